This is an optimization exercise on Yosys and OpenROAD, whose aim is small area, a short achievable clock period and few clock cycles, not a production implementation. The RTL was checked by simulation tests, not by an equivalence proof against the original design. Order is by start time. A run may have started before the one above it ended, and the first run may already hold edits. The series may have gaps, and a smaller design here may also do less where the tests do not look. Power figures rest on the tool's default switching activity, not on a simulated workload.

--- design/flow/design.v ---
module ovgar_xu (
    input  wire        clk,
    input  wire        rst,           
    input  wire        in_valid,
    output wire        in_ready,
    input  wire [31:0] in_insn,
    input  wire [31:0] in_a,          
    input  wire [31:0] in_b,          
    output reg         out_valid,
    output reg  [31:0] out_result,
    output reg         out_wen,
    output reg  [3:0]  out_vd,
    output wire [3:0]  out_flags,     
    output reg         out_illegal
);
    localparam [1:0] S_IDLE = 2'd0, S_MUL1 = 2'd1, S_MUL2 = 2'd2, S_DIV = 2'd3;
    localparam signed [65:0] ACC_MAX = 66'sh0_0000_7FFF_FFFF_FFFF;
    localparam signed [65:0] ACC_MIN = -66'sh0_0000_8000_0000_0000;
    reg [1:0]  state;
    reg        fz, fn, fc, fv;
    reg [47:0] acc;
    assign in_ready  = (state == S_IDLE);
    assign out_flags = {fz, fn, fc, fv};
    wire [5:0]  op    = in_insn[31:26];
    wire [3:0]  vd    = in_insn[25:22];
    wire [3:0]  va    = in_insn[21:18];
    wire [3:0]  vb    = in_insn[17:14];
    wire [7:0]  sub   = in_insn[7:0];
    wire [5:0]  m     = in_insn[13:8];
    wire [17:0] imm18 = in_insn[17:0];
    wire [21:0] imm22 = in_insn[21:0];
    wire [31:0] imm_sext = {{14{imm18[17]}}, imm18};
    wire [31:0] imm_zext = {14'd0, imm18};
    localparam [1:0] C_ONE = 2'd0, C_MUL = 2'd1, C_DIV = 2'd2;
    reg       dec_legal;
    reg [1:0] dec_class;
    always @* begin
        dec_legal = 1'b0;
        dec_class = C_ONE;
        case (op)
            6'h01: begin
                case (sub)
                    8'h00, 8'h01, 8'h02, 8'h03, 8'h04, 8'h05, 8'h06, 8'h07,
                    8'h09, 8'h0A:
                        dec_legal = (m == 6'd0);
                    8'h08: dec_legal = (m == 6'd0) && (vd == 4'd0);
                    8'h0B, 8'h0E:
                        dec_legal = (m == 6'd0) && (vb == 4'd0);
                    8'h0C: dec_legal = (m[5] == 1'b0) && (vb == 4'd0);
                    8'h0D: dec_legal = (m[5:4] == 2'b00);
                    default: dec_legal = 1'b0;
                endcase
            end
            6'h02: begin
                case (sub)
                    8'h00: begin dec_legal = (m == 6'd0);       dec_class = C_MUL; end
                    8'h01: begin dec_legal = (m[5:1] == 5'd0);  dec_class = C_MUL; end
                    8'h02: begin dec_legal = (m[5:2] == 4'd0);  dec_class = C_DIV; end
                    default: dec_legal = 1'b0;
                endcase
            end
            6'h03: begin
                case (sub)
                    8'h00, 8'h01, 8'h02: begin
                        dec_legal = (m[5:2] == 4'd0) && (m[1:0] != 2'd3) && (vd == 4'd0);
                        dec_class = C_MUL;
                    end
                    8'h03: dec_legal = (va == 4'd0) && (vb == 4'd0);
                    8'h04: dec_legal = (m[5] == 1'b0) && (vd == 4'd0) && (vb == 4'd0);
                    default: dec_legal = 1'b0;
                endcase
            end
            6'h08, 6'h0A, 6'h0B, 6'h0C: dec_legal = 1'b1;
            6'h09:                       dec_legal = (vd == 4'd0);
            6'h0D, 6'h0E, 6'h0F:         dec_legal = (imm18[17:5] == 13'd0);
            6'h18:                       dec_legal = 1'b1;
            6'h19:                       dec_legal = (imm22[21:16] == 6'd0);
            default:                     dec_legal = 1'b0;
        endcase
    end
    function cond_true;
        input [3:0] code;
        input z, n, c, v;
        begin
            case (code)
                4'd0:  cond_true = 1'b1;
                4'd1:  cond_true = z;
                4'd2:  cond_true = !z;
                4'd3:  cond_true = n;
                4'd4:  cond_true = !n;
                4'd5:  cond_true = c;
                4'd6:  cond_true = !c;
                4'd7:  cond_true = v;
                4'd8:  cond_true = !v;
                4'd9:  cond_true = c && !z;
                4'd10: cond_true = !c || z;
                4'd11: cond_true = (n == v);
                4'd12: cond_true = (n != v);
                4'd13: cond_true = !z && (n == v);
                4'd14: cond_true = z || (n != v);
                default: cond_true = 1'b0;    
            endcase
        end
    endfunction
    reg [31:0] one_res;
    reg        one_wen;
    reg        one_z, one_n, one_c, one_v;
    reg [47:0] one_acc;
    reg [32:0] sum33;
    reg [31:0] opb;
    reg [4:0]  shamt;
    reg [5:0]  clz;
    reg signed [31:0] sat_lo, sat_hi;
    reg signed [48:0] accr_t;
    reg signed [79:0] accw_t;
    integer i;
    always @* begin
        one_res = 32'd0;
        one_wen = 1'b1;
        one_z   = fz;
        one_n   = fn;
        one_c   = fc;
        one_v   = fv;
        one_acc = acc;
        sum33   = 33'd0;
        opb     = in_b;
        shamt   = 5'd0;
        clz     = 6'd0;
        sat_lo  = 32'sd0;
        sat_hi  = 32'sd0;
        accr_t  = 49'sd0;
        accw_t  = 80'sd0;
        if (op[5:3] == 3'b001) begin
            opb = (op == 6'h08 || op == 6'h09) ? imm_sext : imm_zext;
        end
        if ((op == 6'h01 && (sub == 8'h00)) || op == 6'h08) begin
            sum33   = {1'b0, in_a} + {1'b0, opb};
            one_res = sum33[31:0];
            one_c   = sum33[32];
            one_v   = (in_a[31] == opb[31]) && (one_res[31] != in_a[31]);
        end else if ((op == 6'h01 && (sub == 8'h01 || sub == 8'h08)) || op == 6'h09) begin
            sum33   = {1'b0, in_a} - {1'b0, opb};
            one_res = sum33[31:0];
            one_c   = !sum33[32];
            one_v   = (in_a[31] != opb[31]) && (one_res[31] != in_a[31]);
            one_wen = !(sub == 8'h08 && op == 6'h01) && (op != 6'h09);
        end else if ((op == 6'h01 && sub == 8'h02) || op == 6'h0A) begin
            one_res = in_a & opb;
        end else if ((op == 6'h01 && sub == 8'h03) || op == 6'h0B) begin
            one_res = in_a | opb;
        end else if ((op == 6'h01 && sub == 8'h04) || op == 6'h0C) begin
            one_res = in_a ^ opb;
        end else if ((op == 6'h01 && sub == 8'h05) || op == 6'h0D) begin
            shamt   = opb[4:0];
            one_res = in_a << shamt;
            if (shamt != 5'd0) one_c = in_a[5'd0 - shamt];    
        end else if ((op == 6'h01 && sub == 8'h06) || op == 6'h0E) begin
            shamt   = opb[4:0];
            one_res = in_a >> shamt;
            if (shamt != 5'd0) one_c = in_a[shamt - 5'd1];
        end else if ((op == 6'h01 && sub == 8'h07) || op == 6'h0F) begin
            shamt   = opb[4:0];
            one_res = $signed(in_a) >>> shamt;
            if (shamt != 5'd0) one_c = in_a[shamt - 5'd1];
        end else if (op == 6'h01 && sub == 8'h09) begin
            one_res = ($signed(in_a) <= $signed(in_b)) ? in_a : in_b;
        end else if (op == 6'h01 && sub == 8'h0A) begin
            one_res = ($signed(in_a) >= $signed(in_b)) ? in_a : in_b;
        end else if (op == 6'h01 && sub == 8'h0B) begin
            one_res = in_a[31] ? (32'd0 - in_a) : in_a;
        end else if (op == 6'h01 && sub == 8'h0C) begin
            sat_hi = $signed((32'd1 << m[4:0]) - 32'd1);
            sat_lo = $signed(32'hFFFF_FFFF << m[4:0]);
            if (m[4:0] == 5'd31) begin
                one_res = in_a;
                one_v   = 1'b0;
            end else if ($signed(in_a) > sat_hi) begin
                one_res = sat_hi;
                one_v   = 1'b1;
            end else if ($signed(in_a) < sat_lo) begin
                one_res = sat_lo;
                one_v   = 1'b1;
            end else begin
                one_res = in_a;
                one_v   = 1'b0;
            end
        end else if (op == 6'h01 && sub == 8'h0D) begin
            one_res = cond_true(m[3:0], fz, fn, fc, fv) ? in_a : in_b;
        end else if (op == 6'h01 && sub == 8'h0E) begin
            clz = 6'd32;
            for (i = 0; i < 32; i = i + 1)
                if (in_a[i]) clz = 6'd31 - i[5:0];
            one_res = {26'd0, clz};
        end else if (op == 6'h03 && sub == 8'h03) begin
            accr_t = $signed({acc[47], acc});
            if (m[5] && m[4:0] != 5'd0)
                accr_t = accr_t + $signed(49'd1 << (m[4:0] - 5'd1));
            accr_t = accr_t >>> m[4:0];
            if (accr_t > 49'sh0_7FFF_FFFF) begin
                one_res = 32'h7FFF_FFFF;
                one_v   = 1'b1;
            end else if (accr_t < -49'sh0_8000_0000) begin
                one_res = 32'h8000_0000;
                one_v   = 1'b1;
            end else begin
                one_res = accr_t[31:0];
                one_v   = 1'b0;
            end
        end else if (op == 6'h03 && sub == 8'h04) begin
            one_wen = 1'b0;
            accw_t  = $signed({{48{in_a[31]}}, in_a}) <<< m[4:0];
            if (accw_t > $signed({{32{1'b0}}, 48'h7FFF_FFFF_FFFF})) begin
                one_acc = 48'h7FFF_FFFF_FFFF;
                one_v   = 1'b1;
            end else if (accw_t < $signed({{32{1'b1}}, 48'h8000_0000_0000})) begin
                one_acc = 48'h8000_0000_0000;
                one_v   = 1'b1;
            end else begin
                one_acc = accw_t[47:0];
                one_v   = 1'b0;
            end
        end else if (op == 6'h18) begin
            one_res = {{10{imm22[21]}}, imm22};
        end else if (op == 6'h19) begin
            one_res = {imm22[15:0], 16'd0};
        end
        if (!((op == 6'h01 && sub == 8'h0D) || op == 6'h18 || op == 6'h19 ||
              (op == 6'h03 && sub == 8'h04))) begin
            one_z = (one_res == 32'd0);
            one_n = one_res[31];
        end
    end
    reg [31:0] x_a, x_b;
    reg [7:0]  x_sub;
    reg [1:0]  x_m;
    reg [5:0]  x_op;
    reg [3:0]  x_vd;
    reg signed [65:0] prod;
    reg [5:0]  div_cnt;
    reg [31:0] div_q;
    reg [31:0] div_r;
    reg [31:0] div_d;
    reg [31:0] div_n;
    wire x_unsigned = x_m[0];
    wire [32:0] mul_a = (x_op == 6'h03 && x_m[1:0] == 2'd1) ? {{17{x_a[15]}}, x_a[15:0]} :
                        (x_op == 6'h02 && x_sub == 8'h01 && x_unsigned) ? {1'b0, x_a} :
                        {x_a[31], x_a};
    wire [32:0] mul_b = (x_op == 6'h03 && x_m[1:0] == 2'd1) ? {{17{x_b[15]}}, x_b[15:0]} :
                        (x_op == 6'h02 && x_sub == 8'h01 && x_unsigned) ? {1'b0, x_b} :
                        {x_b[31], x_b};
    reg signed [65:0] p_term;
    reg signed [65:0] acc_sum;
    reg [47:0]        mac_acc;
    reg               mac_v;
    always @* begin
        case (x_m[1:0])
            2'd1:    p_term = prod <<< 1;
            2'd2:    p_term = prod >>> 31;
            default: p_term = prod;
        endcase
        case (x_sub)
            8'h00:   acc_sum = $signed({{18{acc[47]}}, acc}) + p_term;
            8'h01:   acc_sum = $signed({{18{acc[47]}}, acc}) - p_term;
            default: acc_sum = p_term;
        endcase
        if (acc_sum > ACC_MAX) begin
            mac_acc = 48'h7FFF_FFFF_FFFF;
            mac_v   = 1'b1;
        end else if (acc_sum < ACC_MIN) begin
            mac_acc = 48'h8000_0000_0000;
            mac_v   = 1'b1;
        end else begin
            mac_acc = acc_sum[47:0];
            mac_v   = 1'b0;
        end
    end
    wire        div_neg_a = !x_m[0] && x_a[31];
    wire        div_neg_b = !x_m[0] && x_b[31];
    wire [32:0] div_trial = {div_r, div_n[31]} - {1'b0, div_d};
    reg [31:0] div_out;
    always @* begin
        if (x_b == 32'd0) begin
            if (x_m[1])
                div_out = x_a;
            else if (x_m[0])
                div_out = 32'hFFFF_FFFF;
            else
                div_out = x_a[31] ? 32'h8000_0000 : 32'h7FFF_FFFF;
        end else if (!x_m[0] && x_a == 32'h8000_0000 && x_b == 32'hFFFF_FFFF) begin
            div_out = x_m[1] ? 32'd0 : 32'h7FFF_FFFF;
        end else if (x_m[1]) begin
            div_out = div_neg_a ? (32'd0 - div_r) : div_r;
        end else begin
            div_out = (div_neg_a != div_neg_b) ? (32'd0 - div_q) : div_q;
        end
    end
    always @(posedge clk) begin
        if (rst) begin
            state       <= S_IDLE;
            out_valid   <= 1'b0;
            out_result  <= 32'd0;
            out_wen     <= 1'b0;
            out_vd      <= 4'd0;
            out_illegal <= 1'b0;
            fz          <= 1'b0;
            fn          <= 1'b0;
            fc          <= 1'b0;
            fv          <= 1'b0;
            acc         <= 48'd0;
            x_a         <= 32'd0;
            x_b         <= 32'd0;
            x_sub       <= 8'd0;
            x_m         <= 2'd0;
            x_op        <= 6'd0;
            x_vd        <= 4'd0;
            prod        <= 66'sd0;
            div_cnt     <= 6'd0;
            div_q       <= 32'd0;
            div_r       <= 32'd0;
            div_d       <= 32'd0;
            div_n       <= 32'd0;
        end else begin
            out_valid <= 1'b0;
            case (state)
                S_IDLE: begin
                    if (in_valid) begin
                        x_a   <= in_a;
                        x_b   <= in_b;
                        x_sub <= sub;
                        x_m   <= m[1:0];
                        x_op  <= op;
                        x_vd  <= vd;
                        if (!dec_legal) begin
                            out_valid   <= 1'b1;
                            out_illegal <= 1'b1;
                            out_wen     <= 1'b0;
                            out_vd      <= vd;
                            out_result  <= 32'd0;
                        end else if (dec_class == C_MUL) begin
                            state <= S_MUL1;
                        end else if (dec_class == C_DIV) begin
                            state   <= S_DIV;
                            div_cnt <= 6'd0;
                            div_q   <= 32'd0;
                            div_r   <= 32'd0;
                            div_n   <= (!m[0] && in_a[31]) ? (32'd0 - in_a) : in_a;
                            div_d   <= (!m[0] && in_b[31]) ? (32'd0 - in_b) : in_b;
                        end else begin
                            out_valid   <= 1'b1;
                            out_illegal <= 1'b0;
                            out_wen     <= one_wen;
                            out_vd      <= vd;
                            out_result  <= one_res;
                            fz          <= one_z;
                            fn          <= one_n;
                            fc          <= one_c;
                            fv          <= one_v;
                            acc         <= one_acc;
                        end
                    end
                end
                S_MUL1: begin
                    prod  <= $signed(mul_a) * $signed(mul_b);
                    state <= S_MUL2;
                end
                S_MUL2: begin
                    state       <= S_IDLE;
                    out_valid   <= 1'b1;
                    out_illegal <= 1'b0;
                    out_vd      <= x_vd;
                    if (x_op == 6'h02) begin
                        out_wen    <= 1'b1;
                        out_result <= (x_sub == 8'h00) ? prod[31:0] : prod[63:32];
                        fz         <= ((x_sub == 8'h00) ? prod[31:0] : prod[63:32]) == 32'd0;
                        fn         <= (x_sub == 8'h00) ? prod[31] : prod[63];
                    end else begin
                        out_wen    <= 1'b0;
                        out_result <= 32'd0;
                        acc        <= mac_acc;
                        fv         <= mac_v;
                    end
                end
                S_DIV: begin
                    if (div_cnt == 6'd32) begin
                        state       <= S_IDLE;
                        out_valid   <= 1'b1;
                        out_illegal <= 1'b0;
                        out_wen     <= 1'b1;
                        out_vd      <= x_vd;
                        out_result  <= div_out;
                        fz          <= (div_out == 32'd0);
                        fn          <= div_out[31];
                    end else begin
                        div_cnt <= div_cnt + 6'd1;
                        div_n   <= {div_n[30:0], 1'b0};
                        if (!div_trial[32]) begin
                            div_r <= div_trial[31:0];
                            div_q <= {div_q[30:0], 1'b1};
                        end else begin
                            div_r <= {div_r[30:0], div_n[31]};
                            div_q <= {div_q[30:0], 1'b0};
                        end
                    end
                end
                default: state <= S_IDLE;
            endcase
        end
    end
endmodule
--- design/flow/run.sh ---
#!/bin/bash
# synth_recipe.tcl (not shown) runs the flow's synth.tcl, then flattens the netlist and writes it again
# the make line also repeats each setting of config.mk as NAME=value (left out here)
make -C /OpenROAD-flow-scripts/flow DESIGN_CONFIG=/design/flow/config.mk WORK_HOME=/design/flow/orfs CLKGATE_MAP_FILE= SYNTH_SCRIPT=/design/flow/synth_recipe.tcl finish
--- design/flow/config.mk ---
export PLATFORM = sky130hd
export DESIGN_NAME = ovgar_xu
export DESIGN_NICKNAME = ovgar_xu
export VERILOG_FILES = /design/flow/design.v
export SDC_FILE = /design/flow/constraint.sdc
export NUM_CORES = 4
export LEC_CHECK = 0
export CAP_MARGIN = 20
export CORE_MARGIN = 2
export CORE_UTILIZATION = 30
export SLEW_MARGIN = 20
--- design/flow/constraint.sdc ---
create_clock -name core_clock -period 11.0 [get_ports {clk}]
set_input_delay 2.2000 -clock core_clock [delete_from_list [all_inputs] [get_ports {clk}]]
set_output_delay 2.2000 -clock core_clock [all_outputs]
set_load 0.01 [all_outputs]
==> results of run 1 <==
## logic make-up (layout without fill, tap and decap cells)
logic type	Yosys count	in the layout
other	0	17
buffers and inverters	2238	2059
xor gates and xnor gates	382	382
AOI/OAI and AO/OA	3050	3050
DFF	377	377
muxes	394	394
adders and majority gates	1715	1715
and+or+nand+nor	4039	4039
## how the worst max path moves through the flow
| stage | slack (ns) | start | cells past startpoint | end |
|---|---|---|---|---|
| floorplan | 0.07 | x_m[1] | 46 | prod[64] |
| global placement | 0.26 | x_op[2] | 32 | prod[50] |
| detailed placement | 0.20 | x_op[2] | 31 | prod[50] |
| CTS | 0.15 | x_op[2] | 32 | prod[50] |
| global route | 0.04 | x_sub[4] | 35 | prod[64] |
| finish | 0.34 | x_sub[4] | 33 | prod[64] |
## synth_stat cells, drive strengths merged (47+ instances only)
cell type  instances  area (um^2)
buf              199          907
nor4              95          641
o221ai            78          683
a21o             185         1390
a22oi             93          698
o211ai           115          878
o21ai            680         3420
o22ai             47          294
nand2           1765         6630
and3              79          494
fa              1150        23000
nand3            149          746
nor2b            101          632
a221o             49          490
mux2i            285         2880
a31oi            112          707
a221oi            81          709
and2             194         1210
clkbuf           698         2620
mux4              63         1420
nand2b            93          582
inv             1325         4970
xnor2            270         2370
or3               80          500
nor2            1018         3820
a21oi            796         4010
ha               565         7070
nor3             239         1230
nand4            103          657
xor2             112          981
o31ai             88          674
a211oi           192         1460
o21a              79          594
dfxtp            377         7550
## repair_timing
item                                    CTS  global route
endpoints found under the setup margin    0            22
setup buffers                             0             2
gates resized for setup                   0             3
endpoints found under the hold margin     0             0
## routing by layer
metal / wire, um / GRT usage (%) / vias up
met5: 127 / 0 / -
met4: 42500 / 21.1 / 18
met3: 51300 / 7.17 / 1458
met2: 185000 / 40.5 / 5999
met1: 178000 / 36.6 / 47100
li1: - / - / 41300
## area by class of cell
| cell class | instances | area, um^2 |
|---|---|---|
| diodes | 17 | 42.5 |
| clock buffers | 61 | 1300 |
| clock inverters | 25 | 246 |
| fillers | 33100 | 207000 |
| inverters | 1341 | 5040 |
| multi-input cells | 9580 | 76800 |
| flip-flops and latches | 377 | 7560 |
| well taps | 4120 | 5150 |
| repair buffers | 632 | 5270 |
## sequential cells by signal (all words and copies together) (netlist names), 2 cells and up
signal / count
x_vd: 4
out_result: 32
x_a: 32
x_sub: 8
out_vd: 4
acc: 48
div_q: 32
x_op: 6
div_cnt: 6
div_d: 32
div_n: 32
prod: 66
x_m: 2
div_r: 32
state: 2
x_b: 32
## where the power goes
part | switching [mW] | leakage, nW | internal [mW]
clock network | 0.728 | 0.756 | 0.909
logic | 7.61 | 39.1 | 4.10
registers | 0.607 | 3.07 | 1.61
## worst max-delay path: cells and delay by family (launching register included)
| kind | cells | cell delay [ns] |
|---|---|---|
| compound gates | 12 | 2.10 |
| xor+xnor | 1 | 0.16 |
| fa+ha+maj | 9 | 4.73 |
| buf+inv | 3 | 0.75 |
| flops | 1 | 0.31 |
| mux | 1 | 0.18 |
| simple gates | 7 | 2.28 |
==> summary.txt, run 1 <==
Status
  – Status: timing/DRC/antenna clean

Global routing
  – First-pass GRT wire length: around 660000 um
  – Overflow after GRT: 0
  – Vias in the first global route: between 90000 and 100k
  – Global Route Usage Sum: 28.3%
  – Largest net degree at the start of global routing: roughly 120
  – Initial antenna violation count: 28

Cells and area
  – Design area: a little over 100000 um^2
  – Most common cell after layout, fill and taps aside: nand2_1
  – Most frequent cells in the layout: nand2_1 (1763), inv_1 (1313), fa_1 (1150), nor2_1 (1010), a21oi_1 (784)
  – Non-filler instance count after layout: 16200
  – Share of layout cells above drive strength 1: between 7 and 8%
  – Area Overhead vs Synth: 9.49%
  – Fin util: 32.9%
  – Nets: 13800

Die
  – Core ar.: ~310000 um^2
  – IO Pins: roughly 140
  – Die Y: ~560 um
  – Die width: between 500 and 600 um
  – Site Rows: slightly above 200
  – Initial Utilization: between 30% and 40%
  – Die area: around 310000 um^2

Critical path
  – Slowest-stage cell, CP: nor4_1
  – Crit path capture type: register
  – Worst Path Max Fanout: 13
  – Setup CP Type: reg2reg
  – CP required: between 10 and 15 ns
  – Max stage delay on crit path: between 0.8 and 0.9 ns
  – Crit start category: register
  – Path depth of the worst reg2reg path: 33
  – Worst reg2reg path endpoint: prod[64]
  – WP data arrival: approximately 11 ns
  – Reg2reg setup slack: around 0.34 ns
  – CP most frequent cell: fa_1
  – Reg2reg start: x_sub[4]

Placement
  – Post-DP HPWL: approximately 360000 um
  – IO Port Bufs: 142
  – Placed insts: 16000
  – Placed cell areas: 99800 um^2
  – RePlAce Congestion: 1.10
  – Pre-CTS setup slack: 0.197 ns

Detailed routing
  – WL final: ~460000 um
  – Vias: between 90000 and 100k
  – # DRC: 0
  – Final ANT Viol Nets: 0
  – DRT Pass-1 Iters: 10
  – Routed length per placed instance: 28.3 um
  – Detailed Route Iter0 Violations: around 13000
  – Via/cell ratio: 5.94

Pwr
  – Leak pwr: approximately 43 nW
  – Overall Power: around 16 mW
  – Pwr dens: between 150 and 200 nW/um^2
  – Maximum vdd drop: approximately 0.14 mV

STA
  – Clk_skew: roughly 0.052 ns
  – Max Slew Vio Count: 0
  – Endpoints failing hold: 0
  – Peak Freq: between 90 and 100 MHz
  – Tcrit/Tclk final: between 90% and 100%
  – Slew HR: 10.2%
  – Final setup fails: 0
  – Tmin final: about 11 ns
  – RSZ-0062 raised after global routing: false
  – Slew @ Worst Pin: 1.33 ns
  – PnR worst setup slack: about 0.34 ns
  – Setup TNS Final: 0 ns
  – Fin Hold WS: 0.453 ns

Logic synthesis
  – Net count after synthesis: between 10000 and 15000
  – Mapped cell area: between 90000 and 100000 um^2
  – Compound-Gate Fraction of Synth Area: 21.8%
  – Post-synth EDFFs: 0
  – Synth cell types: about 120
  – Register area share after synthesis: approximately 8.1%
  – Syn Inst Count: between 10000 and 15000
  – Post-synthesis adder-cell area fraction: 32.5%
  – #FFs+latches synth: 377
  – Mean Syn Cell Area: around 7.6 um^2
  – Asr flop ratio synth: 0%
  – Xor-xnor portion of the synthesized cell area: between 3 and 4%
  – Combinational family with the most area after synthesis: adder cells
  – YS warnings: 1
  – Simple-Gate Fraction of Synth Area: about a fifth
  – Mux share of post-synthesis cell area: 5.20%
  – Synth Flop Type: dfxtp_1

Job
  – Max-cap violations: 0

Hold path
  – HP Start: div_n[22]
  – Worst Hold Depth: 2
  – Hold Path Sink: div_n[22]
  – Hold Path Class: reg2reg

CTS
  – Worst skew pair latency: approximately 0.66 ns
  – Hold_buf cts: 0
  – CTS Root Cell: clkbuf_16
  – CTS clk-pin slew, worst paths: 0.06 ns
  – TritonCTS clock tree: built
  – Num CTS Buffers: 47
  – CTS H-Tree Depth: 2
  – CTS sink cnt: between 300 and 400
  – Clock Path Buffers: 3
Testbench counts, summed over its fixed seeds: cycles 88,921.
==> inputs of run 2 (changes only) <==
==> design/flow/design.v (replaced) <==
module ovgar_xu (
    input  wire        clk,
    input  wire        rst,           
    input  wire        in_valid,
    output wire        in_ready,
    input  wire [31:0] in_insn,
    input  wire [31:0] in_a,          
    input  wire [31:0] in_b,          
    output reg         out_valid,
    output reg  [31:0] out_result,
    output reg         out_wen,
    output reg  [3:0]  out_vd,
    output wire [3:0]  out_flags,     
    output reg         out_illegal
);
    reg        fz, fn, fc, fv;
    reg [47:0] acc;
    assign out_flags = {fz, fn, fc, fv};
    reg        div_first;    
    reg [4:0]  div_cnt;      
    assign in_ready = !div_first && (div_cnt[4:2] == 3'd0) && !(div_cnt[1] && div_cnt[0]);
    wire accept = in_valid && in_ready && !rst;
    wire [5:0]  in_op  = in_insn[31:26];
    wire [3:0]  in_vd  = in_insn[25:22];
    wire [3:0]  in_va  = in_insn[21:18];
    wire [3:0]  in_vb  = in_insn[17:14];
    wire [5:0]  in_m   = in_insn[13:8];
    wire [7:0]  in_sub = in_insn[7:0];
    wire [17:0] in_imm18 = in_insn[17:0];
    wire [21:0] in_imm22 = in_insn[21:0];
    reg legal0;
    always @* begin
        legal0 = 1'b0;
        case (in_op)
            6'h01: begin
                case (in_sub)
                    8'h00, 8'h01, 8'h02, 8'h03, 8'h04, 8'h05, 8'h06, 8'h07,
                    8'h09, 8'h0A:
                        legal0 = (in_m == 6'd0);
                    8'h08: legal0 = (in_m == 6'd0) && (in_vd == 4'd0);
                    8'h0B, 8'h0E:
                        legal0 = (in_m == 6'd0) && (in_vb == 4'd0);
                    8'h0C: legal0 = (in_m[5] == 1'b0) && (in_vb == 4'd0);
                    8'h0D: legal0 = (in_m[5:4] == 2'b00);
                    default: legal0 = 1'b0;
                endcase
            end
            6'h02: begin
                case (in_sub)
                    8'h00: legal0 = (in_m == 6'd0);
                    8'h01: legal0 = (in_m[5:1] == 5'd0);
                    8'h02: legal0 = (in_m[5:2] == 4'd0);
                    default: legal0 = 1'b0;
                endcase
            end
            6'h03: begin
                case (in_sub)
                    8'h00, 8'h01, 8'h02:
                        legal0 = (in_m[5:2] == 4'd0) && (in_m[1:0] != 2'd3) && (in_vd == 4'd0);
                    8'h03: legal0 = (in_va == 4'd0) && (in_vb == 4'd0);
                    8'h04: legal0 = (in_m[5] == 1'b0) && (in_vd == 4'd0) && (in_vb == 4'd0);
                    default: legal0 = 1'b0;
                endcase
            end
            6'h08, 6'h0A, 6'h0B, 6'h0C: legal0 = 1'b1;
            6'h09:                       legal0 = (in_vd == 4'd0);
            6'h0D, 6'h0E, 6'h0F:         legal0 = (in_imm18[17:5] == 13'd0);
            6'h18:                       legal0 = 1'b1;
            6'h19:                       legal0 = (in_imm22[21:16] == 6'd0);
            default:                     legal0 = 1'b0;
        endcase
    end
    wire in_r   = (in_op == 6'h01);
    wire in_i   = (in_op[5:3] == 3'b001);
    wire e_add  = (in_r && in_sub == 8'h00) || in_op == 6'h08;
    wire e_sub  = (in_r && (in_sub == 8'h01 || in_sub == 8'h08)) || in_op == 6'h09;
    wire e_and  = (in_r && in_sub == 8'h02) || in_op == 6'h0A;
    wire e_or   = (in_r && in_sub == 8'h03) || in_op == 6'h0B;
    wire e_xor  = (in_r && in_sub == 8'h04) || in_op == 6'h0C;
    wire e_shl  = (in_r && in_sub == 8'h05) || in_op == 6'h0D;
    wire e_shr  = (in_r && in_sub == 8'h06) || in_op == 6'h0E;
    wire e_sar  = (in_r && in_sub == 8'h07) || in_op == 6'h0F;
    wire e_min  = in_r && in_sub == 8'h09;
    wire e_max  = in_r && in_sub == 8'h0A;
    wire e_abs  = in_r && in_sub == 8'h0B;
    wire e_sat  = in_r && in_sub == 8'h0C;
    wire e_sel  = in_r && in_sub == 8'h0D;
    wire e_clz  = in_r && in_sub == 8'h0E;
    wire e_ldi  = (in_op == 6'h18);
    wire e_lui  = (in_op == 6'h19);
    wire e_mul  = (in_op == 6'h02) && (in_sub == 8'h00);
    wire e_mulh = (in_op == 6'h02) && (in_sub == 8'h01);
    wire e_div  = (in_op == 6'h02) && (in_sub == 8'h02);
    wire e_mac  = (in_op == 6'h03) && (in_sub == 8'h00 || in_sub == 8'h01 || in_sub == 8'h02);
    wire e_accr = (in_op == 6'h03) && (in_sub == 8'h03);
    wire e_accw = (in_op == 6'h03) && (in_sub == 8'h04);
    wire in_is_div = e_div && (in_m[5:2] == 4'd0);
    wire in_uns    = e_mulh && in_m[0];
    wire in_q15    = e_mac && (in_m[1:0] == 2'd1);
    wire [32:0] x0 = in_q15 ? {{17{in_a[15]}}, in_a[15:0]} : {in_a[31] && !in_uns, in_a};
    wire [32:0] y0 = e_accw ? ({32'd0, 1'b1} << in_m[4:0]) :
                     in_q15 ? {{17{in_b[15]}}, in_b[15:0]} : {in_b[31] && !in_uns, in_b};
    reg        v1;
    reg [31:0] i1;
    reg [32:0] x1, y1;
    reg        c_legal, c_wen, c_wzn, c_wv;
    reg        c_arith, c_inv, c_abs, c_imm, c_imms;
    reg        c_and, c_or, c_xor, c_shf, c_shl, c_sar, c_sat, c_clz, c_ldi, c_lui;
    reg        c_b, c_one, c_max, c_mm, c_sel, c_mul, c_mulh, c_mac, c_accr, c_accw;
    always @(posedge clk) begin
        v1        <= accept;
        div_first <= accept && in_is_div;
        i1        <= in_insn;
        x1        <= x0;
        y1        <= y0;
        c_legal   <= legal0;
        c_wen     <= legal0 && !(in_r && in_sub == 8'h08) && !(in_op == 6'h09) && !e_mac && !e_accw;
        c_wzn     <= legal0 && !e_sel && !e_ldi && !e_lui && !e_mac && !e_accw;
        c_wv      <= legal0 && (e_add || e_sub || e_sat || in_op == 6'h03);
        c_arith   <= e_add || e_sub;
        c_inv     <= !e_add;
        c_abs     <= e_abs;
        c_imm     <= in_i;
        c_imms    <= (in_op == 6'h08) || (in_op == 6'h09);
        c_and     <= e_and;
        c_or      <= e_or;
        c_xor     <= e_xor;
        c_shf     <= e_shl || e_shr || e_sar;
        c_shl     <= e_shl;
        c_sar     <= e_sar;
        c_sat     <= e_sat;
        c_clz     <= e_clz;
        c_ldi     <= e_ldi;
        c_lui     <= e_lui;
        c_b       <= e_sel || e_min || e_max;
        c_one     <= e_sel || e_min || e_max;
        c_max     <= e_max;
        c_mm      <= e_min || e_max;
        c_sel     <= e_sel;
        c_mul     <= e_mul;
        c_mulh    <= e_mulh;
        c_mac     <= legal0 && (e_mac || e_accw);
        c_accr    <= e_accr;
        c_accw    <= e_accw;
    end
    wire [31:0] a1 = x1[31:0];
    wire [31:0] b1 = y1[31:0];
    wire [3:0]  vd    = i1[25:22];
    wire [5:0]  m     = i1[13:8];
    wire [17:0] imm18 = i1[17:0];
    wire [21:0] imm22 = i1[21:0];
    wire [31:0] opb = !c_imm ? b1 : {{14{c_imms && imm18[17]}}, imm18};
    wire [31:0] ad_x   = c_abs ? 32'd0 : a1;
    wire [31:0] ad_y   = (c_abs ? a1 : opb) ^ {32{c_inv}};
    wire [33:0] ad_w   = {1'b0, ad_x, 1'b1} + {1'b0, ad_y, c_inv};
    wire [32:0] ad_s   = ad_w[33:1];
    wire        ad_v   = (ad_x[31] == ad_y[31]) && (ad_s[31] != ad_x[31]);
    wire        lt     = ad_s[31] ^ ad_v;             
    function [31:0] rev32;
        input [31:0] x;
        integer k;
        begin
            for (k = 0; k < 32; k = k + 1) rev32[k] = x[31 - k];
        end
    endfunction
    wire [4:0]  sh_n   = opb[4:0];
    wire [31:0] sh_src = c_shl ? rev32(a1) : a1;
    wire        sh_fil = c_sar && a1[31];
    wire [32:0] sh_l0  = {sh_src, 1'b0};
    wire [32:0] sh_l1  = sh_n[0] ? {sh_fil, sh_l0[32:1]}         : sh_l0;
    wire [32:0] sh_l2  = sh_n[1] ? {{2{sh_fil}}, sh_l1[32:2]}    : sh_l1;
    wire [32:0] sh_l3  = sh_n[2] ? {{4{sh_fil}}, sh_l2[32:4]}    : sh_l2;
    wire [32:0] sh_l4  = sh_n[3] ? {{8{sh_fil}}, sh_l3[32:8]}    : sh_l3;
    wire [32:0] sh_l5  = sh_n[4] ? {{16{sh_fil}}, sh_l4[32:16]}  : sh_l4;
    wire [31:0] sh_res = c_shl ? rev32(sh_l5[32:1]) : sh_l5[32:1];
    wire        sh_c   = sh_l5[0];
    wire [31:0] sat_hi = 32'hFFFF_FFFF << m[4:0];       
    wire        sat_ok = (((a1 ^ {32{a1[31]}}) & sat_hi) == 32'd0);
    wire [31:0] sat_res = sat_ok ? a1 : (a1[31] ? sat_hi : ~sat_hi);
    wire [5:0] clz;
    ovgar_lzc32 u_clz (.x(a1), .n(clz));
    wire [31:0] alu_res =
        ({32{c_arith}} & ad_s[31:0]) |
        ({32{c_and}}   & (a1 & opb)) |
        ({32{c_or}}    & (a1 | opb)) |
        ({32{c_xor}}   & (a1 ^ opb)) |
        ({32{c_shf}}   & sh_res) |
        ({32{c_abs}}   & (a1[31] ? ad_s[31:0] : a1)) |
        ({32{c_sat}}   & sat_res) |
        ({32{c_b}}     & b1) |
        ({32{c_clz}}   & {26'd0, clz}) |
        ({32{c_ldi}}   & {{10{imm22[21]}}, imm22}) |
        ({32{c_lui}}   & {imm22[15:0], 16'd0});
    wire [32:0] mu_y = c_one ? 33'd1 : y1;
    wire [63:0] mu_ra, mu_rb;
    ovgar_mul33 u_mul (.x(x1), .y(mu_y), .ra(mu_ra), .rb(mu_rb));
    reg        v2;
    reg        r2_ill, r2_wen, r2_wzn, r2_wc, r2_c, r2_wv, r2_v;
    reg        r2_mac, r2_sel, r2_accr;
    reg [1:0]  r2_lo;         
    reg [3:0]  r2_vd;
    reg [5:0]  r2_m;
    reg [31:0] r2_res;
    reg [63:0] r2_ra, r2_rb;
    reg [1:0]  r2_amode;      
    reg [1:0]  r2_form;       
    always @(posedge clk) begin
        v2       <= v1 && !div_first && !rst;
        r2_ill   <= !c_legal;
        r2_wen   <= c_wen;
        r2_wzn   <= c_wzn;
        r2_wc    <= c_legal && (c_arith || (c_shf && sh_n != 5'd0));
        r2_c     <= c_shf ? sh_c : ad_s[32];
        r2_wv    <= c_wv;
        r2_v     <= c_sat ? !sat_ok : ad_v;
        r2_mac   <= c_mac;
        r2_sel   <= c_sel;
        r2_accr  <= c_accr;
        r2_lo    <= c_mulh ? 2'd2 : (c_mul || (c_mm && (lt ^ c_max))) ? 2'd1 : 2'd0;
        r2_vd    <= vd;
        r2_m     <= m;
        r2_res   <= alu_res;
        r2_ra    <= mu_ra;
        r2_rb    <= mu_rb;
        r2_amode <= c_accw ? 2'd2 : i1[1:0];
        r2_form  <= c_accw ? 2'd0 : m[1:0];
    end
    wire        dv_sgn = !m[0];
    wire        dv_na  = dv_sgn && a1[31];
    wire        dv_nb  = dv_sgn && b1[31];
    wire [31:0] dv_an  = dv_na ? (32'd0 - a1) : a1;
    wire [31:0] dv_bn  = dv_nb ? (32'd0 - b1) : b1;
    wire [5:0]  dv_lza, dv_lzb;
    ovgar_lzc32 u_lza (.x(dv_na ? ~a1 : a1), .n(dv_lza));
    ovgar_lzc32 u_lzb (.x(dv_nb ? ~b1 : b1), .n(dv_lzb));
    wire        dv_bz  = (b1 == 32'd0);
    wire [6:0]  dv_j   = {1'b0, dv_lzb} - {1'b0, dv_lza} + {6'd0, dv_na};
    wire        dv_q0  = dv_j[6] || dv_bz;                                
    wire [5:0]  dv_jo  = dv_j[5:0] | 6'd1;                                 
    wire [34:0] dv_d0  = dv_q0 ? {1'b1, 34'd0} : ({3'd0, dv_bn} << dv_jo);
    reg [31:0] dv_r, dv_q;
    reg [34:0] dv_d;           
    reg        dv_qneg, dv_rneg, dv_rem, dv_s, dv_z;
    reg [3:0]  dv_vd;
    wire [33:0] dv_u   = dv_d[34:1];
    wire [32:0] dv_t1  = {1'b0, dv_r} - {1'b0, dv_u[31:0]};
    wire        dv_g1  = (dv_u[33:32] == 2'd0) && !dv_t1[32];
    wire [32:0] dv_t2  = {1'b0, dv_r} - {1'b0, dv_d[31:0]};
    wire        dv_g2  = (dv_d[34:32] == 3'd0) && !dv_t2[32];
    wire [36:0] dv_ca  = {5'd0, dv_r};
    wire [36:0] dv_cb  = ~{2'd0, dv_d};
    wire [36:0] dv_cc  = ~{3'd0, dv_u};
    wire [36:0] dv_cs  = dv_ca ^ dv_cb ^ dv_cc;
    wire [36:0] dv_cy  = (dv_ca & dv_cb) | (dv_ca & dv_cc) | (dv_cb & dv_cc);
    wire [37:0] dv_cw  = {dv_cs, 1'b1} + {dv_cy[35:0], 1'b1, 1'b1};
    wire [36:0] dv_t3  = dv_cw[37:1];
    wire        dv_g3  = !dv_t3[36];
    wire [31:0] dv_rn  = dv_g3 ? dv_t3[31:0] : dv_g2 ? dv_t2[31:0] : dv_g1 ? dv_t1[31:0] : dv_r;
    wire [1:0]  dv_dig = {dv_g2, dv_g3 || (dv_g1 && !dv_g2)};
    always @(posedge clk) begin
        if (div_first) begin
            dv_r    <= dv_an;
            dv_d    <= dv_d0;
            dv_q    <= 32'd0;
            dv_qneg <= !dv_bz && (dv_na ^ dv_nb);
            dv_rneg <= dv_na;
            dv_rem  <= m[1];
            dv_s    <= dv_sgn;
            dv_z    <= dv_bz;
            dv_vd   <= vd;
        end else begin
            dv_r    <= dv_rn;
            dv_d    <= {2'b0, dv_d[34:2]};
            dv_q    <= {dv_q[29:0], dv_dig};
        end
    end
    always @(posedge clk) begin
        if (rst)
            div_cnt <= 5'd0;
        else if (div_first)
            div_cnt <= dv_q0 ? 5'd1 : (dv_jo[5:1] + 5'd1);
        else if (div_cnt != 5'd0)
            div_cnt <= div_cnt - 5'd1;
    end
    wire dv_last = (div_cnt == 5'd1);
    wire [31:0] dv_qz  = {!dv_s || dv_rneg, {31{!dv_rneg}}};
    wire [31:0] dv_out = dv_rem ? dv_rn : dv_z ? dv_qz : {dv_q[29:0], dv_dig};
    wire [63:0] p2 = r2_ra + r2_rb;
    wire [63:0] p2_term = (r2_form == 2'd1) ? {p2[62:0], 1'b0} :
                          (r2_form == 2'd2) ? {{31{p2[63]}}, p2[63:31]} : p2;
    reg        v3;
    reg        r3_wen, r3_ill, r3_wzn, r3_wc, r3_c, r3_wv, r3_v;
    reg        r3_mac, r3_sel, r3_accr;
    reg [3:0]  r3_vd;
    reg [5:0]  r3_m;
    reg [63:0] r3_p;           
    reg        r3_neg, r3_zero;
    reg        r3_div, r3_dneg, r3_dovf;
    always @(posedge clk) begin
        v3      <= (v2 || dv_last) && !rst;
        r3_wen  <= r2_wen || dv_last;
        r3_ill  <= r2_ill && !dv_last;
        r3_wzn  <= r2_wzn || dv_last;
        r3_wc   <= r2_wc && !dv_last;
        r3_c    <= r2_c;
        r3_wv   <= r2_wv && !dv_last;
        r3_v    <= r2_v;
        r3_mac  <= r2_mac && !dv_last;
        r3_sel  <= r2_sel && !dv_last;
        r3_accr <= r2_accr && !dv_last;
        r3_div  <= dv_last;
        r3_dneg <= dv_rem ? dv_rneg : dv_qneg;
        r3_dovf <= dv_s && !dv_rem && !dv_z && !dv_qneg;
        r3_vd   <= dv_last ? dv_vd : r2_vd;
        r3_m    <= r2_m;
        r3_neg  <= (r2_amode == 2'd1);
        r3_zero <= (r2_amode == 2'd2);
        if (dv_last)
            r3_p[31:0] <= dv_out;
        else if (r2_mac)
            r3_p[31:0] <= p2_term[31:0] ^ {32{r2_amode == 2'd1}};
        else
            r3_p[31:0] <= (r2_lo == 2'd1) ? p2[31:0] : (r2_lo == 2'd2) ? p2[63:32] : r2_res;
        if (r2_mac)
            r3_p[63:32] <= p2_term[63:32] ^ {32{r2_amode == 2'd1}};
        else
            r3_p[63:32] <= p2[31:0];
    end
    function cond_true;
        input [3:0] code;
        input z, n, c, v;
        begin
            case (code)
                4'd0:  cond_true = 1'b1;
                4'd1:  cond_true = z;
                4'd2:  cond_true = !z;
                4'd3:  cond_true = n;
                4'd4:  cond_true = !n;
                4'd5:  cond_true = c;
                4'd6:  cond_true = !c;
                4'd7:  cond_true = v;
                4'd8:  cond_true = !v;
                4'd9:  cond_true = c && !z;
                4'd10: cond_true = !c || z;
                4'd11: cond_true = (n == v);
                4'd12: cond_true = (n != v);
                4'd13: cond_true = !z && (n == v);
                4'd14: cond_true = z || (n != v);
                default: cond_true = 1'b0;    
            endcase
        end
    endfunction
    wire [63:0] ac_base = r3_zero ? 64'd0 : {{16{acc[47]}}, acc};
    wire [64:0] ac_w    = {ac_base, 1'b1} + {r3_p, r3_neg};
    wire [63:0] ac_sum  = ac_w[64:1];
    wire        ac_ovf  = !((&ac_sum[63:47]) || !(|ac_sum[63:47]));
    wire [47:0] ac_new  = ac_ovf ? {ac_sum[63], {47{!ac_sum[63]}}} : ac_sum[47:0];
    wire [48:0] ar_u   = $signed({acc, 1'b0}) >>> r3_m[4:0];
    wire [47:0] ar_sh  = ar_u[48:1];
    wire        ar_inc = r3_m[5] && ar_u[0];
    wire        ar_c31 = ar_inc && (&ar_sh[30:0]);
    wire        ar_h0  = !(|ar_sh[47:31]);
    wire        ar_h1  = &ar_sh[47:31];
    wire        ar_ovf = !((ar_h0 && !ar_c31) || ar_h1);
    wire [31:0] ar_t   = ar_sh[31:0] + {31'd0, ar_inc};
    wire [31:0] ar_res = ar_ovf ? {ar_sh[47], {31{!ar_sh[47]}}} : ar_t;
    wire        ar_z   = !ar_ovf && (ar_inc ? (&ar_sh[31:0]) : !(|ar_sh[31:0]));
    wire [31:0] dv_sres = (r3_dovf && r3_p[31]) ? 32'h7FFF_FFFF :
                          r3_dneg ? (32'd0 - r3_p[31:0]) : r3_p[31:0];
    reg [31:0] o_res;
    always @* begin
        if (r3_div)
            o_res = dv_sres;
        else if (r3_accr)
            o_res = ar_res;
        else if (r3_sel && cond_true(r3_m[3:0], fz, fn, fc, fv))
            o_res = r3_p[63:32];
        else
            o_res = r3_p[31:0];
    end
    wire o_z = r3_accr ? ar_z : (o_res == 32'd0);
    wire o_v = r3_mac ? ac_ovf : r3_accr ? ar_ovf : r3_v;
    always @(posedge clk) begin
        out_result  <= o_res;
        out_wen     <= r3_wen;
        out_vd      <= r3_vd;
        out_illegal <= r3_ill;
        if (rst) begin
            out_valid <= 1'b0;
            fz        <= 1'b0;
            fn        <= 1'b0;
            fc        <= 1'b0;
            fv        <= 1'b0;
            acc       <= 48'd0;
        end else begin
            out_valid <= v3;
            if (v3 && r3_wzn) begin
                fz <= o_z;
                fn <= o_res[31];
            end
            if (v3 && r3_wc) fc <= r3_c;
            if (v3 && r3_wv) fv <= o_v;
            if (v3 && r3_mac) acc <= ac_new;
        end
    end
endmodule
module ovgar_lzc32 (
    input  wire [31:0] x,
    output wire [5:0]  n
);
    wire [15:0] z1;
    wire [15:0] c1;
    wire [7:0]  z2;
    wire [15:0] c2;
    wire [3:0]  z3;
    wire [11:0] c3;
    wire [1:0]  z4;
    wire [7:0]  c4;
    genvar g;
    generate
        for (g = 0; g < 16; g = g + 1) begin : l1
            assign z1[g] = !(x[2*g+1] | x[2*g]);
            assign c1[g] = !x[2*g+1];
        end
        for (g = 0; g < 8; g = g + 1) begin : l2
            assign z2[g] = z1[2*g+1] & z1[2*g];
            assign c2[2*g+1:2*g] = z1[2*g+1] ? {1'b1, c1[2*g]} : {1'b0, c1[2*g+1]};
        end
        for (g = 0; g < 4; g = g + 1) begin : l3
            assign z3[g] = z2[2*g+1] & z2[2*g];
            assign c3[3*g+2:3*g] = z2[2*g+1] ? {1'b1, c2[4*g+1:4*g]} : {1'b0, c2[4*g+3:4*g+2]};
        end
        for (g = 0; g < 2; g = g + 1) begin : l4
            assign z4[g] = z3[2*g+1] & z3[2*g];
            assign c4[4*g+3:4*g] = z3[2*g+1] ? {1'b1, c3[6*g+2:6*g]} : {1'b0, c3[6*g+5:6*g+3]};
        end
    endgenerate
    assign n = (z4[1] & z4[0]) ? 6'd32 :
               z4[1] ? {2'b01, c4[3:0]} : {2'b00, c4[7:4]};
endmodule
module ovgar_mul33 (
    input  wire [32:0] x,
    input  wire [32:0] y,
    output wire [63:0] ra,
    output wire [63:0] rb
);
    wire [34:0] yy = {y[32], y, 1'b0};
    wire [16:0] ng;
    wire [33:0] px0;
    wire [33:0] px1;
    wire [33:0] px2;
    wire [33:0] px3;
    wire [33:0] px4;
    wire [33:0] px5;
    wire [33:0] px6;
    wire [33:0] px7;
    wire [33:0] px8;
    wire [33:0] px9;
    wire [33:0] px10;
    wire [33:0] px11;
    wire [33:0] px12;
    wire [33:0] px13;
    wire [33:0] px14;
    wire [33:0] px15;
    wire [33:0] px16;
    genvar g;
    generate
        for (g = 0; g < 17; g = g + 1) begin : bo
            wire b0 = yy[2*g];
            wire b1 = yy[2*g+1];
            wire b2 = yy[2*g+2];
            wire one = b0 ^ b1;
            wire two = (b2 & ~b1 & ~b0) | (~b2 & b1 & b0);
            wire neg = b2 & ~(b1 & b0);
            wire [33:0] mag = ({34{one}} & {x[32], x}) | ({34{two}} & {x, 1'b0});
            wire [33:0] ppv = mag ^ {34{neg}};
            assign ng[g] = neg;
        end
    endgenerate
    assign px0 = {~bo[0].ppv[33], bo[0].ppv[32:0]};
    assign px1 = {~bo[1].ppv[33], bo[1].ppv[32:0]};
    assign px2 = {~bo[2].ppv[33], bo[2].ppv[32:0]};
    assign px3 = {~bo[3].ppv[33], bo[3].ppv[32:0]};
    assign px4 = {~bo[4].ppv[33], bo[4].ppv[32:0]};
    assign px5 = {~bo[5].ppv[33], bo[5].ppv[32:0]};
    assign px6 = {~bo[6].ppv[33], bo[6].ppv[32:0]};
    assign px7 = {~bo[7].ppv[33], bo[7].ppv[32:0]};
    assign px8 = {~bo[8].ppv[33], bo[8].ppv[32:0]};
    assign px9 = {~bo[9].ppv[33], bo[9].ppv[32:0]};
    assign px10 = {~bo[10].ppv[33], bo[10].ppv[32:0]};
    assign px11 = {~bo[11].ppv[33], bo[11].ppv[32:0]};
    assign px12 = {~bo[12].ppv[33], bo[12].ppv[32:0]};
    assign px13 = {~bo[13].ppv[33], bo[13].ppv[32:0]};
    assign px14 = {~bo[14].ppv[33], bo[14].ppv[32:0]};
    assign px15 = {~bo[15].ppv[33], bo[15].ppv[32:0]};
    assign px16 = {~bo[16].ppv[33], bo[16].ppv[32:0]};
    wire s1 = px0[24] ^ px1[22];
    wire c2 = px0[24] & px1[22];
    wire s3 = px0[25] ^ px1[23];
    wire c4 = px0[25] & px1[23];
    wire s5 = px0[26] ^ px1[24] ^ px2[22];
    wire c6 = (px0[26] & px1[24]) | (px0[26] & px2[22]) | (px1[24] & px2[22]);
    wire s7 = px3[20] ^ px4[18];
    wire c8 = px3[20] & px4[18];
    wire s9 = px0[27] ^ px1[25] ^ px2[23];
    wire c10 = (px0[27] & px1[25]) | (px0[27] & px2[23]) | (px1[25] & px2[23]);
    wire s11 = px3[21] ^ px4[19];
    wire c12 = px3[21] & px4[19];
    wire s13 = px0[28] ^ px1[26] ^ px2[24];
    wire c14 = (px0[28] & px1[26]) | (px0[28] & px2[24]) | (px1[26] & px2[24]);
    wire s15 = px3[22] ^ px4[20] ^ px5[18];
    wire c16 = (px3[22] & px4[20]) | (px3[22] & px5[18]) | (px4[20] & px5[18]);
    wire s17 = px6[16] ^ px7[14];
    wire c18 = px6[16] & px7[14];
    wire s19 = px0[29] ^ px1[27] ^ px2[25];
    wire c20 = (px0[29] & px1[27]) | (px0[29] & px2[25]) | (px1[27] & px2[25]);
    wire s21 = px3[23] ^ px4[21] ^ px5[19];
    wire c22 = (px3[23] & px4[21]) | (px3[23] & px5[19]) | (px4[21] & px5[19]);
    wire s23 = px6[17] ^ px7[15];
    wire c24 = px6[17] & px7[15];
    wire s25 = px0[30] ^ px1[28] ^ px2[26];
    wire c26 = (px0[30] & px1[28]) | (px0[30] & px2[26]) | (px1[28] & px2[26]);
    wire s27 = px3[24] ^ px4[22] ^ px5[20];
    wire c28 = (px3[24] & px4[22]) | (px3[24] & px5[20]) | (px4[22] & px5[20]);
    wire s29 = px6[18] ^ px7[16] ^ px8[14];
    wire c30 = (px6[18] & px7[16]) | (px6[18] & px8[14]) | (px7[16] & px8[14]);
    wire s31 = px9[12] ^ px10[10];
    wire c32 = px9[12] & px10[10];
    wire s33 = px0[31] ^ px1[29] ^ px2[27];
    wire c34 = (px0[31] & px1[29]) | (px0[31] & px2[27]) | (px1[29] & px2[27]);
    wire s35 = px3[25] ^ px4[23] ^ px5[21];
    wire c36 = (px3[25] & px4[23]) | (px3[25] & px5[21]) | (px4[23] & px5[21]);
    wire s37 = px6[19] ^ px7[17] ^ px8[15];
    wire c38 = (px6[19] & px7[17]) | (px6[19] & px8[15]) | (px7[17] & px8[15]);
    wire s39 = px9[13] ^ px10[11];
    wire c40 = px9[13] & px10[11];
    wire s41 = px0[32] ^ px1[30] ^ px2[28];
    wire c42 = (px0[32] & px1[30]) | (px0[32] & px2[28]) | (px1[30] & px2[28]);
    wire s43 = px3[26] ^ px4[24] ^ px5[22];
    wire c44 = (px3[26] & px4[24]) | (px3[26] & px5[22]) | (px4[24] & px5[22]);
    wire s45 = px6[20] ^ px7[18] ^ px8[16];
    wire c46 = (px6[20] & px7[18]) | (px6[20] & px8[16]) | (px7[18] & px8[16]);
    wire s47 = px9[14] ^ px10[12] ^ px11[10];
    wire c48 = (px9[14] & px10[12]) | (px9[14] & px11[10]) | (px10[12] & px11[10]);
    wire s49 = px12[8] ^ px13[6];
    wire c50 = px12[8] & px13[6];
    wire s51 = px0[33] ^ px1[31] ^ px2[29];
    wire c52 = (px0[33] & px1[31]) | (px0[33] & px2[29]) | (px1[31] & px2[29]);
    wire s53 = px3[27] ^ px4[25] ^ px5[23];
    wire c54 = (px3[27] & px4[25]) | (px3[27] & px5[23]) | (px4[25] & px5[23]);
    wire s55 = px6[21] ^ px7[19] ^ px8[17];
    wire c56 = (px6[21] & px7[19]) | (px6[21] & px8[17]) | (px7[19] & px8[17]);
    wire s57 = px9[15] ^ px10[13] ^ px11[11];
    wire c58 = (px9[15] & px10[13]) | (px9[15] & px11[11]) | (px10[13] & px11[11]);
    wire s59 = px12[9] ^ px13[7] ^ px14[5];
    wire c60 = (px12[9] & px13[7]) | (px12[9] & px14[5]) | (px13[7] & px14[5]);
    wire s61 = px1[32] ^ px2[30] ^ px3[28];
    wire c62 = (px1[32] & px2[30]) | (px1[32] & px3[28]) | (px2[30] & px3[28]);
    wire s63 = px4[26] ^ px5[24] ^ px6[22];
    wire c64 = (px4[26] & px5[24]) | (px4[26] & px6[22]) | (px5[24] & px6[22]);
    wire s65 = px7[20] ^ px8[18] ^ px9[16];
    wire c66 = (px7[20] & px8[18]) | (px7[20] & px9[16]) | (px8[18] & px9[16]);
    wire s67 = px10[14] ^ px11[12] ^ px12[10];
    wire c68 = (px10[14] & px11[12]) | (px10[14] & px12[10]) | (px11[12] & px12[10]);
    wire s69 = px13[8] ^ px14[6];
    wire c70 = px13[8] & px14[6];
    wire s71 = px1[33] ^ px2[31] ^ px3[29];
    wire c72 = (px1[33] & px2[31]) | (px1[33] & px3[29]) | (px2[31] & px3[29]);
    wire s73 = px4[27] ^ px5[25] ^ px6[23];
    wire c74 = (px4[27] & px5[25]) | (px4[27] & px6[23]) | (px5[25] & px6[23]);
    wire s75 = px7[21] ^ px8[19] ^ px9[17];
    wire c76 = (px7[21] & px8[19]) | (px7[21] & px9[17]) | (px8[19] & px9[17]);
    wire s77 = px10[15] ^ px11[13] ^ px12[11];
    wire c78 = (px10[15] & px11[13]) | (px10[15] & px12[11]) | (px11[13] & px12[11]);
    wire s79 = px2[32] ^ px3[30] ^ px4[28];
    wire c80 = (px2[32] & px3[30]) | (px2[32] & px4[28]) | (px3[30] & px4[28]);
    wire s81 = px5[26] ^ px6[24] ^ px7[22];
    wire c82 = (px5[26] & px6[24]) | (px5[26] & px7[22]) | (px6[24] & px7[22]);
    wire s83 = px8[20] ^ px9[18] ^ px10[16];
    wire c84 = (px8[20] & px9[18]) | (px8[20] & px10[16]) | (px9[18] & px10[16]);
    wire s85 = px11[14] ^ px12[12];
    wire c86 = px11[14] & px12[12];
    wire s87 = px2[33] ^ px3[31] ^ px4[29];
    wire c88 = (px2[33] & px3[31]) | (px2[33] & px4[29]) | (px3[31] & px4[29]);
    wire s89 = px5[27] ^ px6[25] ^ px7[23];
    wire c90 = (px5[27] & px6[25]) | (px5[27] & px7[23]) | (px6[25] & px7[23]);
    wire s91 = px8[21] ^ px9[19] ^ px10[17];
    wire c92 = (px8[21] & px9[19]) | (px8[21] & px10[17]) | (px9[19] & px10[17]);
    wire s93 = px3[32] ^ px4[30] ^ px5[28];
    wire c94 = (px3[32] & px4[30]) | (px3[32] & px5[28]) | (px4[30] & px5[28]);
    wire s95 = px6[26] ^ px7[24] ^ px8[22];
    wire c96 = (px6[26] & px7[24]) | (px6[26] & px8[22]) | (px7[24] & px8[22]);
    wire s97 = px9[20] ^ px10[18];
    wire c98 = px9[20] & px10[18];
    wire s99 = px3[33] ^ px4[31] ^ px5[29];
    wire c100 = (px3[33] & px4[31]) | (px3[33] & px5[29]) | (px4[31] & px5[29]);
    wire s101 = px6[27] ^ px7[25] ^ px8[23];
    wire c102 = (px6[27] & px7[25]) | (px6[27] & px8[23]) | (px7[25] & px8[23]);
    wire s103 = px4[32] ^ px5[30] ^ px6[28];
    wire c104 = (px4[32] & px5[30]) | (px4[32] & px6[28]) | (px5[30] & px6[28]);
    wire s105 = px7[26] ^ px8[24];
    wire c106 = px7[26] & px8[24];
    wire s107 = px4[33] ^ px5[31] ^ px6[29];
    wire c108 = (px4[33] & px5[31]) | (px4[33] & px6[29]) | (px5[31] & px6[29]);
    wire s109 = px5[32] ^ px6[30];
    wire c110 = px5[32] & px6[30];
    wire s111 = px0[16] ^ px1[14];
    wire c112 = px0[16] & px1[14];
    wire s113 = px0[17] ^ px1[15];
    wire c114 = px0[17] & px1[15];
    wire s115 = px0[18] ^ px1[16] ^ px2[14];
    wire c116 = (px0[18] & px1[16]) | (px0[18] & px2[14]) | (px1[16] & px2[14]);
    wire s117 = px3[12] ^ px4[10];
    wire c118 = px3[12] & px4[10];
    wire s119 = px0[19] ^ px1[17] ^ px2[15];
    wire c120 = (px0[19] & px1[17]) | (px0[19] & px2[15]) | (px1[17] & px2[15]);
    wire s121 = px3[13] ^ px4[11];
    wire c122 = px3[13] & px4[11];
    wire s123 = px0[20] ^ px1[18] ^ px2[16];
    wire c124 = (px0[20] & px1[18]) | (px0[20] & px2[16]) | (px1[18] & px2[16]);
    wire s125 = px3[14] ^ px4[12] ^ px5[10];
    wire c126 = (px3[14] & px4[12]) | (px3[14] & px5[10]) | (px4[12] & px5[10]);
    wire s127 = px6[8] ^ px7[6];
    wire c128 = px6[8] & px7[6];
    wire s129 = px0[21] ^ px1[19] ^ px2[17];
    wire c130 = (px0[21] & px1[19]) | (px0[21] & px2[17]) | (px1[19] & px2[17]);
    wire s131 = px3[15] ^ px4[13] ^ px5[11];
    wire c132 = (px3[15] & px4[13]) | (px3[15] & px5[11]) | (px4[13] & px5[11]);
    wire s133 = px6[9] ^ px7[7];
    wire c134 = px6[9] & px7[7];
    wire s135 = px0[22] ^ px1[20] ^ px2[18];
    wire c136 = (px0[22] & px1[20]) | (px0[22] & px2[18]) | (px1[20] & px2[18]);
    wire s137 = px3[16] ^ px4[14] ^ px5[12];
    wire c138 = (px3[16] & px4[14]) | (px3[16] & px5[12]) | (px4[14] & px5[12]);
    wire s139 = px6[10] ^ px7[8] ^ px8[6];
    wire c140 = (px6[10] & px7[8]) | (px6[10] & px8[6]) | (px7[8] & px8[6]);
    wire s141 = px9[4] ^ px10[2];
    wire c142 = px9[4] & px10[2];
    wire s143 = px0[23] ^ px1[21] ^ px2[19];
    wire c144 = (px0[23] & px1[21]) | (px0[23] & px2[19]) | (px1[21] & px2[19]);
    wire s145 = px3[17] ^ px4[15] ^ px5[13];
    wire c146 = (px3[17] & px4[15]) | (px3[17] & px5[13]) | (px4[15] & px5[13]);
    wire s147 = px6[11] ^ px7[9] ^ px8[7];
    wire c148 = (px6[11] & px7[9]) | (px6[11] & px8[7]) | (px7[9] & px8[7]);
    wire s149 = px9[5] ^ px10[3];
    wire c150 = px9[5] & px10[3];
    wire s151 = px2[20] ^ px3[18] ^ px4[16];
    wire c152 = (px2[20] & px3[18]) | (px2[20] & px4[16]) | (px3[18] & px4[16]);
    wire s153 = px5[14] ^ px6[12] ^ px7[10];
    wire c154 = (px5[14] & px6[12]) | (px5[14] & px7[10]) | (px6[12] & px7[10]);
    wire s155 = px8[8] ^ px9[6] ^ px10[4];
    wire c156 = (px8[8] & px9[6]) | (px8[8] & px10[4]) | (px9[6] & px10[4]);
    wire s157 = px11[2] ^ px12[0] ^ ng[12];
    wire c158 = (px11[2] & px12[0]) | (px11[2] & ng[12]) | (px12[0] & ng[12]);
    wire s159 = px2[21] ^ px3[19] ^ px4[17];
    wire c160 = (px2[21] & px3[19]) | (px2[21] & px4[17]) | (px3[19] & px4[17]);
    wire s161 = px5[15] ^ px6[13] ^ px7[11];
    wire c162 = (px5[15] & px6[13]) | (px5[15] & px7[11]) | (px6[13] & px7[11]);
    wire s163 = px8[9] ^ px9[7] ^ px10[5];
    wire c164 = (px8[9] & px9[7]) | (px8[9] & px10[5]) | (px9[7] & px10[5]);
    wire s165 = px11[3] ^ px12[1] ^ c2;
    wire c166 = (px11[3] & px12[1]) | (px11[3] & c2) | (px12[1] & c2);
    wire s167 = px5[16] ^ px6[14] ^ px7[12];
    wire c168 = (px5[16] & px6[14]) | (px5[16] & px7[12]) | (px6[14] & px7[12]);
    wire s169 = px8[10] ^ px9[8] ^ px10[6];
    wire c170 = (px8[10] & px9[8]) | (px8[10] & px10[6]) | (px9[8] & px10[6]);
    wire s171 = px11[4] ^ px12[2] ^ px13[0];
    wire c172 = (px11[4] & px12[2]) | (px11[4] & px13[0]) | (px12[2] & px13[0]);
    wire s173 = ng[13] ^ c4 ^ s5;
    wire c174 = (ng[13] & c4) | (ng[13] & s5) | (c4 & s5);
    wire s175 = px5[17] ^ px6[15] ^ px7[13];
    wire c176 = (px5[17] & px6[15]) | (px5[17] & px7[13]) | (px6[15] & px7[13]);
    wire s177 = px8[11] ^ px9[9] ^ px10[7];
    wire c178 = (px8[11] & px9[9]) | (px8[11] & px10[7]) | (px9[9] & px10[7]);
    wire s179 = px11[5] ^ px12[3] ^ px13[1];
    wire c180 = (px11[5] & px12[3]) | (px11[5] & px13[1]) | (px12[3] & px13[1]);
    wire s181 = c6 ^ c8 ^ s9;
    wire c182 = (c6 & c8) | (c6 & s9) | (c8 & s9);
    wire s183 = px8[12] ^ px9[10] ^ px10[8];
    wire c184 = (px8[12] & px9[10]) | (px8[12] & px10[8]) | (px9[10] & px10[8]);
    wire s185 = px11[6] ^ px12[4] ^ px13[2];
    wire c186 = (px11[6] & px12[4]) | (px11[6] & px13[2]) | (px12[4] & px13[2]);
    wire s187 = px14[0] ^ ng[14] ^ c10;
    wire c188 = (px14[0] & ng[14]) | (px14[0] & c10) | (ng[14] & c10);
    wire s189 = c12 ^ s13 ^ s15;
    wire c190 = (c12 & s13) | (c12 & s15) | (s13 & s15);
    wire s191 = px8[13] ^ px9[11] ^ px10[9];
    wire c192 = (px8[13] & px9[11]) | (px8[13] & px10[9]) | (px9[11] & px10[9]);
    wire s193 = px11[7] ^ px12[5] ^ px13[3];
    wire c194 = (px11[7] & px12[5]) | (px11[7] & px13[3]) | (px12[5] & px13[3]);
    wire s195 = px14[1] ^ c14 ^ c16;
    wire c196 = (px14[1] & c14) | (px14[1] & c16) | (c14 & c16);
    wire s197 = c18 ^ s19 ^ s21;
    wire c198 = (c18 & s19) | (c18 & s21) | (s19 & s21);
    wire s199 = px11[8] ^ px12[6] ^ px13[4];
    wire c200 = (px11[8] & px12[6]) | (px11[8] & px13[4]) | (px12[6] & px13[4]);
    wire s201 = px14[2] ^ px15[0] ^ ng[15];
    wire c202 = (px14[2] & px15[0]) | (px14[2] & ng[15]) | (px15[0] & ng[15]);
    wire s203 = c20 ^ c22 ^ c24;
    wire c204 = (c20 & c22) | (c20 & c24) | (c22 & c24);
    wire s205 = s25 ^ s27 ^ s29;
    wire c206 = (s25 & s27) | (s25 & s29) | (s27 & s29);
    wire s207 = px11[9] ^ px12[7] ^ px13[5];
    wire c208 = (px11[9] & px12[7]) | (px11[9] & px13[5]) | (px12[7] & px13[5]);
    wire s209 = px14[3] ^ px15[1] ^ c26;
    wire c210 = (px14[3] & px15[1]) | (px14[3] & c26) | (px15[1] & c26);
    wire s211 = c28 ^ c30 ^ c32;
    wire c212 = (c28 & c30) | (c28 & c32) | (c30 & c32);
    wire s213 = s33 ^ s35 ^ s37;
    wire c214 = (s33 & s35) | (s33 & s37) | (s35 & s37);
    wire s215 = px14[4] ^ px15[2] ^ px16[0];
    wire c216 = (px14[4] & px15[2]) | (px14[4] & px16[0]) | (px15[2] & px16[0]);
    wire s217 = ng[16] ^ c34 ^ c36;
    wire c218 = (ng[16] & c34) | (ng[16] & c36) | (c34 & c36);
    wire s219 = c38 ^ c40 ^ s41;
    wire c220 = (c38 & c40) | (c38 & s41) | (c40 & s41);
    wire s221 = s43 ^ s45 ^ s47;
    wire c222 = (s43 & s45) | (s43 & s47) | (s45 & s47);
    wire s223 = px15[3] ^ px16[1] ^ 1'b1;
    wire c224 = (px15[3] & px16[1]) | (px15[3] & 1'b1) | (px16[1] & 1'b1);
    wire s225 = c42 ^ c44 ^ c46;
    wire c226 = (c42 & c44) | (c42 & c46) | (c44 & c46);
    wire s227 = c48 ^ c50 ^ s51;
    wire c228 = (c48 & c50) | (c48 & s51) | (c50 & s51);
    wire s229 = s53 ^ s55 ^ s57;
    wire c230 = (s53 & s55) | (s53 & s57) | (s55 & s57);
    wire s231 = px15[4] ^ px16[2] ^ 1'b1;
    wire c232 = (px15[4] & px16[2]) | (px15[4] & 1'b1) | (px16[2] & 1'b1);
    wire s233 = c52 ^ c54 ^ c56;
    wire c234 = (c52 & c54) | (c52 & c56) | (c54 & c56);
    wire s235 = c58 ^ c60 ^ s61;
    wire c236 = (c58 & c60) | (c58 & s61) | (c60 & s61);
    wire s237 = s63 ^ s65 ^ s67;
    wire c238 = (s63 & s65) | (s63 & s67) | (s65 & s67);
    wire s239 = px13[9] ^ px14[7] ^ px15[5];
    wire c240 = (px13[9] & px14[7]) | (px13[9] & px15[5]) | (px14[7] & px15[5]);
    wire s241 = px16[3] ^ c62 ^ c64;
    wire c242 = (px16[3] & c62) | (px16[3] & c64) | (c62 & c64);
    wire s243 = c66 ^ c68 ^ c70;
    wire c244 = (c66 & c68) | (c66 & c70) | (c68 & c70);
    wire s245 = s71 ^ s73 ^ s75;
    wire c246 = (s71 & s73) | (s71 & s75) | (s73 & s75);
    wire s247 = px13[10] ^ px14[8] ^ px15[6];
    wire c248 = (px13[10] & px14[8]) | (px13[10] & px15[6]) | (px14[8] & px15[6]);
    wire s249 = px16[4] ^ 1'b1 ^ c72;
    wire c250 = (px16[4] & 1'b1) | (px16[4] & c72) | (1'b1 & c72);
    wire s251 = c74 ^ c76 ^ c78;
    wire c252 = (c74 & c76) | (c74 & c78) | (c76 & c78);
    wire s253 = s79 ^ s81 ^ s83;
    wire c254 = (s79 & s81) | (s79 & s83) | (s81 & s83);
    wire s255 = px11[15] ^ px12[13] ^ px13[11];
    wire c256 = (px11[15] & px12[13]) | (px11[15] & px13[11]) | (px12[13] & px13[11]);
    wire s257 = px14[9] ^ px15[7] ^ px16[5];
    wire c258 = (px14[9] & px15[7]) | (px14[9] & px16[5]) | (px15[7] & px16[5]);
    wire s259 = c80 ^ c82 ^ c84;
    wire c260 = (c80 & c82) | (c80 & c84) | (c82 & c84);
    wire s261 = c86 ^ s87 ^ s89;
    wire c262 = (c86 & s87) | (c86 & s89) | (s87 & s89);
    wire s263 = px11[16] ^ px12[14] ^ px13[12];
    wire c264 = (px11[16] & px12[14]) | (px11[16] & px13[12]) | (px12[14] & px13[12]);
    wire s265 = px14[10] ^ px15[8] ^ px16[6];
    wire c266 = (px14[10] & px15[8]) | (px14[10] & px16[6]) | (px15[8] & px16[6]);
    wire s267 = 1'b1 ^ c88 ^ c90;
    wire c268 = (1'b1 & c88) | (1'b1 & c90) | (c88 & c90);
    wire s269 = c92 ^ s93 ^ s95;
    wire c270 = (c92 & s93) | (c92 & s95) | (s93 & s95);
    wire s271 = px9[21] ^ px10[19] ^ px11[17];
    wire c272 = (px9[21] & px10[19]) | (px9[21] & px11[17]) | (px10[19] & px11[17]);
    wire s273 = px12[15] ^ px13[13] ^ px14[11];
    wire c274 = (px12[15] & px13[13]) | (px12[15] & px14[11]) | (px13[13] & px14[11]);
    wire s275 = px15[9] ^ px16[7] ^ c94;
    wire c276 = (px15[9] & px16[7]) | (px15[9] & c94) | (px16[7] & c94);
    wire s277 = c96 ^ c98 ^ s99;
    wire c278 = (c96 & c98) | (c96 & s99) | (c98 & s99);
    wire s279 = px9[22] ^ px10[20] ^ px11[18];
    wire c280 = (px9[22] & px10[20]) | (px9[22] & px11[18]) | (px10[20] & px11[18]);
    wire s281 = px12[16] ^ px13[14] ^ px14[12];
    wire c282 = (px12[16] & px13[14]) | (px12[16] & px14[12]) | (px13[14] & px14[12]);
    wire s283 = px15[10] ^ px16[8] ^ 1'b1;
    wire c284 = (px15[10] & px16[8]) | (px15[10] & 1'b1) | (px16[8] & 1'b1);
    wire s285 = c100 ^ c102 ^ s103;
    wire c286 = (c100 & c102) | (c100 & s103) | (c102 & s103);
    wire s287 = px7[27] ^ px8[25] ^ px9[23];
    wire c288 = (px7[27] & px8[25]) | (px7[27] & px9[23]) | (px8[25] & px9[23]);
    wire s289 = px10[21] ^ px11[19] ^ px12[17];
    wire c290 = (px10[21] & px11[19]) | (px10[21] & px12[17]) | (px11[19] & px12[17]);
    wire s291 = px13[15] ^ px14[13] ^ px15[11];
    wire c292 = (px13[15] & px14[13]) | (px13[15] & px15[11]) | (px14[13] & px15[11]);
    wire s293 = px16[9] ^ c104 ^ c106;
    wire c294 = (px16[9] & c104) | (px16[9] & c106) | (c104 & c106);
    wire s295 = px7[28] ^ px8[26] ^ px9[24];
    wire c296 = (px7[28] & px8[26]) | (px7[28] & px9[24]) | (px8[26] & px9[24]);
    wire s297 = px10[22] ^ px11[20] ^ px12[18];
    wire c298 = (px10[22] & px11[20]) | (px10[22] & px12[18]) | (px11[20] & px12[18]);
    wire s299 = px13[16] ^ px14[14] ^ px15[12];
    wire c300 = (px13[16] & px14[14]) | (px13[16] & px15[12]) | (px14[14] & px15[12]);
    wire s301 = px16[10] ^ 1'b1 ^ c108;
    wire c302 = (px16[10] & 1'b1) | (px16[10] & c108) | (1'b1 & c108);
    wire s303 = px5[33] ^ px6[31] ^ px7[29];
    wire c304 = (px5[33] & px6[31]) | (px5[33] & px7[29]) | (px6[31] & px7[29]);
    wire s305 = px8[27] ^ px9[25] ^ px10[23];
    wire c306 = (px8[27] & px9[25]) | (px8[27] & px10[23]) | (px9[25] & px10[23]);
    wire s307 = px11[21] ^ px12[19] ^ px13[17];
    wire c308 = (px11[21] & px12[19]) | (px11[21] & px13[17]) | (px12[19] & px13[17]);
    wire s309 = px14[15] ^ px15[13] ^ px16[11];
    wire c310 = (px14[15] & px15[13]) | (px14[15] & px16[11]) | (px15[13] & px16[11]);
    wire s311 = px6[32] ^ px7[30] ^ px8[28];
    wire c312 = (px6[32] & px7[30]) | (px6[32] & px8[28]) | (px7[30] & px8[28]);
    wire s313 = px9[26] ^ px10[24] ^ px11[22];
    wire c314 = (px9[26] & px10[24]) | (px9[26] & px11[22]) | (px10[24] & px11[22]);
    wire s315 = px12[20] ^ px13[18] ^ px14[16];
    wire c316 = (px12[20] & px13[18]) | (px12[20] & px14[16]) | (px13[18] & px14[16]);
    wire s317 = px15[14] ^ px16[12];
    wire c318 = px15[14] & px16[12];
    wire s319 = px6[33] ^ px7[31] ^ px8[29];
    wire c320 = (px6[33] & px7[31]) | (px6[33] & px8[29]) | (px7[31] & px8[29]);
    wire s321 = px9[27] ^ px10[25] ^ px11[23];
    wire c322 = (px9[27] & px10[25]) | (px9[27] & px11[23]) | (px10[25] & px11[23]);
    wire s323 = px12[21] ^ px13[19] ^ px14[17];
    wire c324 = (px12[21] & px13[19]) | (px12[21] & px14[17]) | (px13[19] & px14[17]);
    wire s325 = px7[32] ^ px8[30] ^ px9[28];
    wire c326 = (px7[32] & px8[30]) | (px7[32] & px9[28]) | (px8[30] & px9[28]);
    wire s327 = px10[26] ^ px11[24] ^ px12[22];
    wire c328 = (px10[26] & px11[24]) | (px10[26] & px12[22]) | (px11[24] & px12[22]);
    wire s329 = px13[20] ^ px14[18];
    wire c330 = px13[20] & px14[18];
    wire s331 = px7[33] ^ px8[31] ^ px9[29];
    wire c332 = (px7[33] & px8[31]) | (px7[33] & px9[29]) | (px8[31] & px9[29]);
    wire s333 = px10[27] ^ px11[25] ^ px12[23];
    wire c334 = (px10[27] & px11[25]) | (px10[27] & px12[23]) | (px11[25] & px12[23]);
    wire s335 = px8[32] ^ px9[30] ^ px10[28];
    wire c336 = (px8[32] & px9[30]) | (px8[32] & px10[28]) | (px9[30] & px10[28]);
    wire s337 = px11[26] ^ px12[24];
    wire c338 = px11[26] & px12[24];
    wire s339 = px8[33] ^ px9[31] ^ px10[29];
    wire c340 = (px8[33] & px9[31]) | (px8[33] & px10[29]) | (px9[31] & px10[29]);
    wire s341 = px9[32] ^ px10[30];
    wire c342 = px9[32] & px10[30];
    wire s343 = px0[10] ^ px1[8];
    wire c344 = px0[10] & px1[8];
    wire s345 = px0[11] ^ px1[9];
    wire c346 = px0[11] & px1[9];
    wire s347 = px0[12] ^ px1[10] ^ px2[8];
    wire c348 = (px0[12] & px1[10]) | (px0[12] & px2[8]) | (px1[10] & px2[8]);
    wire s349 = px3[6] ^ px4[4];
    wire c350 = px3[6] & px4[4];
    wire s351 = px0[13] ^ px1[11] ^ px2[9];
    wire c352 = (px0[13] & px1[11]) | (px0[13] & px2[9]) | (px1[11] & px2[9]);
    wire s353 = px3[7] ^ px4[5];
    wire c354 = px3[7] & px4[5];
    wire s355 = px0[14] ^ px1[12] ^ px2[10];
    wire c356 = (px0[14] & px1[12]) | (px0[14] & px2[10]) | (px1[12] & px2[10]);
    wire s357 = px3[8] ^ px4[6] ^ px5[4];
    wire c358 = (px3[8] & px4[6]) | (px3[8] & px5[4]) | (px4[6] & px5[4]);
    wire s359 = px6[2] ^ px7[0];
    wire c360 = px6[2] & px7[0];
    wire s361 = px0[15] ^ px1[13] ^ px2[11];
    wire c362 = (px0[15] & px1[13]) | (px0[15] & px2[11]) | (px1[13] & px2[11]);
    wire s363 = px3[9] ^ px4[7] ^ px5[5];
    wire c364 = (px3[9] & px4[7]) | (px3[9] & px5[5]) | (px4[7] & px5[5]);
    wire s365 = px6[3] ^ px7[1];
    wire c366 = px6[3] & px7[1];
    wire s367 = px2[12] ^ px3[10] ^ px4[8];
    wire c368 = (px2[12] & px3[10]) | (px2[12] & px4[8]) | (px3[10] & px4[8]);
    wire s369 = px5[6] ^ px6[4] ^ px7[2];
    wire c370 = (px5[6] & px6[4]) | (px5[6] & px7[2]) | (px6[4] & px7[2]);
    wire s371 = px8[0] ^ ng[8] ^ s111;
    wire c372 = (px8[0] & ng[8]) | (px8[0] & s111) | (ng[8] & s111);
    wire s373 = px2[13] ^ px3[11] ^ px4[9];
    wire c374 = (px2[13] & px3[11]) | (px2[13] & px4[9]) | (px3[11] & px4[9]);
    wire s375 = px5[7] ^ px6[5] ^ px7[3];
    wire c376 = (px5[7] & px6[5]) | (px5[7] & px7[3]) | (px6[5] & px7[3]);
    wire s377 = px8[1] ^ c112 ^ s113;
    wire c378 = (px8[1] & c112) | (px8[1] & s113) | (c112 & s113);
    wire s379 = px5[8] ^ px6[6] ^ px7[4];
    wire c380 = (px5[8] & px6[6]) | (px5[8] & px7[4]) | (px6[6] & px7[4]);
    wire s381 = px8[2] ^ px9[0] ^ ng[9];
    wire c382 = (px8[2] & px9[0]) | (px8[2] & ng[9]) | (px9[0] & ng[9]);
    wire s383 = c114 ^ s115 ^ s117;
    wire c384 = (c114 & s115) | (c114 & s117) | (s115 & s117);
    wire s385 = px5[9] ^ px6[7] ^ px7[5];
    wire c386 = (px5[9] & px6[7]) | (px5[9] & px7[5]) | (px6[7] & px7[5]);
    wire s387 = px8[3] ^ px9[1] ^ c116;
    wire c388 = (px8[3] & px9[1]) | (px8[3] & c116) | (px9[1] & c116);
    wire s389 = c118 ^ s119 ^ s121;
    wire c390 = (c118 & s119) | (c118 & s121) | (s119 & s121);
    wire s391 = px8[4] ^ px9[2] ^ px10[0];
    wire c392 = (px8[4] & px9[2]) | (px8[4] & px10[0]) | (px9[2] & px10[0]);
    wire s393 = ng[10] ^ c120 ^ c122;
    wire c394 = (ng[10] & c120) | (ng[10] & c122) | (c120 & c122);
    wire s395 = s123 ^ s125 ^ s127;
    wire c396 = (s123 & s125) | (s123 & s127) | (s125 & s127);
    wire s397 = px8[5] ^ px9[3] ^ px10[1];
    wire c398 = (px8[5] & px9[3]) | (px8[5] & px10[1]) | (px9[3] & px10[1]);
    wire s399 = c124 ^ c126 ^ c128;
    wire c400 = (c124 & c126) | (c124 & c128) | (c126 & c128);
    wire s401 = s129 ^ s131 ^ s133;
    wire c402 = (s129 & s131) | (s129 & s133) | (s131 & s133);
    wire s403 = px11[0] ^ ng[11] ^ c130;
    wire c404 = (px11[0] & ng[11]) | (px11[0] & c130) | (ng[11] & c130);
    wire s405 = c132 ^ c134 ^ s135;
    wire c406 = (c132 & c134) | (c132 & s135) | (c134 & s135);
    wire s407 = s137 ^ s139 ^ s141;
    wire c408 = (s137 & s139) | (s137 & s141) | (s139 & s141);
    wire s409 = px11[1] ^ c136 ^ c138;
    wire c410 = (px11[1] & c136) | (px11[1] & c138) | (c136 & c138);
    wire s411 = c140 ^ c142 ^ s143;
    wire c412 = (c140 & c142) | (c140 & s143) | (c142 & s143);
    wire s413 = s145 ^ s147 ^ s149;
    wire c414 = (s145 & s147) | (s145 & s149) | (s147 & s149);
    wire s415 = c144 ^ c146 ^ c148;
    wire c416 = (c144 & c146) | (c144 & c148) | (c146 & c148);
    wire s417 = c150 ^ s151 ^ s153;
    wire c418 = (c150 & s151) | (c150 & s153) | (s151 & s153);
    wire s419 = s155 ^ s157 ^ s1;
    wire c420 = (s155 & s157) | (s155 & s1) | (s157 & s1);
    wire s421 = c152 ^ c154 ^ c156;
    wire c422 = (c152 & c154) | (c152 & c156) | (c154 & c156);
    wire s423 = c158 ^ s159 ^ s161;
    wire c424 = (c158 & s159) | (c158 & s161) | (s159 & s161);
    wire s425 = s163 ^ s3 ^ s165;
    wire c426 = (s163 & s3) | (s163 & s165) | (s3 & s165);
    wire s427 = c160 ^ c162 ^ c164;
    wire c428 = (c160 & c162) | (c160 & c164) | (c162 & c164);
    wire s429 = s167 ^ s169 ^ s171;
    wire c430 = (s167 & s169) | (s167 & s171) | (s169 & s171);
    wire s431 = s7 ^ c166 ^ s173;
    wire c432 = (s7 & c166) | (s7 & s173) | (c166 & s173);
    wire s433 = c168 ^ c170 ^ c172;
    wire c434 = (c168 & c170) | (c168 & c172) | (c170 & c172);
    wire s435 = s175 ^ s177 ^ s179;
    wire c436 = (s175 & s177) | (s175 & s179) | (s177 & s179);
    wire s437 = s11 ^ c174 ^ s181;
    wire c438 = (s11 & c174) | (s11 & s181) | (c174 & s181);
    wire s439 = c176 ^ c178 ^ c180;
    wire c440 = (c176 & c178) | (c176 & c180) | (c178 & c180);
    wire s441 = s183 ^ s185 ^ s17;
    wire c442 = (s183 & s185) | (s183 & s17) | (s185 & s17);
    wire s443 = c182 ^ s187 ^ s189;
    wire c444 = (c182 & s187) | (c182 & s189) | (s187 & s189);
    wire s445 = c184 ^ c186 ^ s191;
    wire c446 = (c184 & c186) | (c184 & s191) | (c186 & s191);
    wire s447 = s193 ^ s23 ^ c188;
    wire c448 = (s193 & s23) | (s193 & c188) | (s23 & c188);
    wire s449 = c190 ^ s195 ^ s197;
    wire c450 = (c190 & s195) | (c190 & s197) | (s195 & s197);
    wire s451 = c192 ^ c194 ^ s199;
    wire c452 = (c192 & c194) | (c192 & s199) | (c194 & s199);
    wire s453 = s201 ^ s31 ^ c196;
    wire c454 = (s201 & s31) | (s201 & c196) | (s31 & c196);
    wire s455 = c198 ^ s203 ^ s205;
    wire c456 = (c198 & s203) | (c198 & s205) | (s203 & s205);
    wire s457 = c200 ^ c202 ^ s207;
    wire c458 = (c200 & c202) | (c200 & s207) | (c202 & s207);
    wire s459 = s39 ^ c204 ^ c206;
    wire c460 = (s39 & c204) | (s39 & c206) | (c204 & c206);
    wire s461 = s209 ^ s211 ^ s213;
    wire c462 = (s209 & s211) | (s209 & s213) | (s211 & s213);
    wire s463 = c208 ^ s215 ^ s49;
    wire c464 = (c208 & s215) | (c208 & s49) | (s215 & s49);
    wire s465 = c210 ^ c212 ^ c214;
    wire c466 = (c210 & c212) | (c210 & c214) | (c212 & c214);
    wire s467 = s217 ^ s219 ^ s221;
    wire c468 = (s217 & s219) | (s217 & s221) | (s219 & s221);
    wire s469 = c216 ^ s223 ^ s59;
    wire c470 = (c216 & s223) | (c216 & s59) | (s223 & s59);
    wire s471 = c218 ^ c220 ^ c222;
    wire c472 = (c218 & c220) | (c218 & c222) | (c220 & c222);
    wire s473 = s225 ^ s227 ^ s229;
    wire c474 = (s225 & s227) | (s225 & s229) | (s227 & s229);
    wire s475 = c224 ^ s231 ^ s69;
    wire c476 = (c224 & s231) | (c224 & s69) | (s231 & s69);
    wire s477 = c226 ^ c228 ^ c230;
    wire c478 = (c226 & c228) | (c226 & c230) | (c228 & c230);
    wire s479 = s233 ^ s235 ^ s237;
    wire c480 = (s233 & s235) | (s233 & s237) | (s235 & s237);
    wire s481 = c232 ^ s239 ^ s77;
    wire c482 = (c232 & s239) | (c232 & s77) | (s239 & s77);
    wire s483 = c234 ^ c236 ^ c238;
    wire c484 = (c234 & c236) | (c234 & c238) | (c236 & c238);
    wire s485 = s241 ^ s243 ^ s245;
    wire c486 = (s241 & s243) | (s241 & s245) | (s243 & s245);
    wire s487 = c240 ^ s247 ^ s85;
    wire c488 = (c240 & s247) | (c240 & s85) | (s247 & s85);
    wire s489 = c242 ^ c244 ^ c246;
    wire c490 = (c242 & c244) | (c242 & c246) | (c244 & c246);
    wire s491 = s249 ^ s251 ^ s253;
    wire c492 = (s249 & s251) | (s249 & s253) | (s251 & s253);
    wire s493 = c248 ^ s255 ^ s257;
    wire c494 = (c248 & s255) | (c248 & s257) | (s255 & s257);
    wire s495 = s91 ^ c250 ^ c252;
    wire c496 = (s91 & c250) | (s91 & c252) | (c250 & c252);
    wire s497 = c254 ^ s259 ^ s261;
    wire c498 = (c254 & s259) | (c254 & s261) | (s259 & s261);
    wire s499 = c256 ^ c258 ^ s263;
    wire c500 = (c256 & c258) | (c256 & s263) | (c258 & s263);
    wire s501 = s265 ^ s97 ^ c260;
    wire c502 = (s265 & s97) | (s265 & c260) | (s97 & c260);
    wire s503 = c262 ^ s267 ^ s269;
    wire c504 = (c262 & s267) | (c262 & s269) | (s267 & s269);
    wire s505 = c264 ^ c266 ^ s271;
    wire c506 = (c264 & c266) | (c264 & s271) | (c266 & s271);
    wire s507 = s273 ^ s101 ^ c268;
    wire c508 = (s273 & s101) | (s273 & c268) | (s101 & c268);
    wire s509 = c270 ^ s275 ^ s277;
    wire c510 = (c270 & s275) | (c270 & s277) | (s275 & s277);
    wire s511 = c272 ^ c274 ^ s279;
    wire c512 = (c272 & c274) | (c272 & s279) | (c274 & s279);
    wire s513 = s281 ^ s283 ^ s105;
    wire c514 = (s281 & s283) | (s281 & s105) | (s283 & s105);
    wire s515 = c276 ^ c278 ^ s285;
    wire c516 = (c276 & c278) | (c276 & s285) | (c278 & s285);
    wire s517 = c280 ^ c282 ^ c284;
    wire c518 = (c280 & c282) | (c280 & c284) | (c282 & c284);
    wire s519 = s287 ^ s289 ^ s291;
    wire c520 = (s287 & s289) | (s287 & s291) | (s289 & s291);
    wire s521 = s107 ^ c286 ^ s293;
    wire c522 = (s107 & c286) | (s107 & s293) | (c286 & s293);
    wire s523 = c288 ^ c290 ^ c292;
    wire c524 = (c288 & c290) | (c288 & c292) | (c290 & c292);
    wire s525 = s295 ^ s297 ^ s299;
    wire c526 = (s295 & s297) | (s295 & s299) | (s297 & s299);
    wire s527 = s109 ^ c294 ^ s301;
    wire c528 = (s109 & c294) | (s109 & s301) | (c294 & s301);
    wire s529 = c296 ^ c298 ^ c300;
    wire c530 = (c296 & c298) | (c296 & c300) | (c298 & c300);
    wire s531 = s303 ^ s305 ^ s307;
    wire c532 = (s303 & s305) | (s303 & s307) | (s305 & s307);
    wire s533 = s309 ^ c110 ^ c302;
    wire c534 = (s309 & c110) | (s309 & c302) | (c110 & c302);
    wire s535 = 1'b1 ^ c304 ^ c306;
    wire c536 = (1'b1 & c304) | (1'b1 & c306) | (c304 & c306);
    wire s537 = c308 ^ c310 ^ s311;
    wire c538 = (c308 & c310) | (c308 & s311) | (c310 & s311);
    wire s539 = s313 ^ s315 ^ s317;
    wire c540 = (s313 & s315) | (s313 & s317) | (s315 & s317);
    wire s541 = px15[15] ^ px16[13] ^ c312;
    wire c542 = (px15[15] & px16[13]) | (px15[15] & c312) | (px16[13] & c312);
    wire s543 = c314 ^ c316 ^ c318;
    wire c544 = (c314 & c316) | (c314 & c318) | (c316 & c318);
    wire s545 = s319 ^ s321 ^ s323;
    wire c546 = (s319 & s321) | (s319 & s323) | (s321 & s323);
    wire s547 = px15[16] ^ px16[14] ^ 1'b1;
    wire c548 = (px15[16] & px16[14]) | (px15[16] & 1'b1) | (px16[14] & 1'b1);
    wire s549 = c320 ^ c322 ^ c324;
    wire c550 = (c320 & c322) | (c320 & c324) | (c322 & c324);
    wire s551 = s325 ^ s327 ^ s329;
    wire c552 = (s325 & s327) | (s325 & s329) | (s327 & s329);
    wire s553 = px13[21] ^ px14[19] ^ px15[17];
    wire c554 = (px13[21] & px14[19]) | (px13[21] & px15[17]) | (px14[19] & px15[17]);
    wire s555 = px16[15] ^ c326 ^ c328;
    wire c556 = (px16[15] & c326) | (px16[15] & c328) | (c326 & c328);
    wire s557 = c330 ^ s331 ^ s333;
    wire c558 = (c330 & s331) | (c330 & s333) | (s331 & s333);
    wire s559 = px13[22] ^ px14[20] ^ px15[18];
    wire c560 = (px13[22] & px14[20]) | (px13[22] & px15[18]) | (px14[20] & px15[18]);
    wire s561 = px16[16] ^ 1'b1 ^ c332;
    wire c562 = (px16[16] & 1'b1) | (px16[16] & c332) | (1'b1 & c332);
    wire s563 = c334 ^ s335 ^ s337;
    wire c564 = (c334 & s335) | (c334 & s337) | (s335 & s337);
    wire s565 = px11[27] ^ px12[25] ^ px13[23];
    wire c566 = (px11[27] & px12[25]) | (px11[27] & px13[23]) | (px12[25] & px13[23]);
    wire s567 = px14[21] ^ px15[19] ^ px16[17];
    wire c568 = (px14[21] & px15[19]) | (px14[21] & px16[17]) | (px15[19] & px16[17]);
    wire s569 = c336 ^ c338 ^ s339;
    wire c570 = (c336 & c338) | (c336 & s339) | (c338 & s339);
    wire s571 = px11[28] ^ px12[26] ^ px13[24];
    wire c572 = (px11[28] & px12[26]) | (px11[28] & px13[24]) | (px12[26] & px13[24]);
    wire s573 = px14[22] ^ px15[20] ^ px16[18];
    wire c574 = (px14[22] & px15[20]) | (px14[22] & px16[18]) | (px15[20] & px16[18]);
    wire s575 = 1'b1 ^ c340 ^ s341;
    wire c576 = (1'b1 & c340) | (1'b1 & s341) | (c340 & s341);
    wire s577 = px9[33] ^ px10[31] ^ px11[29];
    wire c578 = (px9[33] & px10[31]) | (px9[33] & px11[29]) | (px10[31] & px11[29]);
    wire s579 = px12[27] ^ px13[25] ^ px14[23];
    wire c580 = (px12[27] & px13[25]) | (px12[27] & px14[23]) | (px13[25] & px14[23]);
    wire s581 = px15[21] ^ px16[19] ^ c342;
    wire c582 = (px15[21] & px16[19]) | (px15[21] & c342) | (px16[19] & c342);
    wire s583 = px10[32] ^ px11[30] ^ px12[28];
    wire c584 = (px10[32] & px11[30]) | (px10[32] & px12[28]) | (px11[30] & px12[28]);
    wire s585 = px13[26] ^ px14[24] ^ px15[22];
    wire c586 = (px13[26] & px14[24]) | (px13[26] & px15[22]) | (px14[24] & px15[22]);
    wire s587 = px16[20] ^ 1'b1;
    wire c588 = px16[20] & 1'b1;
    wire s589 = px10[33] ^ px11[31] ^ px12[29];
    wire c590 = (px10[33] & px11[31]) | (px10[33] & px12[29]) | (px11[31] & px12[29]);
    wire s591 = px13[27] ^ px14[25] ^ px15[23];
    wire c592 = (px13[27] & px14[25]) | (px13[27] & px15[23]) | (px14[25] & px15[23]);
    wire s593 = px11[32] ^ px12[30] ^ px13[28];
    wire c594 = (px11[32] & px12[30]) | (px11[32] & px13[28]) | (px12[30] & px13[28]);
    wire s595 = px14[26] ^ px15[24];
    wire c596 = px14[26] & px15[24];
    wire s597 = px11[33] ^ px12[31] ^ px13[29];
    wire c598 = (px11[33] & px12[31]) | (px11[33] & px13[29]) | (px12[31] & px13[29]);
    wire s599 = px12[32] ^ px13[30];
    wire c600 = px12[32] & px13[30];
    wire s601 = px0[6] ^ px1[4];
    wire c602 = px0[6] & px1[4];
    wire s603 = px0[7] ^ px1[5];
    wire c604 = px0[7] & px1[5];
    wire s605 = px0[8] ^ px1[6] ^ px2[4];
    wire c606 = (px0[8] & px1[6]) | (px0[8] & px2[4]) | (px1[6] & px2[4]);
    wire s607 = px3[2] ^ px4[0];
    wire c608 = px3[2] & px4[0];
    wire s609 = px0[9] ^ px1[7] ^ px2[5];
    wire c610 = (px0[9] & px1[7]) | (px0[9] & px2[5]) | (px1[7] & px2[5]);
    wire s611 = px3[3] ^ px4[1];
    wire c612 = px3[3] & px4[1];
    wire s613 = px2[6] ^ px3[4] ^ px4[2];
    wire c614 = (px2[6] & px3[4]) | (px2[6] & px4[2]) | (px3[4] & px4[2]);
    wire s615 = px5[0] ^ ng[5] ^ s343;
    wire c616 = (px5[0] & ng[5]) | (px5[0] & s343) | (ng[5] & s343);
    wire s617 = px2[7] ^ px3[5] ^ px4[3];
    wire c618 = (px2[7] & px3[5]) | (px2[7] & px4[3]) | (px3[5] & px4[3]);
    wire s619 = px5[1] ^ c344 ^ s345;
    wire c620 = (px5[1] & c344) | (px5[1] & s345) | (c344 & s345);
    wire s621 = px5[2] ^ px6[0] ^ ng[6];
    wire c622 = (px5[2] & px6[0]) | (px5[2] & ng[6]) | (px6[0] & ng[6]);
    wire s623 = c346 ^ s347 ^ s349;
    wire c624 = (c346 & s347) | (c346 & s349) | (s347 & s349);
    wire s625 = px5[3] ^ px6[1] ^ c348;
    wire c626 = (px5[3] & px6[1]) | (px5[3] & c348) | (px6[1] & c348);
    wire s627 = c350 ^ s351 ^ s353;
    wire c628 = (c350 & s351) | (c350 & s353) | (s351 & s353);
    wire s629 = ng[7] ^ c352 ^ c354;
    wire c630 = (ng[7] & c352) | (ng[7] & c354) | (c352 & c354);
    wire s631 = s355 ^ s357 ^ s359;
    wire c632 = (s355 & s357) | (s355 & s359) | (s357 & s359);
    wire s633 = c356 ^ c358 ^ c360;
    wire c634 = (c356 & c358) | (c356 & c360) | (c358 & c360);
    wire s635 = s361 ^ s363 ^ s365;
    wire c636 = (s361 & s363) | (s361 & s365) | (s363 & s365);
    wire s637 = c362 ^ c364 ^ c366;
    wire c638 = (c362 & c364) | (c362 & c366) | (c364 & c366);
    wire s639 = s367 ^ s369 ^ s371;
    wire c640 = (s367 & s369) | (s367 & s371) | (s369 & s371);
    wire s641 = c368 ^ c370 ^ s373;
    wire c642 = (c368 & c370) | (c368 & s373) | (c370 & s373);
    wire s643 = s375 ^ c372 ^ s377;
    wire c644 = (s375 & c372) | (s375 & s377) | (c372 & s377);
    wire s645 = c374 ^ c376 ^ s379;
    wire c646 = (c374 & c376) | (c374 & s379) | (c376 & s379);
    wire s647 = s381 ^ c378 ^ s383;
    wire c648 = (s381 & c378) | (s381 & s383) | (c378 & s383);
    wire s649 = c380 ^ c382 ^ s385;
    wire c650 = (c380 & c382) | (c380 & s385) | (c382 & s385);
    wire s651 = c384 ^ s387 ^ s389;
    wire c652 = (c384 & s387) | (c384 & s389) | (s387 & s389);
    wire s653 = c386 ^ s391 ^ c388;
    wire c654 = (c386 & s391) | (c386 & c388) | (s391 & c388);
    wire s655 = c390 ^ s393 ^ s395;
    wire c656 = (c390 & s393) | (c390 & s395) | (s393 & s395);
    wire s657 = c392 ^ s397 ^ c394;
    wire c658 = (c392 & s397) | (c392 & c394) | (s397 & c394);
    wire s659 = c396 ^ s399 ^ s401;
    wire c660 = (c396 & s399) | (c396 & s401) | (s399 & s401);
    wire s661 = c398 ^ c400 ^ c402;
    wire c662 = (c398 & c400) | (c398 & c402) | (c400 & c402);
    wire s663 = s403 ^ s405 ^ s407;
    wire c664 = (s403 & s405) | (s403 & s407) | (s405 & s407);
    wire s665 = c404 ^ c406 ^ c408;
    wire c666 = (c404 & c406) | (c404 & c408) | (c406 & c408);
    wire s667 = s409 ^ s411 ^ s413;
    wire c668 = (s409 & s411) | (s409 & s413) | (s411 & s413);
    wire s669 = c410 ^ c412 ^ c414;
    wire c670 = (c410 & c412) | (c410 & c414) | (c412 & c414);
    wire s671 = s415 ^ s417 ^ s419;
    wire c672 = (s415 & s417) | (s415 & s419) | (s417 & s419);
    wire s673 = c416 ^ c418 ^ c420;
    wire c674 = (c416 & c418) | (c416 & c420) | (c418 & c420);
    wire s675 = s421 ^ s423 ^ s425;
    wire c676 = (s421 & s423) | (s421 & s425) | (s423 & s425);
    wire s677 = c422 ^ c424 ^ s427;
    wire c678 = (c422 & c424) | (c422 & s427) | (c424 & s427);
    wire s679 = s429 ^ c426 ^ s431;
    wire c680 = (s429 & c426) | (s429 & s431) | (c426 & s431);
    wire s681 = c428 ^ c430 ^ s433;
    wire c682 = (c428 & c430) | (c428 & s433) | (c430 & s433);
    wire s683 = s435 ^ c432 ^ s437;
    wire c684 = (s435 & c432) | (s435 & s437) | (c432 & s437);
    wire s685 = c434 ^ c436 ^ s439;
    wire c686 = (c434 & c436) | (c434 & s439) | (c436 & s439);
    wire s687 = s441 ^ c438 ^ s443;
    wire c688 = (s441 & c438) | (s441 & s443) | (c438 & s443);
    wire s689 = c440 ^ c442 ^ s445;
    wire c690 = (c440 & c442) | (c440 & s445) | (c442 & s445);
    wire s691 = c444 ^ s447 ^ s449;
    wire c692 = (c444 & s447) | (c444 & s449) | (s447 & s449);
    wire s693 = c446 ^ s451 ^ c448;
    wire c694 = (c446 & s451) | (c446 & c448) | (s451 & c448);
    wire s695 = c450 ^ s453 ^ s455;
    wire c696 = (c450 & s453) | (c450 & s455) | (s453 & s455);
    wire s697 = c452 ^ s457 ^ c454;
    wire c698 = (c452 & s457) | (c452 & c454) | (s457 & c454);
    wire s699 = c456 ^ s459 ^ s461;
    wire c700 = (c456 & s459) | (c456 & s461) | (s459 & s461);
    wire s701 = c458 ^ s463 ^ c460;
    wire c702 = (c458 & s463) | (c458 & c460) | (s463 & c460);
    wire s703 = c462 ^ s465 ^ s467;
    wire c704 = (c462 & s465) | (c462 & s467) | (s465 & s467);
    wire s705 = c464 ^ s469 ^ c466;
    wire c706 = (c464 & s469) | (c464 & c466) | (s469 & c466);
    wire s707 = c468 ^ s471 ^ s473;
    wire c708 = (c468 & s471) | (c468 & s473) | (s471 & s473);
    wire s709 = c470 ^ s475 ^ c472;
    wire c710 = (c470 & s475) | (c470 & c472) | (s475 & c472);
    wire s711 = c474 ^ s477 ^ s479;
    wire c712 = (c474 & s477) | (c474 & s479) | (s477 & s479);
    wire s713 = c476 ^ s481 ^ c478;
    wire c714 = (c476 & s481) | (c476 & c478) | (s481 & c478);
    wire s715 = c480 ^ s483 ^ s485;
    wire c716 = (c480 & s483) | (c480 & s485) | (s483 & s485);
    wire s717 = c482 ^ s487 ^ c484;
    wire c718 = (c482 & s487) | (c482 & c484) | (s487 & c484);
    wire s719 = c486 ^ s489 ^ s491;
    wire c720 = (c486 & s489) | (c486 & s491) | (s489 & s491);
    wire s721 = c488 ^ s493 ^ c490;
    wire c722 = (c488 & s493) | (c488 & c490) | (s493 & c490);
    wire s723 = c492 ^ s495 ^ s497;
    wire c724 = (c492 & s495) | (c492 & s497) | (s495 & s497);
    wire s725 = c494 ^ s499 ^ c496;
    wire c726 = (c494 & s499) | (c494 & c496) | (s499 & c496);
    wire s727 = c498 ^ s501 ^ s503;
    wire c728 = (c498 & s501) | (c498 & s503) | (s501 & s503);
    wire s729 = c500 ^ s505 ^ c502;
    wire c730 = (c500 & s505) | (c500 & c502) | (s505 & c502);
    wire s731 = c504 ^ s507 ^ s509;
    wire c732 = (c504 & s507) | (c504 & s509) | (s507 & s509);
    wire s733 = c506 ^ s511 ^ s513;
    wire c734 = (c506 & s511) | (c506 & s513) | (s511 & s513);
    wire s735 = c508 ^ c510 ^ s515;
    wire c736 = (c508 & c510) | (c508 & s515) | (c510 & s515);
    wire s737 = c512 ^ c514 ^ s517;
    wire c738 = (c512 & c514) | (c512 & s517) | (c514 & s517);
    wire s739 = s519 ^ c516 ^ s521;
    wire c740 = (s519 & c516) | (s519 & s521) | (c516 & s521);
    wire s741 = c518 ^ c520 ^ s523;
    wire c742 = (c518 & c520) | (c518 & s523) | (c520 & s523);
    wire s743 = s525 ^ c522 ^ s527;
    wire c744 = (s525 & c522) | (s525 & s527) | (c522 & s527);
    wire s745 = c524 ^ c526 ^ s529;
    wire c746 = (c524 & c526) | (c524 & s529) | (c526 & s529);
    wire s747 = s531 ^ c528 ^ s533;
    wire c748 = (s531 & c528) | (s531 & s533) | (c528 & s533);
    wire s749 = c530 ^ c532 ^ s535;
    wire c750 = (c530 & c532) | (c530 & s535) | (c532 & s535);
    wire s751 = s537 ^ s539 ^ c534;
    wire c752 = (s537 & s539) | (s537 & c534) | (s539 & c534);
    wire s753 = c536 ^ c538 ^ c540;
    wire c754 = (c536 & c538) | (c536 & c540) | (c538 & c540);
    wire s755 = s541 ^ s543 ^ s545;
    wire c756 = (s541 & s543) | (s541 & s545) | (s543 & s545);
    wire s757 = s547 ^ c542 ^ c544;
    wire c758 = (s547 & c542) | (s547 & c544) | (c542 & c544);
    wire s759 = c546 ^ s549 ^ s551;
    wire c760 = (c546 & s549) | (c546 & s551) | (s549 & s551);
    wire s761 = c548 ^ s553 ^ c550;
    wire c762 = (c548 & s553) | (c548 & c550) | (s553 & c550);
    wire s763 = c552 ^ s555 ^ s557;
    wire c764 = (c552 & s555) | (c552 & s557) | (s555 & s557);
    wire s765 = c554 ^ s559 ^ c556;
    wire c766 = (c554 & s559) | (c554 & c556) | (s559 & c556);
    wire s767 = c558 ^ s561 ^ s563;
    wire c768 = (c558 & s561) | (c558 & s563) | (s561 & s563);
    wire s769 = c560 ^ s565 ^ s567;
    wire c770 = (c560 & s565) | (c560 & s567) | (s565 & s567);
    wire s771 = c562 ^ c564 ^ s569;
    wire c772 = (c562 & c564) | (c562 & s569) | (c564 & s569);
    wire s773 = c566 ^ c568 ^ s571;
    wire c774 = (c566 & c568) | (c566 & s571) | (c568 & s571);
    wire s775 = s573 ^ c570 ^ s575;
    wire c776 = (s573 & c570) | (s573 & s575) | (c570 & s575);
    wire s777 = c572 ^ c574 ^ s577;
    wire c778 = (c572 & c574) | (c572 & s577) | (c574 & s577);
    wire s779 = s579 ^ c576 ^ s581;
    wire c780 = (s579 & c576) | (s579 & s581) | (c576 & s581);
    wire s781 = c578 ^ c580 ^ s583;
    wire c782 = (c578 & c580) | (c578 & s583) | (c580 & s583);
    wire s783 = s585 ^ s587 ^ c582;
    wire c784 = (s585 & s587) | (s585 & c582) | (s587 & c582);
    wire s785 = px16[21] ^ c584 ^ c586;
    wire c786 = (px16[21] & c584) | (px16[21] & c586) | (c584 & c586);
    wire s787 = c588 ^ s589 ^ s591;
    wire c788 = (c588 & s589) | (c588 & s591) | (s589 & s591);
    wire s789 = px16[22] ^ 1'b1 ^ c590;
    wire c790 = (px16[22] & 1'b1) | (px16[22] & c590) | (1'b1 & c590);
    wire s791 = c592 ^ s593 ^ s595;
    wire c792 = (c592 & s593) | (c592 & s595) | (s593 & s595);
    wire s793 = px14[27] ^ px15[25] ^ px16[23];
    wire c794 = (px14[27] & px15[25]) | (px14[27] & px16[23]) | (px15[25] & px16[23]);
    wire s795 = c594 ^ c596 ^ s597;
    wire c796 = (c594 & c596) | (c594 & s597) | (c596 & s597);
    wire s797 = px14[28] ^ px15[26] ^ px16[24];
    wire c798 = (px14[28] & px15[26]) | (px14[28] & px16[24]) | (px15[26] & px16[24]);
    wire s799 = 1'b1 ^ c598 ^ s599;
    wire c800 = (1'b1 & c598) | (1'b1 & s599) | (c598 & s599);
    wire s801 = px12[33] ^ px13[31] ^ px14[29];
    wire c802 = (px12[33] & px13[31]) | (px12[33] & px14[29]) | (px13[31] & px14[29]);
    wire s803 = px15[27] ^ px16[25] ^ c600;
    wire c804 = (px15[27] & px16[25]) | (px15[27] & c600) | (px16[25] & c600);
    wire s805 = px13[32] ^ px14[30] ^ px15[28];
    wire c806 = (px13[32] & px14[30]) | (px13[32] & px15[28]) | (px14[30] & px15[28]);
    wire s807 = px16[26] ^ 1'b1;
    wire c808 = px16[26] & 1'b1;
    wire s809 = px13[33] ^ px14[31] ^ px15[29];
    wire c810 = (px13[33] & px14[31]) | (px13[33] & px15[29]) | (px14[31] & px15[29]);
    wire s811 = px14[32] ^ px15[30];
    wire c812 = px14[32] & px15[30];
    wire s813 = px0[4] ^ px1[2];
    wire c814 = px0[4] & px1[2];
    wire s815 = px0[5] ^ px1[3];
    wire c816 = px0[5] & px1[3];
    wire s817 = px2[2] ^ px3[0] ^ ng[3];
    wire c818 = (px2[2] & px3[0]) | (px2[2] & ng[3]) | (px3[0] & ng[3]);
    wire s819 = px2[3] ^ px3[1] ^ c602;
    wire c820 = (px2[3] & px3[1]) | (px2[3] & c602) | (px3[1] & c602);
    wire s821 = ng[4] ^ c604 ^ s605;
    wire c822 = (ng[4] & c604) | (ng[4] & s605) | (c604 & s605);
    wire s823 = c606 ^ c608 ^ s609;
    wire c824 = (c606 & c608) | (c606 & s609) | (c608 & s609);
    wire s825 = c610 ^ c612 ^ s613;
    wire c826 = (c610 & c612) | (c610 & s613) | (c612 & s613);
    wire s827 = c614 ^ s617 ^ c616;
    wire c828 = (c614 & s617) | (c614 & c616) | (s617 & c616);
    wire s829 = c618 ^ s621 ^ c620;
    wire c830 = (c618 & s621) | (c618 & c620) | (s621 & c620);
    wire s831 = c622 ^ c624 ^ s625;
    wire c832 = (c622 & c624) | (c622 & s625) | (c624 & s625);
    wire s833 = c626 ^ c628 ^ s629;
    wire c834 = (c626 & c628) | (c626 & s629) | (c628 & s629);
    wire s835 = c630 ^ c632 ^ s633;
    wire c836 = (c630 & c632) | (c630 & s633) | (c632 & s633);
    wire s837 = c634 ^ c636 ^ s637;
    wire c838 = (c634 & c636) | (c634 & s637) | (c636 & s637);
    wire s839 = c638 ^ s641 ^ c640;
    wire c840 = (c638 & s641) | (c638 & c640) | (s641 & c640);
    wire s841 = c642 ^ s645 ^ c644;
    wire c842 = (c642 & s645) | (c642 & c644) | (s645 & c644);
    wire s843 = c646 ^ s649 ^ c648;
    wire c844 = (c646 & s649) | (c646 & c648) | (s649 & c648);
    wire s845 = c650 ^ c652 ^ s653;
    wire c846 = (c650 & c652) | (c650 & s653) | (c652 & s653);
    wire s847 = c654 ^ c656 ^ s657;
    wire c848 = (c654 & c656) | (c654 & s657) | (c656 & s657);
    wire s849 = c658 ^ c660 ^ s661;
    wire c850 = (c658 & c660) | (c658 & s661) | (c660 & s661);
    wire s851 = c662 ^ c664 ^ s665;
    wire c852 = (c662 & c664) | (c662 & s665) | (c664 & s665);
    wire s853 = c666 ^ c668 ^ s669;
    wire c854 = (c666 & c668) | (c666 & s669) | (c668 & s669);
    wire s855 = c670 ^ c672 ^ s673;
    wire c856 = (c670 & c672) | (c670 & s673) | (c672 & s673);
    wire s857 = c674 ^ s677 ^ c676;
    wire c858 = (c674 & s677) | (c674 & c676) | (s677 & c676);
    wire s859 = c678 ^ s681 ^ c680;
    wire c860 = (c678 & s681) | (c678 & c680) | (s681 & c680);
    wire s861 = c682 ^ s685 ^ c684;
    wire c862 = (c682 & s685) | (c682 & c684) | (s685 & c684);
    wire s863 = c686 ^ s689 ^ c688;
    wire c864 = (c686 & s689) | (c686 & c688) | (s689 & c688);
    wire s865 = c690 ^ c692 ^ s693;
    wire c866 = (c690 & c692) | (c690 & s693) | (c692 & s693);
    wire s867 = c694 ^ c696 ^ s697;
    wire c868 = (c694 & c696) | (c694 & s697) | (c696 & s697);
    wire s869 = c698 ^ c700 ^ s701;
    wire c870 = (c698 & c700) | (c698 & s701) | (c700 & s701);
    wire s871 = c702 ^ c704 ^ s705;
    wire c872 = (c702 & c704) | (c702 & s705) | (c704 & s705);
    wire s873 = c706 ^ c708 ^ s709;
    wire c874 = (c706 & c708) | (c706 & s709) | (c708 & s709);
    wire s875 = c710 ^ c712 ^ s713;
    wire c876 = (c710 & c712) | (c710 & s713) | (c712 & s713);
    wire s877 = c714 ^ c716 ^ s717;
    wire c878 = (c714 & c716) | (c714 & s717) | (c716 & s717);
    wire s879 = c718 ^ c720 ^ s721;
    wire c880 = (c718 & c720) | (c718 & s721) | (c720 & s721);
    wire s881 = c722 ^ c724 ^ s725;
    wire c882 = (c722 & c724) | (c722 & s725) | (c724 & s725);
    wire s883 = c726 ^ c728 ^ s729;
    wire c884 = (c726 & c728) | (c726 & s729) | (c728 & s729);
    wire s885 = s733 ^ c730 ^ c732;
    wire c886 = (s733 & c730) | (s733 & c732) | (c730 & c732);
    wire s887 = c734 ^ s737 ^ c736;
    wire c888 = (c734 & s737) | (c734 & c736) | (s737 & c736);
    wire s889 = c738 ^ s741 ^ c740;
    wire c890 = (c738 & s741) | (c738 & c740) | (s741 & c740);
    wire s891 = c742 ^ s745 ^ c744;
    wire c892 = (c742 & s745) | (c742 & c744) | (s745 & c744);
    wire s893 = c746 ^ s749 ^ c748;
    wire c894 = (c746 & s749) | (c746 & c748) | (s749 & c748);
    wire s895 = c750 ^ s753 ^ s755;
    wire c896 = (c750 & s753) | (c750 & s755) | (s753 & s755);
    wire s897 = c754 ^ c756 ^ s757;
    wire c898 = (c754 & c756) | (c754 & s757) | (c756 & s757);
    wire s899 = c758 ^ c760 ^ s761;
    wire c900 = (c758 & c760) | (c758 & s761) | (c760 & s761);
    wire s901 = c762 ^ c764 ^ s765;
    wire c902 = (c762 & c764) | (c762 & s765) | (c764 & s765);
    wire s903 = s769 ^ c766 ^ c768;
    wire c904 = (s769 & c766) | (s769 & c768) | (c766 & c768);
    wire s905 = c770 ^ s773 ^ c772;
    wire c906 = (c770 & s773) | (c770 & c772) | (s773 & c772);
    wire s907 = c774 ^ s777 ^ c776;
    wire c908 = (c774 & s777) | (c774 & c776) | (s777 & c776);
    wire s909 = c778 ^ s781 ^ c780;
    wire c910 = (c778 & s781) | (c778 & c780) | (s781 & c780);
    wire s911 = c782 ^ s785 ^ s787;
    wire c912 = (c782 & s785) | (c782 & s787) | (s785 & s787);
    wire s913 = c786 ^ c788 ^ s789;
    wire c914 = (c786 & c788) | (c786 & s789) | (c788 & s789);
    wire s915 = s793 ^ c790 ^ c792;
    wire c916 = (s793 & c790) | (s793 & c792) | (c790 & c792);
    wire s917 = c794 ^ s797 ^ c796;
    wire c918 = (c794 & s797) | (c794 & c796) | (s797 & c796);
    wire s919 = c798 ^ s801 ^ c800;
    wire c920 = (c798 & s801) | (c798 & c800) | (s801 & c800);
    wire s921 = c802 ^ s805 ^ s807;
    wire c922 = (c802 & s805) | (c802 & s807) | (s805 & s807);
    wire s923 = px16[27] ^ c806 ^ c808;
    wire c924 = (px16[27] & c806) | (px16[27] & c808) | (c806 & c808);
    wire s925 = px16[28] ^ 1'b1 ^ c810;
    wire c926 = (px16[28] & 1'b1) | (px16[28] & c810) | (1'b1 & c810);
    wire s927 = px14[33] ^ px15[31] ^ px16[29];
    wire c928 = (px14[33] & px15[31]) | (px14[33] & px16[29]) | (px15[31] & px16[29]);
    wire s929 = px15[32] ^ px16[30];
    wire c930 = px15[32] & px16[30];
    wire s931 = px0[2] ^ px1[0];
    wire c932 = px0[2] & px1[0];
    wire s933 = px0[3] ^ px1[1];
    wire c934 = px0[3] & px1[1];
    wire s935 = px2[0] ^ ng[2] ^ s813;
    wire c936 = (px2[0] & ng[2]) | (px2[0] & s813) | (ng[2] & s813);
    wire s937 = px2[1] ^ c814 ^ s815;
    wire c938 = (px2[1] & c814) | (px2[1] & s815) | (c814 & s815);
    wire s939 = c816 ^ s817 ^ s601;
    wire c940 = (c816 & s817) | (c816 & s601) | (s817 & s601);
    wire s941 = c818 ^ s603 ^ s819;
    wire c942 = (c818 & s603) | (c818 & s819) | (s603 & s819);
    wire s943 = s607 ^ c820 ^ s821;
    wire c944 = (s607 & c820) | (s607 & s821) | (c820 & s821);
    wire s945 = s611 ^ c822 ^ s823;
    wire c946 = (s611 & c822) | (s611 & s823) | (c822 & s823);
    wire s947 = c824 ^ s825 ^ s615;
    wire c948 = (c824 & s825) | (c824 & s615) | (s825 & s615);
    wire s949 = c826 ^ s619 ^ s827;
    wire c950 = (c826 & s619) | (c826 & s827) | (s619 & s827);
    wire s951 = s623 ^ c828 ^ s829;
    wire c952 = (s623 & c828) | (s623 & s829) | (c828 & s829);
    wire s953 = s627 ^ c830 ^ s831;
    wire c954 = (s627 & c830) | (s627 & s831) | (c830 & s831);
    wire s955 = s631 ^ c832 ^ s833;
    wire c956 = (s631 & c832) | (s631 & s833) | (c832 & s833);
    wire s957 = s635 ^ c834 ^ s835;
    wire c958 = (s635 & c834) | (s635 & s835) | (c834 & s835);
    wire s959 = c836 ^ s837 ^ s639;
    wire c960 = (c836 & s837) | (c836 & s639) | (s837 & s639);
    wire s961 = c838 ^ s643 ^ s839;
    wire c962 = (c838 & s643) | (c838 & s839) | (s643 & s839);
    wire s963 = s647 ^ c840 ^ s841;
    wire c964 = (s647 & c840) | (s647 & s841) | (c840 & s841);
    wire s965 = s651 ^ c842 ^ s843;
    wire c966 = (s651 & c842) | (s651 & s843) | (c842 & s843);
    wire s967 = s655 ^ c844 ^ s845;
    wire c968 = (s655 & c844) | (s655 & s845) | (c844 & s845);
    wire s969 = s659 ^ c846 ^ s847;
    wire c970 = (s659 & c846) | (s659 & s847) | (c846 & s847);
    wire s971 = s663 ^ c848 ^ s849;
    wire c972 = (s663 & c848) | (s663 & s849) | (c848 & s849);
    wire s973 = s667 ^ c850 ^ s851;
    wire c974 = (s667 & c850) | (s667 & s851) | (c850 & s851);
    wire s975 = s671 ^ c852 ^ s853;
    wire c976 = (s671 & c852) | (s671 & s853) | (c852 & s853);
    wire s977 = c854 ^ s855 ^ s675;
    wire c978 = (c854 & s855) | (c854 & s675) | (s855 & s675);
    wire s979 = c856 ^ s679 ^ s857;
    wire c980 = (c856 & s679) | (c856 & s857) | (s679 & s857);
    wire s981 = s683 ^ c858 ^ s859;
    wire c982 = (s683 & c858) | (s683 & s859) | (c858 & s859);
    wire s983 = s687 ^ c860 ^ s861;
    wire c984 = (s687 & c860) | (s687 & s861) | (c860 & s861);
    wire s985 = s691 ^ c862 ^ s863;
    wire c986 = (s691 & c862) | (s691 & s863) | (c862 & s863);
    wire s987 = s695 ^ c864 ^ s865;
    wire c988 = (s695 & c864) | (s695 & s865) | (c864 & s865);
    wire s989 = s699 ^ c866 ^ s867;
    wire c990 = (s699 & c866) | (s699 & s867) | (c866 & s867);
    wire s991 = s703 ^ c868 ^ s869;
    wire c992 = (s703 & c868) | (s703 & s869) | (c868 & s869);
    wire s993 = s707 ^ c870 ^ s871;
    wire c994 = (s707 & c870) | (s707 & s871) | (c870 & s871);
    wire s995 = s711 ^ c872 ^ s873;
    wire c996 = (s711 & c872) | (s711 & s873) | (c872 & s873);
    wire s997 = s715 ^ c874 ^ s875;
    wire c998 = (s715 & c874) | (s715 & s875) | (c874 & s875);
    wire s999 = s719 ^ c876 ^ s877;
    wire c1000 = (s719 & c876) | (s719 & s877) | (c876 & s877);
    wire s1001 = s723 ^ c878 ^ s879;
    wire c1002 = (s723 & c878) | (s723 & s879) | (c878 & s879);
    wire s1003 = s727 ^ c880 ^ s881;
    wire c1004 = (s727 & c880) | (s727 & s881) | (c880 & s881);
    wire s1005 = s731 ^ c882 ^ s883;
    wire c1006 = (s731 & c882) | (s731 & s883) | (c882 & s883);
    wire s1007 = s735 ^ c884 ^ s885;
    wire c1008 = (s735 & c884) | (s735 & s885) | (c884 & s885);
    wire s1009 = s739 ^ c886 ^ s887;
    wire c1010 = (s739 & c886) | (s739 & s887) | (c886 & s887);
    wire s1011 = s743 ^ c888 ^ s889;
    wire c1012 = (s743 & c888) | (s743 & s889) | (c888 & s889);
    wire s1013 = s747 ^ c890 ^ s891;
    wire c1014 = (s747 & c890) | (s747 & s891) | (c890 & s891);
    wire s1015 = s751 ^ c892 ^ s893;
    wire c1016 = (s751 & c892) | (s751 & s893) | (c892 & s893);
    wire s1017 = s895 ^ c752 ^ c894;
    wire c1018 = (s895 & c752) | (s895 & c894) | (c752 & c894);
    wire s1019 = s759 ^ c896 ^ s897;
    wire c1020 = (s759 & c896) | (s759 & s897) | (c896 & s897);
    wire s1021 = s763 ^ c898 ^ s899;
    wire c1022 = (s763 & c898) | (s763 & s899) | (c898 & s899);
    wire s1023 = s767 ^ c900 ^ s901;
    wire c1024 = (s767 & c900) | (s767 & s901) | (c900 & s901);
    wire s1025 = s771 ^ c902 ^ s903;
    wire c1026 = (s771 & c902) | (s771 & s903) | (c902 & s903);
    wire s1027 = s775 ^ c904 ^ s905;
    wire c1028 = (s775 & c904) | (s775 & s905) | (c904 & s905);
    wire s1029 = s779 ^ c906 ^ s907;
    wire c1030 = (s779 & c906) | (s779 & s907) | (c906 & s907);
    wire s1031 = s783 ^ c908 ^ s909;
    wire c1032 = (s783 & c908) | (s783 & s909) | (c908 & s909);
    wire s1033 = s911 ^ c784 ^ c910;
    wire c1034 = (s911 & c784) | (s911 & c910) | (c784 & c910);
    wire s1035 = s791 ^ c912 ^ s913;
    wire c1036 = (s791 & c912) | (s791 & s913) | (c912 & s913);
    wire s1037 = s795 ^ c914 ^ s915;
    wire c1038 = (s795 & c914) | (s795 & s915) | (c914 & s915);
    wire s1039 = s799 ^ c916 ^ s917;
    wire c1040 = (s799 & c916) | (s799 & s917) | (c916 & s917);
    wire s1041 = s803 ^ c918 ^ s919;
    wire c1042 = (s803 & c918) | (s803 & s919) | (c918 & s919);
    wire s1043 = s921 ^ c804 ^ c920;
    wire c1044 = (s921 & c804) | (s921 & c920) | (c804 & c920);
    wire s1045 = s809 ^ c922 ^ s923;
    wire c1046 = (s809 & c922) | (s809 & s923) | (c922 & s923);
    wire s1047 = s811 ^ c924 ^ s925;
    wire c1048 = (s811 & c924) | (s811 & s925) | (c924 & s925);
    wire s1049 = s927 ^ c812 ^ c926;
    wire c1050 = (s927 & c812) | (s927 & c926) | (c812 & c926);
    wire s1051 = 1'b1 ^ c928 ^ s929;
    wire c1052 = (1'b1 & c928) | (1'b1 & s929) | (c928 & s929);
    wire s1053 = px15[33] ^ px16[31] ^ c930;
    wire c1054 = (px15[33] & px16[31]) | (px15[33] & c930) | (px16[31] & c930);
    assign ra = {c1052, c1050, c1048, c1046, c1044, c1042, c1040, c1038, c1036, c1034, c1032, c1030, c1028, c1026, c1024, c1022, c1020, c1018, c1016, c1014, c1012, c1010, c1008, c1006, c1004, c1002, c1000, c998, c996, c994, c992, c990, c988, c986, c984, c982, c980, c978, c976, c974, c972, c970, c968, c966, c964, c962, c960, c958, c956, c954, c952, c950, c948, c946, c944, c942, c940, c938, c936, c934, c932, s931, px0[1], px0[0]};
    assign rb = {s1053, s1051, s1049, s1047, s1045, s1043, s1041, s1039, s1037, s1035, s1033, s1031, s1029, s1027, s1025, s1023, s1021, s1019, s1017, s1015, s1013, s1011, s1009, s1007, s1005, s1003, s1001, s999, s997, s995, s993, s991, s989, s987, s985, s983, s981, s979, s977, s975, s973, s971, s969, s967, s965, s963, s961, s959, s957, s955, s953, s951, s949, s947, s945, s943, s941, s939, s937, s935, s933, ng[1], 1'b0, ng[0]};
endmodule
--- a/design/flow/config.mk
+++ b/design/flow/config.mk
@@ -7,5 +7,7 @@
 export LEC_CHECK = 0
 export CAP_MARGIN = 20
 export CORE_MARGIN = 2
-export CORE_UTILIZATION = 30
+export CORE_UTILIZATION = 55
+export SETUP_SLACK_MARGIN = 5
 export SLEW_MARGIN = 20
+export TNS_END_PERCENT = 100
==> summary.txt, run 2 <==
Status
  – Status: timing/DRC/antenna clean

Logic synthesis
  – Mapped cell area: 74900 um^2
  – Net count after synthesis: just over 10000
  – Top cells by area, synth: dfxtp_1 (16%), fa_1 (13%), xnor2_1 (7.5%), ha_1 (6.8%), a22oi_1 (5.3%)
  – Xor-xnor portion of the synthesized cell area: between 10% and 20%
  – Asr flop ratio synth: 0%
  – Synth cell types: a little under 100
  – Combinational family with the most area after synthesis: compound AO/OA/AOI/OAI gates
  – YS warnings: 1
  – Yosys top cell area share: between 10% and 20%
  – Syn Inst Count: between 9000 and 10000
  – Dominant cell type by area after synthesis: dfxtp_1
  – #FFs+latches synth: 600
  – Post-synth EDFFs: 9
  – Post-synthesis adder-cell area fraction: about a fifth
  – Mean Syn Cell Area: approximately 8.0 um^2
  – Simple-Gate Fraction of Synth Area: approximately 14%
  – Register area share after synthesis: around 16%
  – Compound-Gate Fraction of Synth Area: around a quarter
  – Synth Flop Type: dfxtp_1
  – Most instantiated library cell after synthesis: nand2_1
  – Mux share of post-synthesis cell area: 6.62%
  – Commonest cells in the netlist: nand2_1 (751), a21oi_1 (668), inv_1 (650)

Detailed routing
  – # DRC: 0
  – Vias: 75800
  – DRT Pass-1 Iters: 9
  – Detailed Route Iter0 Violations: approximately 12000
  – Via/cell ratio: about 7.0
  – Routed length per placed instance: 31.4 um
  – Final ANT Viol Nets: 0
  – WL final: between 300000 and 400000 um

STA
  – RSZ-0062 raised after global routing: true
  – Peak Freq: about 170 MHz
  – Clk_skew: around 0.062 ns
  – Endpoints failing hold: 0
  – Max Slew Vio Count: 0
  – Setup TNS Final: 0 ns
  – Slew @ Worst Pin: ~1.3 ns
  – Slew HR: 16.5%
  – Tmin final: just under 6 ns
  – Tcrit/Tclk final: a little over half
  – Final setup fails: 0

Cells and area
  – Most common cell after layout, fill and taps aside: nand2_1
  – Top flop regs: r2_ra (64), r3_p (64), r2_rb (63)
  – Fin util: 59.8%
  – Most frequent cells in the layout: nand2_1 (749), a21oi_1 (650), inv_1 (643), xnor2_1 (639), nor2_1 (613)
  – Share of layout cells above drive strength 1: slightly below 8%
  – Nets: around 10000
  – Area Overhead vs Synth: 8.08%
  – Filler cell count: 12400

Critical path
  – Worst Path Max Fanout: 33
  – Reg2reg start: y1[5]
  – Crit start category: register
  – Crit path capture type: register
  – WP data arrival: ~6.4 ns
  – Setup CP Type: reg2reg
  – CP required: roughly 12 ns
  – Crit. Startpoint: y1[5]

Die
  – Site Rows: about 140
  – Core ar.: about 140000 um^2
  – Die area: roughly 140000 um^2
  – IO Pins: 143
  – Die Y: 373 um
  – Die width: 373 um
  – Initial Utilization: approximately 55%

CTS
  – Worst skew pair latency: approximately 0.73 ns
  – Num CTS Buffers: 73
  – CTS H-Tree Depth: 3
  – Clock Path Buffers: 3
  – CTS clk-pin slew, worst paths: 0.07 ns
  – TritonCTS clock tree: built
  – CTS sink cnt: 600
  – CTS Root Cell: clkbuf_16
  – Hold_buf cts: 0

Global routing
  – Largest net degree at the start of global routing: 97
  – Vias in the first global route: 72600
  – Global Route Usage Sum: a little under half
  – Initial antenna violation count: 27
  – First-pass GRT wire length: 492000 um
  – Overflow after GRT: 0

Placement
  – Post-DP HPWL: between 200000 and 250000 um
  – IO Port Bufs: 142
  – RePlAce Congestion: 1.10

Pwr
  – Leak pwr: between 30 and 40 nW
  – Maximum vdd drop: between 0.2 and 0.3 mV
  – Pwr dens: between 200 and 300 nW/um^2

Job
  – Max-cap violations: 0

Hold path
  – Hold Path Class: reg2reg
  – HP Start: r3_vd[1]
## run 2: cell types whose count changed after synthesis, moves of 159 or more
cell / change
xor2_1: +232
ha_1: -159
xnor2_1: +372
nor2_1: -384
a22oi_1: +438
fa_1: -656
nand2_1: -1014
dfxtp_1: +214
inv_1: -669
## run 2: repair_timing
action	CTS	global route
cloned	2	1
setup endpoints to repair	112	114
pin swaps	3	5
resized for setup	31	77
setup buffers	8	16
## run 2: layout make-up
cell class,instances,area [um^2],share of cell area (%)
well taps,1781,2230,2.75
diodes,11,27.5,0.0340
multi-input cells,7268,57900,71.5
clock buffers,96,2060,2.54
inverters,683,2610,3.22
clock inverters,36,543,0.671
flip-flops and latches,600,12200,15.1
repair inverters,3,17.5,0.0216
repair buffers,381,3380,4.17
## run 2: per-layer routing
layer	global-route usage, %	part of all wire, %	vias to the layer above
met5	0.419	0.065	-
met4	35.2	9.1	22
met3	15.6	14	1517
met2	67.3	40	5915
met1	59.7	37	36000
li1	-	-	32300
## run 2: worst paths after layout
| path | endpoint | slack, ns | cells past startpoint |
|---|---|---|---|
| worst max-delay path | r2_rb[28] | 5.13 | 17 |
| worst min-delay path | out_vd[1] | 0.32 | 0 |
| worst max register to register | r2_rb[28] | 5.13 | 17 |
| worst min register to register | out_vd[1] | 0.32 | 0 |
## run 2: critical path, stage by stage (launching register included)
cell and delay [ns]:
dfxtp_2 0.61, inv_1 0.39, or3_1 0.47, a21oi_2 0.14, buf_4 0.54, a22oi_1 0.16
xor2_1 0.20, fa_1 0.57, inv_1 0.07, fa_1 0.49, inv_1 0.05, fa_1 0.51
inv_1 0.06, fa_1 0.35, inv_1 0.07, fa_1 0.41, inv_1 0.11, fa_1 0.46
## run 2: kinds of logic (layout without fill, tap and decap cells)
kind of cell | after synthesis | count (layout)
multiplexers | 381 | 381
other | 0 | 11
adder cells (fa/ha/maj) | 900 | 900
AND/OR/NAND/NOR | 2202 | 2202
flip-flops | 600 | 600
XOR/XNOR | 985 | 985
buffers and inverters | 1441 | 1199
AO/OA/AOI/OAI | 2800 | 2800
## run 2: power breakdown
part           switching [mW]  total [mW]  internal (mW)
combinational            11.1        17.6           6.52
clock                    1.11        2.68           1.57
sequential              0.620        3.62           3.00
## run 2: through the flow
step | hold slack [ns] | cells | setup WS, ns | total power [mW] | area (um^2)
after global placement | 0.311 | 10700 | 3.86 | 19.9 | 77700
after floorplan | 0.310 | 9309 | 5.31 | 14.2 | 74900
after CTS | 0.327 | 10800 | 5.01 | 23.1 | 80500
after global routing | 0.334 | 10800 | 4.97 | 25.4 | 80900
after detailed placement | 0.312 | 10700 | 3.74 | 20.3 | 77700
final | 0.321 | 10900 | 5.13 | 23.9 | 80900
Testbench counts for the RTL of run 2, summed over its fixed seeds: cycles 35,340.
==> inputs of run 3 (changes only) <==
==> design/flow/design.v (replaced) <==
module ovgar_xu (
    input  wire        clk,
    input  wire        rst,           
    input  wire        in_valid,
    output wire        in_ready,
    input  wire [31:0] in_insn,
    input  wire [31:0] in_a,          
    input  wire [31:0] in_b,          
    output reg         out_valid,
    output reg  [31:0] out_result,
    output reg         out_wen,
    output reg  [3:0]  out_vd,
    output wire [3:0]  out_flags,     
    output reg         out_illegal
);
    reg        fz, fn, fc, fv;
    reg [47:0] acc;
    assign out_flags = {fz, fn, fc, fv};
    reg        div_first;    
    reg [4:0]  div_cnt;      
    reg [4:0]  div_busy;     
    wire       dv_two;       
    assign in_ready = !dv_two && (div_busy == 5'd0);
    wire accept = in_valid && in_ready && !rst;
    wire [5:0]  in_op  = in_insn[31:26];
    wire [3:0]  in_vd  = in_insn[25:22];
    wire [3:0]  in_va  = in_insn[21:18];
    wire [3:0]  in_vb  = in_insn[17:14];
    wire [5:0]  in_m   = in_insn[13:8];
    wire [7:0]  in_sub = in_insn[7:0];
    wire [17:0] in_imm18 = in_insn[17:0];
    wire [21:0] in_imm22 = in_insn[21:0];
    reg legal0;
    always @* begin
        legal0 = 1'b0;
        case (in_op)
            6'h01: begin
                case (in_sub)
                    8'h00, 8'h01, 8'h02, 8'h03, 8'h04, 8'h05, 8'h06, 8'h07,
                    8'h09, 8'h0A:
                        legal0 = (in_m == 6'd0);
                    8'h08: legal0 = (in_m == 6'd0) && (in_vd == 4'd0);
                    8'h0B, 8'h0E:
                        legal0 = (in_m == 6'd0) && (in_vb == 4'd0);
                    8'h0C: legal0 = (in_m[5] == 1'b0) && (in_vb == 4'd0);
                    8'h0D: legal0 = (in_m[5:4] == 2'b00);
                    default: legal0 = 1'b0;
                endcase
            end
            6'h02: begin
                case (in_sub)
                    8'h00: legal0 = (in_m == 6'd0);
                    8'h01: legal0 = (in_m[5:1] == 5'd0);
                    8'h02: legal0 = (in_m[5:2] == 4'd0);
                    default: legal0 = 1'b0;
                endcase
            end
            6'h03: begin
                case (in_sub)
                    8'h00, 8'h01, 8'h02:
                        legal0 = (in_m[5:2] == 4'd0) && (in_m[1:0] != 2'd3) && (in_vd == 4'd0);
                    8'h03: legal0 = (in_va == 4'd0) && (in_vb == 4'd0);
                    8'h04: legal0 = (in_m[5] == 1'b0) && (in_vd == 4'd0) && (in_vb == 4'd0);
                    default: legal0 = 1'b0;
                endcase
            end
            6'h08, 6'h0A, 6'h0B, 6'h0C: legal0 = 1'b1;
            6'h09:                       legal0 = (in_vd == 4'd0);
            6'h0D, 6'h0E, 6'h0F:         legal0 = (in_imm18[17:5] == 13'd0);
            6'h18:                       legal0 = 1'b1;
            6'h19:                       legal0 = (in_imm22[21:16] == 6'd0);
            default:                     legal0 = 1'b0;
        endcase
    end
    wire in_r   = (in_op == 6'h01);
    wire in_i   = (in_op[5:3] == 3'b001);
    wire e_add  = (in_r && in_sub == 8'h00) || in_op == 6'h08;
    wire e_sub  = (in_r && (in_sub == 8'h01 || in_sub == 8'h08)) || in_op == 6'h09;
    wire e_and  = (in_r && in_sub == 8'h02) || in_op == 6'h0A;
    wire e_or   = (in_r && in_sub == 8'h03) || in_op == 6'h0B;
    wire e_xor  = (in_r && in_sub == 8'h04) || in_op == 6'h0C;
    wire e_shl  = (in_r && in_sub == 8'h05) || in_op == 6'h0D;
    wire e_shr  = (in_r && in_sub == 8'h06) || in_op == 6'h0E;
    wire e_sar  = (in_r && in_sub == 8'h07) || in_op == 6'h0F;
    wire e_min  = in_r && in_sub == 8'h09;
    wire e_max  = in_r && in_sub == 8'h0A;
    wire e_abs  = in_r && in_sub == 8'h0B;
    wire e_sat  = in_r && in_sub == 8'h0C;
    wire e_sel  = in_r && in_sub == 8'h0D;
    wire e_clz  = in_r && in_sub == 8'h0E;
    wire e_ldi  = (in_op == 6'h18);
    wire e_lui  = (in_op == 6'h19);
    wire e_mul  = (in_op == 6'h02) && (in_sub == 8'h00);
    wire e_mulh = (in_op == 6'h02) && (in_sub == 8'h01);
    wire e_div  = (in_op == 6'h02) && (in_sub == 8'h02);
    wire e_mac  = (in_op == 6'h03) && (in_sub == 8'h00 || in_sub == 8'h01 || in_sub == 8'h02);
    wire e_accr = (in_op == 6'h03) && (in_sub == 8'h03);
    wire e_accw = (in_op == 6'h03) && (in_sub == 8'h04);
    wire in_is_div = e_div && (in_m[5:2] == 4'd0);
    wire in_uns    = e_mulh && in_m[0];
    wire in_q15    = e_mac && (in_m[1:0] == 2'd1);
    wire        in_na  = !in_m[0] && in_a[31];
    wire        in_nb  = !in_m[0] && in_b[31];
    wire [5:0]  in_lzap, in_lzan, in_lzbp, in_lzbn;
    ovgar_lzc32 u_lzap (.x(in_a),  .n(in_lzap));
    ovgar_lzc32 u_lzan (.x(~in_a), .n(in_lzan));
    ovgar_lzc32 u_lzbp (.x(in_b),  .n(in_lzbp));
    ovgar_lzc32 u_lzbn (.x(~in_b), .n(in_lzbn));
    wire [5:0]  in_lza = in_na ? in_lzan : in_lzap;
    wire [5:0]  in_lzb = in_nb ? in_lzbn : in_lzbp;
    wire        in_bz  = (in_b == 32'd0);
    wire [32:0] x0 = in_q15 ? {{16{in_a[15]}}, in_a[15:0], 1'b0} : {in_a[31] && !in_uns, in_a};
    wire [32:0] y0 = e_accw ? ({32'd0, 1'b1} << in_m[4:0]) :
                     in_q15 ? {{17{in_b[15]}}, in_b[15:0]} : {in_b[31] && !in_uns, in_b};
    reg        v1;
    reg [31:0] i1;
    reg [32:0] x1, y1;
    reg [5:0]  r1_lza;
    reg [6:0]  r1_j;
    reg        r1_bz, r1_na;
    reg        c_legal, c_wen, c_wzn, c_wv;
    reg        c_arith, c_inv, c_abs, c_absu, c_imm, c_imms;
    reg        c_and, c_or, c_xor, c_shf, c_shl, c_sar, c_sat, c_clz, c_ldi, c_lui;
    reg        c_b, c_max, c_mm, c_sel, c_mul, c_mulh, c_mac, c_accr, c_accw;
    always @(posedge clk) begin
        v1        <= accept;
        div_first <= accept && in_is_div;
        r1_lza    <= in_lza;
        r1_j      <= {1'b0, in_lzb} - {1'b0, in_lza} + {6'd0, in_na};
        r1_bz     <= in_bz;
        r1_na     <= in_na;
        i1        <= in_insn;
        x1        <= x0;
        y1        <= y0;
        c_legal   <= legal0;
        c_wen     <= legal0 && !(in_r && in_sub == 8'h08) && !(in_op == 6'h09) && !e_mac && !e_accw;
        c_wzn     <= legal0 && !e_sel && !e_ldi && !e_lui && !e_mac && !e_accw;
        c_wv      <= legal0 && (e_add || e_sub || e_sat || in_op == 6'h03);
        c_arith   <= e_add || e_sub;
        c_inv     <= !e_add;
        c_abs     <= e_abs || e_div;
        c_absu    <= e_div && in_m[0];
        c_imm     <= in_i;
        c_imms    <= (in_op == 6'h08) || (in_op == 6'h09);
        c_and     <= e_and;
        c_or      <= e_or;
        c_xor     <= e_xor;
        c_shf     <= e_shl || e_shr || e_sar;
        c_shl     <= e_shl;
        c_sar     <= e_sar;
        c_sat     <= e_sat;
        c_clz     <= e_clz;
        c_ldi     <= e_ldi;
        c_lui     <= e_lui;
        c_b       <= e_sel || e_min || e_max;
        c_max     <= e_max;
        c_mm      <= e_min || e_max;
        c_sel     <= e_sel;
        c_mul     <= e_mul;
        c_mulh    <= e_mulh;
        c_mac     <= legal0 && (e_mac || e_accw);
        c_accr    <= e_accr;
        c_accw    <= e_accw;
    end
    wire [31:0] a1 = x1[31:0];
    wire [31:0] b1 = y1[31:0];
    wire [3:0]  vd    = i1[25:22];
    wire [5:0]  m     = i1[13:8];
    wire [17:0] imm18 = i1[17:0];
    wire [21:0] imm22 = i1[21:0];
    wire [31:0] opb = !c_imm ? b1 : {{14{c_imms && imm18[17]}}, imm18};
    wire [31:0] ad_x   = c_abs ? 32'd0 : a1;
    wire [31:0] ad_y   = (c_abs ? a1 : opb) ^ {32{c_inv}};
    wire [33:0] ad_w   = {1'b0, ad_x, 1'b1} + {1'b0, ad_y, c_inv};
    wire [32:0] ad_s   = ad_w[33:1];
    wire        ad_v   = (ad_x[31] == ad_y[31]) && (ad_s[31] != ad_x[31]);
    wire        lt     = ad_s[31] ^ ad_v;             
    function [31:0] rev32;
        input [31:0] x;
        integer k;
        begin
            for (k = 0; k < 32; k = k + 1) rev32[k] = x[31 - k];
        end
    endfunction
    wire        dv_sgn = !m[0];
    wire        dv_na  = r1_na;
    wire        dv_nb  = dv_sgn && b1[31];
    wire [31:0] dv_an  = (a1[31] && !c_absu) ? ad_s[31:0] : a1;    
    wire [31:0] dv_bn  = dv_nb ? (32'd0 - b1) : b1;
    wire        dv_bz  = r1_bz;
    wire [6:0]  dv_j   = r1_j;
    wire        dv_q0  = dv_j[6] || dv_bz;                                
    wire [5:0]  dv_jo  = dv_j[5:0] | 6'd1;                                 
    wire [5:0]  sh_n   = div_first ? dv_jo : {1'b0, opb[4:0]};
    wire [31:0] sh_src = c_shl ? rev32(a1) : a1;
    wire        sh_fil = c_sar && a1[31];
    wire [34:0] sh_l0  = div_first ? {rev32(dv_bn), 3'b000} : {{2{sh_fil}}, sh_src, 1'b0};
    wire [34:0] sh_l1  = sh_n[0] ? {sh_fil, sh_l0[34:1]}         : sh_l0;
    wire [34:0] sh_l2  = sh_n[1] ? {{2{sh_fil}}, sh_l1[34:2]}    : sh_l1;
    wire [34:0] sh_l3  = sh_n[2] ? {{4{sh_fil}}, sh_l2[34:4]}    : sh_l2;
    wire [34:0] sh_l4  = sh_n[3] ? {{8{sh_fil}}, sh_l3[34:8]}    : sh_l3;
    wire [34:0] sh_l5  = sh_n[4] ? {{16{sh_fil}}, sh_l4[34:16]}  : sh_l4;
    wire [34:0] sh_l6  = sh_n[5] ? {{32{sh_fil}}, sh_l5[34:32]}  : sh_l5;
    wire [31:0] sh_res = c_shl ? rev32(sh_l6[32:1]) : sh_l6[32:1];
    wire        sh_c   = sh_l6[0];
    wire [34:0] sh_div;
    genvar gr;
    generate
        for (gr = 0; gr < 35; gr = gr + 1) begin : shrev
            assign sh_div[gr] = sh_l6[34 - gr];
        end
    endgenerate
    wire [31:0] sat_hi = 32'hFFFF_FFFF << m[4:0];       
    wire        sat_ok = (((a1 ^ {32{a1[31]}}) & sat_hi) == 32'd0);
    wire [31:0] sat_res = sat_ok ? a1 : (a1[31] ? sat_hi : ~sat_hi);
    wire [5:0]  clz    = r1_lza & {6{!a1[31]}};
    wire [31:0] alu_res =
        ({32{c_arith}} & ad_s[31:0]) |
        ({32{c_and}}   & (a1 & opb)) |
        ({32{c_or}}    & (a1 | opb)) |
        ({32{c_xor}}   & (a1 ^ opb)) |
        ({32{c_shf}}   & sh_res) |
        ({32{c_abs}}   & ((a1[31] && !c_absu) ? ad_s[31:0] : a1)) |
        ({32{c_sat}}   & sat_res) |
        ({32{c_b}}     & b1) |
        ({32{c_clz}}   & {26'd0, clz}) |
        ({32{c_ldi}}   & {{10{imm22[21]}}, imm22}) |
        ({32{c_lui}}   & {imm22[15:0], 16'd0});
    wire [63:0] mu_ra, mu_rb;
    ovgar_mul33 u_mul (.x(x1), .y(y1), .ra(mu_ra), .rb(mu_rb));
    reg        v2;
    reg        r2_ill, r2_wen, r2_wzn, r2_wc, r2_c, r2_wv, r2_v;
    reg        r2_mac, r2_sel, r2_accr;
    reg [1:0]  r2_lo;         
    reg [3:0]  r2_vd;
    reg [5:0]  r2_m;
    reg [31:0] r2_res;
    reg [63:0] r2_ra, r2_rb;
    reg [1:0]  r2_amode;      
    reg [1:0]  r2_form;       
    always @(posedge clk) begin
        v2       <= v1 && !div_first && !rst;
        r2_ill   <= !c_legal;
        r2_wen   <= c_wen;
        r2_wzn   <= c_wzn;
        r2_wc    <= c_legal && (c_arith || (c_shf && opb[4:0] != 5'd0));
        r2_c     <= c_shf ? sh_c : ad_s[32];
        r2_wv    <= c_wv;
        r2_v     <= c_sat ? !sat_ok : ad_v;
        r2_mac   <= c_mac;
        r2_sel   <= c_sel;
        r2_accr  <= c_accr;
        r2_lo    <= c_mulh ? 2'd2 : c_mul ? 2'd1 : (c_mm && (lt ^ c_max)) ? 2'd3 : 2'd0;
        r2_vd    <= vd;
        r2_m     <= m;
        r2_res   <= alu_res;
        r2_ra    <= mu_ra;
        r2_rb    <= mu_rb;
        r2_amode <= c_accw ? 2'd2 : i1[1:0];
        r2_form  <= c_accw ? 2'd0 : m[1:0];
    end
    assign      dv_two = div_first && !dv_q0 && (dv_jo[5:1] != 5'd0);
    wire [34:0] dv_d0  = dv_q0 ? {1'b1, 34'd0} : sh_div;           
    reg [31:0] dv_r, dv_q;
    reg [34:0] dv_d;           
    reg        dv_qneg, dv_rneg, dv_rem, dv_s, dv_z;
    reg [3:0]  dv_vd;
    wire [33:0] dv_u   = dv_d[34:1];
    wire [32:0] dv_t1  = {1'b0, dv_r} - {1'b0, dv_u[31:0]};
    wire        dv_g1  = (dv_u[33:32] == 2'd0) && !dv_t1[32];
    wire [32:0] dv_t2  = {1'b0, dv_r} - {1'b0, dv_d[31:0]};
    wire        dv_g2  = (dv_d[34:32] == 3'd0) && !dv_t2[32];
    wire [36:0] dv_ca  = {5'd0, dv_r};
    wire [36:0] dv_cb  = ~{2'd0, dv_d};
    wire [36:0] dv_cc  = ~{3'd0, dv_u};
    wire [36:0] dv_cs  = dv_ca ^ dv_cb ^ dv_cc;
    wire [36:0] dv_cy  = (dv_ca & dv_cb) | (dv_ca & dv_cc) | (dv_cb & dv_cc);
    wire [37:0] dv_cw  = {dv_cs, 1'b1} + {dv_cy[35:0], 1'b1, 1'b1};
    wire [36:0] dv_t3  = dv_cw[37:1];
    wire        dv_g3  = !dv_t3[36];
    wire [31:0] dv_rn  = dv_g3 ? dv_t3[31:0] : dv_g2 ? dv_t2[31:0] : dv_g1 ? dv_t1[31:0] : dv_r;
    wire [1:0]  dv_dig = {dv_g2, dv_g3 || (dv_g1 && !dv_g2)};
    always @(posedge clk) begin
        if (div_first) begin
            dv_r    <= dv_an;
            dv_d    <= dv_d0;
            dv_q    <= 32'd0;
            dv_qneg <= !dv_bz && (dv_na ^ dv_nb);
            dv_rneg <= dv_na;
            dv_rem  <= m[1];
            dv_s    <= dv_sgn;
            dv_z    <= dv_bz;
            dv_vd   <= vd;
        end else begin
            dv_r    <= dv_rn;
            dv_d    <= {2'b0, dv_d[34:2]};
            dv_q    <= (v1 && c_b) ? a1 : {dv_q[29:0], dv_dig};
        end
    end
    always @(posedge clk) begin
        if (rst)
            div_cnt <= 5'd0;
        else if (div_first)
            div_cnt <= dv_q0 ? 5'd1 : (dv_jo[5:1] + 5'd1);
        else if (div_cnt != 5'd0)
            div_cnt <= div_cnt - 5'd1;
    end
    always @(posedge clk) begin
        if (rst)
            div_busy <= 5'd0;
        else if (div_first)
            div_busy <= (dv_q0 || dv_jo[5:1] == 5'd0) ? 5'd0 : dv_jo[5:1] - 5'd1;
        else if (div_busy != 5'd0)
            div_busy <= div_busy - 5'd1;
    end
    wire dv_last = (div_cnt == 5'd1);
    wire [31:0] dv_qz  = {!dv_s || dv_rneg, {31{!dv_rneg}}};
    wire [31:0] dv_out = dv_rem ? dv_rn : dv_z ? dv_qz : {dv_q[29:0], dv_dig};
    wire [63:0] p2;
    ovgar_add64 u_cpa (.a(r2_ra), .b(r2_rb), .s(p2));
    wire [63:0] p2_term = (r2_form == 2'd2) ? {{31{p2[63]}}, p2[63:31]} : p2;
    reg        v3;
    reg        r3_wen, r3_ill, r3_wzn, r3_wc, r3_c, r3_wv, r3_v;
    reg        r3_mac, r3_sel, r3_accr;
    reg [3:0]  r3_vd;
    reg [5:0]  r3_m;
    reg [63:0] r3_p;           
    reg        r3_neg, r3_zero;
    reg        r3_div, r3_dovf;
    always @(posedge clk) begin
        v3      <= (v2 || dv_last) && !rst;
        r3_wen  <= r2_wen || dv_last;
        r3_ill  <= r2_ill && !dv_last;
        r3_wzn  <= r2_wzn || dv_last;
        r3_wc   <= r2_wc && !dv_last;
        r3_c    <= r2_c;
        r3_wv   <= r2_wv && !dv_last;
        r3_v    <= r2_v;
        r3_mac  <= r2_mac && !dv_last;
        r3_sel  <= r2_sel && !dv_last;
        r3_accr <= r2_accr && !dv_last;
        r3_div  <= dv_last;
        r3_dovf <= dv_s && !dv_rem && !dv_z && !dv_qneg;
        r3_vd   <= dv_last ? dv_vd : r2_vd;
        r3_m    <= r2_m;
        r3_neg  <= dv_last ? (dv_rem ? dv_rneg : dv_qneg) : (r2_amode == 2'd1);
        r3_zero <= dv_last || (r2_amode == 2'd2);
        if (dv_last)
            r3_p[31:0] <= dv_out ^ {32{dv_rem ? dv_rneg : dv_qneg}};
        else if (r2_mac)
            r3_p[31:0] <= p2_term[31:0] ^ {32{r2_amode == 2'd1}};
        else
            r3_p[31:0] <= (r2_lo == 2'd1) ? p2[31:0] : (r2_lo == 2'd2) ? p2[63:32] :
                          (r2_lo == 2'd3) ? dv_q : r2_res;
        if (r2_mac)
            r3_p[63:32] <= p2_term[63:32] ^ {32{r2_amode == 2'd1}};
        else
            r3_p[63:32] <= dv_q;
    end
    function cond_true;
        input [3:0] code;
        input z, n, c, v;
        begin
            case (code)
                4'd0:  cond_true = 1'b1;
                4'd1:  cond_true = z;
                4'd2:  cond_true = !z;
                4'd3:  cond_true = n;
                4'd4:  cond_true = !n;
                4'd5:  cond_true = c;
                4'd6:  cond_true = !c;
                4'd7:  cond_true = v;
                4'd8:  cond_true = !v;
                4'd9:  cond_true = c && !z;
                4'd10: cond_true = !c || z;
                4'd11: cond_true = (n == v);
                4'd12: cond_true = (n != v);
                4'd13: cond_true = !z && (n == v);
                4'd14: cond_true = z || (n != v);
                default: cond_true = 1'b0;    
            endcase
        end
    endfunction
    wire        ac_a47  = !r3_zero && acc[47];
    wire [46:0] ac_base = r3_zero ? 47'd0 : acc[46:0];
    wire [48:0] ac_w    = {1'b0, ac_base, 1'b1} + {1'b0, r3_p[46:0], r3_neg};
    wire        ac_c47  = ac_w[48];
    wire [47:0] ac_sum  = {ac_a47 ^ r3_p[47] ^ ac_c47, ac_w[47:1]};
    wire [16:0] ac_t    = r3_p[63:47];
    wire        ac_t0   = (ac_t == 17'h00000);
    wire        ac_t1   = (ac_t == 17'h00001);
    wire        ac_tm   = (ac_t == 17'h1FFFF);
    wire        ac_tm2  = (ac_t == 17'h1FFFE);
    wire        ac_ok   = ac_a47 ? (ac_c47 ? (ac_t0 || ac_tm) : (ac_t1 || ac_t0)) :
                                   (ac_c47 ? (ac_tm || ac_tm2) : (ac_t0 || ac_tm));
    wire        ac_ovf  = !ac_ok;
    wire [47:0] ac_new  = ac_ovf ? {r3_p[63], {47{!r3_p[63]}}} : ac_sum;
    wire [4:0]  ar_s   = r3_m[4:0];
    wire        ar_sg  = acc[47];
    wire [48:0] ar_l0  = {acc, 1'b0};
    wire [47:0] ar_l1  = ar_s[4] ? {{15{ar_sg}}, ar_l0[48:16]} : ar_l0[47:0];
    wire [39:0] ar_l2  = ar_s[3] ? ar_l1[47:8] : ar_l1[39:0];
    wire [35:0] ar_l3  = ar_s[2] ? ar_l2[39:4] : ar_l2[35:0];
    wire [33:0] ar_l4  = ar_s[1] ? ar_l3[35:2] : ar_l3[33:0];
    wire [32:0] ar_l5  = ar_s[0] ? ar_l4[33:1] : ar_l4[32:0];
    wire [31:0] ar_sh  = ar_l5[32:1];                  
    wire        ar_inc = r3_m[5] && ar_l5[0];
    reg         ar_eq;
    integer     ai;
    always @* begin
        ar_eq = 1'b1;
        for (ai = 0; ai < 16; ai = ai + 1)
            if (ar_s <= ai && acc[31 + ai] != ar_sg) ar_eq = 1'b0;
    end
    wire        ar_c31 = ar_inc && (&ar_sh[30:0]);
    wire        ar_ovf = !ar_eq || (!ar_sg && ar_c31);
    wire [31:0] ar_t   = ar_sh + {31'd0, ar_inc};
    wire [31:0] ar_res = ar_ovf ? {ar_sg, {31{!ar_sg}}} : ar_t;
    wire        ar_z   = !ar_ovf && (ar_inc ? (&ar_sh) : !(|ar_sh));
    wire [31:0] dv_sres = (r3_dovf && r3_p[31]) ? 32'h7FFF_FFFF : ac_sum[31:0];
    reg [31:0] o_res;
    always @* begin
        if (r3_div)
            o_res = dv_sres;
        else if (r3_accr)
            o_res = ar_res;
        else if (r3_sel && cond_true(r3_m[3:0], fz, fn, fc, fv))
            o_res = r3_p[63:32];
        else
            o_res = r3_p[31:0];
    end
    wire o_z = r3_accr ? ar_z : (o_res == 32'd0);
    wire o_v = r3_mac ? ac_ovf : r3_accr ? ar_ovf : r3_v;
    always @(posedge clk) begin
        out_result  <= o_res;
        out_wen     <= r3_wen;
        out_vd      <= r3_vd;
        out_illegal <= r3_ill;
        if (rst) begin
            out_valid <= 1'b0;
            fz        <= 1'b0;
            fn        <= 1'b0;
            fc        <= 1'b0;
            fv        <= 1'b0;
            acc       <= 48'd0;
        end else begin
            out_valid <= v3;
            if (v3 && r3_wzn) begin
                fz <= o_z;
                fn <= o_res[31];
            end
            if (v3 && r3_wc) fc <= r3_c;
            if (v3 && r3_wv) fv <= o_v;
            if (v3 && r3_mac) acc <= ac_new;
        end
    end
endmodule
module ovgar_lzc32 (
    input  wire [31:0] x,
    output wire [5:0]  n
);
    wire [15:0] z1;
    wire [15:0] c1;
    wire [7:0]  z2;
    wire [15:0] c2;
    wire [3:0]  z3;
    wire [11:0] c3;
    wire [1:0]  z4;
    wire [7:0]  c4;
    genvar g;
    generate
        for (g = 0; g < 16; g = g + 1) begin : l1
            assign z1[g] = !(x[2*g+1] | x[2*g]);
            assign c1[g] = !x[2*g+1];
        end
        for (g = 0; g < 8; g = g + 1) begin : l2
            assign z2[g] = z1[2*g+1] & z1[2*g];
            assign c2[2*g+1:2*g] = z1[2*g+1] ? {1'b1, c1[2*g]} : {1'b0, c1[2*g+1]};
        end
        for (g = 0; g < 4; g = g + 1) begin : l3
            assign z3[g] = z2[2*g+1] & z2[2*g];
            assign c3[3*g+2:3*g] = z2[2*g+1] ? {1'b1, c2[4*g+1:4*g]} : {1'b0, c2[4*g+3:4*g+2]};
        end
        for (g = 0; g < 2; g = g + 1) begin : l4
            assign z4[g] = z3[2*g+1] & z3[2*g];
            assign c4[4*g+3:4*g] = z3[2*g+1] ? {1'b1, c3[6*g+2:6*g]} : {1'b0, c3[6*g+5:6*g+3]};
        end
    endgenerate
    assign n = (z4[1] & z4[0]) ? 6'd32 :
               z4[1] ? {2'b01, c4[3:0]} : {2'b00, c4[7:4]};
endmodule
module ovgar_add64 (
    input  wire [63:0] a,
    input  wire [63:0] b,
    output wire [63:0] s
);
    wire [63:0] g0 = a & b;
    wire [63:0] p0 = a ^ b;
    reg  [63:0] g, p;
    integer i, k;
    always @* begin
        g = g0;
        p = p0;
        for (k = 0; k < 6; k = k + 1)
            for (i = 0; i < 64; i = i + 1)
                if (((i + 1) % (2 << k)) == 0) begin
                    g[i] = g[i] | (p[i] & g[i - (1 << k)]);
                    p[i] = p[i] & p[i - (1 << k)];
                end
        for (k = 4; k >= 0; k = k - 1)
            for (i = 0; i < 64; i = i + 1)
                if (((i + 1) % (2 << k)) == (1 << k) && i >= (2 << k)) begin
                    g[i] = g[i] | (p[i] & g[i - (1 << k)]);
                    p[i] = p[i] & p[i - (1 << k)];
                end
    end
    assign s = p0 ^ {g[62:0], 1'b0};
endmodule
module ovgar_mul33 (
    input  wire [32:0] x,
    input  wire [32:0] y,
    output wire [63:0] ra,
    output wire [63:0] rb
);
    wire [34:0] yy = {y[32], y, 1'b0};
    wire [16:0] ng;
    wire [33:0] px0;
    wire [33:0] px1;
    wire [33:0] px2;
    wire [33:0] px3;
    wire [33:0] px4;
    wire [33:0] px5;
    wire [33:0] px6;
    wire [33:0] px7;
    wire [33:0] px8;
    wire [33:0] px9;
    wire [33:0] px10;
    wire [33:0] px11;
    wire [33:0] px12;
    wire [33:0] px13;
    wire [33:0] px14;
    wire [33:0] px15;
    wire [33:0] px16;
    genvar g;
    generate
        for (g = 0; g < 17; g = g + 1) begin : bo
            wire b0 = yy[2*g];
            wire b1 = yy[2*g+1];
            wire b2 = yy[2*g+2];
            wire one = b0 ^ b1;
            wire two = (b2 & ~b1 & ~b0) | (~b2 & b1 & b0);
            wire neg = b2 & ~(b1 & b0);
            wire [33:0] mag = ({34{one}} & {x[32], x}) | ({34{two}} & {x, 1'b0});
            wire [33:0] ppv = mag ^ {34{neg}};
            assign ng[g] = neg;
        end
    endgenerate
    assign px0 = {~bo[0].ppv[33], bo[0].ppv[32:0]};
    assign px1 = {~bo[1].ppv[33], bo[1].ppv[32:0]};
    assign px2 = {~bo[2].ppv[33], bo[2].ppv[32:0]};
    assign px3 = {~bo[3].ppv[33], bo[3].ppv[32:0]};
    assign px4 = {~bo[4].ppv[33], bo[4].ppv[32:0]};
    assign px5 = {~bo[5].ppv[33], bo[5].ppv[32:0]};
    assign px6 = {~bo[6].ppv[33], bo[6].ppv[32:0]};
    assign px7 = {~bo[7].ppv[33], bo[7].ppv[32:0]};
    assign px8 = {~bo[8].ppv[33], bo[8].ppv[32:0]};
    assign px9 = {~bo[9].ppv[33], bo[9].ppv[32:0]};
    assign px10 = {~bo[10].ppv[33], bo[10].ppv[32:0]};
    assign px11 = {~bo[11].ppv[33], bo[11].ppv[32:0]};
    assign px12 = {~bo[12].ppv[33], bo[12].ppv[32:0]};
    assign px13 = {~bo[13].ppv[33], bo[13].ppv[32:0]};
    assign px14 = {~bo[14].ppv[33], bo[14].ppv[32:0]};
    assign px15 = {~bo[15].ppv[33], bo[15].ppv[32:0]};
    assign px16 = {~bo[16].ppv[33], bo[16].ppv[32:0]};
    wire s1, c2;
    assign {c2, s1} = {1'b0, px0[24]} + {1'b0, px1[22]};
    wire s3, c4;
    assign {c4, s3} = {1'b0, px0[25]} + {1'b0, px1[23]};
    wire s5, c6;
    assign {c6, s5} = {1'b0, px0[26]} + {1'b0, px1[24]} + {1'b0, px2[22]};
    wire s7, c8;
    assign {c8, s7} = {1'b0, px3[20]} + {1'b0, px4[18]};
    wire s9, c10;
    assign {c10, s9} = {1'b0, px0[27]} + {1'b0, px1[25]} + {1'b0, px2[23]};
    wire s11, c12;
    assign {c12, s11} = {1'b0, px3[21]} + {1'b0, px4[19]};
    wire s13, c14;
    assign {c14, s13} = {1'b0, px0[28]} + {1'b0, px1[26]} + {1'b0, px2[24]};
    wire s15, c16;
    assign {c16, s15} = {1'b0, px3[22]} + {1'b0, px4[20]} + {1'b0, px5[18]};
    wire s17, c18;
    assign {c18, s17} = {1'b0, px6[16]} + {1'b0, px7[14]};
    wire s19, c20;
    assign {c20, s19} = {1'b0, px0[29]} + {1'b0, px1[27]} + {1'b0, px2[25]};
    wire s21, c22;
    assign {c22, s21} = {1'b0, px3[23]} + {1'b0, px4[21]} + {1'b0, px5[19]};
    wire s23, c24;
    assign {c24, s23} = {1'b0, px6[17]} + {1'b0, px7[15]};
    wire s25, c26;
    assign {c26, s25} = {1'b0, px0[30]} + {1'b0, px1[28]} + {1'b0, px2[26]};
    wire s27, c28;
    assign {c28, s27} = {1'b0, px3[24]} + {1'b0, px4[22]} + {1'b0, px5[20]};
    wire s29, c30;
    assign {c30, s29} = {1'b0, px6[18]} + {1'b0, px7[16]} + {1'b0, px8[14]};
    wire s31, c32;
    assign {c32, s31} = {1'b0, px9[12]} + {1'b0, px10[10]};
    wire s33, c34;
    assign {c34, s33} = {1'b0, px0[31]} + {1'b0, px1[29]} + {1'b0, px2[27]};
    wire s35, c36;
    assign {c36, s35} = {1'b0, px3[25]} + {1'b0, px4[23]} + {1'b0, px5[21]};
    wire s37, c38;
    assign {c38, s37} = {1'b0, px6[19]} + {1'b0, px7[17]} + {1'b0, px8[15]};
    wire s39, c40;
    assign {c40, s39} = {1'b0, px9[13]} + {1'b0, px10[11]};
    wire s41, c42;
    assign {c42, s41} = {1'b0, px0[32]} + {1'b0, px1[30]} + {1'b0, px2[28]};
    wire s43, c44;
    assign {c44, s43} = {1'b0, px3[26]} + {1'b0, px4[24]} + {1'b0, px5[22]};
    wire s45, c46;
    assign {c46, s45} = {1'b0, px6[20]} + {1'b0, px7[18]} + {1'b0, px8[16]};
    wire s47, c48;
    assign {c48, s47} = {1'b0, px9[14]} + {1'b0, px10[12]} + {1'b0, px11[10]};
    wire s49, c50;
    assign {c50, s49} = {1'b0, px12[8]} + {1'b0, px13[6]};
    wire s51, c52;
    assign {c52, s51} = {1'b0, px0[33]} + {1'b0, px1[31]} + {1'b0, px2[29]};
    wire s53, c54;
    assign {c54, s53} = {1'b0, px3[27]} + {1'b0, px4[25]} + {1'b0, px5[23]};
    wire s55, c56;
    assign {c56, s55} = {1'b0, px6[21]} + {1'b0, px7[19]} + {1'b0, px8[17]};
    wire s57, c58;
    assign {c58, s57} = {1'b0, px9[15]} + {1'b0, px10[13]} + {1'b0, px11[11]};
    wire s59, c60;
    assign {c60, s59} = {1'b0, px12[9]} + {1'b0, px13[7]} + {1'b0, px14[5]};
    wire s61, c62;
    assign {c62, s61} = {1'b0, px1[32]} + {1'b0, px2[30]} + {1'b0, px3[28]};
    wire s63, c64;
    assign {c64, s63} = {1'b0, px4[26]} + {1'b0, px5[24]} + {1'b0, px6[22]};
    wire s65, c66;
    assign {c66, s65} = {1'b0, px7[20]} + {1'b0, px8[18]} + {1'b0, px9[16]};
    wire s67, c68;
    assign {c68, s67} = {1'b0, px10[14]} + {1'b0, px11[12]} + {1'b0, px12[10]};
    wire s69, c70;
    assign {c70, s69} = {1'b0, px13[8]} + {1'b0, px14[6]};
    wire s71, c72;
    assign {c72, s71} = {1'b0, px1[33]} + {1'b0, px2[31]} + {1'b0, px3[29]};
    wire s73, c74;
    assign {c74, s73} = {1'b0, px4[27]} + {1'b0, px5[25]} + {1'b0, px6[23]};
    wire s75, c76;
    assign {c76, s75} = {1'b0, px7[21]} + {1'b0, px8[19]} + {1'b0, px9[17]};
    wire s77, c78;
    assign {c78, s77} = {1'b0, px10[15]} + {1'b0, px11[13]} + {1'b0, px12[11]};
    wire s79, c80;
    assign {c80, s79} = {1'b0, px2[32]} + {1'b0, px3[30]} + {1'b0, px4[28]};
    wire s81, c82;
    assign {c82, s81} = {1'b0, px5[26]} + {1'b0, px6[24]} + {1'b0, px7[22]};
    wire s83, c84;
    assign {c84, s83} = {1'b0, px8[20]} + {1'b0, px9[18]} + {1'b0, px10[16]};
    wire s85, c86;
    assign {c86, s85} = {1'b0, px11[14]} + {1'b0, px12[12]};
    wire s87, c88;
    assign {c88, s87} = {1'b0, px2[33]} + {1'b0, px3[31]} + {1'b0, px4[29]};
    wire s89, c90;
    assign {c90, s89} = {1'b0, px5[27]} + {1'b0, px6[25]} + {1'b0, px7[23]};
    wire s91, c92;
    assign {c92, s91} = {1'b0, px8[21]} + {1'b0, px9[19]} + {1'b0, px10[17]};
    wire s93, c94;
    assign {c94, s93} = {1'b0, px3[32]} + {1'b0, px4[30]} + {1'b0, px5[28]};
    wire s95, c96;
    assign {c96, s95} = {1'b0, px6[26]} + {1'b0, px7[24]} + {1'b0, px8[22]};
    wire s97, c98;
    assign {c98, s97} = {1'b0, px9[20]} + {1'b0, px10[18]};
    wire s99, c100;
    assign {c100, s99} = {1'b0, px3[33]} + {1'b0, px4[31]} + {1'b0, px5[29]};
    wire s101, c102;
    assign {c102, s101} = {1'b0, px6[27]} + {1'b0, px7[25]} + {1'b0, px8[23]};
    wire s103, c104;
    assign {c104, s103} = {1'b0, px4[32]} + {1'b0, px5[30]} + {1'b0, px6[28]};
    wire s105, c106;
    assign {c106, s105} = {1'b0, px7[26]} + {1'b0, px8[24]};
    wire s107, c108;
    assign {c108, s107} = {1'b0, px4[33]} + {1'b0, px5[31]} + {1'b0, px6[29]};
    wire s109, c110;
    assign {c110, s109} = {1'b0, px5[32]} + {1'b0, px6[30]};
    wire s111, c112;
    assign {c112, s111} = {1'b0, px0[16]} + {1'b0, px1[14]};
    wire s113, c114;
    assign {c114, s113} = {1'b0, px0[17]} + {1'b0, px1[15]};
    wire s115, c116;
    assign {c116, s115} = {1'b0, px0[18]} + {1'b0, px1[16]} + {1'b0, px2[14]};
    wire s117, c118;
    assign {c118, s117} = {1'b0, px3[12]} + {1'b0, px4[10]};
    wire s119, c120;
    assign {c120, s119} = {1'b0, px0[19]} + {1'b0, px1[17]} + {1'b0, px2[15]};
    wire s121, c122;
    assign {c122, s121} = {1'b0, px3[13]} + {1'b0, px4[11]};
    wire s123, c124;
    assign {c124, s123} = {1'b0, px0[20]} + {1'b0, px1[18]} + {1'b0, px2[16]};
    wire s125, c126;
    assign {c126, s125} = {1'b0, px3[14]} + {1'b0, px4[12]} + {1'b0, px5[10]};
    wire s127, c128;
    assign {c128, s127} = {1'b0, px6[8]} + {1'b0, px7[6]};
    wire s129, c130;
    assign {c130, s129} = {1'b0, px0[21]} + {1'b0, px1[19]} + {1'b0, px2[17]};
    wire s131, c132;
    assign {c132, s131} = {1'b0, px3[15]} + {1'b0, px4[13]} + {1'b0, px5[11]};
    wire s133, c134;
    assign {c134, s133} = {1'b0, px6[9]} + {1'b0, px7[7]};
    wire s135, c136;
    assign {c136, s135} = {1'b0, px0[22]} + {1'b0, px1[20]} + {1'b0, px2[18]};
    wire s137, c138;
    assign {c138, s137} = {1'b0, px3[16]} + {1'b0, px4[14]} + {1'b0, px5[12]};
    wire s139, c140;
    assign {c140, s139} = {1'b0, px6[10]} + {1'b0, px7[8]} + {1'b0, px8[6]};
    wire s141, c142;
    assign {c142, s141} = {1'b0, px9[4]} + {1'b0, px10[2]};
    wire s143, c144;
    assign {c144, s143} = {1'b0, px0[23]} + {1'b0, px1[21]} + {1'b0, px2[19]};
    wire s145, c146;
    assign {c146, s145} = {1'b0, px3[17]} + {1'b0, px4[15]} + {1'b0, px5[13]};
    wire s147, c148;
    assign {c148, s147} = {1'b0, px6[11]} + {1'b0, px7[9]} + {1'b0, px8[7]};
    wire s149, c150;
    assign {c150, s149} = {1'b0, px9[5]} + {1'b0, px10[3]};
    wire s151, c152;
    assign {c152, s151} = {1'b0, px2[20]} + {1'b0, px3[18]} + {1'b0, px4[16]};
    wire s153, c154;
    assign {c154, s153} = {1'b0, px5[14]} + {1'b0, px6[12]} + {1'b0, px7[10]};
    wire s155, c156;
    assign {c156, s155} = {1'b0, px8[8]} + {1'b0, px9[6]} + {1'b0, px10[4]};
    wire s157, c158;
    assign {c158, s157} = {1'b0, px11[2]} + {1'b0, px12[0]} + {1'b0, ng[12]};
    wire s159, c160;
    assign {c160, s159} = {1'b0, px2[21]} + {1'b0, px3[19]} + {1'b0, px4[17]};
    wire s161, c162;
    assign {c162, s161} = {1'b0, px5[15]} + {1'b0, px6[13]} + {1'b0, px7[11]};
    wire s163, c164;
    assign {c164, s163} = {1'b0, px8[9]} + {1'b0, px9[7]} + {1'b0, px10[5]};
    wire s165, c166;
    assign {c166, s165} = {1'b0, px11[3]} + {1'b0, px12[1]} + {1'b0, c2};
    wire s167, c168;
    assign {c168, s167} = {1'b0, px5[16]} + {1'b0, px6[14]} + {1'b0, px7[12]};
    wire s169, c170;
    assign {c170, s169} = {1'b0, px8[10]} + {1'b0, px9[8]} + {1'b0, px10[6]};
    wire s171, c172;
    assign {c172, s171} = {1'b0, px11[4]} + {1'b0, px12[2]} + {1'b0, px13[0]};
    wire s173, c174;
    assign {c174, s173} = {1'b0, ng[13]} + {1'b0, c4} + {1'b0, s5};
    wire s175, c176;
    assign {c176, s175} = {1'b0, px5[17]} + {1'b0, px6[15]} + {1'b0, px7[13]};
    wire s177, c178;
    assign {c178, s177} = {1'b0, px8[11]} + {1'b0, px9[9]} + {1'b0, px10[7]};
    wire s179, c180;
    assign {c180, s179} = {1'b0, px11[5]} + {1'b0, px12[3]} + {1'b0, px13[1]};
    wire s181, c182;
    assign {c182, s181} = {1'b0, c6} + {1'b0, c8} + {1'b0, s9};
    wire s183, c184;
    assign {c184, s183} = {1'b0, px8[12]} + {1'b0, px9[10]} + {1'b0, px10[8]};
    wire s185, c186;
    assign {c186, s185} = {1'b0, px11[6]} + {1'b0, px12[4]} + {1'b0, px13[2]};
    wire s187, c188;
    assign {c188, s187} = {1'b0, px14[0]} + {1'b0, ng[14]} + {1'b0, c10};
    wire s189, c190;
    assign {c190, s189} = {1'b0, c12} + {1'b0, s13} + {1'b0, s15};
    wire s191, c192;
    assign {c192, s191} = {1'b0, px8[13]} + {1'b0, px9[11]} + {1'b0, px10[9]};
    wire s193, c194;
    assign {c194, s193} = {1'b0, px11[7]} + {1'b0, px12[5]} + {1'b0, px13[3]};
    wire s195, c196;
    assign {c196, s195} = {1'b0, px14[1]} + {1'b0, c14} + {1'b0, c16};
    wire s197, c198;
    assign {c198, s197} = {1'b0, c18} + {1'b0, s19} + {1'b0, s21};
    wire s199, c200;
    assign {c200, s199} = {1'b0, px11[8]} + {1'b0, px12[6]} + {1'b0, px13[4]};
    wire s201, c202;
    assign {c202, s201} = {1'b0, px14[2]} + {1'b0, px15[0]} + {1'b0, ng[15]};
    wire s203, c204;
    assign {c204, s203} = {1'b0, c20} + {1'b0, c22} + {1'b0, c24};
    wire s205, c206;
    assign {c206, s205} = {1'b0, s25} + {1'b0, s27} + {1'b0, s29};
    wire s207, c208;
    assign {c208, s207} = {1'b0, px11[9]} + {1'b0, px12[7]} + {1'b0, px13[5]};
    wire s209, c210;
    assign {c210, s209} = {1'b0, px14[3]} + {1'b0, px15[1]} + {1'b0, c26};
    wire s211, c212;
    assign {c212, s211} = {1'b0, c28} + {1'b0, c30} + {1'b0, c32};
    wire s213, c214;
    assign {c214, s213} = {1'b0, s33} + {1'b0, s35} + {1'b0, s37};
    wire s215, c216;
    assign {c216, s215} = {1'b0, px14[4]} + {1'b0, px15[2]} + {1'b0, px16[0]};
    wire s217, c218;
    assign {c218, s217} = {1'b0, ng[16]} + {1'b0, c34} + {1'b0, c36};
    wire s219, c220;
    assign {c220, s219} = {1'b0, c38} + {1'b0, c40} + {1'b0, s41};
    wire s221, c222;
    assign {c222, s221} = {1'b0, s43} + {1'b0, s45} + {1'b0, s47};
    wire s223, c224;
    assign {c224, s223} = {1'b0, px15[3]} + {1'b0, px16[1]} + {1'b0, 1'b1};
    wire s225, c226;
    assign {c226, s225} = {1'b0, c42} + {1'b0, c44} + {1'b0, c46};
    wire s227, c228;
    assign {c228, s227} = {1'b0, c48} + {1'b0, c50} + {1'b0, s51};
    wire s229, c230;
    assign {c230, s229} = {1'b0, s53} + {1'b0, s55} + {1'b0, s57};
    wire s231, c232;
    assign {c232, s231} = {1'b0, px15[4]} + {1'b0, px16[2]} + {1'b0, 1'b1};
    wire s233, c234;
    assign {c234, s233} = {1'b0, c52} + {1'b0, c54} + {1'b0, c56};
    wire s235, c236;
    assign {c236, s235} = {1'b0, c58} + {1'b0, c60} + {1'b0, s61};
    wire s237, c238;
    assign {c238, s237} = {1'b0, s63} + {1'b0, s65} + {1'b0, s67};
    wire s239, c240;
    assign {c240, s239} = {1'b0, px13[9]} + {1'b0, px14[7]} + {1'b0, px15[5]};
    wire s241, c242;
    assign {c242, s241} = {1'b0, px16[3]} + {1'b0, c62} + {1'b0, c64};
    wire s243, c244;
    assign {c244, s243} = {1'b0, c66} + {1'b0, c68} + {1'b0, c70};
    wire s245, c246;
    assign {c246, s245} = {1'b0, s71} + {1'b0, s73} + {1'b0, s75};
    wire s247, c248;
    assign {c248, s247} = {1'b0, px13[10]} + {1'b0, px14[8]} + {1'b0, px15[6]};
    wire s249, c250;
    assign {c250, s249} = {1'b0, px16[4]} + {1'b0, 1'b1} + {1'b0, c72};
    wire s251, c252;
    assign {c252, s251} = {1'b0, c74} + {1'b0, c76} + {1'b0, c78};
    wire s253, c254;
    assign {c254, s253} = {1'b0, s79} + {1'b0, s81} + {1'b0, s83};
    wire s255, c256;
    assign {c256, s255} = {1'b0, px11[15]} + {1'b0, px12[13]} + {1'b0, px13[11]};
    wire s257, c258;
    assign {c258, s257} = {1'b0, px14[9]} + {1'b0, px15[7]} + {1'b0, px16[5]};
    wire s259, c260;
    assign {c260, s259} = {1'b0, c80} + {1'b0, c82} + {1'b0, c84};
    wire s261, c262;
    assign {c262, s261} = {1'b0, c86} + {1'b0, s87} + {1'b0, s89};
    wire s263, c264;
    assign {c264, s263} = {1'b0, px11[16]} + {1'b0, px12[14]} + {1'b0, px13[12]};
    wire s265, c266;
    assign {c266, s265} = {1'b0, px14[10]} + {1'b0, px15[8]} + {1'b0, px16[6]};
    wire s267, c268;
    assign {c268, s267} = {1'b0, 1'b1} + {1'b0, c88} + {1'b0, c90};
    wire s269, c270;
    assign {c270, s269} = {1'b0, c92} + {1'b0, s93} + {1'b0, s95};
    wire s271, c272;
    assign {c272, s271} = {1'b0, px9[21]} + {1'b0, px10[19]} + {1'b0, px11[17]};
    wire s273, c274;
    assign {c274, s273} = {1'b0, px12[15]} + {1'b0, px13[13]} + {1'b0, px14[11]};
    wire s275, c276;
    assign {c276, s275} = {1'b0, px15[9]} + {1'b0, px16[7]} + {1'b0, c94};
    wire s277, c278;
    assign {c278, s277} = {1'b0, c96} + {1'b0, c98} + {1'b0, s99};
    wire s279, c280;
    assign {c280, s279} = {1'b0, px9[22]} + {1'b0, px10[20]} + {1'b0, px11[18]};
    wire s281, c282;
    assign {c282, s281} = {1'b0, px12[16]} + {1'b0, px13[14]} + {1'b0, px14[12]};
    wire s283, c284;
    assign {c284, s283} = {1'b0, px15[10]} + {1'b0, px16[8]} + {1'b0, 1'b1};
    wire s285, c286;
    assign {c286, s285} = {1'b0, c100} + {1'b0, c102} + {1'b0, s103};
    wire s287, c288;
    assign {c288, s287} = {1'b0, px7[27]} + {1'b0, px8[25]} + {1'b0, px9[23]};
    wire s289, c290;
    assign {c290, s289} = {1'b0, px10[21]} + {1'b0, px11[19]} + {1'b0, px12[17]};
    wire s291, c292;
    assign {c292, s291} = {1'b0, px13[15]} + {1'b0, px14[13]} + {1'b0, px15[11]};
    wire s293, c294;
    assign {c294, s293} = {1'b0, px16[9]} + {1'b0, c104} + {1'b0, c106};
    wire s295, c296;
    assign {c296, s295} = {1'b0, px7[28]} + {1'b0, px8[26]} + {1'b0, px9[24]};
    wire s297, c298;
    assign {c298, s297} = {1'b0, px10[22]} + {1'b0, px11[20]} + {1'b0, px12[18]};
    wire s299, c300;
    assign {c300, s299} = {1'b0, px13[16]} + {1'b0, px14[14]} + {1'b0, px15[12]};
    wire s301, c302;
    assign {c302, s301} = {1'b0, px16[10]} + {1'b0, 1'b1} + {1'b0, c108};
    wire s303, c304;
    assign {c304, s303} = {1'b0, px5[33]} + {1'b0, px6[31]} + {1'b0, px7[29]};
    wire s305, c306;
    assign {c306, s305} = {1'b0, px8[27]} + {1'b0, px9[25]} + {1'b0, px10[23]};
    wire s307, c308;
    assign {c308, s307} = {1'b0, px11[21]} + {1'b0, px12[19]} + {1'b0, px13[17]};
    wire s309, c310;
    assign {c310, s309} = {1'b0, px14[15]} + {1'b0, px15[13]} + {1'b0, px16[11]};
    wire s311, c312;
    assign {c312, s311} = {1'b0, px6[32]} + {1'b0, px7[30]} + {1'b0, px8[28]};
    wire s313, c314;
    assign {c314, s313} = {1'b0, px9[26]} + {1'b0, px10[24]} + {1'b0, px11[22]};
    wire s315, c316;
    assign {c316, s315} = {1'b0, px12[20]} + {1'b0, px13[18]} + {1'b0, px14[16]};
    wire s317, c318;
    assign {c318, s317} = {1'b0, px15[14]} + {1'b0, px16[12]};
    wire s319, c320;
    assign {c320, s319} = {1'b0, px6[33]} + {1'b0, px7[31]} + {1'b0, px8[29]};
    wire s321, c322;
    assign {c322, s321} = {1'b0, px9[27]} + {1'b0, px10[25]} + {1'b0, px11[23]};
    wire s323, c324;
    assign {c324, s323} = {1'b0, px12[21]} + {1'b0, px13[19]} + {1'b0, px14[17]};
    wire s325, c326;
    assign {c326, s325} = {1'b0, px7[32]} + {1'b0, px8[30]} + {1'b0, px9[28]};
    wire s327, c328;
    assign {c328, s327} = {1'b0, px10[26]} + {1'b0, px11[24]} + {1'b0, px12[22]};
    wire s329, c330;
    assign {c330, s329} = {1'b0, px13[20]} + {1'b0, px14[18]};
    wire s331, c332;
    assign {c332, s331} = {1'b0, px7[33]} + {1'b0, px8[31]} + {1'b0, px9[29]};
    wire s333, c334;
    assign {c334, s333} = {1'b0, px10[27]} + {1'b0, px11[25]} + {1'b0, px12[23]};
    wire s335, c336;
    assign {c336, s335} = {1'b0, px8[32]} + {1'b0, px9[30]} + {1'b0, px10[28]};
    wire s337, c338;
    assign {c338, s337} = {1'b0, px11[26]} + {1'b0, px12[24]};
    wire s339, c340;
    assign {c340, s339} = {1'b0, px8[33]} + {1'b0, px9[31]} + {1'b0, px10[29]};
    wire s341, c342;
    assign {c342, s341} = {1'b0, px9[32]} + {1'b0, px10[30]};
    wire s343, c344;
    assign {c344, s343} = {1'b0, px0[10]} + {1'b0, px1[8]};
    wire s345, c346;
    assign {c346, s345} = {1'b0, px0[11]} + {1'b0, px1[9]};
    wire s347, c348;
    assign {c348, s347} = {1'b0, px0[12]} + {1'b0, px1[10]} + {1'b0, px2[8]};
    wire s349, c350;
    assign {c350, s349} = {1'b0, px3[6]} + {1'b0, px4[4]};
    wire s351, c352;
    assign {c352, s351} = {1'b0, px0[13]} + {1'b0, px1[11]} + {1'b0, px2[9]};
    wire s353, c354;
    assign {c354, s353} = {1'b0, px3[7]} + {1'b0, px4[5]};
    wire s355, c356;
    assign {c356, s355} = {1'b0, px0[14]} + {1'b0, px1[12]} + {1'b0, px2[10]};
    wire s357, c358;
    assign {c358, s357} = {1'b0, px3[8]} + {1'b0, px4[6]} + {1'b0, px5[4]};
    wire s359, c360;
    assign {c360, s359} = {1'b0, px6[2]} + {1'b0, px7[0]};
    wire s361, c362;
    assign {c362, s361} = {1'b0, px0[15]} + {1'b0, px1[13]} + {1'b0, px2[11]};
    wire s363, c364;
    assign {c364, s363} = {1'b0, px3[9]} + {1'b0, px4[7]} + {1'b0, px5[5]};
    wire s365, c366;
    assign {c366, s365} = {1'b0, px6[3]} + {1'b0, px7[1]};
    wire s367, c368;
    assign {c368, s367} = {1'b0, px2[12]} + {1'b0, px3[10]} + {1'b0, px4[8]};
    wire s369, c370;
    assign {c370, s369} = {1'b0, px5[6]} + {1'b0, px6[4]} + {1'b0, px7[2]};
    wire s371, c372;
    assign {c372, s371} = {1'b0, px8[0]} + {1'b0, ng[8]} + {1'b0, s111};
    wire s373, c374;
    assign {c374, s373} = {1'b0, px2[13]} + {1'b0, px3[11]} + {1'b0, px4[9]};
    wire s375, c376;
    assign {c376, s375} = {1'b0, px5[7]} + {1'b0, px6[5]} + {1'b0, px7[3]};
    wire s377, c378;
    assign {c378, s377} = {1'b0, px8[1]} + {1'b0, c112} + {1'b0, s113};
    wire s379, c380;
    assign {c380, s379} = {1'b0, px5[8]} + {1'b0, px6[6]} + {1'b0, px7[4]};
    wire s381, c382;
    assign {c382, s381} = {1'b0, px8[2]} + {1'b0, px9[0]} + {1'b0, ng[9]};
    wire s383, c384;
    assign {c384, s383} = {1'b0, c114} + {1'b0, s115} + {1'b0, s117};
    wire s385, c386;
    assign {c386, s385} = {1'b0, px5[9]} + {1'b0, px6[7]} + {1'b0, px7[5]};
    wire s387, c388;
    assign {c388, s387} = {1'b0, px8[3]} + {1'b0, px9[1]} + {1'b0, c116};
    wire s389, c390;
    assign {c390, s389} = {1'b0, c118} + {1'b0, s119} + {1'b0, s121};
    wire s391, c392;
    assign {c392, s391} = {1'b0, px8[4]} + {1'b0, px9[2]} + {1'b0, px10[0]};
    wire s393, c394;
    assign {c394, s393} = {1'b0, ng[10]} + {1'b0, c120} + {1'b0, c122};
    wire s395, c396;
    assign {c396, s395} = {1'b0, s123} + {1'b0, s125} + {1'b0, s127};
    wire s397, c398;
    assign {c398, s397} = {1'b0, px8[5]} + {1'b0, px9[3]} + {1'b0, px10[1]};
    wire s399, c400;
    assign {c400, s399} = {1'b0, c124} + {1'b0, c126} + {1'b0, c128};
    wire s401, c402;
    assign {c402, s401} = {1'b0, s129} + {1'b0, s131} + {1'b0, s133};
    wire s403, c404;
    assign {c404, s403} = {1'b0, px11[0]} + {1'b0, ng[11]} + {1'b0, c130};
    wire s405, c406;
    assign {c406, s405} = {1'b0, c132} + {1'b0, c134} + {1'b0, s135};
    wire s407, c408;
    assign {c408, s407} = {1'b0, s137} + {1'b0, s139} + {1'b0, s141};
    wire s409, c410;
    assign {c410, s409} = {1'b0, px11[1]} + {1'b0, c136} + {1'b0, c138};
    wire s411, c412;
    assign {c412, s411} = {1'b0, c140} + {1'b0, c142} + {1'b0, s143};
    wire s413, c414;
    assign {c414, s413} = {1'b0, s145} + {1'b0, s147} + {1'b0, s149};
    wire s415, c416;
    assign {c416, s415} = {1'b0, c144} + {1'b0, c146} + {1'b0, c148};
    wire s417, c418;
    assign {c418, s417} = {1'b0, c150} + {1'b0, s151} + {1'b0, s153};
    wire s419, c420;
    assign {c420, s419} = {1'b0, s155} + {1'b0, s157} + {1'b0, s1};
    wire s421, c422;
    assign {c422, s421} = {1'b0, c152} + {1'b0, c154} + {1'b0, c156};
    wire s423, c424;
    assign {c424, s423} = {1'b0, c158} + {1'b0, s159} + {1'b0, s161};
    wire s425, c426;
    assign {c426, s425} = {1'b0, s163} + {1'b0, s3} + {1'b0, s165};
    wire s427, c428;
    assign {c428, s427} = {1'b0, c160} + {1'b0, c162} + {1'b0, c164};
    wire s429, c430;
    assign {c430, s429} = {1'b0, s167} + {1'b0, s169} + {1'b0, s171};
    wire s431, c432;
    assign {c432, s431} = {1'b0, s7} + {1'b0, c166} + {1'b0, s173};
    wire s433, c434;
    assign {c434, s433} = {1'b0, c168} + {1'b0, c170} + {1'b0, c172};
    wire s435, c436;
    assign {c436, s435} = {1'b0, s175} + {1'b0, s177} + {1'b0, s179};
    wire s437, c438;
    assign {c438, s437} = {1'b0, s11} + {1'b0, c174} + {1'b0, s181};
    wire s439, c440;
    assign {c440, s439} = {1'b0, c176} + {1'b0, c178} + {1'b0, c180};
    wire s441, c442;
    assign {c442, s441} = {1'b0, s183} + {1'b0, s185} + {1'b0, s17};
    wire s443, c444;
    assign {c444, s443} = {1'b0, c182} + {1'b0, s187} + {1'b0, s189};
    wire s445, c446;
    assign {c446, s445} = {1'b0, c184} + {1'b0, c186} + {1'b0, s191};
    wire s447, c448;
    assign {c448, s447} = {1'b0, s193} + {1'b0, s23} + {1'b0, c188};
    wire s449, c450;
    assign {c450, s449} = {1'b0, c190} + {1'b0, s195} + {1'b0, s197};
    wire s451, c452;
    assign {c452, s451} = {1'b0, c192} + {1'b0, c194} + {1'b0, s199};
    wire s453, c454;
    assign {c454, s453} = {1'b0, s201} + {1'b0, s31} + {1'b0, c196};
    wire s455, c456;
    assign {c456, s455} = {1'b0, c198} + {1'b0, s203} + {1'b0, s205};
    wire s457, c458;
    assign {c458, s457} = {1'b0, c200} + {1'b0, c202} + {1'b0, s207};
    wire s459, c460;
    assign {c460, s459} = {1'b0, s39} + {1'b0, c204} + {1'b0, c206};
    wire s461, c462;
    assign {c462, s461} = {1'b0, s209} + {1'b0, s211} + {1'b0, s213};
    wire s463, c464;
    assign {c464, s463} = {1'b0, c208} + {1'b0, s215} + {1'b0, s49};
    wire s465, c466;
    assign {c466, s465} = {1'b0, c210} + {1'b0, c212} + {1'b0, c214};
    wire s467, c468;
    assign {c468, s467} = {1'b0, s217} + {1'b0, s219} + {1'b0, s221};
    wire s469, c470;
    assign {c470, s469} = {1'b0, c216} + {1'b0, s223} + {1'b0, s59};
    wire s471, c472;
    assign {c472, s471} = {1'b0, c218} + {1'b0, c220} + {1'b0, c222};
    wire s473, c474;
    assign {c474, s473} = {1'b0, s225} + {1'b0, s227} + {1'b0, s229};
    wire s475, c476;
    assign {c476, s475} = {1'b0, c224} + {1'b0, s231} + {1'b0, s69};
    wire s477, c478;
    assign {c478, s477} = {1'b0, c226} + {1'b0, c228} + {1'b0, c230};
    wire s479, c480;
    assign {c480, s479} = {1'b0, s233} + {1'b0, s235} + {1'b0, s237};
    wire s481, c482;
    assign {c482, s481} = {1'b0, c232} + {1'b0, s239} + {1'b0, s77};
    wire s483, c484;
    assign {c484, s483} = {1'b0, c234} + {1'b0, c236} + {1'b0, c238};
    wire s485, c486;
    assign {c486, s485} = {1'b0, s241} + {1'b0, s243} + {1'b0, s245};
    wire s487, c488;
    assign {c488, s487} = {1'b0, c240} + {1'b0, s247} + {1'b0, s85};
    wire s489, c490;
    assign {c490, s489} = {1'b0, c242} + {1'b0, c244} + {1'b0, c246};
    wire s491, c492;
    assign {c492, s491} = {1'b0, s249} + {1'b0, s251} + {1'b0, s253};
    wire s493, c494;
    assign {c494, s493} = {1'b0, c248} + {1'b0, s255} + {1'b0, s257};
    wire s495, c496;
    assign {c496, s495} = {1'b0, s91} + {1'b0, c250} + {1'b0, c252};
    wire s497, c498;
    assign {c498, s497} = {1'b0, c254} + {1'b0, s259} + {1'b0, s261};
    wire s499, c500;
    assign {c500, s499} = {1'b0, c256} + {1'b0, c258} + {1'b0, s263};
    wire s501, c502;
    assign {c502, s501} = {1'b0, s265} + {1'b0, s97} + {1'b0, c260};
    wire s503, c504;
    assign {c504, s503} = {1'b0, c262} + {1'b0, s267} + {1'b0, s269};
    wire s505, c506;
    assign {c506, s505} = {1'b0, c264} + {1'b0, c266} + {1'b0, s271};
    wire s507, c508;
    assign {c508, s507} = {1'b0, s273} + {1'b0, s101} + {1'b0, c268};
    wire s509, c510;
    assign {c510, s509} = {1'b0, c270} + {1'b0, s275} + {1'b0, s277};
    wire s511, c512;
    assign {c512, s511} = {1'b0, c272} + {1'b0, c274} + {1'b0, s279};
    wire s513, c514;
    assign {c514, s513} = {1'b0, s281} + {1'b0, s283} + {1'b0, s105};
    wire s515, c516;
    assign {c516, s515} = {1'b0, c276} + {1'b0, c278} + {1'b0, s285};
    wire s517, c518;
    assign {c518, s517} = {1'b0, c280} + {1'b0, c282} + {1'b0, c284};
    wire s519, c520;
    assign {c520, s519} = {1'b0, s287} + {1'b0, s289} + {1'b0, s291};
    wire s521, c522;
    assign {c522, s521} = {1'b0, s107} + {1'b0, c286} + {1'b0, s293};
    wire s523, c524;
    assign {c524, s523} = {1'b0, c288} + {1'b0, c290} + {1'b0, c292};
    wire s525, c526;
    assign {c526, s525} = {1'b0, s295} + {1'b0, s297} + {1'b0, s299};
    wire s527, c528;
    assign {c528, s527} = {1'b0, s109} + {1'b0, c294} + {1'b0, s301};
    wire s529, c530;
    assign {c530, s529} = {1'b0, c296} + {1'b0, c298} + {1'b0, c300};
    wire s531, c532;
    assign {c532, s531} = {1'b0, s303} + {1'b0, s305} + {1'b0, s307};
    wire s533, c534;
    assign {c534, s533} = {1'b0, s309} + {1'b0, c110} + {1'b0, c302};
    wire s535, c536;
    assign {c536, s535} = {1'b0, 1'b1} + {1'b0, c304} + {1'b0, c306};
    wire s537, c538;
    assign {c538, s537} = {1'b0, c308} + {1'b0, c310} + {1'b0, s311};
    wire s539, c540;
    assign {c540, s539} = {1'b0, s313} + {1'b0, s315} + {1'b0, s317};
    wire s541, c542;
    assign {c542, s541} = {1'b0, px15[15]} + {1'b0, px16[13]} + {1'b0, c312};
    wire s543, c544;
    assign {c544, s543} = {1'b0, c314} + {1'b0, c316} + {1'b0, c318};
    wire s545, c546;
    assign {c546, s545} = {1'b0, s319} + {1'b0, s321} + {1'b0, s323};
    wire s547, c548;
    assign {c548, s547} = {1'b0, px15[16]} + {1'b0, px16[14]} + {1'b0, 1'b1};
    wire s549, c550;
    assign {c550, s549} = {1'b0, c320} + {1'b0, c322} + {1'b0, c324};
    wire s551, c552;
    assign {c552, s551} = {1'b0, s325} + {1'b0, s327} + {1'b0, s329};
    wire s553, c554;
    assign {c554, s553} = {1'b0, px13[21]} + {1'b0, px14[19]} + {1'b0, px15[17]};
    wire s555, c556;
    assign {c556, s555} = {1'b0, px16[15]} + {1'b0, c326} + {1'b0, c328};
    wire s557, c558;
    assign {c558, s557} = {1'b0, c330} + {1'b0, s331} + {1'b0, s333};
    wire s559, c560;
    assign {c560, s559} = {1'b0, px13[22]} + {1'b0, px14[20]} + {1'b0, px15[18]};
    wire s561, c562;
    assign {c562, s561} = {1'b0, px16[16]} + {1'b0, 1'b1} + {1'b0, c332};
    wire s563, c564;
    assign {c564, s563} = {1'b0, c334} + {1'b0, s335} + {1'b0, s337};
    wire s565, c566;
    assign {c566, s565} = {1'b0, px11[27]} + {1'b0, px12[25]} + {1'b0, px13[23]};
    wire s567, c568;
    assign {c568, s567} = {1'b0, px14[21]} + {1'b0, px15[19]} + {1'b0, px16[17]};
    wire s569, c570;
    assign {c570, s569} = {1'b0, c336} + {1'b0, c338} + {1'b0, s339};
    wire s571, c572;
    assign {c572, s571} = {1'b0, px11[28]} + {1'b0, px12[26]} + {1'b0, px13[24]};
    wire s573, c574;
    assign {c574, s573} = {1'b0, px14[22]} + {1'b0, px15[20]} + {1'b0, px16[18]};
    wire s575, c576;
    assign {c576, s575} = {1'b0, 1'b1} + {1'b0, c340} + {1'b0, s341};
    wire s577, c578;
    assign {c578, s577} = {1'b0, px9[33]} + {1'b0, px10[31]} + {1'b0, px11[29]};
    wire s579, c580;
    assign {c580, s579} = {1'b0, px12[27]} + {1'b0, px13[25]} + {1'b0, px14[23]};
    wire s581, c582;
    assign {c582, s581} = {1'b0, px15[21]} + {1'b0, px16[19]} + {1'b0, c342};
    wire s583, c584;
    assign {c584, s583} = {1'b0, px10[32]} + {1'b0, px11[30]} + {1'b0, px12[28]};
    wire s585, c586;
    assign {c586, s585} = {1'b0, px13[26]} + {1'b0, px14[24]} + {1'b0, px15[22]};
    wire s587, c588;
    assign {c588, s587} = {1'b0, px16[20]} + {1'b0, 1'b1};
    wire s589, c590;
    assign {c590, s589} = {1'b0, px10[33]} + {1'b0, px11[31]} + {1'b0, px12[29]};
    wire s591, c592;
    assign {c592, s591} = {1'b0, px13[27]} + {1'b0, px14[25]} + {1'b0, px15[23]};
    wire s593, c594;
    assign {c594, s593} = {1'b0, px11[32]} + {1'b0, px12[30]} + {1'b0, px13[28]};
    wire s595, c596;
    assign {c596, s595} = {1'b0, px14[26]} + {1'b0, px15[24]};
    wire s597, c598;
    assign {c598, s597} = {1'b0, px11[33]} + {1'b0, px12[31]} + {1'b0, px13[29]};
    wire s599, c600;
    assign {c600, s599} = {1'b0, px12[32]} + {1'b0, px13[30]};
    wire s601, c602;
    assign {c602, s601} = {1'b0, px0[6]} + {1'b0, px1[4]};
    wire s603, c604;
    assign {c604, s603} = {1'b0, px0[7]} + {1'b0, px1[5]};
    wire s605, c606;
    assign {c606, s605} = {1'b0, px0[8]} + {1'b0, px1[6]} + {1'b0, px2[4]};
    wire s607, c608;
    assign {c608, s607} = {1'b0, px3[2]} + {1'b0, px4[0]};
    wire s609, c610;
    assign {c610, s609} = {1'b0, px0[9]} + {1'b0, px1[7]} + {1'b0, px2[5]};
    wire s611, c612;
    assign {c612, s611} = {1'b0, px3[3]} + {1'b0, px4[1]};
    wire s613, c614;
    assign {c614, s613} = {1'b0, px2[6]} + {1'b0, px3[4]} + {1'b0, px4[2]};
    wire s615, c616;
    assign {c616, s615} = {1'b0, px5[0]} + {1'b0, ng[5]} + {1'b0, s343};
    wire s617, c618;
    assign {c618, s617} = {1'b0, px2[7]} + {1'b0, px3[5]} + {1'b0, px4[3]};
    wire s619, c620;
    assign {c620, s619} = {1'b0, px5[1]} + {1'b0, c344} + {1'b0, s345};
    wire s621, c622;
    assign {c622, s621} = {1'b0, px5[2]} + {1'b0, px6[0]} + {1'b0, ng[6]};
    wire s623, c624;
    assign {c624, s623} = {1'b0, c346} + {1'b0, s347} + {1'b0, s349};
    wire s625, c626;
    assign {c626, s625} = {1'b0, px5[3]} + {1'b0, px6[1]} + {1'b0, c348};
    wire s627, c628;
    assign {c628, s627} = {1'b0, c350} + {1'b0, s351} + {1'b0, s353};
    wire s629, c630;
    assign {c630, s629} = {1'b0, ng[7]} + {1'b0, c352} + {1'b0, c354};
    wire s631, c632;
    assign {c632, s631} = {1'b0, s355} + {1'b0, s357} + {1'b0, s359};
    wire s633, c634;
    assign {c634, s633} = {1'b0, c356} + {1'b0, c358} + {1'b0, c360};
    wire s635, c636;
    assign {c636, s635} = {1'b0, s361} + {1'b0, s363} + {1'b0, s365};
    wire s637, c638;
    assign {c638, s637} = {1'b0, c362} + {1'b0, c364} + {1'b0, c366};
    wire s639, c640;
    assign {c640, s639} = {1'b0, s367} + {1'b0, s369} + {1'b0, s371};
    wire s641, c642;
    assign {c642, s641} = {1'b0, c368} + {1'b0, c370} + {1'b0, s373};
    wire s643, c644;
    assign {c644, s643} = {1'b0, s375} + {1'b0, c372} + {1'b0, s377};
    wire s645, c646;
    assign {c646, s645} = {1'b0, c374} + {1'b0, c376} + {1'b0, s379};
    wire s647, c648;
    assign {c648, s647} = {1'b0, s381} + {1'b0, c378} + {1'b0, s383};
    wire s649, c650;
    assign {c650, s649} = {1'b0, c380} + {1'b0, c382} + {1'b0, s385};
    wire s651, c652;
    assign {c652, s651} = {1'b0, c384} + {1'b0, s387} + {1'b0, s389};
    wire s653, c654;
    assign {c654, s653} = {1'b0, c386} + {1'b0, s391} + {1'b0, c388};
    wire s655, c656;
    assign {c656, s655} = {1'b0, c390} + {1'b0, s393} + {1'b0, s395};
    wire s657, c658;
    assign {c658, s657} = {1'b0, c392} + {1'b0, s397} + {1'b0, c394};
    wire s659, c660;
    assign {c660, s659} = {1'b0, c396} + {1'b0, s399} + {1'b0, s401};
    wire s661, c662;
    assign {c662, s661} = {1'b0, c398} + {1'b0, c400} + {1'b0, c402};
    wire s663, c664;
    assign {c664, s663} = {1'b0, s403} + {1'b0, s405} + {1'b0, s407};
    wire s665, c666;
    assign {c666, s665} = {1'b0, c404} + {1'b0, c406} + {1'b0, c408};
    wire s667, c668;
    assign {c668, s667} = {1'b0, s409} + {1'b0, s411} + {1'b0, s413};
    wire s669, c670;
    assign {c670, s669} = {1'b0, c410} + {1'b0, c412} + {1'b0, c414};
    wire s671, c672;
    assign {c672, s671} = {1'b0, s415} + {1'b0, s417} + {1'b0, s419};
    wire s673, c674;
    assign {c674, s673} = {1'b0, c416} + {1'b0, c418} + {1'b0, c420};
    wire s675, c676;
    assign {c676, s675} = {1'b0, s421} + {1'b0, s423} + {1'b0, s425};
    wire s677, c678;
    assign {c678, s677} = {1'b0, c422} + {1'b0, c424} + {1'b0, s427};
    wire s679, c680;
    assign {c680, s679} = {1'b0, s429} + {1'b0, c426} + {1'b0, s431};
    wire s681, c682;
    assign {c682, s681} = {1'b0, c428} + {1'b0, c430} + {1'b0, s433};
    wire s683, c684;
    assign {c684, s683} = {1'b0, s435} + {1'b0, c432} + {1'b0, s437};
    wire s685, c686;
    assign {c686, s685} = {1'b0, c434} + {1'b0, c436} + {1'b0, s439};
    wire s687, c688;
    assign {c688, s687} = {1'b0, s441} + {1'b0, c438} + {1'b0, s443};
    wire s689, c690;
    assign {c690, s689} = {1'b0, c440} + {1'b0, c442} + {1'b0, s445};
    wire s691, c692;
    assign {c692, s691} = {1'b0, c444} + {1'b0, s447} + {1'b0, s449};
    wire s693, c694;
    assign {c694, s693} = {1'b0, c446} + {1'b0, s451} + {1'b0, c448};
    wire s695, c696;
    assign {c696, s695} = {1'b0, c450} + {1'b0, s453} + {1'b0, s455};
    wire s697, c698;
    assign {c698, s697} = {1'b0, c452} + {1'b0, s457} + {1'b0, c454};
    wire s699, c700;
    assign {c700, s699} = {1'b0, c456} + {1'b0, s459} + {1'b0, s461};
    wire s701, c702;
    assign {c702, s701} = {1'b0, c458} + {1'b0, s463} + {1'b0, c460};
    wire s703, c704;
    assign {c704, s703} = {1'b0, c462} + {1'b0, s465} + {1'b0, s467};
    wire s705, c706;
    assign {c706, s705} = {1'b0, c464} + {1'b0, s469} + {1'b0, c466};
    wire s707, c708;
    assign {c708, s707} = {1'b0, c468} + {1'b0, s471} + {1'b0, s473};
    wire s709, c710;
    assign {c710, s709} = {1'b0, c470} + {1'b0, s475} + {1'b0, c472};
    wire s711, c712;
    assign {c712, s711} = {1'b0, c474} + {1'b0, s477} + {1'b0, s479};
    wire s713, c714;
    assign {c714, s713} = {1'b0, c476} + {1'b0, s481} + {1'b0, c478};
    wire s715, c716;
    assign {c716, s715} = {1'b0, c480} + {1'b0, s483} + {1'b0, s485};
    wire s717, c718;
    assign {c718, s717} = {1'b0, c482} + {1'b0, s487} + {1'b0, c484};
    wire s719, c720;
    assign {c720, s719} = {1'b0, c486} + {1'b0, s489} + {1'b0, s491};
    wire s721, c722;
    assign {c722, s721} = {1'b0, c488} + {1'b0, s493} + {1'b0, c490};
    wire s723, c724;
    assign {c724, s723} = {1'b0, c492} + {1'b0, s495} + {1'b0, s497};
    wire s725, c726;
    assign {c726, s725} = {1'b0, c494} + {1'b0, s499} + {1'b0, c496};
    wire s727, c728;
    assign {c728, s727} = {1'b0, c498} + {1'b0, s501} + {1'b0, s503};
    wire s729, c730;
    assign {c730, s729} = {1'b0, c500} + {1'b0, s505} + {1'b0, c502};
    wire s731, c732;
    assign {c732, s731} = {1'b0, c504} + {1'b0, s507} + {1'b0, s509};
    wire s733, c734;
    assign {c734, s733} = {1'b0, c506} + {1'b0, s511} + {1'b0, s513};
    wire s735, c736;
    assign {c736, s735} = {1'b0, c508} + {1'b0, c510} + {1'b0, s515};
    wire s737, c738;
    assign {c738, s737} = {1'b0, c512} + {1'b0, c514} + {1'b0, s517};
    wire s739, c740;
    assign {c740, s739} = {1'b0, s519} + {1'b0, c516} + {1'b0, s521};
    wire s741, c742;
    assign {c742, s741} = {1'b0, c518} + {1'b0, c520} + {1'b0, s523};
    wire s743, c744;
    assign {c744, s743} = {1'b0, s525} + {1'b0, c522} + {1'b0, s527};
    wire s745, c746;
    assign {c746, s745} = {1'b0, c524} + {1'b0, c526} + {1'b0, s529};
    wire s747, c748;
    assign {c748, s747} = {1'b0, s531} + {1'b0, c528} + {1'b0, s533};
    wire s749, c750;
    assign {c750, s749} = {1'b0, c530} + {1'b0, c532} + {1'b0, s535};
    wire s751, c752;
    assign {c752, s751} = {1'b0, s537} + {1'b0, s539} + {1'b0, c534};
    wire s753, c754;
    assign {c754, s753} = {1'b0, c536} + {1'b0, c538} + {1'b0, c540};
    wire s755, c756;
    assign {c756, s755} = {1'b0, s541} + {1'b0, s543} + {1'b0, s545};
    wire s757, c758;
    assign {c758, s757} = {1'b0, s547} + {1'b0, c542} + {1'b0, c544};
    wire s759, c760;
    assign {c760, s759} = {1'b0, c546} + {1'b0, s549} + {1'b0, s551};
    wire s761, c762;
    assign {c762, s761} = {1'b0, c548} + {1'b0, s553} + {1'b0, c550};
    wire s763, c764;
    assign {c764, s763} = {1'b0, c552} + {1'b0, s555} + {1'b0, s557};
    wire s765, c766;
    assign {c766, s765} = {1'b0, c554} + {1'b0, s559} + {1'b0, c556};
    wire s767, c768;
    assign {c768, s767} = {1'b0, c558} + {1'b0, s561} + {1'b0, s563};
    wire s769, c770;
    assign {c770, s769} = {1'b0, c560} + {1'b0, s565} + {1'b0, s567};
    wire s771, c772;
    assign {c772, s771} = {1'b0, c562} + {1'b0, c564} + {1'b0, s569};
    wire s773, c774;
    assign {c774, s773} = {1'b0, c566} + {1'b0, c568} + {1'b0, s571};
    wire s775, c776;
    assign {c776, s775} = {1'b0, s573} + {1'b0, c570} + {1'b0, s575};
    wire s777, c778;
    assign {c778, s777} = {1'b0, c572} + {1'b0, c574} + {1'b0, s577};
    wire s779, c780;
    assign {c780, s779} = {1'b0, s579} + {1'b0, c576} + {1'b0, s581};
    wire s781, c782;
    assign {c782, s781} = {1'b0, c578} + {1'b0, c580} + {1'b0, s583};
    wire s783, c784;
    assign {c784, s783} = {1'b0, s585} + {1'b0, s587} + {1'b0, c582};
    wire s785, c786;
    assign {c786, s785} = {1'b0, px16[21]} + {1'b0, c584} + {1'b0, c586};
    wire s787, c788;
    assign {c788, s787} = {1'b0, c588} + {1'b0, s589} + {1'b0, s591};
    wire s789, c790;
    assign {c790, s789} = {1'b0, px16[22]} + {1'b0, 1'b1} + {1'b0, c590};
    wire s791, c792;
    assign {c792, s791} = {1'b0, c592} + {1'b0, s593} + {1'b0, s595};
    wire s793, c794;
    assign {c794, s793} = {1'b0, px14[27]} + {1'b0, px15[25]} + {1'b0, px16[23]};
    wire s795, c796;
    assign {c796, s795} = {1'b0, c594} + {1'b0, c596} + {1'b0, s597};
    wire s797, c798;
    assign {c798, s797} = {1'b0, px14[28]} + {1'b0, px15[26]} + {1'b0, px16[24]};
    wire s799, c800;
    assign {c800, s799} = {1'b0, 1'b1} + {1'b0, c598} + {1'b0, s599};
    wire s801, c802;
    assign {c802, s801} = {1'b0, px12[33]} + {1'b0, px13[31]} + {1'b0, px14[29]};
    wire s803, c804;
    assign {c804, s803} = {1'b0, px15[27]} + {1'b0, px16[25]} + {1'b0, c600};
    wire s805, c806;
    assign {c806, s805} = {1'b0, px13[32]} + {1'b0, px14[30]} + {1'b0, px15[28]};
    wire s807, c808;
    assign {c808, s807} = {1'b0, px16[26]} + {1'b0, 1'b1};
    wire s809, c810;
    assign {c810, s809} = {1'b0, px13[33]} + {1'b0, px14[31]} + {1'b0, px15[29]};
    wire s811, c812;
    assign {c812, s811} = {1'b0, px14[32]} + {1'b0, px15[30]};
    wire s813, c814;
    assign {c814, s813} = {1'b0, px0[4]} + {1'b0, px1[2]};
    wire s815, c816;
    assign {c816, s815} = {1'b0, px0[5]} + {1'b0, px1[3]};
    wire s817, c818;
    assign {c818, s817} = {1'b0, px2[2]} + {1'b0, px3[0]} + {1'b0, ng[3]};
    wire s819, c820;
    assign {c820, s819} = {1'b0, px2[3]} + {1'b0, px3[1]} + {1'b0, c602};
    wire s821, c822;
    assign {c822, s821} = {1'b0, ng[4]} + {1'b0, c604} + {1'b0, s605};
    wire s823, c824;
    assign {c824, s823} = {1'b0, c606} + {1'b0, c608} + {1'b0, s609};
    wire s825, c826;
    assign {c826, s825} = {1'b0, c610} + {1'b0, c612} + {1'b0, s613};
    wire s827, c828;
    assign {c828, s827} = {1'b0, c614} + {1'b0, s617} + {1'b0, c616};
    wire s829, c830;
    assign {c830, s829} = {1'b0, c618} + {1'b0, s621} + {1'b0, c620};
    wire s831, c832;
    assign {c832, s831} = {1'b0, c622} + {1'b0, c624} + {1'b0, s625};
    wire s833, c834;
    assign {c834, s833} = {1'b0, c626} + {1'b0, c628} + {1'b0, s629};
    wire s835, c836;
    assign {c836, s835} = {1'b0, c630} + {1'b0, c632} + {1'b0, s633};
    wire s837, c838;
    assign {c838, s837} = {1'b0, c634} + {1'b0, c636} + {1'b0, s637};
    wire s839, c840;
    assign {c840, s839} = {1'b0, c638} + {1'b0, s641} + {1'b0, c640};
    wire s841, c842;
    assign {c842, s841} = {1'b0, c642} + {1'b0, s645} + {1'b0, c644};
    wire s843, c844;
    assign {c844, s843} = {1'b0, c646} + {1'b0, s649} + {1'b0, c648};
    wire s845, c846;
    assign {c846, s845} = {1'b0, c650} + {1'b0, c652} + {1'b0, s653};
    wire s847, c848;
    assign {c848, s847} = {1'b0, c654} + {1'b0, c656} + {1'b0, s657};
    wire s849, c850;
    assign {c850, s849} = {1'b0, c658} + {1'b0, c660} + {1'b0, s661};
    wire s851, c852;
    assign {c852, s851} = {1'b0, c662} + {1'b0, c664} + {1'b0, s665};
    wire s853, c854;
    assign {c854, s853} = {1'b0, c666} + {1'b0, c668} + {1'b0, s669};
    wire s855, c856;
    assign {c856, s855} = {1'b0, c670} + {1'b0, c672} + {1'b0, s673};
    wire s857, c858;
    assign {c858, s857} = {1'b0, c674} + {1'b0, s677} + {1'b0, c676};
    wire s859, c860;
    assign {c860, s859} = {1'b0, c678} + {1'b0, s681} + {1'b0, c680};
    wire s861, c862;
    assign {c862, s861} = {1'b0, c682} + {1'b0, s685} + {1'b0, c684};
    wire s863, c864;
    assign {c864, s863} = {1'b0, c686} + {1'b0, s689} + {1'b0, c688};
    wire s865, c866;
    assign {c866, s865} = {1'b0, c690} + {1'b0, c692} + {1'b0, s693};
    wire s867, c868;
    assign {c868, s867} = {1'b0, c694} + {1'b0, c696} + {1'b0, s697};
    wire s869, c870;
    assign {c870, s869} = {1'b0, c698} + {1'b0, c700} + {1'b0, s701};
    wire s871, c872;
    assign {c872, s871} = {1'b0, c702} + {1'b0, c704} + {1'b0, s705};
    wire s873, c874;
    assign {c874, s873} = {1'b0, c706} + {1'b0, c708} + {1'b0, s709};
    wire s875, c876;
    assign {c876, s875} = {1'b0, c710} + {1'b0, c712} + {1'b0, s713};
    wire s877, c878;
    assign {c878, s877} = {1'b0, c714} + {1'b0, c716} + {1'b0, s717};
    wire s879, c880;
    assign {c880, s879} = {1'b0, c718} + {1'b0, c720} + {1'b0, s721};
    wire s881, c882;
    assign {c882, s881} = {1'b0, c722} + {1'b0, c724} + {1'b0, s725};
    wire s883, c884;
    assign {c884, s883} = {1'b0, c726} + {1'b0, c728} + {1'b0, s729};
    wire s885, c886;
    assign {c886, s885} = {1'b0, s733} + {1'b0, c730} + {1'b0, c732};
    wire s887, c888;
    assign {c888, s887} = {1'b0, c734} + {1'b0, s737} + {1'b0, c736};
    wire s889, c890;
    assign {c890, s889} = {1'b0, c738} + {1'b0, s741} + {1'b0, c740};
    wire s891, c892;
    assign {c892, s891} = {1'b0, c742} + {1'b0, s745} + {1'b0, c744};
    wire s893, c894;
    assign {c894, s893} = {1'b0, c746} + {1'b0, s749} + {1'b0, c748};
    wire s895, c896;
    assign {c896, s895} = {1'b0, c750} + {1'b0, s753} + {1'b0, s755};
    wire s897, c898;
    assign {c898, s897} = {1'b0, c754} + {1'b0, c756} + {1'b0, s757};
    wire s899, c900;
    assign {c900, s899} = {1'b0, c758} + {1'b0, c760} + {1'b0, s761};
    wire s901, c902;
    assign {c902, s901} = {1'b0, c762} + {1'b0, c764} + {1'b0, s765};
    wire s903, c904;
    assign {c904, s903} = {1'b0, s769} + {1'b0, c766} + {1'b0, c768};
    wire s905, c906;
    assign {c906, s905} = {1'b0, c770} + {1'b0, s773} + {1'b0, c772};
    wire s907, c908;
    assign {c908, s907} = {1'b0, c774} + {1'b0, s777} + {1'b0, c776};
    wire s909, c910;
    assign {c910, s909} = {1'b0, c778} + {1'b0, s781} + {1'b0, c780};
    wire s911, c912;
    assign {c912, s911} = {1'b0, c782} + {1'b0, s785} + {1'b0, s787};
    wire s913, c914;
    assign {c914, s913} = {1'b0, c786} + {1'b0, c788} + {1'b0, s789};
    wire s915, c916;
    assign {c916, s915} = {1'b0, s793} + {1'b0, c790} + {1'b0, c792};
    wire s917, c918;
    assign {c918, s917} = {1'b0, c794} + {1'b0, s797} + {1'b0, c796};
    wire s919, c920;
    assign {c920, s919} = {1'b0, c798} + {1'b0, s801} + {1'b0, c800};
    wire s921, c922;
    assign {c922, s921} = {1'b0, c802} + {1'b0, s805} + {1'b0, s807};
    wire s923, c924;
    assign {c924, s923} = {1'b0, px16[27]} + {1'b0, c806} + {1'b0, c808};
    wire s925, c926;
    assign {c926, s925} = {1'b0, px16[28]} + {1'b0, 1'b1} + {1'b0, c810};
    wire s927, c928;
    assign {c928, s927} = {1'b0, px14[33]} + {1'b0, px15[31]} + {1'b0, px16[29]};
    wire s929, c930;
    assign {c930, s929} = {1'b0, px15[32]} + {1'b0, px16[30]};
    wire s931, c932;
    assign {c932, s931} = {1'b0, px0[2]} + {1'b0, px1[0]};
    wire s933, c934;
    assign {c934, s933} = {1'b0, px0[3]} + {1'b0, px1[1]};
    wire s935, c936;
    assign {c936, s935} = {1'b0, px2[0]} + {1'b0, ng[2]} + {1'b0, s813};
    wire s937, c938;
    assign {c938, s937} = {1'b0, px2[1]} + {1'b0, c814} + {1'b0, s815};
    wire s939, c940;
    assign {c940, s939} = {1'b0, c816} + {1'b0, s817} + {1'b0, s601};
    wire s941, c942;
    assign {c942, s941} = {1'b0, c818} + {1'b0, s603} + {1'b0, s819};
    wire s943, c944;
    assign {c944, s943} = {1'b0, s607} + {1'b0, c820} + {1'b0, s821};
    wire s945, c946;
    assign {c946, s945} = {1'b0, s611} + {1'b0, c822} + {1'b0, s823};
    wire s947, c948;
    assign {c948, s947} = {1'b0, c824} + {1'b0, s825} + {1'b0, s615};
    wire s949, c950;
    assign {c950, s949} = {1'b0, c826} + {1'b0, s619} + {1'b0, s827};
    wire s951, c952;
    assign {c952, s951} = {1'b0, s623} + {1'b0, c828} + {1'b0, s829};
    wire s953, c954;
    assign {c954, s953} = {1'b0, s627} + {1'b0, c830} + {1'b0, s831};
    wire s955, c956;
    assign {c956, s955} = {1'b0, s631} + {1'b0, c832} + {1'b0, s833};
    wire s957, c958;
    assign {c958, s957} = {1'b0, s635} + {1'b0, c834} + {1'b0, s835};
    wire s959, c960;
    assign {c960, s959} = {1'b0, c836} + {1'b0, s837} + {1'b0, s639};
    wire s961, c962;
    assign {c962, s961} = {1'b0, c838} + {1'b0, s643} + {1'b0, s839};
    wire s963, c964;
    assign {c964, s963} = {1'b0, s647} + {1'b0, c840} + {1'b0, s841};
    wire s965, c966;
    assign {c966, s965} = {1'b0, s651} + {1'b0, c842} + {1'b0, s843};
    wire s967, c968;
    assign {c968, s967} = {1'b0, s655} + {1'b0, c844} + {1'b0, s845};
    wire s969, c970;
    assign {c970, s969} = {1'b0, s659} + {1'b0, c846} + {1'b0, s847};
    wire s971, c972;
    assign {c972, s971} = {1'b0, s663} + {1'b0, c848} + {1'b0, s849};
    wire s973, c974;
    assign {c974, s973} = {1'b0, s667} + {1'b0, c850} + {1'b0, s851};
    wire s975, c976;
    assign {c976, s975} = {1'b0, s671} + {1'b0, c852} + {1'b0, s853};
    wire s977, c978;
    assign {c978, s977} = {1'b0, c854} + {1'b0, s855} + {1'b0, s675};
    wire s979, c980;
    assign {c980, s979} = {1'b0, c856} + {1'b0, s679} + {1'b0, s857};
    wire s981, c982;
    assign {c982, s981} = {1'b0, s683} + {1'b0, c858} + {1'b0, s859};
    wire s983, c984;
    assign {c984, s983} = {1'b0, s687} + {1'b0, c860} + {1'b0, s861};
    wire s985, c986;
    assign {c986, s985} = {1'b0, s691} + {1'b0, c862} + {1'b0, s863};
    wire s987, c988;
    assign {c988, s987} = {1'b0, s695} + {1'b0, c864} + {1'b0, s865};
    wire s989, c990;
    assign {c990, s989} = {1'b0, s699} + {1'b0, c866} + {1'b0, s867};
    wire s991, c992;
    assign {c992, s991} = {1'b0, s703} + {1'b0, c868} + {1'b0, s869};
    wire s993, c994;
    assign {c994, s993} = {1'b0, s707} + {1'b0, c870} + {1'b0, s871};
    wire s995, c996;
    assign {c996, s995} = {1'b0, s711} + {1'b0, c872} + {1'b0, s873};
    wire s997, c998;
    assign {c998, s997} = {1'b0, s715} + {1'b0, c874} + {1'b0, s875};
    wire s999, c1000;
    assign {c1000, s999} = {1'b0, s719} + {1'b0, c876} + {1'b0, s877};
    wire s1001, c1002;
    assign {c1002, s1001} = {1'b0, s723} + {1'b0, c878} + {1'b0, s879};
    wire s1003, c1004;
    assign {c1004, s1003} = {1'b0, s727} + {1'b0, c880} + {1'b0, s881};
    wire s1005, c1006;
    assign {c1006, s1005} = {1'b0, s731} + {1'b0, c882} + {1'b0, s883};
    wire s1007, c1008;
    assign {c1008, s1007} = {1'b0, s735} + {1'b0, c884} + {1'b0, s885};
    wire s1009, c1010;
    assign {c1010, s1009} = {1'b0, s739} + {1'b0, c886} + {1'b0, s887};
    wire s1011, c1012;
    assign {c1012, s1011} = {1'b0, s743} + {1'b0, c888} + {1'b0, s889};
    wire s1013, c1014;
    assign {c1014, s1013} = {1'b0, s747} + {1'b0, c890} + {1'b0, s891};
    wire s1015, c1016;
    assign {c1016, s1015} = {1'b0, s751} + {1'b0, c892} + {1'b0, s893};
    wire s1017, c1018;
    assign {c1018, s1017} = {1'b0, s895} + {1'b0, c752} + {1'b0, c894};
    wire s1019, c1020;
    assign {c1020, s1019} = {1'b0, s759} + {1'b0, c896} + {1'b0, s897};
    wire s1021, c1022;
    assign {c1022, s1021} = {1'b0, s763} + {1'b0, c898} + {1'b0, s899};
    wire s1023, c1024;
    assign {c1024, s1023} = {1'b0, s767} + {1'b0, c900} + {1'b0, s901};
    wire s1025, c1026;
    assign {c1026, s1025} = {1'b0, s771} + {1'b0, c902} + {1'b0, s903};
    wire s1027, c1028;
    assign {c1028, s1027} = {1'b0, s775} + {1'b0, c904} + {1'b0, s905};
    wire s1029, c1030;
    assign {c1030, s1029} = {1'b0, s779} + {1'b0, c906} + {1'b0, s907};
    wire s1031, c1032;
    assign {c1032, s1031} = {1'b0, s783} + {1'b0, c908} + {1'b0, s909};
    wire s1033, c1034;
    assign {c1034, s1033} = {1'b0, s911} + {1'b0, c784} + {1'b0, c910};
    wire s1035, c1036;
    assign {c1036, s1035} = {1'b0, s791} + {1'b0, c912} + {1'b0, s913};
    wire s1037, c1038;
    assign {c1038, s1037} = {1'b0, s795} + {1'b0, c914} + {1'b0, s915};
    wire s1039, c1040;
    assign {c1040, s1039} = {1'b0, s799} + {1'b0, c916} + {1'b0, s917};
    wire s1041, c1042;
    assign {c1042, s1041} = {1'b0, s803} + {1'b0, c918} + {1'b0, s919};
    wire s1043, c1044;
    assign {c1044, s1043} = {1'b0, s921} + {1'b0, c804} + {1'b0, c920};
    wire s1045, c1046;
    assign {c1046, s1045} = {1'b0, s809} + {1'b0, c922} + {1'b0, s923};
    wire s1047, c1048;
    assign {c1048, s1047} = {1'b0, s811} + {1'b0, c924} + {1'b0, s925};
    wire s1049, c1050;
    assign {c1050, s1049} = {1'b0, s927} + {1'b0, c812} + {1'b0, c926};
    wire s1051, c1052;
    assign {c1052, s1051} = {1'b0, 1'b1} + {1'b0, c928} + {1'b0, s929};
    wire s1053, c1054;
    assign {c1054, s1053} = {1'b0, px15[33]} + {1'b0, px16[31]} + {1'b0, c930};
    assign ra = {c1052, c1050, c1048, c1046, c1044, c1042, c1040, c1038, c1036, c1034, c1032, c1030, c1028, c1026, c1024, c1022, c1020, c1018, c1016, c1014, c1012, c1010, c1008, c1006, c1004, c1002, c1000, c998, c996, c994, c992, c990, c988, c986, c984, c982, c980, c978, c976, c974, c972, c970, c968, c966, c964, c962, c960, c958, c956, c954, c952, c950, c948, c946, c944, c942, c940, c938, c936, c934, c932, s931, px0[1], px0[0]};
    assign rb = {s1053, s1051, s1049, s1047, s1045, s1043, s1041, s1039, s1037, s1035, s1033, s1031, s1029, s1027, s1025, s1023, s1021, s1019, s1017, s1015, s1013, s1011, s1009, s1007, s1005, s1003, s1001, s999, s997, s995, s993, s991, s989, s987, s985, s983, s981, s979, s977, s975, s973, s971, s969, s967, s965, s963, s961, s959, s957, s955, s953, s951, s949, s947, s945, s943, s941, s939, s937, s935, s933, ng[1], 1'b0, ng[0]};
endmodule
==> design/flow/flow/run.sh (new file) <==
#!/bin/bash
set -euo pipefail
bash standard.sh SETUP_SLACK_MARGIN=6 finish > standard_flow.log 2>&1
==> design/flow/standard.sh (new file) <==
#!/bin/bash
# synth_recipe.tcl (not shown) runs the flow's synth.tcl, then flattens the netlist and writes it again
# the make line also repeats each setting of config.mk as NAME=value (left out here)
make -C /OpenROAD-flow-scripts/flow DESIGN_CONFIG=/design/flow/config.mk WORK_HOME=/design/flow/orfs CLKGATE_MAP_FILE= SYNTH_SCRIPT=/design/flow/synth_recipe.tcl "${@:-finish}"
--- a/design/flow/config.mk
+++ b/design/flow/config.mk
@@ -8,6 +8,5 @@
 export CAP_MARGIN = 20
 export CORE_MARGIN = 2
 export CORE_UTILIZATION = 55
-export SETUP_SLACK_MARGIN = 5
 export SLEW_MARGIN = 20
 export TNS_END_PERCENT = 100
removed: design/flow/run.sh
==> summary.txt, run 3 <==
Status
  – Status: timing/DRC/antenna clean

Die
  – Site Rows: between 100 and 150
  – Initial Utilization: a little under three fifths
  – Die width: between 300 and 400 um
  – Core ar.: around 130000 um^2
  – IO Pins: between 100 and 150
  – Die Y: ~360 um
  – Die area: between 100000 and 150000 um^2

STA
  – Endpoints failing hold: 0
  – PnR worst setup slack: 5.93 ns
  – Setup TNS Final: 0 ns
  – Max Slew Vio Count: 0
  – Peak Freq: 197 MHz
  – Final setup fails: 0
  – Tcrit/Tclk final: about 46%
  – Clk_skew: roughly 0.040 ns
  – Slew HR: a little over a fifth
  – RSZ-0062 raised after global routing: true
  – Slew @ Worst Pin: 1.18 ns
  – Fin Hold WS: about 0.33 ns
  – Tmin final: a little over 5 ns

Pwr
  – Flop pwr share: around 16%
  – Net Sw Frac: about 51%
  – Clock share of power: 11.6%
  – Overall Power: between 20 and 25 mW
  – Pint: around 11 mW
  – Leak pwr: between 30 and 40 nW
  – Pwr dens: roughly 290 nW/um^2
  – Maximum vdd drop: about 0.25 mV
  – Logic pwr share: between 70% and 80%
  – Psw: approximately 12 mW

Logic synthesis
  – Synth Flop Type: dfxtp_1
  – Most instantiated library cell after synthesis: nand2_1
  – #FFs+latches synth: roughly 620
  – Commonest cells in the netlist: nand2_1 (631), inv_1 (626), dfxtp_1 (612)
  – Mean Syn Cell Area: ~8.4 um^2
  – Synth cell types: a little over 90
  – Net count after synthesis: 9546
  – Mapped cell area: 71400 um^2
  – Yosys top cell area share: between 10% and 20%
  – YS warnings: 2
  – Post-synth EDFFs: 9
  – Register area share after synthesis: between 15 and 20%
  – Syn Inst Count: between 8000 and 9000
  – Top cells by area, synth: dfxtp_1 (17%), fa_1 (15%), ha_1 (7.3%), xnor2_1 (7.2%), a22oi_1 (5.7%)
  – Asr flop ratio synth: 0%
  – Dominant cell type by area after synthesis: dfxtp_1

Critical path
  – Reg2reg start: r2_rb[27]
  – Worst Path Max Fanout: 7
  – Reg2reg setup slack: around 6 ns
  – Worst reg2reg path endpoint: r3_p[41]
  – Path depth of the worst reg2reg path: 22
  – Crit start category: register
  – CP required: roughly 12 ns
  – WP data arrival: 5.63 ns
  – Crit path capture type: register
  – Setup CP Type: reg2reg

CTS
  – Hold_buf cts: 0
  – TritonCTS clock tree: built
  – CTS Root Cell: clkbuf_16
  – CTS sink cnt: slightly above 600
  – Num CTS Buffers: between 70 and 80
  – Worst skew pair latency: slightly above 0.7 ns
  – CTS H-Tree Depth: 3
  – Clock Path Buffers: 3
  – CTS clk-pin slew, worst paths: 0.08 ns

Detailed routing
  – # DRC: 0
  – Via/cell ratio: slightly below 7
  – Detailed Route Iter0 Violations: ~11000
  – DRT Pass-1 Iters: 10
  – Final ANT Viol Nets: 0
  – WL final: 323000 um
  – Vias: about 70000
  – Routed length per placed instance: 31.7 um

Cells and area
  – Most common cell after layout, fill and taps aside: nand2_1
  – Nets: about 9400
  – Top flop regs: r2_ra (64), r3_p (64), r2_rb (63)
  – Share of layout cells above drive strength 1: about an eighth
  – Most frequent cells in the layout: nand2_1 (627), inv_1 (614), xnor2_1 (581), nor2_1 (558), a22oi_1 (534)
  – Area Overhead vs Synth: 12.6%

Global routing
  – Vias in the first global route: 66600
  – Overflow after GRT: 0
  – Largest net degree at the start of global routing: 93
  – First-pass GRT wire length: between 400000 and 500000 um
  – Initial antenna violation count: 18
  – Global Route Usage Sum: 46.6%

Placement
  – RePlAce Congestion: a little over 1
  – Post-DP HPWL: about 220000 um
  – IO Port Bufs: approximately 140
  – Pre-CTS setup slack: approximately 4.6 ns

Hold path
  – Hold Path Sink: r3_m[1]
  – Hold Path Class: reg2reg
  – HP Start: r2_m[1]
  – Worst Hold Depth: 0

Job
  – Max-cap violations: 0
## run 3: area by class of cell
type	instances	area (um^2)
antenna	3	7.51
clock buffer	107	2230
clock inverter	34	385
fill	11400	48800
inverter	640	2480
multi-input combinational	6580	55600
sequential	621	12700
tap	1742	2180
timing repair buffer	447	4790
timing repair inverter	1	7.51
## run 3: metrics by stage
step | utilization (%) | cells | area, um^2
6_report | 62.2 | 10200 | 80400
4_1_cts | 60.6 | 10100 | 78300
2_1_floorplan | - | 8505 | 71400
3_5_place_dp | 57.4 | 9894 | 74100
5_1_grt | 62.2 | 10200 | 80400
3_3_place_gp | 57.3 | 9893 | 74100
## run 3: critical path: stages, from the launching register on
cell and delay, ns:
dfxtp_1 0.31, ha_2 0.37, nand4_1 0.16, or2_2 0.37, o221ai_4 0.24, nor3_4 0.10, a2111oi_4 0.42, o21bai_2 0.11
a21oi_2 0.15, nor4_1 0.06, a21oi_1 0.20, a41o_1 0.29, o41ai_4 0.12, o21a_1 0.22, o21a_1 0.19, fa_2 0.37
xor2_2 0.17, xnor2_2 0.22, buf_4 0.18, nand2b_4 0.24, o21ai_2 0.10, xnor2_1 0.22, a21oi_1 0.10
## run 3: metal layers
layer | share of wire [%] | GRT usage (%) | vias up
met5 | 0.050 | 0.145 | -
met4 | 8.7 | 32.1 | 24
met3 | 14 | 16.3 | 1368
met2 | 41 | 65.8 | 5470
met1 | 37 | 59.4 | 33700
li1 | - | - | 29500
## run 3: power groups by stage
stage | Clock [mW] | Sequential (mW) | Combinational (mW)
floorplan | 0 | 3.42 | 10.2
global placement | 0 | 3.71 | 15.1
detailed placement | 0 | 3.72 | 15.4
CTS | 2.67 | 3.68 | 15.8
global route | 2.75 | 3.75 | 18.0
finish | 2.67 | 3.74 | 16.7
## run 3: cells by family after synthesis
logic type	after synthesis	share of synthesized area [%]
compound gates	2378	21.8
xor+xnor	994	12.2
fa+ha+maj	943	22.0
buf+inv	1306	7.01
flops	621	17.5
mux	374	7.28
simple gates	1889	12.1
## run 3: worst max-delay path by stage
stage                          start        to  slack (ns)  cells past startpoint
after CTS                 in_insn[5]    y1[32]        5.95                     10
after global placement       r3_zero   acc[26]        4.69                     20
after floorplan             in_a[31]   r1_j[6]        5.95                     15
final                      r2_rb[27]  r3_p[41]        5.93                     22
after detailed placement     r3_zero   acc[21]        4.60                     20
after global routing        r2_rb[2]  r3_p[52]        5.74                     24
## run 3: what timing repair did
item,CTS,global route
setup endpoints to repair,253,212
setup buffers,36,72
gates resized for setup,282,333
gates cloned,15,12
pin swaps,33,89
Testbench counts for the RTL of run 3, summed over its fixed seeds: cycles 34,507.
==> inputs of run 4 (changes only) <==
--- a/design/flow/design.v
+++ b/design/flow/design.v
@@ -316,8 +316,7 @@
     wire dv_last = (div_cnt == 5'd1);
     wire [31:0] dv_qz  = {!dv_s || dv_rneg, {31{!dv_rneg}}};
     wire [31:0] dv_out = dv_rem ? dv_rn : dv_z ? dv_qz : {dv_q[29:0], dv_dig};
-    wire [63:0] p2;
-    ovgar_add64 u_cpa (.a(r2_ra), .b(r2_rb), .s(p2));
+    wire [63:0] p2 = r2_ra + r2_rb;
     wire [63:0] p2_term = (r2_form == 2'd2) ? {{31{p2[63]}}, p2[63:31]} : p2;
     reg        v3;
     reg        r3_wen, r3_ill, r3_wzn, r3_wc, r3_c, r3_wv, r3_v;
@@ -489,33 +488,6 @@
     assign n = (z4[1] & z4[0]) ? 6'd32 :
                z4[1] ? {2'b01, c4[3:0]} : {2'b00, c4[7:4]};
 endmodule
-module ovgar_add64 (
-    input  wire [63:0] a,
-    input  wire [63:0] b,
-    output wire [63:0] s
-);
-    wire [63:0] g0 = a & b;
-    wire [63:0] p0 = a ^ b;
-    reg  [63:0] g, p;
-    integer i, k;
-    always @* begin
-        g = g0;
-        p = p0;
-        for (k = 0; k < 6; k = k + 1)
-            for (i = 0; i < 64; i = i + 1)
-                if (((i + 1) % (2 << k)) == 0) begin
-                    g[i] = g[i] | (p[i] & g[i - (1 << k)]);
-                    p[i] = p[i] & p[i - (1 << k)];
-                end
-        for (k = 4; k >= 0; k = k - 1)
-            for (i = 0; i < 64; i = i + 1)
-                if (((i + 1) % (2 << k)) == (1 << k) && i >= (2 << k)) begin
-                    g[i] = g[i] | (p[i] & g[i - (1 << k)]);
-                    p[i] = p[i] & p[i - (1 << k)];
-                end
-    end
-    assign s = p0 ^ {g[62:0], 1'b0};
-endmodule
 module ovgar_mul33 (
     input  wire [32:0] x,
     input  wire [32:0] y,
==> summary.txt, run 4 <==
Detailed routing
  – DRT Pass-1 Iters: 10
  – Detailed Route Iter0 Violations: roughly 12000
  – Vias: 74000
  – Via/cell ratio: between 7 and 8
  – Routed length per placed instance: 32.9 um
  – # DRC: 0
  – Final ANT Viol Nets: 0
  – WL final: between 300000 and 400000 um

CTS
  – CTS clk-pin slew, worst paths: roughly 0.060 ns
  – TritonCTS clock tree: built
  – CTS sink cnt: roughly 620
  – Worst skew pair latency: 0.75 ns
  – Hold_buf cts: 0
  – CTS Root Cell: clkbuf_16
  – CTS H-Tree Depth: 3
  – Clock Path Buffers: 3
  – Num CTS Buffers: 77

Cells and area
  – Non-filler instance count after layout: 10400
  – Nets: 9585
  – Most frequent cells in the layout: nand2_1 (627), nor2_1 (584), xnor2_1 (582), a22oi_1 (544), inv_1 (532)
  – Most common cell after layout, fill and taps aside: nand2_1
  – Area Overhead vs Synth: 11.6%
  – Share of layout cells above drive strength 1: between 10% and 20%
  – Top flop regs: r2_ra (64), r3_p (64), r2_rb (63)
  – Fin util: between 60 and 70%

Critical path
  – Worst reg2reg path endpoint: fz
  – CP Cell Sequence: buf_16, mux2i_4, mux4_2, mux4_2, and2b_2, ha_4, inv_2, a311o_1, nand4bb_4, nor4b_4, nand2_1, xor2_1, a221o_1, o21a_1, nor2_1, or4b_1, or4_4, o21ai_2
  – Reg2reg setup slack: 5.82 ns
  – Crit start category: register
  – Critical path's top delay family: simple AND/OR/NAND/NOR gates
  – CP most frequent cell: mux4_2
  – CP required: around 12 ns
  – Crit path capture type: register
  – Setup CP Type: reg2reg
  – Slowest-stage cell, CP: mux4_2
  – Worst Path Max Fanout: 8
  – Reg2reg start: r3_m[4]
  – WP buf/inv: 2
  – Path depth of the worst reg2reg path: 18
  – Max stage delay on crit path: between 0.5 and 0.6 ns
  – WP data arrival: just under 6 ns

Die
  – Initial Utilization: 55.5%
  – Core ar.: 132000 um^2
  – IO Pins: approximately 140
  – Die area: 136000 um^2
  – Site Rows: around 130
  – Die Y: roughly 370 um
  – Die width: approximately 370 um

Global routing
  – Overflow after GRT: 0
  – Global Route Usage Sum: ~48%
  – Vias in the first global route: roughly 70000
  – Largest net degree at the start of global routing: 87
  – Initial antenna violation count: 15
  – First-pass GRT wire length: approximately 480000 um

STA
  – Setup TNS Final: 0 ns
  – Slew @ Worst Pin: 1.23 ns
  – Final setup fails: 0
  – Clk_skew: approximately 0.058 ns
  – Fin Hold WS: 0.325 ns
  – Tmin final: 5.18 ns
  – Tcrit/Tclk final: ~47%
  – Peak Freq: ~190 MHz
  – Max Slew Vio Count: 0
  – Slew HR: 17.2%
  – RSZ-0062 raised after global routing: true
  – Endpoints failing hold: 0

Pwr
  – Clock share of power: ~11%
  – Overall Power: between 20 and 25 mW
  – Logic pwr share: a little over 70%
  – Leak pwr: about 33 nW
  – Pint: 11.3 mW
  – Pwr dens: roughly 290 nW/um^2
  – Maximum vdd drop: ~0.27 mV
  – Net Sw Frac: between 50 and 60%
  – Psw: ~12 mW
  – Flop pwr share: 16.0%

Status
  – Status: timing/DRC/antenna clean

Placement
  – RePlAce Congestion: 1.11
  – Placed insts: ~10000
  – Post-DP HPWL: about 240000 um
  – IO Port Bufs: 142

Hold path
  – HP Start: r3_vd[3]
  – Hold Path Sink: out_vd[3]
  – Hold Path Class: reg2reg
  – Worst Hold Depth: 0

Logic synthesis
  – Net count after synthesis: 9783
  – Synth Flop Type: dfxtp_1
  – Register area share after synthesis: between 10% and 20%
  – Asr flop ratio synth: 0%
  – Mapped cell area: roughly 73000 um^2
  – YS warnings: 1
  – Most instantiated library cell after synthesis: nand2_1
  – Commonest cells in the netlist: nand2_1 (630), dfxtp_1 (612), nor2_1 (603)
  – Synth cell types: about 110
  – Dominant cell type by area after synthesis: dfxtp_1
  – #FFs+latches synth: roughly 620
  – Syn Inst Count: 8772
  – Yosys top cell area share: between 10% and 20%
  – Post-synth EDFFs: 9
  – Top cells by area, synth: dfxtp_1 (17%), fa_1 (14%), ha_1 (7.2%), xnor2_1 (7.0%), a22oi_1 (5.7%)
  – Mean Syn Cell Area: about 8.3 um^2

Job
  – Max-cap violations: 0
-- run 4: how the worst max path moves through the flow --
stage,end,slack (ns),cells after the start,start
2_1_floorplan,r1_j[6],5.94,15,in_b[27]
3_3_place_gp,c_wen,4.74,11,in_insn[5]
3_5_place_dp,c_wen,4.48,11,in_insn[5]
4_1_cts,r3_p[29],5.96,18,dv_d[7]
5_1_grt,fz,5.75,18,r3_m[4]
6_report,fz,5.82,18,r3_m[4]
-- run 4: cell families after synthesis --
logic type	Yosys count	share of synthesized area [%]
buffers and inverters	1259	6.70
muxes	415	7.35
adders and majority gates	913	20.7
and+or+nand+nor	2002	12.9
AOI/OAI and AO/OA	2577	23.4
xor gates and xnor gates	985	11.8
DFF	621	17.1
-- run 4: timing repair --
item,4_1_cts,5_1_grt
hold endpoints to repair,0,0
endpoints found under the setup margin,280,202
setup buffers,40,44
cloned,16,14
resized for setup,274,292
pin swaps,24,38
-- run 4: per-stage QoR --
step | worst slack (ns) | cell area [um^2]
global route | 5.75 | 81500
detailed placement | 4.48 | 75500
CTS | 5.96 | 79800
global placement | 4.74 | 75500
floorplan | 5.94 | 73100
finish | 5.82 | 81500
-- run 4: metal layers --
| layer | vias up | part of all wire, % | GRT usage [%] |
|---|---|---|---|
| met5 | - | 0.057 | 0.427 |
| met4 | 14 | 8.9 | 31.5 |
| met3 | 1661 | 15 | 16.0 |
| met2 | 6211 | 40 | 68.4 |
| met1 | 35400 | 36 | 61.8 |
| li1 | 30800 | - | - |
-- run 4: cell type report --
class                      instances  area (um^2)
inverter                         563         2170
sequential                       621        12700
timing repair inverter             2         10.0
tap                             1755         2200
multi-input combinational       6895        57200
clock inverter                    39          459
antenna                            8         20.0
clock buffer                     100         2130
timing repair buffer             414         4680
fill                           11500        50100
-- run 4: power groups by stage --
stage	sequential [mW]	combinational, mW	clock [mW]
detailed placement	3.76	16.1	0
floorplan	3.40	11.0	0
global placement	3.76	15.8	0
finish	3.78	17.2	2.67
CTS	3.71	16.4	2.67
global route	3.77	18.6	2.76
Testbench counts for the RTL of run 4, summed over its fixed seeds: cycles 34,507.

[separate check: timing with driven ports]
No port has a modelled driver above. Below, the same layouts with a new extraction and two added sets of constraints. Step 1, drivers: a clkbuf_16 drives clk and a buf_2 each remaining input, both assumed. Step 2 adds t to the input delays and takes it off the output delays; t is the mean of the earliest and latest rising clock arrival at the registers after step 1. Input paths then give back, and output paths get back, about the clock's delay inside the block. Slacks: ideal ports / drivers / drivers and shift; pairs: ideal ports / drivers.
run	t (ns)	setup slack, ns	latest minus earliest clock arrival (ns)
run 1	0.713	0.340 / 0.340 / 0.340	0.052 / 0.053
run 2	0.795	5.133 / 5.133 / 4.906	0.062 / 0.062
run 3	0.785	5.933 / 5.933 / 5.429	0.046 / 0.046
run 4	0.812	5.822 / 5.822 / 5.425	0.057 / 0.057
After both steps setup and hold are still met in every run listed. For run 3, which loses most, drivers alone change the setup slack by 0.000 ns; drivers and shift together by -0.504 ns.
